From an optimization exercise on the open Yosys and OpenROAD flow, aimed at small area; shortcuts taken in it are not production practice.
The RTL was checked by simulation tests, not by an equivalence proof against the original design.
Order is by start time. A run may have started before the one above it ended, and the first run may already hold edits.
Some runs may be left out. An edit can pass the tests and still lose a function that they never use.
No activity file was given, so power comes from the tool's default toggle rates.

[design/flow/run.sh]
#!/bin/bash
# synth_recipe.tcl (not shown) runs the flow's synth.tcl, then flattens the netlist and writes it again
# the make line also repeats each setting of config.mk as NAME=value (left out here)
make -C /OpenROAD-flow-scripts/flow DESIGN_CONFIG=/design/flow/config.mk WORK_HOME=/design/flow/orfs CLKGATE_MAP_FILE= SYNTH_SCRIPT=/design/flow/synth_recipe.tcl finish
[design/flow/design.v]
module ridge_engine #(
    parameter NCMP = 8
) (
    input  wire         clk,
    input  wire         rst,             
    input  wire         beat,            
    input  wire         addend_we,
    input  wire [31:0]  addend_int,
    input  wire [39:0]  addend_frac,
    input  wire         cfg_we,
    input  wire [19:0]  cfg_jump_ns,     
    input  wire [13:0]  cfg_slew_max,    
    input  wire         corr_valid,
    input  wire         corr_dpll,       
    input  wire [63:0]  corr_val,        
    input  wire [13:0]  corr_rate,       
    input  wire         step_valid,
    input  wire         step_use_req,
    input  wire [63:0]  step_val,        
    input  wire         cmp_we,
    input  wire [2:0]   cmp_sel,
    input  wire         cmp_wr_en,
    input  wire         cmp_wr_periodic,
    input  wire         cmp_wr_late_act,
    input  wire [63:0]  cmp_wr_tgt,
    input  wire [63:0]  cmp_wr_per,
    output reg  [63:0]  count,
    output reg  [63:0]  slew_rem,        
    output reg          slewing,
    output reg          step_needed,
    output reg  [63:0]  req_step,
    output reg          corr_ack,
    output reg          corr_nak,
    output reg          step_nak,
    output reg          step_done,
    output reg  [63:0]  step_amount,
    output reg          cfg_err,
    output reg  [NCMP-1:0] cmp_en,
    output reg  [NCMP-1:0] cmp_fire,
    output reg  [NCMP-1:0] cmp_late
);
    localparam [31:0] NOM_INT  = 32'h0000_CCCC;
    localparam [39:0] NOM_FRAC = 40'hCC_CCCC_CCCC;
    localparam [19:0] JUMP_DEF = 20'd100;
    localparam [13:0] SLEW_DEF = 14'd50;
    localparam [50:0] OFS_MUL  = 51'd1934281311383407;
    reg  [39:0]  frac;
    reg  [31:0]  add_int;
    reg  [39:0]  add_frac;
    reg  [19:0]  jump_cfg, jump_act;
    reg  [13:0]  smax_cfg, smax_act;
    reg  signed [79:0] pend;             
    reg  [13:0]  named_rate;             
    reg  signed [63:0] req_ref;          
    reg  signed [63:0] step_acc;
    reg          step_pend;
    reg          usereq_pend;
    reg  [63:0]  tgt  [0:NCMP-1];
    reg  [63:0]  per  [0:NCMP-1];
    reg  [NCMP-1:0] periodic;
    reg  [NCMP-1:0] late_act;
    reg  [NCMP-1:0] first;               
    wire signed [64:0] sum_with_req = {step_acc[63], step_acc} + {req_step[63], req_step};
    wire use_req_now  = beat && usereq_pend && step_needed;
    wire sum_req_ok   = (sum_with_req[64] == sum_with_req[63]) &&
                        (sum_with_req[63:0] != 64'h8000_0000_0000_0000);
    wire req_included = use_req_now && sum_req_ok;
    wire [63:0] step_total = req_included ? sum_with_req[63:0] : step_acc;
    wire step_apply   = beat && (step_pend || req_included);
    wire req_dropped  = beat && usereq_pend && !req_included;
    wire [13:0] rate_eff = (named_rate != 14'd0 && named_rate < smax_act) ? named_rate : smax_act;
    wire [64:0] ofs_prod = rate_eff * OFS_MUL + 65'd16777216;
    wire [39:0] ofs      = ofs_prod[64:25];
    wire        pend_neg = pend[79];
    wire [79:0] pend_mag = pend_neg ? -pend : pend;
    wire        slew_run = (slewing || beat) && (pend != 80'sd0) && !step_apply;
    wire        last_tick = pend_mag <= {40'd0, ofs};
    wire signed [79:0] slew_app = !slew_run ? 80'sd0 :
                                  last_tick ? pend :
                                  pend_neg  ? -$signed({40'd0, ofs}) : $signed({40'd0, ofs});
    wire signed [79:0] pend_base = step_apply ? 80'sd0 : pend - slew_app;
    wire signed [104:0] corr_sum = {{25{pend_base[79]}}, pend_base} +
                                   {{1{corr_val[63]}}, corr_val, 40'd0};
    wire [104:0] corr_mag  = corr_sum[104] ? -corr_sum : corr_sum;
    wire [104:0] jump_lim  = {29'd0, jump_act, 56'd0};
    wire corr_ok   = corr_valid && (corr_mag <= jump_lim);
    wire corr_bad  = corr_valid && !corr_ok;
    wire signed [79:0] pend_next = corr_ok ? corr_sum[79:0] : pend_base;
    wire [13:0] named_next =
        (pend_next == 80'sd0) ? 14'd0 :
        (corr_ok && !corr_dpll && corr_rate != 14'd0 &&
         (named_rate == 14'd0 || corr_rate < named_rate)) ? corr_rate :
        step_apply ? 14'd0 : named_rate;
    function [63:0] trunc_ru;
        input [79:0] v;
        reg   [79:0] m;
        begin
            m = v[79] ? -v : v;
            m = m >> 40;
            trunc_ru = v[79] ? -m[63:0] : m[63:0];
        end
    endfunction
    wire [63:0] pend_base_ru = trunc_ru(pend_base);
    wire [63:0] pend_next_ru = trunc_ru(pend_next);
    wire [103:0] inc = {32'd0, add_int, add_frac} + {{24{slew_app[79]}}, slew_app};
    wire [103:0] cnt_next = {count, frac} + inc + (step_apply ? {step_total, 40'd0} : 104'd0);
    wire signed [63:0] acc_base = beat ? 64'sd0 : step_acc;
    wire signed [64:0] acc_sum  = {acc_base[63], acc_base} + {step_val[63], step_val};
    wire acc_ok = (acc_sum[64] == acc_sum[63]) && (acc_sum[63:0] != 64'h8000_0000_0000_0000);
    wire usereq_base = beat ? 1'b0 : usereq_pend;
    wire need_base = step_apply ? 1'b0 : (corr_ok && corr_dpll) ? 1'b0 : step_needed;
    wire refuse_dpll = corr_bad && corr_dpll;
    integer i;
    always @(posedge clk) begin
        if (rst) begin
            count       <= 64'd0;
            frac        <= 40'd0;
            add_int     <= NOM_INT;
            add_frac    <= NOM_FRAC;
            jump_cfg    <= JUMP_DEF;
            jump_act    <= JUMP_DEF;
            smax_cfg    <= SLEW_DEF;
            smax_act    <= SLEW_DEF;
            pend        <= 80'sd0;
            named_rate  <= 14'd0;
            req_ref     <= 64'sd0;
            step_acc    <= 64'sd0;
            step_pend   <= 1'b0;
            usereq_pend <= 1'b0;
            slew_rem    <= 64'd0;
            slewing     <= 1'b0;
            step_needed <= 1'b0;
            req_step    <= 64'd0;
            corr_ack    <= 1'b0;
            corr_nak    <= 1'b0;
            step_nak    <= 1'b0;
            step_done   <= 1'b0;
            step_amount <= 64'd0;
            cfg_err     <= 1'b0;
            cmp_en      <= {NCMP{1'b0}};
            cmp_fire    <= {NCMP{1'b0}};
            cmp_late    <= {NCMP{1'b0}};
            periodic    <= {NCMP{1'b0}};
            late_act    <= {NCMP{1'b0}};
            first       <= {NCMP{1'b0}};
            for (i = 0; i < NCMP; i = i + 1) begin
                tgt[i] <= 64'd0;
                per[i] <= 64'd0;
            end
        end else begin
            {count, frac} <= cnt_next;
            if (addend_we) begin
                add_int  <= addend_int;
                add_frac <= addend_frac;
            end
            cfg_err <= 1'b0;
            if (cfg_we) begin
                if (cfg_jump_ns >= 20'd1 && cfg_jump_ns <= 20'd1000000)
                    jump_cfg <= cfg_jump_ns;
                else
                    cfg_err <= 1'b1;
                if (cfg_slew_max >= 14'd1 && cfg_slew_max <= 14'd10000)
                    smax_cfg <= cfg_slew_max;
                else
                    cfg_err <= 1'b1;
            end
            if (beat) begin
                jump_act <= jump_cfg;
                smax_act <= smax_cfg;
            end
            pend       <= pend_next;
            named_rate <= named_next;
            slew_rem   <= pend_next_ru;
            slewing    <= (slewing || beat) && !step_apply && (pend_next != 80'sd0);
            corr_ack   <= corr_ok;
            corr_nak   <= corr_bad;
            if (refuse_dpll) begin
                step_needed <= 1'b1;
                req_ref     <= corr_val;
                req_step    <= pend_base_ru + corr_val;
            end else if (!need_base) begin
                step_needed <= 1'b0;
                req_step    <= 64'd0;
            end else if (beat) begin
                req_step    <= pend_base_ru + req_ref;
            end
            step_done <= step_apply;
            if (step_apply)
                step_amount <= step_total;
            step_nak <= req_dropped;
            if (beat) begin
                step_acc    <= 64'sd0;
                step_pend   <= 1'b0;
                usereq_pend <= 1'b0;
            end
            if (step_valid) begin
                if (step_use_req) begin
                    if (!need_base || usereq_base)
                        step_nak <= 1'b1;
                    else
                        usereq_pend <= 1'b1;
                end else begin
                    if (acc_ok) begin
                        step_acc  <= acc_sum[63:0];
                        step_pend <= 1'b1;
                    end else begin
                        step_nak  <= 1'b1;
                    end
                end
            end
            for (i = 0; i < NCMP; i = i + 1) begin
                cmp_fire[i] <= 1'b0;
                first[i]    <= 1'b0;
                if (cmp_we && cmp_sel == i[2:0])
                    cmp_late[i] <= 1'b0;
                if (cmp_en[i]) begin
                    if (first[i] && $signed(tgt[i] - count) < 0) begin
                        cmp_late[i] <= 1'b1;
                        if (late_act[i]) begin
                            cmp_fire[i] <= 1'b1;
                            if (periodic[i]) tgt[i] <= tgt[i] + per[i];
                            else             cmp_en[i] <= 1'b0;
                        end else begin
                            cmp_en[i] <= 1'b0;
                        end
                    end else if ($signed(tgt[i] - count) <= 0) begin
                        cmp_fire[i] <= 1'b1;
                        if (periodic[i]) tgt[i] <= tgt[i] + per[i];
                        else             cmp_en[i] <= 1'b0;
                    end
                end
                if (cmp_we && cmp_sel == i[2:0]) begin
                    if (cmp_en[i]) begin
                        cmp_en[i] <= cmp_wr_en;
                    end else begin
                        cmp_en[i]    <= cmp_wr_en;
                        first[i]     <= cmp_wr_en;
                        periodic[i]  <= cmp_wr_periodic;
                        late_act[i]  <= cmp_wr_late_act;
                        tgt[i]       <= cmp_wr_tgt;
                        per[i]       <= cmp_wr_per;
                    end
                end
            end
        end
    end
endmodule
[design/flow/constraint.sdc]
create_clock -name core_clock -period 30.0 [get_ports {clk}]
set_input_delay 6.0000 -clock core_clock [delete_from_list [all_inputs] [get_ports {clk}]]
set_output_delay 6.0000 -clock core_clock [all_outputs]
set_load 0.01 [all_outputs]
[design/flow/config.mk]
export PLATFORM = sky130hd
export DESIGN_NAME = ridge_engine
export DESIGN_NICKNAME = ridge_engine
export VERILOG_FILES = /design/flow/design.v
export SDC_FILE = /design/flow/constraint.sdc
export NUM_CORES = 4
export LEC_CHECK = 0
export CAP_MARGIN = 20
export CORE_MARGIN = 2
export CORE_UTILIZATION = 30
export SLEW_MARGIN = 20
==> impl_metrics.yaml, run 1 <==
clock_network:
  clock_path_buffers: 4
  cts_hold_buf: 0
  cts_tree: "done"
  numClockSinks: 1739
  cts_buffers: 223
  cts-htree-levels: 4
  clock_latency_ns: 1.03
  cts_root_buf: "clkbuf_16"
  cts.clk_slew.worst_paths_ns: 0.06
sta:
  hold_violations: 0
  setup_violations: 0
  worst_pin_slew_ns: 1.32
  period_minus_slack_ns: 28.08
  max_freq_mhz: 35.6
  post-route-period-util: 0.936
  fin_setup_tns_ns: 0
  slew_viol_final: 0
  relSlewSlack: 0.109
  skew_ns: 0.122
  rsz0062_at_grt: "false"
worst_setup_path:
  startpoint_type: "register"
  required_ns: 30.82
  crit_arrival_ns: 28.90
  crit_path_frequent_cell: "o21a_1"
  slowest_stage: "or4b_4"
  path_max_fanout: 33
  reg2reg_slack_ns: 1.92
  endpoint_kind: "register"
  timing_worst_setup_path_type: "register to register"
  cpPeakStageDelay_ns: 0.80
yosys:
  synth_commonest_cells: "2939 x nand2_1, 2476 x a21oi_1, 1884 x ha_1"
  async_reset_ff_frac: 0
  syn-num-nets: 26100
  yosysUniqueCellTypes: 121
  syn_area_sq_um: 177000
  ys_seq_area_frac: 0.196
  ys_ff_latch: 1739
  synth_edf_count: 0
  ys.warnings.count: 3
  synthFlopType: "dfxtp_1"
  ys_top_cells_by_area: "dfxtp_1 20%, ha_1 13%, a21oi_1 7.0%"
  synthCells: 23400
  synth.most_common_cell: "nand2_1"
  synth_top_cell_by_area: "dfxtp_1"
  synth_top_area_share: 0.196
  syn_area_per_cell_sq_um: 7.59
power:
  ir_worst_vdd_uv: 105
  power.leakage_uw: 0.0865
  power.density_nw_per_um2: 129
die:
  dieArea_sq_um: 598000
  initial_core_util: 0.301
  dieHeight_um: 773
  core_sq_um: 590000
  die_width_um: 773
  row_count: 282
  ios: 679
placed_design:
  hpwl_mm: 663
  finalWeightedCongestion: 1.01
  portBuffers: 678
  dp_cells: 31200
routing:
  vias: 181000
  drc: 0
  first_pass_iters: 6
  wire_per_inst_um: 26.5
  wirelength_mm: 839
  ant_nets: 0
  via_per_inst: 5.72
  dr.first_iter.drc_count: 18400
cells_and_area:
  instances_no_fill: 31700
  fin_nets: 26300
  syn2layout_area_growth_pct: 13.2
  fill_cells: 62300
  drive_gt1_frac: 0.0545
  final_util: 0.341
grt:
  use_met1: 0.351
  overflow: 0
  met2_usage: 0.403
  busiest_layer: "met2"
  antenna_found_initial: 117
  grt_pass1_wl_mm: 1190
  grt_start_max_net_pins: 154
  use_met3: 0.0453
  grt_pass1_vias: 166000
  grt.total_usage: 0.266
min_path:
  hold_path_class: "register to register"
run_status:
  status: "no timing/DRC/antenna violations"
run:
  drv_cap: 0
logic make-up after synthesis:
group / after synthesis / synth area share
mux: 971 / 0.0565
compound gates: 6810 / 0.242
simple gates: 7894 / 0.210
fa+ha+maj: 2264 / 0.176
flops: 1739 / 0.196
buf+inv: 2313 / 0.0505
xor+xnor: 1406 / 0.0695
repair_timing:
action                     CTS  global route
hold endpoints to repair     0             0
resized for setup            0             9
setup buffers                0             2
setup endpoints to repair    0            78
power by group:
part	internal (uW)	switching (uW)
Combinational	7260	12800
Clock	1710	1260
Sequential	2580	326
Total	11500	14400
path summary, 6_finish.rpt:
| check | from | to | cells after the start |
|---|---|---|---|
| max | smax_act[1] | slew_rem[30] | 114 |
| min | step_amount[9] | step_amount[9] | 2 |
| min reg2reg | step_amount[9] | step_amount[9] | 2 |
| max reg2reg | smax_act[1] | slew_rem[30] | 114 |
layout by cell type (no fill, tap or decap), drive strengths merged, types with 65 or more instances in the layout:
cell type / synthesis / layout
a2111oi: 77 / 77
a211o: 75 / 75
a211oi: 448 / 448
a21boi: 71 / 71
a21o: 683 / 683
a21oi: 2481 / 2481
a311oi: 94 / 94
a31oi: 235 / 235
and2: 210 / 210
and3: 383 / 383
buf: 153 / 351
clkbuf: 881 / 295
clkdlybuf4s50: 0 / 670
dfxtp: 1739 / 1739
fa: 378 / 378
ha: 1884 / 1884
inv: 1277 / 1292
mux2: 251 / 251
mux2i: 720 / 720
nand2: 2941 / 2941
nand2b: 339 / 339
nand3: 450 / 450
nand4: 216 / 216
nor2: 1768 / 1769
nor2b: 336 / 336
nor3: 477 / 477
nor4: 156 / 156
o211ai: 119 / 119
o21a: 283 / 283
o21ai: 1234 / 1234
o21bai: 184 / 184
o22ai: 66 / 66
o31ai: 128 / 128
or2: 91 / 91
or3: 202 / 202
or4: 65 / 65
xnor2: 931 / 931
xor2: 475 / 475
metrics by stage:
step	power (uW)	cell area (sq um)	hold WS (ns)	setup WS [ns]
after floorplan	16200	177000	0.431	3.35
after global placement	22500	193000	0.439	1.36
after CTS	25500	201000	0.453	1.35
after detailed placement	22400	193000	0.444	1.53
after global routing	27700	201000	0.464	0.0342
final	25900	201000	0.453	1.92
flip-flops by register name, summed over array words and instances, names as in the netlist, 14 cells and up:
name,flops
add_frac,40
step_amount,64
req_step,64
tgt,512
req_ref,64
smax_cfg,14
jump_act,20
per,512
pend,80
count,64
step_acc,64
frac,40
jump_cfg,20
named_rate,14
smax_act,14
slew_rem,64
add_int,32
layer usage:
metal / up-vias / part of all wire
li1: 84500 / -
met4: 52 / 0.074
met1: 87400 / 0.43
met5: - / 0.00037
met3: 1684 / 0.077
met2: 7395 / 0.42
cell type report:
type / instances / area, sq um / area share
inverter: 1279 / 4810 / 0.0240
antenna: 64 / 160 / 0.000797
tap: 7810 / 9770 / 0.0486
clock inverter: 111 / 1430 / 0.00714
sequential: 1739 / 34800 / 0.173
clock buffer: 295 / 6280 / 0.0313
multi-input combinational: 19300 / 134000 / 0.668
timing repair buffer: 1021 / 9420 / 0.0469
worst max-delay path, delay by kind of cell, from the launching register on:
family                     cells  cell delay, ns
DFF                            1            0.34
adders and majority gates     12            4.87
and+or+nand+nor               31            7.93
xor gates and xnor gates       4            0.88
buffers and inverters         11            2.12
AOI/OAI and AO/OA             56           11.66
==> run 2: changes to the inputs <==
==> design/flow/design.v (replaced) <==
module ridge_engine #(
    parameter NCMP = 8
) (
    input  wire         clk,
    input  wire         rst,             
    input  wire         beat,            
    input  wire         addend_we,
    input  wire [31:0]  addend_int,
    input  wire [39:0]  addend_frac,
    input  wire         cfg_we,
    input  wire [19:0]  cfg_jump_ns,     
    input  wire [13:0]  cfg_slew_max,    
    input  wire         corr_valid,
    input  wire         corr_dpll,       
    input  wire [63:0]  corr_val,        
    input  wire [13:0]  corr_rate,       
    input  wire         step_valid,
    input  wire         step_use_req,
    input  wire [63:0]  step_val,        
    input  wire         cmp_we,
    input  wire [2:0]   cmp_sel,
    input  wire         cmp_wr_en,
    input  wire         cmp_wr_periodic,
    input  wire         cmp_wr_late_act,
    input  wire [63:0]  cmp_wr_tgt,
    input  wire [63:0]  cmp_wr_per,
    output reg  [63:0]  count,
    output wire [63:0]  slew_rem,        
    output reg          slewing,
    output reg          step_needed,
    output reg  [63:0]  req_step,
    output reg          corr_ack,
    output reg          corr_nak,
    output reg          step_nak,
    output reg          step_done,
    output reg  [63:0]  step_amount,
    output reg          cfg_err,
    output wire [NCMP-1:0] cmp_en,
    output wire [NCMP-1:0] cmp_fire,
    output wire [NCMP-1:0] cmp_late
);
    localparam [31:0] NOM_INT  = 32'h0000_CCCC;
    localparam [39:0] NOM_FRAC = 40'hCC_CCCC_CCCC;
    localparam [19:0] JUMP_DEF = 20'd100;
    localparam [13:0] SLEW_DEF = 14'd50;
    localparam [39:0] OFS_DEF  = 40'd2882303762;    
    reg  [39:0]  frac;
    reg  [31:0]  add_int;
    reg  [39:0]  add_frac;
    reg  [19:0]  jump_cfg, jump_act;
    reg  [13:0]  smax_cfg, smax_act;
    reg  [39:0]  ofs_act;                
    reg  [13:0]  named_rate;             
    reg  [39:0]  ofs_named;              
    reg  [76:0]  pend;                   
    reg          pend_nz;                
    reg  [63:0]  req_ref;                
    reg  [63:0]  step_acc;               
    reg          step_pend;
    reg          usereq_pend;
    wire        use_named = (named_rate != 14'd0) && (named_rate < smax_act);
    wire [39:0] ofs = use_named ? ofs_named : ofs_act;
    wire        pneg  = pend[76];
    wire [36:0] p_hi  = pend[76:40];
    wire [39:0] p_lo  = pend[39:0];
    wire [39:0] pmo_lo;
    wire        c40;
    ridge_bkadd #(.W(40)) u_pmo (.a(p_lo), .b(pneg ? ofs : ~ofs), .ci(~pneg),
                                 .s(pmo_lo), .co(c40));
    wire [36:0] p_hi_inc, p_hi_dec;
    ridge_inc #(.W(37)) u_pinc (.a(p_hi),  .ci(1'b1), .s(p_hi_inc));
    wire [36:0] p_hi_decn;
    ridge_inc #(.W(37)) u_pdec (.a(~p_hi), .ci(1'b1), .s(p_hi_decn));
    assign p_hi_dec = ~p_hi_decn;                     
    wire [36:0] pmo_hi = pneg ? (c40 ? p_hi_inc : p_hi) : (c40 ? p_hi : p_hi_dec);
    wire        p_hi_zero = (p_hi == 37'd0);
    wire        p_hi_ones = (p_hi == {37{1'b1}});
    wire        last_tick = pneg ? (p_hi_ones & c40) : (p_hi_zero & ~c40);
    wire        p_lo_nz   = (p_lo != 40'd0);
    wire        pmo_lo_nz = (pmo_lo != 40'd0);
    wire [63:0] sum_req;
    wire        sum_req_co;
    ridge_bkadd #(.W(64)) u_sreq (.a(step_acc), .b(req_step), .ci(1'b0),
                                  .s(sum_req), .co(sum_req_co));
    wire sum_req_ok  = ~((step_acc[63] == req_step[63]) && (sum_req[63] != step_acc[63])) &&
                       (sum_req != 64'h8000_0000_0000_0000);
    wire use_req_ok  = usereq_pend && step_needed && sum_req_ok;
    wire step_apply  = beat && (step_pend || use_req_ok);
    wire [63:0] step_total = use_req_ok ? sum_req : step_acc;
    wire req_dropped = beat && usereq_pend && !use_req_ok;
    wire slew_run = (slewing || beat) && pend_nz && !step_apply;
    wire slew_mid = slew_run && !last_tick;          
    wire pb_zero  = step_apply || (slew_run && last_tick);
    wire [76:0] pb = pb_zero ? 77'd0 : slew_mid ? {pmo_hi, pmo_lo} : pend;
    wire [36:0] pb_hi = pb[76:40];
    wire        pb_lo_nz = !pb_zero && (slew_mid ? pmo_lo_nz : p_lo_nz);
    wire        pb_neg = pb[76];
    wire [40:0] slew41 = !slew_run ? 41'd0 :
                         last_tick ? pend[40:0] :
                         pneg      ? {1'b1, ~ofs} : {1'b0, ofs};
    wire        slew_ci = slew_mid && pneg;           
    wire [36:0] cs;                                   
    wire        cs_co;
    ridge_bkadd #(.W(37)) u_cs (.a(pb_hi), .b(corr_val[36:0]), .ci(1'b0),
                                .s(cs), .co(cs_co));
    wire        cu_z = (corr_val[63:38] == 26'd0);
    wire        cu_o = (corr_val[63:38] == {26{1'b1}});
    wire        cu0  = corr_val[37];
    wire        fits = cs[36] ? (cs_co ? (pb_neg ? (cu_o & cu0)        
                                                  : (cu_o & !cu0))     
                                           : (pb_neg ? (cu_z & !cu0)      
                                                     : (cu_o & cu0)))     
                              : (cs_co ? (pb_neg ? (cu_z & !cu0)          
                                                 : (cu_o & cu0))          
                                       : (pb_neg ? (cu_z & cu0)           
                                                 : (cu_z & !cu0)));       
    wire        lz  = !pb_lo_nz && (cs[15:0] == 16'd0);
    wire [20:0] csh = cs[36:16];
    wire        le_hi, ge_lo;
    ridge_sgnadd #(.W(22)) u_le (.a({2'b00, jump_act}), .b(~{csh[20], csh}), .ci(lz), .nonneg(le_hi));
    ridge_sgnadd #(.W(22)) u_ge (.a({2'b00, jump_act}), .b({csh[20], csh}), .ci(1'b0), .nonneg(ge_lo));
    wire corr_ok  = corr_valid && fits && le_hi && ge_lo;
    wire corr_bad = corr_valid && !corr_ok;
    wire [76:0] pend_next = corr_ok ? {cs, pb[39:0]} : pb;
    wire        pnz_next  = (pend_next != 77'd0);
    wire name_it = corr_ok && !corr_dpll && (corr_rate != 14'd0) &&
                   (named_rate == 14'd0 || corr_rate < named_rate);
    wire [39:0] ofs_in;
    ridge_omul_fast u_mul_in (.r(corr_rate), .o(ofs_in));
    wire [39:0] ofs_cfg;
    ridge_omul u_mul_cfg (.r(smax_cfg), .o(ofs_cfg));
    wire [63:0] rq_v = (corr_valid && corr_dpll) ? corr_val : req_ref;
    wire [63:0] rq_sum;
    wire        rq_co;
    ridge_bkadd #(.W(64)) u_rq (.a({{27{pb_hi[36]}}, pb_hi}), .b(rq_v),
                                .ci(pb_neg && pb_lo_nz), .s(rq_sum), .co(rq_co));
    wire [36:0] trunc_p;
    ridge_inc #(.W(37)) u_tr (.a(p_hi), .ci(pneg && p_lo_nz), .s(trunc_p));
    assign slew_rem = {{27{trunc_p[36]}}, trunc_p};
    wire [63:0] y_hi = step_apply ? step_total : {64{slew41[40]}};
    wire [39:0] y_lo = step_apply ? 40'd0 : slew41[39:0];
    wire [103:0] ca = {count, frac};
    wire [103:0] cb = {32'd0, add_int, add_frac};
    wire [103:0] cc = {y_hi, y_lo};
    wire [103:0] csum = ca ^ cb ^ cc;
    wire [103:0] ccar = (ca & cb) | (cc & (ca ^ cb));
    wire [103:0] cnt_next;
    wire         cnt_co;
    ridge_bkadd #(.W(104)) u_cnt (.a(csum), .b({ccar[102:0], slew_ci}), .ci(1'b0),
                                  .s(cnt_next), .co(cnt_co));
    wire [63:0] acc_base = beat ? 64'd0 : step_acc;
    wire [63:0] acc_sum;
    wire        acc_co;
    ridge_bkadd #(.W(64)) u_acc (.a(acc_base), .b(step_val), .ci(1'b0),
                                 .s(acc_sum), .co(acc_co));
    wire acc_ok = ~((acc_base[63] == step_val[63]) && (acc_sum[63] != step_val[63])) &&
                  (acc_sum != 64'h8000_0000_0000_0000);
    wire usereq_base = beat ? 1'b0 : usereq_pend;
    wire need_base   = step_apply ? 1'b0 : (corr_ok && corr_dpll) ? 1'b0 : step_needed;
    wire refuse_dpll = corr_bad && corr_dpll;
    always @(posedge clk) begin
        if (rst) begin
            count       <= 64'd0;
            frac        <= 40'd0;
            add_int     <= NOM_INT;
            add_frac    <= NOM_FRAC;
            jump_cfg    <= JUMP_DEF;
            jump_act    <= JUMP_DEF;
            smax_cfg    <= SLEW_DEF;
            smax_act    <= SLEW_DEF;
            ofs_act     <= OFS_DEF;
            pend        <= 77'd0;
            pend_nz     <= 1'b0;
            named_rate  <= 14'd0;
            step_acc    <= 64'd0;
            step_pend   <= 1'b0;
            usereq_pend <= 1'b0;
            slewing     <= 1'b0;
            step_needed <= 1'b0;
            req_step    <= 64'd0;
            corr_ack    <= 1'b0;
            corr_nak    <= 1'b0;
            step_nak    <= 1'b0;
            step_done   <= 1'b0;
            step_amount <= 64'd0;
            cfg_err     <= 1'b0;
        end else begin
            {count, frac} <= cnt_next;
            if (addend_we) begin
                add_int  <= addend_int;
                add_frac <= addend_frac;
            end
            cfg_err <= 1'b0;
            if (cfg_we) begin
                if (cfg_jump_ns >= 20'd1 && cfg_jump_ns <= 20'd1000000)
                    jump_cfg <= cfg_jump_ns;
                else
                    cfg_err <= 1'b1;
                if (cfg_slew_max >= 14'd1 && cfg_slew_max <= 14'd10000)
                    smax_cfg <= cfg_slew_max;
                else
                    cfg_err <= 1'b1;
            end
            if (beat) begin
                jump_act <= jump_cfg;
                smax_act <= smax_cfg;
                ofs_act  <= ofs_cfg;
            end
            pend     <= pend_next;
            pend_nz  <= pnz_next;
            if (!pnz_next)
                named_rate <= 14'd0;
            else if (name_it)
                named_rate <= corr_rate;
            else if (step_apply)
                named_rate <= 14'd0;
            slewing  <= (slewing || beat) && !step_apply && pnz_next;
            corr_ack <= corr_ok;
            corr_nak <= corr_bad;
            if (refuse_dpll) begin
                step_needed <= 1'b1;
                req_step    <= rq_sum;
            end else if (!need_base) begin
                step_needed <= 1'b0;
                req_step    <= 64'd0;
            end else if (beat) begin
                req_step    <= rq_sum;
            end
            step_done <= step_apply;
            if (step_apply)
                step_amount <= step_total;
            step_nak <= req_dropped;
            if (beat) begin
                step_acc    <= 64'd0;
                step_pend   <= 1'b0;
                usereq_pend <= 1'b0;
            end
            if (step_valid) begin
                if (step_use_req) begin
                    if (!need_base || usereq_base)
                        step_nak <= 1'b1;
                    else
                        usereq_pend <= 1'b1;
                end else begin
                    if (acc_ok) begin
                        step_acc  <= acc_sum;
                        step_pend <= 1'b1;
                    end else begin
                        step_nak  <= 1'b1;
                    end
                end
            end
        end
        if (refuse_dpll)
            req_ref <= corr_val;
        if (name_it)
            ofs_named <= ofs_in;
    end
    reg first_eq;
    always @(posedge clk) first_eq <= (cmp_wr_tgt == cnt_next[103:40]);
    genvar g;
    generate for (g = 0; g < NCMP; g = g + 1) begin : cmpu
        reg [63:0] tgt, per;
        reg        en, fire, late, first, periodic, late_act;
        wire x  = tgt[63] ^ count[63];
        wire co;
        ridge_carry #(.W(63)) u_c (.a(tgt[62:0]), .b(~count[62:0]), .ci(first | x), .co(co));
        wire res = ~(x ^ co);                      
        wire hit = en & (first ? (res ? late_act : first_eq) : res);
        wire late_set = en & first & res;
        wire clr = en & ((first & res & ~late_act) | (hit & ~periodic));
        wire upd = hit & periodic;
        wire wsel = cmp_we & (cmp_sel == g);
        wire wfull = wsel & ~en;
        wire [63:0] tsum;
        wire tco;
        ridge_rcadd #(.W(64)) u_a (.a(tgt), .b(per), .ci(1'b0), .s(tsum), .co(tco));
        always @(posedge clk) begin
            if (rst) begin
                en <= 1'b0; fire <= 1'b0; late <= 1'b0; first <= 1'b0;
            end else begin
                fire  <= hit;
                first <= wfull & cmp_wr_en;
                if (late_set)  late <= 1'b1;
                else if (wsel) late <= 1'b0;
                if (wsel)      en <= cmp_wr_en;
                else if (clr)  en <= 1'b0;
            end
            if (wfull) begin
                periodic <= cmp_wr_periodic;
                late_act <= cmp_wr_late_act;
                per      <= cmp_wr_per;
                tgt      <= cmp_wr_tgt;
            end else if (upd) begin
                tgt      <= tsum;
            end
        end
        assign cmp_en[g]   = en;
        assign cmp_fire[g] = fire;
        assign cmp_late[g] = late;
    end endgenerate
endmodule
module ridge_rcadd #(parameter W = 8) (
    input  wire [W-1:0] a, input wire [W-1:0] b, input wire ci,
    output wire [W-1:0] s, output wire co
);
    wire [W:0] c;
    assign c[0] = ci;
    genvar k;
    generate for (k = 0; k < W; k = k + 1) begin : rc
        assign s[k]   = a[k] ^ b[k] ^ c[k];
        assign c[k+1] = (a[k] & b[k]) | (c[k] & (a[k] ^ b[k]));
    end endgenerate
    assign co = c[W];
endmodule
module ridge_bkadd #(parameter W = 8) (
    input  wire [W-1:0] a, input wire [W-1:0] b, input wire ci,
    output wire [W-1:0] s, output wire co
);
    wire [W-1:0] p0 = a ^ b;
    reg  [W-1:0] g, p;
    integer d, i;
    always @* begin
        g = a & b;
        p = p0;
        g[0] = g[0] | (p0[0] & ci);
        for (d = 1; d < W; d = d * 2)
            for (i = 2 * d - 1; i < W; i = i + 2 * d) begin
                g[i] = g[i] | (p[i] & g[i-d]);
                p[i] = p[i] & p[i-d];
            end
        for (d = 64; d >= 1; d = d / 2)         
            for (i = 3 * d - 1; i < W; i = i + 2 * d) begin
                g[i] = g[i] | (p[i] & g[i-d]);
                p[i] = p[i] & p[i-d];
            end
    end
    assign s  = p0 ^ {g[W-2:0], ci};
    assign co = g[W-1];
endmodule
module ridge_inc #(parameter W = 8) (
    input wire [W-1:0] a, input wire ci, output wire [W-1:0] s
);
    wire [W:0] c;
    assign c[0] = ci;
    genvar k;
    generate for (k = 0; k < W; k = k + 1) begin : ic
        assign s[k]   = a[k] ^ c[k];
        assign c[k+1] = a[k] & c[k];
    end endgenerate
endmodule
module ridge_carry #(parameter W = 8) (
    input wire [W-1:0] a, input wire [W-1:0] b, input wire ci, output wire co
);
    wire [W:0] c;
    assign c[0] = ci;
    genvar k;
    generate for (k = 0; k < W; k = k + 1) begin : cc
        assign c[k+1] = (a[k] & b[k]) | (c[k] & (a[k] | b[k]));
    end endgenerate
    assign co = c[W];
endmodule
module ridge_sgnadd #(parameter W = 8) (
    input wire [W-1:0] a, input wire [W-1:0] b, input wire ci, output wire nonneg
);
    wire co;
    ridge_carry #(.W(W-1)) u_c (.a(a[W-2:0]), .b(b[W-2:0]), .ci(ci), .co(co));
    assign nonneg = ~(a[W-1] ^ b[W-1] ^ co);
endmodule
module ridge_omul (input wire [13:0] r, output wire [39:0] o);
    wire t1;
    wire t2;
    wire t3;
    wire t4;
    wire t5;
    wire t6;
    wire t7;
    wire t8;
    wire t9;
    wire t10;
    wire t11;
    wire t12;
    wire t13;
    wire t14;
    wire t15;
    wire t16;
    wire t17;
    wire t18;
    wire t19;
    wire t20;
    wire t21;
    wire t22;
    wire t23;
    wire t24;
    wire t25;
    wire t26;
    wire t27;
    wire t28;
    wire t29;
    wire t30;
    wire t31;
    wire t32;
    wire t33;
    wire t34;
    wire t35;
    wire t36;
    wire t37;
    wire t38;
    wire t39;
    wire t40;
    wire t41;
    wire t42;
    wire t43;
    wire t44;
    wire t45;
    wire t46;
    wire t47;
    wire t48;
    wire t49;
    wire t50;
    wire t51;
    wire t52;
    wire t53;
    wire t54;
    wire t55;
    wire t56;
    wire t57;
    wire t58;
    wire t59;
    wire t60;
    wire t61;
    wire t62;
    wire t63;
    wire t64;
    wire t65;
    wire t66;
    wire t67;
    wire t68;
    wire t69;
    wire t70;
    wire t71;
    wire t72;
    wire t73;
    wire t74;
    wire t75;
    wire t76;
    wire t77;
    wire t78;
    wire t79;
    wire t80;
    wire t81;
    wire t82;
    wire t83;
    wire t84;
    wire t85;
    wire t86;
    wire t87;
    wire t88;
    wire t89;
    wire t90;
    wire t91;
    wire t92;
    wire t93;
    wire t94;
    wire t95;
    wire t96;
    wire t97;
    wire t98;
    wire t99;
    wire t100;
    wire t101;
    wire t102;
    wire t103;
    wire t104;
    wire t105;
    wire t106;
    wire t107;
    wire t108;
    wire t109;
    wire t110;
    wire t111;
    wire t112;
    wire t113;
    wire t114;
    wire t115;
    wire t116;
    wire t117;
    wire t118;
    wire t119;
    wire t120;
    wire t121;
    wire t122;
    wire t123;
    wire t124;
    wire t125;
    wire t126;
    wire t127;
    wire t128;
    wire t129;
    wire t130;
    wire t131;
    wire t132;
    wire t133;
    wire t134;
    wire t135;
    wire t136;
    wire t137;
    wire t138;
    wire t139;
    wire t140;
    wire t141;
    wire t142;
    wire t143;
    wire t144;
    wire t145;
    wire t146;
    wire t147;
    wire t148;
    wire t149;
    wire t150;
    wire t151;
    wire t152;
    wire t153;
    wire t154;
    wire t155;
    wire t156;
    wire t157;
    wire t158;
    wire t159;
    wire t160;
    wire t161;
    wire t162;
    wire t163;
    wire t164;
    wire t165;
    wire t166;
    wire t167;
    wire t168;
    wire t169;
    wire t170;
    wire t171;
    wire t172;
    wire t173;
    wire t174;
    wire t175;
    wire t176;
    wire t177;
    wire t178;
    wire t179;
    wire t180;
    wire t181;
    wire t182;
    wire t183;
    wire t184;
    wire t185;
    wire t186;
    wire t187;
    wire t188;
    wire t189;
    wire t190;
    wire t191;
    wire t192;
    wire t193;
    wire t194;
    wire t195;
    wire t196;
    wire t197;
    wire t198;
    wire t199;
    wire t200;
    wire t201;
    wire t202;
    wire t203;
    wire t204;
    wire t205;
    wire t206;
    wire t207;
    wire t208;
    wire t209;
    wire t210;
    wire t211;
    wire t212;
    wire t213;
    wire t214;
    wire t215;
    wire t216;
    wire t217;
    wire t218;
    wire t219;
    wire t220;
    wire t221;
    wire t222;
    wire t223;
    wire t224;
    wire t225;
    wire t226;
    wire t227;
    wire t228;
    wire t229;
    wire t230;
    wire t231;
    wire t232;
    wire t233;
    wire t234;
    wire t235;
    wire t236;
    wire t237;
    wire t238;
    wire t239;
    wire t240;
    wire t241;
    wire t242;
    wire t243;
    wire t244;
    wire t245;
    wire t246;
    wire t247;
    wire t248;
    wire t249;
    wire t250;
    wire t251;
    wire t252;
    wire t253;
    wire t254;
    wire t255;
    wire t256;
    wire t257;
    wire t258;
    wire t259;
    wire t260;
    wire t261;
    wire t262;
    wire t263;
    wire t264;
    wire t265;
    wire t266;
    wire t267;
    wire t268;
    wire t269;
    wire t270;
    wire t271;
    wire t272;
    wire t273;
    wire t274;
    wire t275;
    wire t276;
    wire t277;
    wire t278;
    wire t279;
    wire t280;
    wire t281;
    wire t282;
    wire t283;
    wire t284;
    wire t285;
    wire t286;
    assign t1 = ~r[11] ^ ~r[6];
    assign t2 = ~r[11] & ~r[6];
    assign t3 = ~r[12] ^ ~r[7];
    assign t4 = ~r[12] & ~r[7];
    assign t5 = ~r[13] ^ ~r[8] ^ ~r[6];
    assign t6 = (~r[13] & ~r[8]) | (~r[6] & (~r[13] ^ ~r[8]));
    assign t7 = r[2] ^ ~r[0];
    assign t8 = r[2] & ~r[0];
    assign t9 = ~r[9] ^ ~r[7] ^ r[3];
    assign t10 = (~r[9] & ~r[7]) | (r[3] & (~r[9] ^ ~r[7]));
    assign t11 = ~r[1] ^ 1'b1;
    assign t12 = ~r[1] & 1'b1;
    assign t13 = ~r[10] ^ ~r[8] ^ r[4];
    assign t14 = (~r[10] & ~r[8]) | (r[4] & (~r[10] ^ ~r[8]));
    assign t15 = ~r[2] ^ ~r[0];
    assign t16 = ~r[2] & ~r[0];
    assign t17 = ~r[11] ^ ~r[9] ^ r[5];
    assign t18 = (~r[11] & ~r[9]) | (r[5] & (~r[11] ^ ~r[9]));
    assign t19 = ~r[3] ^ ~r[1];
    assign t20 = ~r[3] & ~r[1];
    assign t21 = ~r[12] ^ ~r[10] ^ r[6];
    assign t22 = (~r[12] & ~r[10]) | (r[6] & (~r[12] ^ ~r[10]));
    assign t23 = ~r[4] ^ ~r[2];
    assign t24 = ~r[4] & ~r[2];
    assign t25 = ~r[13] ^ ~r[11] ^ r[7];
    assign t26 = (~r[13] & ~r[11]) | (r[7] & (~r[13] ^ ~r[11]));
    assign t27 = ~r[5] ^ ~r[3];
    assign t28 = ~r[5] & ~r[3];
    assign t29 = ~r[12] ^ r[8] ^ ~r[6];
    assign t30 = (~r[12] & r[8]) | (~r[6] & (~r[12] ^ r[8]));
    assign t31 = ~r[4] ^ 1'b1;
    assign t32 = ~r[4] & 1'b1;
    assign t33 = ~r[13] ^ r[9] ^ ~r[7];
    assign t34 = (~r[13] & r[9]) | (~r[7] & (~r[13] ^ r[9]));
    assign t35 = ~r[5] ^ 1'b1;
    assign t36 = ~r[5] & 1'b1;
    assign t37 = r[10] ^ ~r[8];
    assign t38 = r[10] & ~r[8];
    assign t39 = r[11] ^ ~r[9];
    assign t40 = r[11] & ~r[9];
    assign t41 = r[12] ^ ~r[10];
    assign t42 = r[12] & ~r[10];
    assign t43 = r[13] ^ ~r[11];
    assign t44 = r[13] & ~r[11];
    assign t45 = ~r[13] ^ r[10] ^ ~r[8];
    assign t46 = (~r[13] & r[10]) | (~r[8] & (~r[13] ^ r[10]));
    assign t47 = r[11] ^ ~r[9] ^ ~r[4];
    assign t48 = (r[11] & ~r[9]) | (~r[4] & (r[11] ^ ~r[9]));
    assign t49 = r[12] ^ ~r[10] ^ ~r[5];
    assign t50 = (r[12] & ~r[10]) | (~r[5] & (r[12] ^ ~r[10]));
    assign t51 = r[13] ^ ~r[11] ^ ~r[6];
    assign t52 = (r[13] & ~r[11]) | (~r[6] & (r[13] ^ ~r[11]));
    assign t53 = ~r[3] ^ r[0];
    assign t54 = ~r[3] & r[0];
    assign t55 = ~r[12] ^ ~r[7] ^ ~r[4];
    assign t56 = (~r[12] & ~r[7]) | (~r[4] & (~r[12] ^ ~r[7]));
    assign t57 = r[1] ^ 1'b1;
    assign t58 = r[1] & 1'b1;
    assign t59 = ~r[13] ^ ~r[8] ^ ~r[5];
    assign t60 = (~r[13] & ~r[8]) | (~r[5] & (~r[13] ^ ~r[8]));
    assign t61 = r[2] ^ 1'b1;
    assign t62 = r[2] & 1'b1;
    assign t63 = ~r[9] ^ ~r[6];
    assign t64 = ~r[9] & ~r[6];
    assign t65 = ~r[10] ^ ~r[7];
    assign t66 = ~r[10] & ~r[7];
    assign t67 = ~r[11] ^ ~r[8];
    assign t68 = ~r[11] & ~r[8];
    assign t69 = ~r[12] ^ ~r[9];
    assign t70 = ~r[12] & ~r[9];
    assign t71 = ~r[13] ^ ~r[10];
    assign t72 = ~r[13] & ~r[10];
    assign t73 = ~r[9] ^ ~r[6];
    assign t74 = ~r[9] & ~r[6];
    assign t75 = ~r[10] ^ ~r[7] ^ ~r[2];
    assign t76 = (~r[10] & ~r[7]) | (~r[2] & (~r[10] ^ ~r[7]));
    assign t77 = ~r[11] ^ ~r[8] ^ ~r[3];
    assign t78 = (~r[11] & ~r[8]) | (~r[3] & (~r[11] ^ ~r[8]));
    assign t79 = ~r[12] ^ ~r[9] ^ ~r[4];
    assign t80 = (~r[12] & ~r[9]) | (~r[4] & (~r[12] ^ ~r[9]));
    assign t81 = ~r[13] ^ ~r[10] ^ ~r[5];
    assign t82 = (~r[13] & ~r[10]) | (~r[5] & (~r[13] ^ ~r[10]));
    assign t83 = ~r[11] ^ ~r[6] ^ ~r[1];
    assign t84 = (~r[11] & ~r[6]) | (~r[1] & (~r[11] ^ ~r[6]));
    assign t85 = ~r[12] ^ ~r[7] ^ ~r[2];
    assign t86 = (~r[12] & ~r[7]) | (~r[2] & (~r[12] ^ ~r[7]));
    assign t87 = ~r[13] ^ ~r[8] ^ ~r[3];
    assign t88 = (~r[13] & ~r[8]) | (~r[3] & (~r[13] ^ ~r[8]));
    assign t89 = ~r[9] ^ ~r[4] ^ ~r[2];
    assign t90 = (~r[9] & ~r[4]) | (~r[2] & (~r[9] ^ ~r[4]));
    assign t91 = ~r[10] ^ ~r[5] ^ ~r[3];
    assign t92 = (~r[10] & ~r[5]) | (~r[3] & (~r[10] ^ ~r[5]));
    assign t93 = ~r[4] ^ r[0] ^ 1'b1;
    assign t94 = (~r[4] & r[0]) | (1'b1 & (~r[4] ^ r[0]));
    assign t95 = ~r[5] ^ r[1] ^ t2;
    assign t96 = (~r[5] & r[1]) | (t2 & (~r[5] ^ r[1]));
    assign t97 = 1'b1 ^ t4 ^ t5;
    assign t98 = (1'b1 & t4) | (t5 & (1'b1 ^ t4));
    assign t99 = t6 ^ t8 ^ t9;
    assign t100 = (t6 & t8) | (t9 & (t6 ^ t8));
    assign t101 = t10 ^ t12 ^ t13;
    assign t102 = (t10 & t12) | (t13 & (t10 ^ t12));
    assign t103 = t14 ^ t16 ^ t17;
    assign t104 = (t14 & t16) | (t17 & (t14 ^ t16));
    assign t105 = t18 ^ t20 ^ t21;
    assign t106 = (t18 & t20) | (t21 & (t18 ^ t20));
    assign t107 = t22 ^ t24 ^ t25;
    assign t108 = (t22 & t24) | (t25 & (t22 ^ t24));
    assign t109 = t26 ^ t28 ^ t29;
    assign t110 = (t26 & t28) | (t29 & (t26 ^ t28));
    assign t111 = t30 ^ t32 ^ t33;
    assign t112 = (t30 & t32) | (t33 & (t30 ^ t32));
    assign t113 = ~r[6] ^ t34 ^ t36;
    assign t114 = (~r[6] & t34) | (t36 & (~r[6] ^ t34));
    assign t115 = ~r[7] ^ 1'b1 ^ t38;
    assign t116 = (~r[7] & 1'b1) | (t38 & (~r[7] ^ 1'b1));
    assign t117 = ~r[8] ^ ~r[0] ^ t40;
    assign t118 = (~r[8] & ~r[0]) | (t40 & (~r[8] ^ ~r[0]));
    assign t119 = ~r[9] ^ ~r[1] ^ t42;
    assign t120 = (~r[9] & ~r[1]) | (t42 & (~r[9] ^ ~r[1]));
    assign t121 = ~r[12] ^ ~r[10] ^ ~r[2];
    assign t122 = (~r[12] & ~r[10]) | (~r[2] & (~r[12] ^ ~r[10]));
    assign t123 = ~r[13] ^ ~r[11] ^ ~r[3];
    assign t124 = (~r[13] & ~r[11]) | (~r[3] & (~r[13] ^ ~r[11]));
    assign t125 = ~r[12] ^ ~r[4] ^ r[1];
    assign t126 = (~r[12] & ~r[4]) | (r[1] & (~r[12] ^ ~r[4]));
    assign t127 = ~r[13] ^ ~r[5] ^ r[2];
    assign t128 = (~r[13] & ~r[5]) | (r[2] & (~r[13] ^ ~r[5]));
    assign t129 = ~r[6] ^ r[3] ^ ~r[1];
    assign t130 = (~r[6] & r[3]) | (~r[1] & (~r[6] ^ r[3]));
    assign t131 = ~r[7] ^ r[4] ^ ~r[2];
    assign t132 = (~r[7] & r[4]) | (~r[2] & (~r[7] ^ r[4]));
    assign t133 = ~r[8] ^ r[5] ^ ~r[3];
    assign t134 = (~r[8] & r[5]) | (~r[3] & (~r[8] ^ r[5]));
    assign t135 = ~r[9] ^ r[6] ^ ~r[4];
    assign t136 = (~r[9] & r[6]) | (~r[4] & (~r[9] ^ r[6]));
    assign t137 = ~r[10] ^ r[7] ^ ~r[5];
    assign t138 = (~r[10] & r[7]) | (~r[5] & (~r[10] ^ r[7]));
    assign t139 = ~r[11] ^ r[8] ^ ~r[6];
    assign t140 = (~r[11] & r[8]) | (~r[6] & (~r[11] ^ r[8]));
    assign t141 = ~r[12] ^ r[9] ^ ~r[7];
    assign t142 = (~r[12] & r[9]) | (~r[7] & (~r[12] ^ r[9]));
    assign t143 = ~r[3] ^ ~r[0] ^ 1'b1;
    assign t144 = (~r[3] & ~r[0]) | (1'b1 & (~r[3] ^ ~r[0]));
    assign t145 = ~r[1] ^ 1'b1 ^ t46;
    assign t146 = (~r[1] & 1'b1) | (t46 & (~r[1] ^ 1'b1));
    assign t147 = ~r[2] ^ 1'b1 ^ t48;
    assign t148 = (~r[2] & 1'b1) | (t48 & (~r[2] ^ 1'b1));
    assign t149 = 1'b1 ^ t50 ^ t51;
    assign t150 = (1'b1 & t50) | (t51 & (1'b1 ^ t50));
    assign t151 = t52 ^ t54 ^ t55;
    assign t152 = (t52 & t54) | (t55 & (t52 ^ t54));
    assign t153 = t56 ^ t58 ^ t59;
    assign t154 = (t56 & t58) | (t59 & (t56 ^ t58));
    assign t155 = r[3] ^ t60 ^ t62;
    assign t156 = (r[3] & t60) | (t62 & (r[3] ^ t60));
    assign t157 = r[4] ^ 1'b1 ^ t64;
    assign t158 = (r[4] & 1'b1) | (t64 & (r[4] ^ 1'b1));
    assign t159 = r[5] ^ 1'b1 ^ t66;
    assign t160 = (r[5] & 1'b1) | (t66 & (r[5] ^ 1'b1));
    assign t161 = r[6] ^ 1'b1 ^ t68;
    assign t162 = (r[6] & 1'b1) | (t68 & (r[6] ^ 1'b1));
    assign t163 = r[7] ^ 1'b1 ^ t70;
    assign t164 = (r[7] & 1'b1) | (t70 & (r[7] ^ 1'b1));
    assign t165 = ~r[11] ^ r[8];
    assign t166 = ~r[11] & r[8];
    assign t167 = ~r[12] ^ r[9];
    assign t168 = ~r[12] & r[9];
    assign t169 = ~r[13] ^ r[10];
    assign t170 = ~r[13] & r[10];
    assign t171 = ~r[3] ^ ~r[0];
    assign t172 = ~r[3] & ~r[0];
    assign t173 = ~r[4] ^ ~r[1];
    assign t174 = ~r[4] & ~r[1];
    assign t175 = ~r[5] ^ ~r[2] ^ 1'b1;
    assign t176 = (~r[5] & ~r[2]) | (1'b1 & (~r[5] ^ ~r[2]));
    assign t177 = ~r[6] ^ ~r[3] ^ 1'b1;
    assign t178 = (~r[6] & ~r[3]) | (1'b1 & (~r[6] ^ ~r[3]));
    assign t179 = ~r[7] ^ ~r[4] ^ 1'b1;
    assign t180 = (~r[7] & ~r[4]) | (1'b1 & (~r[7] ^ ~r[4]));
    assign t181 = ~r[8] ^ ~r[5] ^ ~r[0];
    assign t182 = (~r[8] & ~r[5]) | (~r[0] & (~r[8] ^ ~r[5]));
    assign t183 = ~r[1] ^ 1'b1 ^ t73;
    assign t184 = (~r[1] & 1'b1) | (t73 & (~r[1] ^ 1'b1));
    assign t185 = 1'b1 ^ t74 ^ t75;
    assign t186 = (1'b1 & t74) | (t75 & (1'b1 ^ t74));
    assign t187 = 1'b1 ^ t76 ^ t77;
    assign t188 = (1'b1 & t76) | (t77 & (1'b1 ^ t76));
    assign t189 = 1'b1 ^ t78 ^ t79;
    assign t190 = (1'b1 & t78) | (t79 & (1'b1 ^ t78));
    assign t191 = ~r[0] ^ t80 ^ t81;
    assign t192 = (~r[0] & t80) | (t81 & (~r[0] ^ t80));
    assign t193 = 1'b1 ^ t82 ^ t83;
    assign t194 = (1'b1 & t82) | (t83 & (1'b1 ^ t82));
    assign t195 = ~r[0] ^ t84 ^ t85;
    assign t196 = (~r[0] & t84) | (t85 & (~r[0] ^ t84));
    assign t197 = ~r[1] ^ t86 ^ t87;
    assign t198 = (~r[1] & t86) | (t87 & (~r[1] ^ t86));
    assign t199 = 1'b1 ^ t88 ^ t89;
    assign t200 = (1'b1 & t88) | (t89 & (1'b1 ^ t88));
    assign t201 = 1'b1 ^ t90 ^ t91;
    assign t202 = (1'b1 & t90) | (t91 & (1'b1 ^ t90));
    assign t203 = t1 ^ t92 ^ t93;
    assign t204 = (t1 & t92) | (t93 & (t1 ^ t92));
    assign t205 = t3 ^ t94 ^ t95;
    assign t206 = (t3 & t94) | (t95 & (t3 ^ t94));
    assign t207 = t7 ^ t96 ^ t97;
    assign t208 = (t7 & t96) | (t97 & (t7 ^ t96));
    assign t209 = t11 ^ t98 ^ t99;
    assign t210 = (t11 & t98) | (t99 & (t11 ^ t98));
    assign t211 = t15 ^ t100 ^ t101;
    assign t212 = (t15 & t100) | (t101 & (t15 ^ t100));
    assign t213 = t19 ^ t102 ^ t103;
    assign t214 = (t19 & t102) | (t103 & (t19 ^ t102));
    assign t215 = t23 ^ t104 ^ t105;
    assign t216 = (t23 & t104) | (t105 & (t23 ^ t104));
    assign t217 = t27 ^ t106 ^ t107;
    assign t218 = (t27 & t106) | (t107 & (t27 ^ t106));
    assign t219 = t31 ^ t108 ^ t109;
    assign t220 = (t31 & t108) | (t109 & (t31 ^ t108));
    assign t221 = t35 ^ t110 ^ t111;
    assign t222 = (t35 & t110) | (t111 & (t35 ^ t110));
    assign t223 = t37 ^ t112 ^ t113;
    assign t224 = (t37 & t112) | (t113 & (t37 ^ t112));
    assign t225 = t39 ^ t114 ^ t115;
    assign t226 = (t39 & t114) | (t115 & (t39 ^ t114));
    assign t227 = t41 ^ t116 ^ t117;
    assign t228 = (t41 & t116) | (t117 & (t41 ^ t116));
    assign t229 = t43 ^ t118 ^ t119;
    assign t230 = (t43 & t118) | (t119 & (t43 ^ t118));
    assign t231 = t44 ^ t120 ^ t121;
    assign t232 = (t44 & t120) | (t121 & (t44 ^ t120));
    assign t233 = r[0] ^ t122 ^ t123;
    assign t234 = (r[0] & t122) | (t123 & (r[0] ^ t122));
    assign t235 = 1'b1 ^ t124 ^ t125;
    assign t236 = (1'b1 & t124) | (t125 & (1'b1 ^ t124));
    assign t237 = ~r[0] ^ t126 ^ t127;
    assign t238 = (~r[0] & t126) | (t127 & (~r[0] ^ t126));
    assign t239 = 1'b1 ^ t128 ^ t129;
    assign t240 = (1'b1 & t128) | (t129 & (1'b1 ^ t128));
    assign t241 = 1'b1 ^ t130 ^ t131;
    assign t242 = (1'b1 & t130) | (t131 & (1'b1 ^ t130));
    assign t243 = 1'b1 ^ t132 ^ t133;
    assign t244 = (1'b1 & t132) | (t133 & (1'b1 ^ t132));
    assign t245 = 1'b1 ^ t134 ^ t135;
    assign t246 = (1'b1 & t134) | (t135 & (1'b1 ^ t134));
    assign t247 = ~r[0] ^ t136 ^ t137;
    assign t248 = (~r[0] & t136) | (t137 & (~r[0] ^ t136));
    assign t249 = ~r[1] ^ t138 ^ t139;
    assign t250 = (~r[1] & t138) | (t139 & (~r[1] ^ t138));
    assign t251 = ~r[2] ^ t140 ^ t141;
    assign t252 = (~r[2] & t140) | (t141 & (~r[2] ^ t140));
    assign t253 = t45 ^ t142 ^ t143;
    assign t254 = (t45 & t142) | (t143 & (t45 ^ t142));
    assign t255 = t47 ^ t144 ^ t145;
    assign t256 = (t47 & t144) | (t145 & (t47 ^ t144));
    assign t257 = t49 ^ t146 ^ t147;
    assign t258 = (t49 & t146) | (t147 & (t49 ^ t146));
    assign t259 = t53 ^ t148 ^ t149;
    assign t260 = (t53 & t148) | (t149 & (t53 ^ t148));
    assign t261 = t57 ^ t150 ^ t151;
    assign t262 = (t57 & t150) | (t151 & (t57 ^ t150));
    assign t263 = t61 ^ t152 ^ t153;
    assign t264 = (t61 & t152) | (t153 & (t61 ^ t152));
    assign t265 = t63 ^ t154 ^ t155;
    assign t266 = (t63 & t154) | (t155 & (t63 ^ t154));
    assign t267 = t65 ^ t156 ^ t157;
    assign t268 = (t65 & t156) | (t157 & (t65 ^ t156));
    assign t269 = t67 ^ t158 ^ t159;
    assign t270 = (t67 & t158) | (t159 & (t67 ^ t158));
    assign t271 = t69 ^ t160 ^ t161;
    assign t272 = (t69 & t160) | (t161 & (t69 ^ t160));
    assign t273 = t71 ^ t162 ^ t163;
    assign t274 = (t71 & t162) | (t163 & (t71 ^ t162));
    assign t275 = t72 ^ t164 ^ t165;
    assign t276 = (t72 & t164) | (t165 & (t72 ^ t164));
    assign t277 = 1'b1 ^ t166 ^ t167;
    assign t278 = (1'b1 & t166) | (t167 & (1'b1 ^ t166));
    assign t279 = 1'b1 ^ t168 ^ t169;
    assign t280 = (1'b1 & t168) | (t169 & (1'b1 ^ t168));
    assign t281 = r[11] ^ t170;
    assign t282 = r[11] & t170;
    assign t283 = r[12] ^ 1'b1;
    assign t284 = r[12] & 1'b1;
    assign t285 = r[13] ^ 1'b1;
    assign t286 = r[13] & 1'b1;
    wire [60:0] xa = {t284, t282, t280, t278, t276, t274, t272, t270, t268, t266, t264, t262, t260, t258, t256, t254, t252, t250, t248, t246, t244, t242, t240, t238, t236, t234, t232, t230, t228, t226, t224, t222, t220, t218, t216, t214, t212, t210, t208, t206, t204, t202, t200, t198, t196, t194, t192, t190, t188, t186, t184, t182, t180, t178, t176, t174, t172, 1'b1, ~r[2], ~r[1], ~r[0]};
    wire [60:0] xb = {t285, t283, t281, t279, t277, t275, t273, t271, t269, t267, t265, t263, t261, t259, t257, t255, t253, t251, t249, t247, t245, t243, t241, t239, t237, t235, t233, t231, t229, t227, t225, t223, t221, t219, t217, t215, t213, t211, t209, t207, t205, t203, t201, t199, t197, t195, t193, t191, t189, t187, t185, t183, t181, t179, t177, t175, t173, t171, 1'b1, 1'b1, 1'b0};
    wire [60:0] xs;
    wire xco;
    ridge_rcadd #(.W(61)) u_add (.a(xa), .b(xb), .ci(1'b0), .s(xs), .co(xco));
    assign o = xs[60:21];
endmodule
module ridge_omul_fast (input wire [13:0] r, output wire [39:0] o);
    wire t1;
    wire t2;
    wire t3;
    wire t4;
    wire t5;
    wire t6;
    wire t7;
    wire t8;
    wire t9;
    wire t10;
    wire t11;
    wire t12;
    wire t13;
    wire t14;
    wire t15;
    wire t16;
    wire t17;
    wire t18;
    wire t19;
    wire t20;
    wire t21;
    wire t22;
    wire t23;
    wire t24;
    wire t25;
    wire t26;
    wire t27;
    wire t28;
    wire t29;
    wire t30;
    wire t31;
    wire t32;
    wire t33;
    wire t34;
    wire t35;
    wire t36;
    wire t37;
    wire t38;
    wire t39;
    wire t40;
    wire t41;
    wire t42;
    wire t43;
    wire t44;
    wire t45;
    wire t46;
    wire t47;
    wire t48;
    wire t49;
    wire t50;
    wire t51;
    wire t52;
    wire t53;
    wire t54;
    wire t55;
    wire t56;
    wire t57;
    wire t58;
    wire t59;
    wire t60;
    wire t61;
    wire t62;
    wire t63;
    wire t64;
    wire t65;
    wire t66;
    wire t67;
    wire t68;
    wire t69;
    wire t70;
    wire t71;
    wire t72;
    wire t73;
    wire t74;
    wire t75;
    wire t76;
    wire t77;
    wire t78;
    wire t79;
    wire t80;
    wire t81;
    wire t82;
    wire t83;
    wire t84;
    wire t85;
    wire t86;
    wire t87;
    wire t88;
    wire t89;
    wire t90;
    wire t91;
    wire t92;
    wire t93;
    wire t94;
    wire t95;
    wire t96;
    wire t97;
    wire t98;
    wire t99;
    wire t100;
    wire t101;
    wire t102;
    wire t103;
    wire t104;
    wire t105;
    wire t106;
    wire t107;
    wire t108;
    wire t109;
    wire t110;
    wire t111;
    wire t112;
    wire t113;
    wire t114;
    wire t115;
    wire t116;
    wire t117;
    wire t118;
    wire t119;
    wire t120;
    wire t121;
    wire t122;
    wire t123;
    wire t124;
    wire t125;
    wire t126;
    wire t127;
    wire t128;
    wire t129;
    wire t130;
    wire t131;
    wire t132;
    wire t133;
    wire t134;
    wire t135;
    wire t136;
    wire t137;
    wire t138;
    wire t139;
    wire t140;
    wire t141;
    wire t142;
    wire t143;
    wire t144;
    wire t145;
    wire t146;
    wire t147;
    wire t148;
    wire t149;
    wire t150;
    wire t151;
    wire t152;
    wire t153;
    wire t154;
    wire t155;
    wire t156;
    wire t157;
    wire t158;
    wire t159;
    wire t160;
    wire t161;
    wire t162;
    wire t163;
    wire t164;
    wire t165;
    wire t166;
    wire t167;
    wire t168;
    wire t169;
    wire t170;
    wire t171;
    wire t172;
    wire t173;
    wire t174;
    wire t175;
    wire t176;
    wire t177;
    wire t178;
    wire t179;
    wire t180;
    wire t181;
    wire t182;
    wire t183;
    wire t184;
    wire t185;
    wire t186;
    wire t187;
    wire t188;
    wire t189;
    wire t190;
    wire t191;
    wire t192;
    wire t193;
    wire t194;
    wire t195;
    wire t196;
    wire t197;
    wire t198;
    wire t199;
    wire t200;
    wire t201;
    wire t202;
    wire t203;
    wire t204;
    wire t205;
    wire t206;
    wire t207;
    wire t208;
    wire t209;
    wire t210;
    wire t211;
    wire t212;
    wire t213;
    wire t214;
    wire t215;
    wire t216;
    wire t217;
    wire t218;
    wire t219;
    wire t220;
    wire t221;
    wire t222;
    wire t223;
    wire t224;
    wire t225;
    wire t226;
    wire t227;
    wire t228;
    wire t229;
    wire t230;
    wire t231;
    wire t232;
    wire t233;
    wire t234;
    wire t235;
    wire t236;
    wire t237;
    wire t238;
    wire t239;
    wire t240;
    wire t241;
    wire t242;
    wire t243;
    wire t244;
    wire t245;
    wire t246;
    wire t247;
    wire t248;
    wire t249;
    wire t250;
    wire t251;
    wire t252;
    wire t253;
    wire t254;
    wire t255;
    wire t256;
    wire t257;
    wire t258;
    wire t259;
    wire t260;
    wire t261;
    wire t262;
    wire t263;
    wire t264;
    wire t265;
    wire t266;
    wire t267;
    wire t268;
    wire t269;
    wire t270;
    wire t271;
    wire t272;
    wire t273;
    wire t274;
    wire t275;
    wire t276;
    wire t277;
    wire t278;
    wire t279;
    wire t280;
    wire t281;
    wire t282;
    wire t283;
    wire t284;
    wire t285;
    wire t286;
    assign t1 = ~r[11] ^ ~r[6];
    assign t2 = ~r[11] & ~r[6];
    assign t3 = ~r[12] ^ ~r[7];
    assign t4 = ~r[12] & ~r[7];
    assign t5 = ~r[13] ^ ~r[8] ^ ~r[6];
    assign t6 = (~r[13] & ~r[8]) | (~r[6] & (~r[13] ^ ~r[8]));
    assign t7 = r[2] ^ ~r[0];
    assign t8 = r[2] & ~r[0];
    assign t9 = ~r[9] ^ ~r[7] ^ r[3];
    assign t10 = (~r[9] & ~r[7]) | (r[3] & (~r[9] ^ ~r[7]));
    assign t11 = ~r[1] ^ 1'b1;
    assign t12 = ~r[1] & 1'b1;
    assign t13 = ~r[10] ^ ~r[8] ^ r[4];
    assign t14 = (~r[10] & ~r[8]) | (r[4] & (~r[10] ^ ~r[8]));
    assign t15 = ~r[2] ^ ~r[0];
    assign t16 = ~r[2] & ~r[0];
    assign t17 = ~r[11] ^ ~r[9] ^ r[5];
    assign t18 = (~r[11] & ~r[9]) | (r[5] & (~r[11] ^ ~r[9]));
    assign t19 = ~r[3] ^ ~r[1];
    assign t20 = ~r[3] & ~r[1];
    assign t21 = ~r[12] ^ ~r[10] ^ r[6];
    assign t22 = (~r[12] & ~r[10]) | (r[6] & (~r[12] ^ ~r[10]));
    assign t23 = ~r[4] ^ ~r[2];
    assign t24 = ~r[4] & ~r[2];
    assign t25 = ~r[13] ^ ~r[11] ^ r[7];
    assign t26 = (~r[13] & ~r[11]) | (r[7] & (~r[13] ^ ~r[11]));
    assign t27 = ~r[5] ^ ~r[3];
    assign t28 = ~r[5] & ~r[3];
    assign t29 = ~r[12] ^ r[8] ^ ~r[6];
    assign t30 = (~r[12] & r[8]) | (~r[6] & (~r[12] ^ r[8]));
    assign t31 = ~r[4] ^ 1'b1;
    assign t32 = ~r[4] & 1'b1;
    assign t33 = ~r[13] ^ r[9] ^ ~r[7];
    assign t34 = (~r[13] & r[9]) | (~r[7] & (~r[13] ^ r[9]));
    assign t35 = ~r[5] ^ 1'b1;
    assign t36 = ~r[5] & 1'b1;
    assign t37 = r[10] ^ ~r[8];
    assign t38 = r[10] & ~r[8];
    assign t39 = r[11] ^ ~r[9];
    assign t40 = r[11] & ~r[9];
    assign t41 = r[12] ^ ~r[10];
    assign t42 = r[12] & ~r[10];
    assign t43 = r[13] ^ ~r[11];
    assign t44 = r[13] & ~r[11];
    assign t45 = ~r[13] ^ r[10] ^ ~r[8];
    assign t46 = (~r[13] & r[10]) | (~r[8] & (~r[13] ^ r[10]));
    assign t47 = r[11] ^ ~r[9] ^ ~r[4];
    assign t48 = (r[11] & ~r[9]) | (~r[4] & (r[11] ^ ~r[9]));
    assign t49 = r[12] ^ ~r[10] ^ ~r[5];
    assign t50 = (r[12] & ~r[10]) | (~r[5] & (r[12] ^ ~r[10]));
    assign t51 = r[13] ^ ~r[11] ^ ~r[6];
    assign t52 = (r[13] & ~r[11]) | (~r[6] & (r[13] ^ ~r[11]));
    assign t53 = ~r[3] ^ r[0];
    assign t54 = ~r[3] & r[0];
    assign t55 = ~r[12] ^ ~r[7] ^ ~r[4];
    assign t56 = (~r[12] & ~r[7]) | (~r[4] & (~r[12] ^ ~r[7]));
    assign t57 = r[1] ^ 1'b1;
    assign t58 = r[1] & 1'b1;
    assign t59 = ~r[13] ^ ~r[8] ^ ~r[5];
    assign t60 = (~r[13] & ~r[8]) | (~r[5] & (~r[13] ^ ~r[8]));
    assign t61 = r[2] ^ 1'b1;
    assign t62 = r[2] & 1'b1;
    assign t63 = ~r[9] ^ ~r[6];
    assign t64 = ~r[9] & ~r[6];
    assign t65 = ~r[10] ^ ~r[7];
    assign t66 = ~r[10] & ~r[7];
    assign t67 = ~r[11] ^ ~r[8];
    assign t68 = ~r[11] & ~r[8];
    assign t69 = ~r[12] ^ ~r[9];
    assign t70 = ~r[12] & ~r[9];
    assign t71 = ~r[13] ^ ~r[10];
    assign t72 = ~r[13] & ~r[10];
    assign t73 = ~r[9] ^ ~r[6];
    assign t74 = ~r[9] & ~r[6];
    assign t75 = ~r[10] ^ ~r[7] ^ ~r[2];
    assign t76 = (~r[10] & ~r[7]) | (~r[2] & (~r[10] ^ ~r[7]));
    assign t77 = ~r[11] ^ ~r[8] ^ ~r[3];
    assign t78 = (~r[11] & ~r[8]) | (~r[3] & (~r[11] ^ ~r[8]));
    assign t79 = ~r[12] ^ ~r[9] ^ ~r[4];
    assign t80 = (~r[12] & ~r[9]) | (~r[4] & (~r[12] ^ ~r[9]));
    assign t81 = ~r[13] ^ ~r[10] ^ ~r[5];
    assign t82 = (~r[13] & ~r[10]) | (~r[5] & (~r[13] ^ ~r[10]));
    assign t83 = ~r[11] ^ ~r[6] ^ ~r[1];
    assign t84 = (~r[11] & ~r[6]) | (~r[1] & (~r[11] ^ ~r[6]));
    assign t85 = ~r[12] ^ ~r[7] ^ ~r[2];
    assign t86 = (~r[12] & ~r[7]) | (~r[2] & (~r[12] ^ ~r[7]));
    assign t87 = ~r[13] ^ ~r[8] ^ ~r[3];
    assign t88 = (~r[13] & ~r[8]) | (~r[3] & (~r[13] ^ ~r[8]));
    assign t89 = ~r[9] ^ ~r[4] ^ ~r[2];
    assign t90 = (~r[9] & ~r[4]) | (~r[2] & (~r[9] ^ ~r[4]));
    assign t91 = ~r[10] ^ ~r[5] ^ ~r[3];
    assign t92 = (~r[10] & ~r[5]) | (~r[3] & (~r[10] ^ ~r[5]));
    assign t93 = ~r[4] ^ r[0] ^ 1'b1;
    assign t94 = (~r[4] & r[0]) | (1'b1 & (~r[4] ^ r[0]));
    assign t95 = ~r[5] ^ r[1] ^ t2;
    assign t96 = (~r[5] & r[1]) | (t2 & (~r[5] ^ r[1]));
    assign t97 = 1'b1 ^ t4 ^ t5;
    assign t98 = (1'b1 & t4) | (t5 & (1'b1 ^ t4));
    assign t99 = t6 ^ t8 ^ t9;
    assign t100 = (t6 & t8) | (t9 & (t6 ^ t8));
    assign t101 = t10 ^ t12 ^ t13;
    assign t102 = (t10 & t12) | (t13 & (t10 ^ t12));
    assign t103 = t14 ^ t16 ^ t17;
    assign t104 = (t14 & t16) | (t17 & (t14 ^ t16));
    assign t105 = t18 ^ t20 ^ t21;
    assign t106 = (t18 & t20) | (t21 & (t18 ^ t20));
    assign t107 = t22 ^ t24 ^ t25;
    assign t108 = (t22 & t24) | (t25 & (t22 ^ t24));
    assign t109 = t26 ^ t28 ^ t29;
    assign t110 = (t26 & t28) | (t29 & (t26 ^ t28));
    assign t111 = t30 ^ t32 ^ t33;
    assign t112 = (t30 & t32) | (t33 & (t30 ^ t32));
    assign t113 = ~r[6] ^ t34 ^ t36;
    assign t114 = (~r[6] & t34) | (t36 & (~r[6] ^ t34));
    assign t115 = ~r[7] ^ 1'b1 ^ t38;
    assign t116 = (~r[7] & 1'b1) | (t38 & (~r[7] ^ 1'b1));
    assign t117 = ~r[8] ^ ~r[0] ^ t40;
    assign t118 = (~r[8] & ~r[0]) | (t40 & (~r[8] ^ ~r[0]));
    assign t119 = ~r[9] ^ ~r[1] ^ t42;
    assign t120 = (~r[9] & ~r[1]) | (t42 & (~r[9] ^ ~r[1]));
    assign t121 = ~r[12] ^ ~r[10] ^ ~r[2];
    assign t122 = (~r[12] & ~r[10]) | (~r[2] & (~r[12] ^ ~r[10]));
    assign t123 = ~r[13] ^ ~r[11] ^ ~r[3];
    assign t124 = (~r[13] & ~r[11]) | (~r[3] & (~r[13] ^ ~r[11]));
    assign t125 = ~r[12] ^ ~r[4] ^ r[1];
    assign t126 = (~r[12] & ~r[4]) | (r[1] & (~r[12] ^ ~r[4]));
    assign t127 = ~r[13] ^ ~r[5] ^ r[2];
    assign t128 = (~r[13] & ~r[5]) | (r[2] & (~r[13] ^ ~r[5]));
    assign t129 = ~r[6] ^ r[3] ^ ~r[1];
    assign t130 = (~r[6] & r[3]) | (~r[1] & (~r[6] ^ r[3]));
    assign t131 = ~r[7] ^ r[4] ^ ~r[2];
    assign t132 = (~r[7] & r[4]) | (~r[2] & (~r[7] ^ r[4]));
    assign t133 = ~r[8] ^ r[5] ^ ~r[3];
    assign t134 = (~r[8] & r[5]) | (~r[3] & (~r[8] ^ r[5]));
    assign t135 = ~r[9] ^ r[6] ^ ~r[4];
    assign t136 = (~r[9] & r[6]) | (~r[4] & (~r[9] ^ r[6]));
    assign t137 = ~r[10] ^ r[7] ^ ~r[5];
    assign t138 = (~r[10] & r[7]) | (~r[5] & (~r[10] ^ r[7]));
    assign t139 = ~r[11] ^ r[8] ^ ~r[6];
    assign t140 = (~r[11] & r[8]) | (~r[6] & (~r[11] ^ r[8]));
    assign t141 = ~r[12] ^ r[9] ^ ~r[7];
    assign t142 = (~r[12] & r[9]) | (~r[7] & (~r[12] ^ r[9]));
    assign t143 = ~r[3] ^ ~r[0] ^ 1'b1;
    assign t144 = (~r[3] & ~r[0]) | (1'b1 & (~r[3] ^ ~r[0]));
    assign t145 = ~r[1] ^ 1'b1 ^ t46;
    assign t146 = (~r[1] & 1'b1) | (t46 & (~r[1] ^ 1'b1));
    assign t147 = ~r[2] ^ 1'b1 ^ t48;
    assign t148 = (~r[2] & 1'b1) | (t48 & (~r[2] ^ 1'b1));
    assign t149 = 1'b1 ^ t50 ^ t51;
    assign t150 = (1'b1 & t50) | (t51 & (1'b1 ^ t50));
    assign t151 = t52 ^ t54 ^ t55;
    assign t152 = (t52 & t54) | (t55 & (t52 ^ t54));
    assign t153 = t56 ^ t58 ^ t59;
    assign t154 = (t56 & t58) | (t59 & (t56 ^ t58));
    assign t155 = r[3] ^ t60 ^ t62;
    assign t156 = (r[3] & t60) | (t62 & (r[3] ^ t60));
    assign t157 = r[4] ^ 1'b1 ^ t64;
    assign t158 = (r[4] & 1'b1) | (t64 & (r[4] ^ 1'b1));
    assign t159 = r[5] ^ 1'b1 ^ t66;
    assign t160 = (r[5] & 1'b1) | (t66 & (r[5] ^ 1'b1));
    assign t161 = r[6] ^ 1'b1 ^ t68;
    assign t162 = (r[6] & 1'b1) | (t68 & (r[6] ^ 1'b1));
    assign t163 = r[7] ^ 1'b1 ^ t70;
    assign t164 = (r[7] & 1'b1) | (t70 & (r[7] ^ 1'b1));
    assign t165 = ~r[11] ^ r[8];
    assign t166 = ~r[11] & r[8];
    assign t167 = ~r[12] ^ r[9];
    assign t168 = ~r[12] & r[9];
    assign t169 = ~r[13] ^ r[10];
    assign t170 = ~r[13] & r[10];
    assign t171 = ~r[3] ^ ~r[0];
    assign t172 = ~r[3] & ~r[0];
    assign t173 = ~r[4] ^ ~r[1];
    assign t174 = ~r[4] & ~r[1];
    assign t175 = ~r[5] ^ ~r[2] ^ 1'b1;
    assign t176 = (~r[5] & ~r[2]) | (1'b1 & (~r[5] ^ ~r[2]));
    assign t177 = ~r[6] ^ ~r[3] ^ 1'b1;
    assign t178 = (~r[6] & ~r[3]) | (1'b1 & (~r[6] ^ ~r[3]));
    assign t179 = ~r[7] ^ ~r[4] ^ 1'b1;
    assign t180 = (~r[7] & ~r[4]) | (1'b1 & (~r[7] ^ ~r[4]));
    assign t181 = ~r[8] ^ ~r[5] ^ ~r[0];
    assign t182 = (~r[8] & ~r[5]) | (~r[0] & (~r[8] ^ ~r[5]));
    assign t183 = ~r[1] ^ 1'b1 ^ t73;
    assign t184 = (~r[1] & 1'b1) | (t73 & (~r[1] ^ 1'b1));
    assign t185 = 1'b1 ^ t74 ^ t75;
    assign t186 = (1'b1 & t74) | (t75 & (1'b1 ^ t74));
    assign t187 = 1'b1 ^ t76 ^ t77;
    assign t188 = (1'b1 & t76) | (t77 & (1'b1 ^ t76));
    assign t189 = 1'b1 ^ t78 ^ t79;
    assign t190 = (1'b1 & t78) | (t79 & (1'b1 ^ t78));
    assign t191 = ~r[0] ^ t80 ^ t81;
    assign t192 = (~r[0] & t80) | (t81 & (~r[0] ^ t80));
    assign t193 = 1'b1 ^ t82 ^ t83;
    assign t194 = (1'b1 & t82) | (t83 & (1'b1 ^ t82));
    assign t195 = ~r[0] ^ t84 ^ t85;
    assign t196 = (~r[0] & t84) | (t85 & (~r[0] ^ t84));
    assign t197 = ~r[1] ^ t86 ^ t87;
    assign t198 = (~r[1] & t86) | (t87 & (~r[1] ^ t86));
    assign t199 = 1'b1 ^ t88 ^ t89;
    assign t200 = (1'b1 & t88) | (t89 & (1'b1 ^ t88));
    assign t201 = 1'b1 ^ t90 ^ t91;
    assign t202 = (1'b1 & t90) | (t91 & (1'b1 ^ t90));
    assign t203 = t1 ^ t92 ^ t93;
    assign t204 = (t1 & t92) | (t93 & (t1 ^ t92));
    assign t205 = t3 ^ t94 ^ t95;
    assign t206 = (t3 & t94) | (t95 & (t3 ^ t94));
    assign t207 = t7 ^ t96 ^ t97;
    assign t208 = (t7 & t96) | (t97 & (t7 ^ t96));
    assign t209 = t11 ^ t98 ^ t99;
    assign t210 = (t11 & t98) | (t99 & (t11 ^ t98));
    assign t211 = t15 ^ t100 ^ t101;
    assign t212 = (t15 & t100) | (t101 & (t15 ^ t100));
    assign t213 = t19 ^ t102 ^ t103;
    assign t214 = (t19 & t102) | (t103 & (t19 ^ t102));
    assign t215 = t23 ^ t104 ^ t105;
    assign t216 = (t23 & t104) | (t105 & (t23 ^ t104));
    assign t217 = t27 ^ t106 ^ t107;
    assign t218 = (t27 & t106) | (t107 & (t27 ^ t106));
    assign t219 = t31 ^ t108 ^ t109;
    assign t220 = (t31 & t108) | (t109 & (t31 ^ t108));
    assign t221 = t35 ^ t110 ^ t111;
    assign t222 = (t35 & t110) | (t111 & (t35 ^ t110));
    assign t223 = t37 ^ t112 ^ t113;
    assign t224 = (t37 & t112) | (t113 & (t37 ^ t112));
    assign t225 = t39 ^ t114 ^ t115;
    assign t226 = (t39 & t114) | (t115 & (t39 ^ t114));
    assign t227 = t41 ^ t116 ^ t117;
    assign t228 = (t41 & t116) | (t117 & (t41 ^ t116));
    assign t229 = t43 ^ t118 ^ t119;
    assign t230 = (t43 & t118) | (t119 & (t43 ^ t118));
    assign t231 = t44 ^ t120 ^ t121;
    assign t232 = (t44 & t120) | (t121 & (t44 ^ t120));
    assign t233 = r[0] ^ t122 ^ t123;
    assign t234 = (r[0] & t122) | (t123 & (r[0] ^ t122));
    assign t235 = 1'b1 ^ t124 ^ t125;
    assign t236 = (1'b1 & t124) | (t125 & (1'b1 ^ t124));
    assign t237 = ~r[0] ^ t126 ^ t127;
    assign t238 = (~r[0] & t126) | (t127 & (~r[0] ^ t126));
    assign t239 = 1'b1 ^ t128 ^ t129;
    assign t240 = (1'b1 & t128) | (t129 & (1'b1 ^ t128));
    assign t241 = 1'b1 ^ t130 ^ t131;
    assign t242 = (1'b1 & t130) | (t131 & (1'b1 ^ t130));
    assign t243 = 1'b1 ^ t132 ^ t133;
    assign t244 = (1'b1 & t132) | (t133 & (1'b1 ^ t132));
    assign t245 = 1'b1 ^ t134 ^ t135;
    assign t246 = (1'b1 & t134) | (t135 & (1'b1 ^ t134));
    assign t247 = ~r[0] ^ t136 ^ t137;
    assign t248 = (~r[0] & t136) | (t137 & (~r[0] ^ t136));
    assign t249 = ~r[1] ^ t138 ^ t139;
    assign t250 = (~r[1] & t138) | (t139 & (~r[1] ^ t138));
    assign t251 = ~r[2] ^ t140 ^ t141;
    assign t252 = (~r[2] & t140) | (t141 & (~r[2] ^ t140));
    assign t253 = t45 ^ t142 ^ t143;
    assign t254 = (t45 & t142) | (t143 & (t45 ^ t142));
    assign t255 = t47 ^ t144 ^ t145;
    assign t256 = (t47 & t144) | (t145 & (t47 ^ t144));
    assign t257 = t49 ^ t146 ^ t147;
    assign t258 = (t49 & t146) | (t147 & (t49 ^ t146));
    assign t259 = t53 ^ t148 ^ t149;
    assign t260 = (t53 & t148) | (t149 & (t53 ^ t148));
    assign t261 = t57 ^ t150 ^ t151;
    assign t262 = (t57 & t150) | (t151 & (t57 ^ t150));
    assign t263 = t61 ^ t152 ^ t153;
    assign t264 = (t61 & t152) | (t153 & (t61 ^ t152));
    assign t265 = t63 ^ t154 ^ t155;
    assign t266 = (t63 & t154) | (t155 & (t63 ^ t154));
    assign t267 = t65 ^ t156 ^ t157;
    assign t268 = (t65 & t156) | (t157 & (t65 ^ t156));
    assign t269 = t67 ^ t158 ^ t159;
    assign t270 = (t67 & t158) | (t159 & (t67 ^ t158));
    assign t271 = t69 ^ t160 ^ t161;
    assign t272 = (t69 & t160) | (t161 & (t69 ^ t160));
    assign t273 = t71 ^ t162 ^ t163;
    assign t274 = (t71 & t162) | (t163 & (t71 ^ t162));
    assign t275 = t72 ^ t164 ^ t165;
    assign t276 = (t72 & t164) | (t165 & (t72 ^ t164));
    assign t277 = 1'b1 ^ t166 ^ t167;
    assign t278 = (1'b1 & t166) | (t167 & (1'b1 ^ t166));
    assign t279 = 1'b1 ^ t168 ^ t169;
    assign t280 = (1'b1 & t168) | (t169 & (1'b1 ^ t168));
    assign t281 = r[11] ^ t170;
    assign t282 = r[11] & t170;
    assign t283 = r[12] ^ 1'b1;
    assign t284 = r[12] & 1'b1;
    assign t285 = r[13] ^ 1'b1;
    assign t286 = r[13] & 1'b1;
    wire [60:0] xa = {t284, t282, t280, t278, t276, t274, t272, t270, t268, t266, t264, t262, t260, t258, t256, t254, t252, t250, t248, t246, t244, t242, t240, t238, t236, t234, t232, t230, t228, t226, t224, t222, t220, t218, t216, t214, t212, t210, t208, t206, t204, t202, t200, t198, t196, t194, t192, t190, t188, t186, t184, t182, t180, t178, t176, t174, t172, 1'b1, ~r[2], ~r[1], ~r[0]};
    wire [60:0] xb = {t285, t283, t281, t279, t277, t275, t273, t271, t269, t267, t265, t263, t261, t259, t257, t255, t253, t251, t249, t247, t245, t243, t241, t239, t237, t235, t233, t231, t229, t227, t225, t223, t221, t219, t217, t215, t213, t211, t209, t207, t205, t203, t201, t199, t197, t195, t193, t191, t189, t187, t185, t183, t181, t179, t177, t175, t173, t171, 1'b1, 1'b1, 1'b0};
    wire [60:0] xs;
    wire xco;
    ridge_bkadd #(.W(61)) u_add (.a(xa), .b(xb), .ci(1'b0), .s(xs), .co(xco));
    assign o = xs[60:21];
endmodule
==> run 2 against run 1 <==
- still clean
- maximum frequency is 3.5% lower
- final cell count shrank 47%
- total power fell by 63%
- setup slack worse by 1.0 ns
- combinational power decreased by 81%
- critical path type unchanged
==> impl_metrics.yaml, run 2 <==
run_status:
  status: "no timing/DRC/antenna violations"
sta:
  whs_ns: 0.455
  worst_pin_slew_ns: 1.18
  relSlewSlack: 0.192
  post-route-period-util: 0.970
  hold_violations: 0
  fin_setup_tns_ns: 0
  setup_violations: 0
  max_freq_mhz: 34.4
  period_minus_slack_ns: 29.09
  skew_ns: 0.130
  finalWorstSetupSlack_ns: 0.908
  slew_viol_final: 0
clock_network:
  numClockSinks: 1754
  postCtsSetupBuffers: 0
  cts_root_buf: "clkbuf_16"
  clock_latency_ns: 0.96
  cts.clk_slew.worst_paths_ns: 0.06
  clock_path_buffers: 4
  cts_tree: "done"
  cts-htree-levels: 4
  cts_buffers: 217
worst_setup_path:
  slowest_stage: "fa_1"
  timing_worst_setup_path_type: "register to register"
  crit_arrival_ns: 29.66
  startpoint_type: "register"
  cp_num_buf_inv: 2
  required_ns: 30.57
  crit_path_frequent_cell: "fa_1"
  path_max_fanout: 2
  cpPeakStageDelay_ns: 0.48
  endpoint_kind: "register"
  cpLargestDelayFamily: "adder cells"
yosys:
  synth_xor_area_frac: 0.0266
  ys.warnings.count: 6
  ys_ff_latch: 1754
  synthCells: 11000
  syn_area_sq_um: 116000
  yosysUniqueCellTypes: 102
  synth_edf_count: 1144
  async_reset_ff_frac: 0
  synth-simple-area-share: 0.134
  synth_comb_area_leader: "adder cells"
  synth_compound_area_frac: 0.0967
  ys_top_cells_by_area: "edfxtp_1 30%, fa_1 17%, dfxtp_1 10%"
  synth.mux.area_fraction: 0.0320
  syn_area_per_cell_sq_um: 10.6
  syn-num-nets: 13100
  synth_commonest_cells: "1911 x nand2_1, 1144 x edfxtp_1, 982 x fa_1"
  ys_seq_area_frac: 0.400
  synth_fa_ha_area_frac: 0.262
  synth_top_cell_by_area: "edfxtp_1"
  synth.most_common_cell: "nand2_1"
  synth_top_area_share: 0.295
  synthFlopType: "edfxtp_1"
routing:
  wire_per_inst_um: 25.3
  first_pass_iters: 6
  ant_nets: 0
  via_per_inst: 5.07
  vias: 85800
  dr.first_iter.drc_count: 7659
  wirelength_mm: 428
  drc: 0
grt:
  grt_pass1_wl_mm: 612
  met2_usage: 0.344
  use_met1: 0.263
  grt.total_usage: 0.215
  grt_pass1_vias: 85200
  grt_start_max_net_pins: 131
  busiest_layer: "met2"
  antenna_found_initial: 70
  use_met3: 0.0353
  overflow: 0
cells_and_area:
  reg_top3: "cmpu.per x512, cmpu.tgt x512, pend x77"
  final_common_cell: "nand2_1"
  final_util: 0.354
  final_cell_mix: "1909 x nand2_1, 1144 x edfxtp_1, 831 x fa_1, 781 x nor2_1, 773 x inv_1"
  drive_gt1_frac: 0.0743
  syn2layout_area_growth_pct: 17.3
  fin_nets: 13600
  fill_cells: 38600
power:
  power.leakage_uw: 0.0552
  ir_worst_vdd_uv: 80.4
  power.density_nw_per_um2: 70.0
  power_uw: 9550
die:
  ios: 679
  row_count: 228
  dieArea_sq_um: 393000
  dieHeight_um: 627
  initial_core_util: 0.302
  core_sq_um: 386000
  die_width_um: 627
run:
  drv_cap: 0
min_path:
  hold_path_class: "register to register"
placed_design:
  hpwl_mm: 333
  finalWeightedCongestion: 0.958
  portBuffers: 678
  preCtsSetupSlack_ns: -0.655
-- run 2: cell type report --
cell class / count / area [sq um] / area share
multi-input combinational: 7848 / 64600 / 0.474
inverter: 802 / 3060 / 0.0224
antenna: 57 / 143 / 0.00105
sequential: 1754 / 46600 / 0.341
tap: 5175 / 6470 / 0.0475
clock inverter: 113 / 1070 / 0.00785
clock buffer: 288 / 6080 / 0.0446
timing repair buffer: 895 / 8440 / 0.0618
-- run 2: metrics by stage --
step / std cells / cell area (sq um)
after floorplan: 11000 / 116000
after global placement: 16500 / 129000
after detailed placement: 16500 / 129000
after CTS: 16900 / 136000
after global routing: 16900 / 136000
final: 16900 / 136000
-- run 2: cells by family (layout without fill, tap and decap cells) --
kind of cell / Yosys count / in the layout
buf+inv: 1381 / 2098
mux: 365 / 365
other cells: 0 / 57
compound gates: 1662 / 1662
simple gates: 3591 / 3591
flops: 1754 / 1754
fa+ha+maj: 1879 / 1879
xor+xnor: 351 / 351
-- run 2: layer usage --
metal | up-vias | wire, um
met5 | - | 13
met4 | 2 | 32200
met3 | 760 | 28700
met2 | 3060 | 200000
met1 | 43100 | 167000
li1 | 38900 | -
-- run 2: final timing paths --
kind | from | to | slack (ns) | cells after the start
worst min-delay path | cmpu[0].late | cmpu[0].late | 0.45 | 2
worst max-delay path | cmpu[7].tgt[0] | cmpu[7].tgt[63] | 0.91 | 67
worst min register to register | cmpu[0].late | cmpu[0].late | 0.45 | 2
worst max register to register | cmpu[7].tgt[0] | cmpu[7].tgt[63] | 0.91 | 67
-- run 2: timing repair --
| action | 4_1_cts | 5_1_grt |
|---|---|---|
| gates resized for setup | 49 | 102 |
| hold buffers | 0 | 0 |
| setup endpoints to repair | 17 | 24 |
| pin swaps | 2 | 7 |
-- run 2: tightest hold or removal path: cells and delay by family (launching register included) --
kind               cells  cell delay (ns)
AOI/OAI and AO/OA      1             0.05
DFF                    1             0.31
and+or+nand+nor        1             0.05
-- run 2: report_power, final --
group / internal [uW] / switching (uW) / total [uW]
Combinational: 1540 / 2270 / 3810
Clock: 1560 / 1140 / 2710
Sequential: 2800 / 243 / 3040
==> run 3: changes to the inputs <==
--- a/design/flow/config.mk
+++ b/design/flow/config.mk
@@ -7,5 +7,5 @@
 export LEC_CHECK = 0
 export CAP_MARGIN = 20
 export CORE_MARGIN = 2
-export CORE_UTILIZATION = 30
+export CORE_UTILIZATION = 55
 export SLEW_MARGIN = 20
==> run 3 against run 2 <==
- still clean on timing, DRC and antenna
- synthesized cell count is the same
- sequential power is essentially flat
- final cell count shrank 15%
- combinational power is essentially flat
- critical endpoint is now cmpu[3].tgt[63]
- first-iteration DRC count grew 29%
- critical path depth is the same
- clock power shrank 6%
- wire length shrank 5.7%
- largest cell class unchanged
- global-route usage grew 16 points
- setup slack lost 0.050 ns
==> impl_metrics.yaml, run 3 <==
yosys:
  yosysUniqueCellTypes: 102
  synth_edf_count: 1144
  ys_ff_latch: 1754
  synth.most_common_cell: "nand2_1"
  synth_commonest_cells: "1911 x nand2_1, 1144 x edfxtp_1, 982 x fa_1"
  ys_top_cells_by_area: "edfxtp_1 30%, fa_1 17%, dfxtp_1 10%"
  synthCells: 11000
  ys_seq_area_frac: 0.400
  synth_top_area_share: 0.295
  ys.warnings.count: 6
  syn-num-nets: 13100
  syn_area_sq_um: 116000
  async_reset_ff_frac: 0
  syn_area_per_cell_sq_um: 10.6
  synth_top_cell_by_area: "edfxtp_1"
  synthFlopType: "edfxtp_1"
routing:
  wire_per_inst_um: 27.9
  vias: 87900
  dr.first_iter.drc_count: 9905
  wl_met2_mm: 174
  met3_length_mm: 40.8
  drc: 0
  first_pass_iters: 6
  ant_nets: 0
  wirelength_mm: 403
  wl_met1_mm: 167
  dr.max_layer_used: "met5"
  via_per_inst: 6.08
cells_and_area:
  final_common_cell: "nand2_1"
  fin_nets: 13500
  drive_gt1_frac: 0.0698
  regArea_sq_um: 46600
  syn2layout_area_growth_pct: 14.1
  reg_top3: "cmpu.per x512, cmpu.tgt x512, pend x77"
  fill_cells: 16800
  multi_input_area_sq_um: 64700
  final_cell_mix: "1909 x nand2_1, 1144 x edfxtp_1, 824 x fa_1, 781 x nor2_1, 773 x inv_1"
  finalInstanceArea_sq_um: 133000
grt:
  grt_pass1_vias: 87500
  grt_start_max_net_pins: 194
  grt_pass1_wl_mm: 594
  overflow: 0
  antenna_found_initial: 51
  grt.total_usage: 0.375
sta:
  slew_viol_final: 0
  setup_violations: 0
  rsz0062_at_grt: "false"
  fin_setup_tns_ns: 0
  post-route-period-util: 0.971
  relSlewSlack: 0.0672
  skew_ns: 0.0722
  worst_pin_slew_ns: 1.40
  hold_violations: 0
  max_freq_mhz: 34.3
  period_minus_slack_ns: 29.14
clock_network:
  cts_hold_buf: 0
  cts_tree: "done"
  cts.clk_slew.worst_paths_ns: 0.06
  clock_latency_ns: 0.88
  cts_root_buf: "clkbuf_16"
  numClockSinks: 1754
  cts_buffers: 196
  postCtsSetupBuffers: 0
  cts-htree-levels: 4
  clock_path_buffers: 3
placed_design:
  finalWeightedCongestion: 0.987
  hpwl_mm: 309
  portBuffers: 678
  place_area_sq_um: 125000
die:
  dieHeight_um: 464
  dieArea_sq_um: 215000
  ios: 679
  die_width_um: 464
  row_count: 168
  initial_core_util: 0.554
  core_sq_um: 210000
worst_setup_path:
  rr_endpoint: "cmpu[3].tgt[63]"
  crit_path_frequent_cell: "fa_1"
  path_max_fanout: 2
  slowest_stage: "fa_1"
  r2r_start: "cmpu[3].tgt[0]"
  required_ns: 30.60
  crit_arrival_ns: 29.74
  endpoint_kind: "register"
  reg2regPathDepth: 67
  startpoint_type: "register"
  crit_end: "cmpu[3].tgt[63]"
  cpPeakStageDelay_ns: 0.48
  timing_worst_setup_path_type: "register to register"
  reg2reg_slack_ns: 0.86
  startpoint: "cmpu[3].tgt[0]"
power:
  ir_worst_vdd_uv: 71.8
  power.density_nw_per_um2: 71.0
  clock_power_share: 0.271
  p_int_uw: 5790
  comb_power_share: 0.405
  netSwitchingFraction: 0.386
  power.leakage_uw: 0.0548
  p_seq_frac: 0.324
  power_switching_uw: 3640
run:
  drv_cap: 0
run_status:
  status: "no timing/DRC/antenna violations"
min_path:
  hold_path_class: "register to register"
[run 3: repair_timing]
item / in CTS / in global routing
endpoints found under the hold margin: 0 / 0
endpoints found under the setup margin: 20 / 24
resized for setup: 64 / 94
pin swaps: 5 / 11
[run 3: layout make-up]
cell class | instances | share of cell area
multi-input combinational | 7848 | 0.487
timing repair buffer | 850 | 0.0613
clock inverter | 97 | 0.00879
sequential | 1754 | 0.351
tap | 2805 | 0.0264
antenna | 23 | 0.000434
clock buffer | 275 | 0.0421
inverter | 802 | 0.0230
[run 3: worst min-delay path by stage]
| stage | from | end | depth (start not counted) |
|---|---|---|---|
| 2_1_floorplan | cmpu[2].late | cmpu[2].late | 2 |
| 3_3_place_gp | cmpu[0].late | cmpu[0].late | 2 |
| 4_1_cts | cmpu[0].late | cmpu[0].late | 2 |
| 6_report | cmpu[0].late | cmpu[0].late | 2 |
| 3_5_place_dp | cmpu[0].late | cmpu[0].late | 2 |
| 5_1_grt | ofs_act[8] | ofs_act[8] | 2 |
[run 3: cell families after synthesis]
logic type,after synthesis,share of synthesized area
AO/OA/AOI/OAI,1662,0.0967
XOR/XNOR,351,0.0266
adder cells (fa/ha/maj),1879,0.262
buffers and inverters,1381,0.0490
flip-flops,1754,0.400
multiplexers,365,0.0320
AND/OR/NAND/NOR,3591,0.134
[run 3: per-stage QoR]
step | utilization | total power [uW] | setup slack, ns | instances | hold slack (ns)
after floorplan | - | 5450 | 1.04 | 11000 | 0.432
after global placement | 0.598 | 6740 | -0.653 | 14100 | 0.455
after detailed placement | 0.598 | 6830 | -0.779 | 14100 | 0.463
after CTS | 0.630 | 9380 | 0.0111 | 14400 | 0.477
after global routing | 0.632 | 9930 | 0.0225 | 14400 | 0.499
final | 0.632 | 9430 | 0.858 | 14500 | 0.479
[run 3: power by group through the flow]
stage                     logic, uW  clock network, uW  registers, uW
after floorplan                2450                  0           3000
after global placement         3640                  0           3100
after detailed placement       3720                  0           3100
after CTS                      3760               2570           3050
after global routing           4200               2660           3070
final                          3820               2550           3060
[run 3: critical path: cells and delay by family (launching register included)]
family | cells | cell delay, ns
AO/OA/AOI/OAI | 1 | 0.08
XOR/XNOR | 1 | 0.15
adder cells (fa/ha/maj) | 63 | 28.06
buffers and inverters | 2 | 0.14
flip-flops | 1 | 0.41
[run 3: routing by layer]
layer	up-vias	GRT usage
li1	38600	-
met1	44100	0.528
met2	4341	0.553
met3	814	0.0885
met4	24	0.170
met5	-	0
==> run 4: changes to the inputs <==
--- a/design/flow/config.mk
+++ b/design/flow/config.mk
@@ -5,7 +5,11 @@
 export SDC_FILE = /design/flow/constraint.sdc
 export NUM_CORES = 4
 export LEC_CHECK = 0
+export ABC_AREA = 1
 export CAP_MARGIN = 20
 export CORE_MARGIN = 2
-export CORE_UTILIZATION = 55
+export CORE_UTILIZATION = 60
+export CTS_BUF_LIST = sky130_fd_sc_hd__clkbuf_8
+export CTS_CLUSTER_DIAMETER = 60
+export CTS_CLUSTER_SIZE = 16
 export SLEW_MARGIN = 20
==> run 4 against run 3 <==
- still clean on timing, DRC and antenna
- utilization increased by 3.9 points
- register-to-register slack got worse by 0.12 ns
- critical endpoint is now cmpu[4].tgt[63]
- clock skew about the same
- wire length fell by 7.3%
- first-iteration DRC count down 16%
==> impl_metrics.yaml, run 4 <==
sta:
  setup_violations: 0
  period_minus_slack_ns: 29.26
  fin_setup_tns_ns: 0
  slew_viol_final: 0
  whs_ns: 0.466
  skew_ns: 0.0719
  relSlewSlack: 0.137
  post-route-period-util: 0.975
  max_freq_mhz: 34.2
  hold_violations: 0
  worst_pin_slew_ns: 1.28
run_status:
  status: "no timing/DRC/antenna violations"
yosys:
  ys.warnings.count: 6
  synth.most_common_cell: "nand2_1"
  ys_seq_area_frac: 0.410
  yosysUniqueCellTypes: 65
  synthFlopType: "edfxtp_1"
  synth_top_cell_by_area: "edfxtp_1"
  syn_area_per_cell_sq_um: 9.66
  ys_ff_latch: 1754
  synthCells: 11700
  syn_area_sq_um: 113000
  ys_top_cells_by_area: "edfxtp_1 30%, fa_1 17%, dfxtp_1 11%"
  synth_commonest_cells: "2763 x nand2_1, 1540 x inv_1, 1144 x edfxtp_1"
  synth_edf_count: 1144
  async_reset_ff_frac: 0
  synth_top_area_share: 0.303
  syn-num-nets: 13800
power:
  power.density_nw_per_um2: 80.6
  comb_power_share: 0.535
  netSwitchingFraction: 0.458
  power_switching_uw: 4650
  p_seq_frac: 0.308
  ir_worst_vdd_uv: 86.8
  power.leakage_uw: 0.0556
  p_int_uw: 5500
  clock_power_share: 0.158
routing:
  vias: 86000
  drc: 0
  wirelength_mm: 374
  ant_nets: 0
  first_pass_iters: 24
  wire_per_inst_um: 25.2
  dr.first_iter.drc_count: 8351
  via_per_inst: 5.80
cells_and_area:
  final_cell_mix: "2761 x nand2_1, 1574 x inv_1, 1144 x edfxtp_1, 972 x o21ai_0, 822 x fa_1"
  multi_input_area_sq_um: 59200
  drive_gt1_frac: 0.0623
  final_common_cell: "nand2_1"
  reg_top3: "cmpu.per x512, cmpu.tgt x512, pend x77"
  regArea_sq_um: 46600
  fill_cells: 15000
  syn2layout_area_growth_pct: 11.1
  fin_nets: 14300
die:
  core_sq_um: 188000
  die_width_um: 439
  row_count: 159
  initial_core_util: 0.604
  ios: 679
  dieHeight_um: 439
  dieArea_sq_um: 193000
grt:
  grt_pass1_vias: 85900
  grt_start_max_net_pins: 134
  grt_pass1_wl_mm: 554
  overflow: 0
  grt.total_usage: 0.391
  antenna_found_initial: 45
worst_setup_path:
  cp_num_buf_inv: 2
  path_max_fanout: 2
  cpPeakStageDelay_ns: 0.49
  endpoint_kind: "register"
  startpoint_type: "register"
  slowest_stage: "fa_1"
  required_ns: 30.84
  crit_arrival_ns: 30.10
  cpLargestDelayFamily: "adder cells"
  crit_path_frequent_cell: "fa_1"
  timing_worst_setup_path_type: "register to register"
placed_design:
  finalWeightedCongestion: 0.988
  hpwl_mm: 291
  portBuffers: 678
clock_network:
  clock_latency_ns: 1.01
  cts_tree: "done"
  cts_hold_buf: 0
  cts.clk_slew.worst_paths_ns: 0.11
  numClockSinks: 1754
  cts_root_buf: "clkbuf_8"
  cts_buffers: 159
  cts-htree-levels: 4
  clock_path_buffers: 3
min_path:
  hold_path_class: "register to register"
run:
  drv_cap: 0
[run 4: logic make-up after synthesis]
logic type	synth area share
compound gates	0.0969
xor+xnor	0.0232
fa+ha+maj	0.252
buf+inv	0.0734
flops	0.410
mux	0.00682
simple gates	0.137
[run 4: routing by layer]
layer  track usage  vias up  share of wire
met1         0.469    42200           0.37
met4         0.290       12          0.088
met2         0.641     3511           0.48
met5             0        -        0.00023
li1              -    39300              -
met3        0.0588      940          0.066
[run 4: timing repair]
action                                  4_1_cts  5_1_grt
endpoints found under the setup margin       23       24
pin swaps                                     7        9
gates cloned                                  0        0
setup buffers                                 0        1
resized for setup                            69       91
[run 4: area by class of cell]
type | count | area share
inverter | 1574 | 0.0472
antenna | 46 | 0.000914
sequential | 1754 | 0.370
multi-input combinational | 7896 | 0.470
clock buffer | 168 | 0.0184
timing repair buffer | 778 | 0.0603
clock inverter | 122 | 0.00891
tap | 2495 | 0.0248
[run 4: metrics by stage]
stage | util | instances | setup slack, ns | total power, uW | area, sq um
after CTS | 0.668 | 14800 | 0.00270 | 10100 | 126000
after detailed placement | 0.649 | 14500 | -0.724 | 8500 | 122000
after floorplan | - | 11700 | 0.904 | 6740 | 113000
after global placement | 0.649 | 14500 | -0.610 | 8330 | 122000
after global routing | 0.671 | 14800 | -0.0121 | 10900 | 126000
final | 0.671 | 14800 | 0.737 | 10100 | 126000
[run 4: worst min-delay path, cell delays in order (launching register included)]
cell and delay, ns:
dfxtp_1 0.34, nand2_1 0.05, nand3_1 0.05
[run 4: worst paths after layout]
| check | cells after the start | slack, ns | end | start |
|---|---|---|---|---|
| worst max-delay path | 67 | 0.74 | cmpu[4].tgt[63] | cmpu[4].tgt[0] |
| worst min-delay path | 2 | 0.47 | ofs_act[8] | ofs_act[8] |
| worst max register to register | 67 | 0.74 | cmpu[4].tgt[63] | cmpu[4].tgt[0] |
| worst min register to register | 2 | 0.47 | ofs_act[8] | ofs_act[8] |
[run 4: power groups by stage]
stage | sequential (uW) | combinational (uW) | clock (uW)
CTS | 3110 | 5370 | 1610
floorplan | 3040 | 3710 | 0
global placement | 3160 | 5180 | 0
global route | 3130 | 6080 | 1700
detailed placement | 3170 | 5330 | 0
finish | 3120 | 5430 | 1600
==> run 5: changes to the inputs <==
--- a/design/flow/config.mk
+++ b/design/flow/config.mk
@@ -9,7 +9,7 @@
 export CAP_MARGIN = 20
 export CORE_MARGIN = 2
 export CORE_UTILIZATION = 60
-export CTS_BUF_LIST = sky130_fd_sc_hd__clkbuf_8
-export CTS_CLUSTER_DIAMETER = 60
-export CTS_CLUSTER_SIZE = 16
+export CTS_BUF_LIST = sky130_fd_sc_hd__clkbuf_4 sky130_fd_sc_hd__clkbuf_8
+export CTS_CLUSTER_DIAMETER = 50
+export CTS_CLUSTER_SIZE = 12
 export SLEW_MARGIN = 20
==> run 5 against run 4 <==
- sequential share of layout area down 0.26 points
- sequential cell count unchanged
- sequential power about the same
- register-to-register slack better by 0.06 ns
- wire length up 0.17%
- critical endpoint unchanged
- combinational power about the same
- cell area up 0.71%
- critical path type unchanged
- clock power up 15%
- utilization up 0.48 points
- still clean
==> impl_metrics.yaml, run 5 <==
run_status:
  status: "no timing/DRC/antenna violations"
routing:
  dr.first_iter.drc_count: 8086
  drc: 0
  ant_nets: 0
  wire_per_inst_um: 25.1
  wirelength_mm: 375
  via_per_inst: 5.79
  vias: 86300
  first_pass_iters: 17
clock_network:
  clock_latency_ns: 1.05
  cts_buffers: 202
  cts_root_buf: "clkbuf_8"
  clock_path_buffers: 3
  cts-htree-levels: 4
  cts_hold_buf: 0
  numClockSinks: 1754
  cts.clk_slew.worst_paths_ns: 0.09
  cts_tree: "done"
yosys:
  synth_top_area_share: 0.303
  syn_area_sq_um: 113000
  async_reset_ff_frac: 0
  syn-num-nets: 13800
  syn_area_per_cell_sq_um: 9.66
  yosysUniqueCellTypes: 65
  ys_ff_latch: 1754
  synthFlopType: "edfxtp_1"
  synth_edf_count: 1144
  synthCells: 11700
  ys_top_cells_by_area: "edfxtp_1 30%, fa_1 17%, dfxtp_1 11%"
  ys_seq_area_frac: 0.410
  ys.warnings.count: 6
  synth_commonest_cells: "2763 x nand2_1, 1540 x inv_1, 1144 x edfxtp_1"
  synth_top_cell_by_area: "edfxtp_1"
  synth.most_common_cell: "nand2_1"
die:
  initial_core_util: 0.604
  die_width_um: 439
  row_count: 159
  dieArea_sq_um: 193000
  ios: 679
  core_sq_um: 188000
  dieHeight_um: 439
worst_setup_path:
  path_max_fanout: 2
  cp_num_buf_inv: 2
  startpoint_type: "register"
  timing_worst_setup_path_type: "register to register"
  slowest_stage: "fa_1"
  endpoint_kind: "register"
  cpLargestDelayFamily: "adder cells"
  crit_arrival_ns: 29.97
  required_ns: 30.77
  cpPeakStageDelay_ns: 0.48
  crit_path_frequent_cell: "fa_1"
sta:
  setup_violations: 0
  worst_pin_slew_ns: 1.21
  slew_viol_final: 0
  relSlewSlack: 0.189
  period_minus_slack_ns: 29.20
  hold_violations: 0
  max_freq_mhz: 34.2
  skew_ns: 0.0554
  post-route-period-util: 0.973
  whs_ns: 0.460
  rsz0062_at_grt: "false"
grt:
  grt_start_max_net_pins: 134
  grt_pass1_wl_mm: 555
  grt.total_usage: 0.391
  antenna_found_initial: 44
  grt_pass1_vias: 86400
  overflow: 0
power:
  comb_power_share: 0.523
  power_switching_uw: 4710
  clock_power_share: 0.177
  power.density_nw_per_um2: 81.9
  power.leakage_uw: 0.0560
  netSwitchingFraction: 0.453
  ir_worst_vdd_uv: 86.3
  p_seq_frac: 0.300
  p_int_uw: 5690
cells_and_area:
  finalInstanceArea_sq_um: 127000
  syn2layout_area_growth_pct: 11.8
  reg_top3: "cmpu.per x512, cmpu.tgt x512, pend x77"
  final_common_cell: "nand2_1"
  drive_gt1_frac: 0.0715
  final_cell_mix: "2761 x nand2_1, 1536 x inv_1, 1144 x edfxtp_1, 972 x o21ai_0, 819 x fa_1"
  fin_nets: 14300
placed_design:
  portBuffers: 678
  place_area_sq_um: 122000
  finalWeightedCongestion: 0.988
  hpwl_mm: 291
min_path:
  hold_path_class: "register to register"
run:
  drv_cap: 0
==> run 5: cell counts after synthesis <==
Identical to the previous run, type by type.
==> run 5: logic make-up (layout without fill, tap and decap cells) <==
family,after synthesis,after routing,synth area share
XOR/XNOR,301,301,0.0232
AND/OR/NAND/NOR,3861,3861,0.137
adder cells (fa/ha/maj),1697,1697,0.252
AO/OA/AOI/OAI,1968,1968,0.0969
multiplexers,69,69,0.00682
buffers and inverters,2090,2720,0.0734
flip-flops,1754,1754,0.410
other,0,39,0
==> run 5: stage by stage <==
stage               worst slack, ns  power (uW)  utilization  setup TNS [ns]  std cells
finish                        0.798       10400        0.676               0      14900
global route                0.00708       11200        0.676               0      14900
CTS                         0.00301       10300        0.673               0      14900
detailed placement           -0.724        8500        0.649           -7.87      14500
global placement             -0.610        8330        0.649           -5.39      14500
floorplan                     0.904        6740            -               0      11700
==> run 5: cell type report <==
class / instances / area, sq um
repair buffers: 778 / 7610
clock inverters: 95 / 981
clock buffers: 273 / 3350
multi-input cells: 7896 / 59200
inverters: 1574 / 5940
flip-flops and latches: 1754 / 46600
fillers: 15000 / 60900
well taps: 2495 / 3120
diodes: 39 / 97.6
==> run 5: tightest hold or removal path, delay by kind of cell (launching register included) <==
family | cells | cell delay (ns)
flip-flops | 1 | 0.33
AND/OR/NAND/NOR | 2 | 0.10
==> run 5: final timing paths <==
| check | slack [ns] | startpoint | cells after the start | end |
|---|---|---|---|---|
| max reg2reg | 0.80 | cmpu[4].tgt[0] | 67 | cmpu[4].tgt[63] |
| max | 0.80 | cmpu[4].tgt[0] | 67 | cmpu[4].tgt[63] |
| min | 0.46 | ofs_act[8] | 2 | ofs_act[8] |
| min reg2reg | 0.46 | ofs_act[8] | 2 | ofs_act[8] |
==> run 5: power groups by stage <==
stage | clock network [uW] | registers (uW) | logic, uW
after floorplan | 0 | 3040 | 3710
after detailed placement | 0 | 3170 | 5330
after CTS | 1850 | 3110 | 5380
after global routing | 1930 | 3130 | 6090
after global placement | 0 | 3160 | 5180
final | 1840 | 3120 | 5440
==> run 5: routing by layer <==
layer  up-vias  global-route usage  routed length (um)  share of wire
li1      39400                   -                   -              -
met1     42300               0.468              137000           0.37
met2      3589               0.641              179000           0.48
met3       984              0.0580               24900          0.066
met4         8               0.299               33700          0.090
met5         -                   0                  58        0.00015
==> run 5: what timing repair did <==
action	in CTS	in global routing
gates resized for setup	71	92
pin swaps	7	8
setup buffers	0	1
setup endpoints to repair	23	24
hold endpoints to repair	0	0
==> run 6: changes to the inputs <==
==> design/flow/flow/run.sh (new file) <==
#!/bin/bash
# Own flow: the standard layout (standard.sh, unchanged synthesis and
# steps), with the port buffers that placement inserts on every input and
# output made from the smallest buffer cell instead of the default one.
set -euo pipefail
bash standard.sh finish "BUFFER_PORTS_ARGS=-buffer_cell sky130_fd_sc_hd__buf_1" > orfs_make.log 2>&1
==> design/flow/standard.sh (new file) <==
#!/bin/bash
# synth_recipe.tcl (not shown) runs the flow's synth.tcl, then flattens the netlist and writes it again
# the make line also repeats each setting of config.mk as NAME=value (left out here)
make -C /OpenROAD-flow-scripts/flow DESIGN_CONFIG=/design/flow/config.mk WORK_HOME=/design/flow/orfs CLKGATE_MAP_FILE= SYNTH_SCRIPT=/design/flow/synth_recipe.tcl "${@:-finish}"
--- a/design/flow/config.mk
+++ b/design/flow/config.mk
@@ -8,7 +8,7 @@
 export ABC_AREA = 1
 export CAP_MARGIN = 20
 export CORE_MARGIN = 2
-export CORE_UTILIZATION = 60
+export CORE_UTILIZATION = 55
 export CTS_BUF_LIST = sky130_fd_sc_hd__clkbuf_4 sky130_fd_sc_hd__clkbuf_8
 export CTS_CLUSTER_DIAMETER = 50
 export CTS_CLUSTER_SIZE = 12
removed: design/flow/run.sh
==> run 6 against run 5 <==
- sequential cell count stayed put
- via count is 0.65% lower
- count of clock-buffer cells in the layout is 15 higher
- highest routed layer unchanged
- wire length is 2.2% higher
- worst hold slack worse by 0.0042 ns
- total power is 1.1% higher
- non-clock buffer count is 23 higher
- global-route usage is 2.6 points lower
- sequential share of layout area is 0.91 points higher
- cell area is 2.4% lower
- still clean on timing, DRC and antenna
- clock power is 12% higher
==> impl_metrics.yaml, run 6 <==
cells_and_area:
  reg_top3: "cmpu.per x512, cmpu.tgt x512, pend x77"
  final_cell_mix: "2761 x nand2_1, 1536 x inv_1, 1144 x edfxtp_1, 971 x o21ai_0, 820 x fa_1"
  instances_no_fill: 15200
  final_util: 0.605
  drive_gt1_frac: 0.0764
  fill_cells: 17800
  final_common_cell: "nand2_1"
  fin_nets: 14300
  syn2layout_area_growth_pct: 9.15
  regArea_sq_um: 46600
  multi_input_area_sq_um: 59200
yosys:
  syn_area_sq_um: 113000
  ys_seq_area_frac: 0.410
  synth_top_cell_by_area: "edfxtp_1"
  synthCells: 11700
  synthFlopType: "edfxtp_1"
  syn-num-nets: 13800
  synth_commonest_cells: "2763 x nand2_1, 1540 x inv_1, 1144 x edfxtp_1"
  async_reset_ff_frac: 0
  yosysUniqueCellTypes: 65
  synth_edf_count: 1144
  ys.warnings.count: 6
  synth_top_area_share: 0.303
  syn_area_per_cell_sq_um: 9.66
  synth.most_common_cell: "nand2_1"
  ys_top_cells_by_area: "edfxtp_1 30%, fa_1 17%, dfxtp_1 11%"
  ys_ff_latch: 1754
run:
  drv_cap: 0
routing:
  wire_per_inst_um: 25.2
  vias: 85800
  dr.first_iter.drc_count: 7373
  ant_nets: 0
  via_per_inst: 5.65
  drc: 0
  first_pass_iters: 8
  wirelength_mm: 383
grt:
  grt_pass1_wl_mm: 564
  overflow: 0
  grt.total_usage: 0.365
  grt_start_max_net_pins: 119
  antenna_found_initial: 68
  grt_pass1_vias: 86000
worst_setup_path:
  required_ns: 30.79
  r2r_start: "cmpu[6].tgt[0]"
  slowest_stage: "fa_1"
  startpoint_type: "register"
  path_max_fanout: 2
  crit_arrival_ns: 29.98
  startpoint: "cmpu[6].tgt[0]"
  cpPeakStageDelay_ns: 0.48
  endpoint_kind: "register"
  crit_path_frequent_cell: "fa_1"
  timing_worst_setup_path_type: "register to register"
clock_network:
  clock_path_buffers: 3
  clock_latency_ns: 1.05
  cts_root_buf: "clkbuf_8"
  cts.clk_slew.worst_paths_ns: 0.09
  cts_tree: "done"
  numClockSinks: 1754
  cts_buffers: 219
  cts-htree-levels: 4
die:
  ios: 679
  dieHeight_um: 458
  die_width_um: 458
  core_sq_um: 205000
  dieArea_sq_um: 210000
  row_count: 166
  initial_core_util: 0.554
run_status:
  status: "no timing/DRC/antenna violations"
sta:
  setup_violations: 0
  finalWorstSetupSlack_ns: 0.809
  worst_pin_slew_ns: 1.25
  post-route-period-util: 0.973
  relSlewSlack: 0.161
  max_freq_mhz: 34.3
  rsz0062_at_grt: "false"
  whs_ns: 0.455
  period_minus_slack_ns: 29.19
  hold_violations: 0
  slew_viol_final: 0
  skew_ns: 0.0698
min_path:
  hold_path_class: "register to register"
  hold_start: "ofs_act[9]"
placed_design:
  portBuffers: 678
  dp_cells: 14700
  finalWeightedCongestion: 0.955
  hpwl_mm: 297
  preCtsSetupSlack_ns: -0.777
power:
  power.leakage_uw: 0.0548
  ir_worst_vdd_uv: 97.6
  power.density_nw_per_um2: 84.9
run 6: cell counts after synthesis:
No cell type changed its count.
run 6: layout make-up:
class	instances	area share
clock buffers	288	0.0295
inverters	1574	0.0480
diodes	47	0.000950
well taps	2688	0.0272
flip-flops and latches	1754	0.376
clock inverters	126	0.0120
multi-input cells	7896	0.478
repair buffers	801	0.0284
run 6: through the flow:
stage | setup TNS, ns | total power (uW) | area (sq um)
after floorplan | 0 | 6740 | 113000
after global placement | -6.90 | 8290 | 118000
after detailed placement | -8.66 | 8430 | 118000
after CTS | 0 | 10500 | 123000
after global routing | 0 | 11300 | 124000
final | 0 | 10500 | 124000
run 6: repair_timing:
item	4_1_cts	5_1_grt
hold buffers	0	0
endpoints found under the setup margin	24	24
pin swaps	6	6
gates resized for setup	72	91
setup buffers	0	1
run 6: cell families after synthesis:
| group | Yosys count | share of synthesized area |
|---|---|---|
| buf+inv | 2090 | 0.0734 |
| simple gates | 3861 | 0.137 |
| fa+ha+maj | 1697 | 0.252 |
| compound gates | 1968 | 0.0969 |
| mux | 69 | 0.00682 |
| xor+xnor | 301 | 0.0232 |
| flops | 1754 | 0.410 |
run 6: path summary, 6_finish.rpt:
| check | end | slack, ns | cells past startpoint |
|---|---|---|---|
| worst max-delay path | cmpu[6].tgt[63] | 0.81 | 67 |
| worst min register to register | ofs_act[9] | 0.46 | 2 |
| worst max register to register | cmpu[6].tgt[63] | 0.81 | 67 |
| worst min-delay path | ofs_act[9] | 0.46 | 2 |
run 6: power breakdown:
part / internal (uW) / switching (uW) / total, uW
logic: 1880 / 3470 / 5350
clock network: 1030 / 1040 / 2070
registers: 2830 / 272 / 3100
run 6: critical path, delay by kind of cell (launching register included):
| kind | cells | cell delay, ns |
|---|---|---|
| XOR/XNOR | 1 | 0.17 |
| flip-flops | 1 | 0.39 |
| adder cells (fa/ha/maj) | 63 | 28.12 |
| buffers and inverters | 2 | 0.15 |
| AO/OA/AOI/OAI | 1 | 0.08 |
run 6: routing by layer:
metal	part of all wire	up-vias	GRT usage	wire, um
li1	-	39600	-	-
met1	0.38	42300	0.441	145000
met2	0.48	3045	0.604	184000
met3	0.056	902	0.0472	21300
met4	0.085	26	0.266	32700
met5	0.00047	-	0	180
==> run 7: changes to the inputs <==
==> design/flow/flow/run.sh (replaced) <==
#!/bin/bash
# Own flow: the standard layout (standard.sh) with two changes:
#  - synthesis is the standard flow's synth_recipe.tcl and ORFS's synth.tcl unchanged except
#    that ABC maps the logic with flow/abc_area_map.script (area recovery under
#    the delay target instead of near-minimum-delay mapping); registers and
#    their names and cell types are those of the standard synthesis;
#  - the port buffers that placement inserts on every input and output use the
#    smallest buffer cell.
# Each tool's full output is in orfs_make.log and the ORFS logs under orfs/logs.
set -euo pipefail
HERE="$PWD"
sed "s#^source \$::env(SCRIPTS_DIR)/synth_preamble.tcl\$#&\nset abc_args [lreplace \$abc_args 1 1 $HERE/flow/abc_area_map.script]#" \
    "$FLOW_HOME/scripts/synth.tcl" > "$HERE/flow_synth_core.tcl"
grep -q "abc_area_map.script" "$HERE/flow_synth_core.tcl"
sed "s#^source \$::env(SCRIPTS_DIR)/synth.tcl\$#source $HERE/flow_synth_core.tcl#" \
    "$HERE/synth_recipe.tcl" > "$HERE/flow_synth.tcl"
grep -q "flow_synth_core.tcl" "$HERE/flow_synth.tcl"
bash standard.sh finish "SYNTH_SCRIPT=$HERE/flow_synth.tcl" \
    "BUFFER_PORTS_ARGS=-buffer_cell sky130_fd_sc_hd__buf_1" > orfs_make.log 2>&1
==> design/flow/flow/abc_area_map.script (new file) <==
strash
dch
map -D 20000
topo
stime -c
buffer -c
upsize -c
dnsize -c
--- a/design/flow/config.mk
+++ b/design/flow/config.mk
@@ -9,7 +9,7 @@
 export CAP_MARGIN = 20
 export CORE_MARGIN = 2
 export CORE_UTILIZATION = 55
-export CTS_BUF_LIST = sky130_fd_sc_hd__clkbuf_4 sky130_fd_sc_hd__clkbuf_8
-export CTS_CLUSTER_DIAMETER = 50
-export CTS_CLUSTER_SIZE = 12
+export CTS_BUF_LIST = sky130_fd_sc_hd__clkbuf_8
+export CTS_CLUSTER_DIAMETER = 60
+export CTS_CLUSTER_SIZE = 14
 export SLEW_MARGIN = 20
==> run 7 against run 6 <==
- final cell count down 9.4%
- register-to-register slack improved by 0.08 ns
- sequential power barely moved
- total power decreased by 12%
- wire length down 5.9%
- combinational power is 15% lower
- die area fell by 2.8%
- via count decreased by 5.0%
- count of clock-buffer cells in the layout decreased by 107
- sequential share of layout area is 1.7 points higher
==> impl_metrics.yaml, run 7 <==
yosys:
  ys_top_cells_by_area: "edfxtp_1 31%, fa_1 18%, dfxtp_1 11%"
  synth_top_cell_by_area: "edfxtp_1"
  syn_area_per_cell_sq_um: 10.5
  synthCells: 10500
  ys.warnings.count: 6
  syn-num-nets: 12600
  yosysUniqueCellTypes: 68
  synth_top_area_share: 0.312
  syn_area_sq_um: 110000
  synth_commonest_cells: "1314 x nor2_1, 1156 x inv_1, 1152 x a21oi_1"
  ys_seq_area_frac: 0.422
  ys_ff_latch: 1754
  async_reset_ff_frac: 0
  synth.most_common_cell: "nor2_1"
  synthFlopType: "edfxtp_1"
  synth_edf_count: 1144
sta:
  skew_ns: 0.0755
  hold_violations: 0
  setup_violations: 0
  slew_viol_final: 0
  relSlewSlack: 0.235
  whs_ns: 0.452
  post-route-period-util: 0.971
  worst_pin_slew_ns: 1.15
  period_minus_slack_ns: 29.12
  max_freq_mhz: 34.3
die:
  die_width_um: 452
  row_count: 164
  ios: 679
  initial_core_util: 0.553
  dieArea_sq_um: 204000
  dieHeight_um: 452
  core_sq_um: 199000
grt:
  antenna_found_initial: 72
  grt.total_usage: 0.354
  overflow: 0
  grt_pass1_wl_mm: 534
  grt_pass1_vias: 80800
  grt_start_max_net_pins: 196
worst_setup_path:
  required_ns: 30.69
  rr_endpoint: "cmpu[1].tgt[63]"
  path_max_fanout: 2
  crit_path_frequent_cell: "fa_1"
  endpoint_kind: "register"
  reg2reg_slack_ns: 0.88
  r2r_start: "cmpu[1].tgt[0]"
  cpPeakStageDelay_ns: 0.49
  timing_worst_setup_path_type: "register to register"
  startpoint_type: "register"
  reg2regPathDepth: 67
  crit_arrival_ns: 29.80
  slowest_stage: "fa_1"
power:
  power.density_nw_per_um2: 78.3
  power.leakage_uw: 0.0475
  ir_worst_vdd_uv: 55.5
  power_uw: 9280
cells_and_area:
  finalInstanceArea_sq_um: 118000
  multi_input_area_sq_um: 56900
  fin_nets: 13000
  final_cell_mix: "1299 x nor2_1, 1184 x inv_1, 1151 x a21oi_1, 1144 x edfxtp_1, 820 x fa_1"
  syn2layout_area_growth_pct: 7.47
  reg_top3: "cmpu.per x512, cmpu.tgt x512, pend x77"
  drive_gt1_frac: 0.0629
  fill_cells: 17200
  final_common_cell: "nor2_1"
  regArea_sq_um: 46600
routing:
  wire_per_inst_um: 26.2
  wirelength_mm: 360
  vias: 81500
  via_per_inst: 5.93
  ant_nets: 0
  dr.first_iter.drc_count: 7779
  first_pass_iters: 7
  drc: 0
clock_network:
  cts_buffers: 172
  clock_path_buffers: 3
  cts.clk_slew.worst_paths_ns: 0.10
  numClockSinks: 1754
  clock_latency_ns: 1.01
  cts_hold_buf: 0
  cts_root_buf: "clkbuf_8"
  cts_tree: "done"
  cts-htree-levels: 4
min_path:
  hold_start: "jump_cfg[19]"
  hold_path_class: "register to register"
  hold_depth: 2
  min_to: "jump_act[19]"
run_status:
  status: "no timing/DRC/antenna violations"
placed_design:
  finalWeightedCongestion: 0.983
  hpwl_mm: 276
  place_area_sq_um: 114000
  portBuffers: 678
run:
  drv_cap: 0
==> run 7: cell count changes after synthesis, moves of 115 or more <==
cell	before	now
nand2_1	2763	815
a21oi_1	411	1152
nor2_1	603	1314
o21ai_0	980	527
inv_1	1540	1156
a22oi_1	1	163
nand3_1	217	102
==> run 7: layer usage <==
layer	global-route usage	up-vias	wire, um
li1	-	36800	-
met1	0.470	40700	144000
met2	0.545	3126	164000
met3	0.0675	775	28000
met4	0.208	36	23900
met5	0	-	193
==> run 7: cell families (layout without fill, tap and decap cells) <==
kind of cell               Yosys count  in the layout  share of synthesized area
AOI/OAI and AO/OA                 2521           2521                      0.134
adders and majority gates         1712           1712                      0.261
muxes                               30             30                    0.00297
buffers and inverters             1729           2286                     0.0672
and+or+nand+nor                   2492           2492                     0.0914
other                                0             45                          0
DFF                               1754           1754                      0.422
xor gates and xnor gates           257            257                     0.0206
==> run 7: worst max path at each step <==
stage,start,to,slack (ns)
6_report,cmpu[1].tgt[0],cmpu[1].tgt[63],0.88
3_5_place_dp,cmpu[5].tgt[0],cmpu[5].tgt[63],-0.72
3_3_place_gp,cmpu[1].tgt[0],cmpu[1].tgt[63],-0.55
4_1_cts,cmpu[6].tgt[0],cmpu[6].tgt[63],0.004
2_1_floorplan,cmpu[4].tgt[0],cmpu[4].tgt[62],0.99
5_1_grt,cmpu[3].tgt[0],cmpu[3].tgt[63],-0.001
==> run 7: critical path, delay by kind of cell, from the launching register on <==
kind                     cells  cell delay [ns]
AO/OA/AOI/OAI                1             0.08
XOR/XNOR                     1             0.15
adder cells (fa/ha/maj)     63            28.02
buffers and inverters        2             0.14
flip-flops                   1             0.41
==> run 7: final cells by class <==
type / count / share of cell area
inverter: 1197 / 0.0380
multi-input combinational: 7012 / 0.481
clock buffer: 181 / 0.0210
sequential: 1754 / 0.393
clock inverter: 111 / 0.00855
antenna: 45 / 0.000951
timing repair buffer: 797 / 0.0297
tap: 2656 / 0.0281
==> run 7: where the power goes <==
group          total (uW)  switching, uW  leakage (uW)  internal (uW)
Combinational        4570           2930        0.0302           1650
Clock                1630            938       0.00188            689
Sequential           3070            261        0.0154           2810
Total                9280           4130        0.0475           5150
==> run 7: through the flow <==
step | TNS, ns | instances | setup WS (ns) | util
2_1_floorplan | 0 | 10500 | 0.989 | -
5_1_grt | -0.00103 | 13700 | -0.00103 | 0.594
3_5_place_dp | -6.93 | 13400 | -0.717 | 0.574
4_1_cts | 0 | 13700 | 0.00419 | 0.592
3_3_place_gp | -4.34 | 13400 | -0.547 | 0.574
6_report | 0 | 13800 | 0.885 | 0.594
==> run 7: repair_timing <==
item                                    4_1_cts  5_1_grt
endpoints found under the setup margin       21       24
pin swaps                                     5        5
setup buffers                                 0        1
gates resized for setup                      64       99
cloned                                        0        0
==> run 8: changes to the inputs <==
==> design/flow/flow/run.sh (replaced) <==
#!/bin/bash
# Own flow: the standard layout (standard.sh) with these changes:
#  - synthesis is the standard flow's synth_recipe.tcl and ORFS's synth.tcl unchanged except
#    that (a) only full adders are extracted as adder cells (half adders are
#    left to ABC as plain gates) and (b) ABC maps the logic with
#    flow/abc_area_map.script (area recovery under the delay target instead of
#    near-minimum-delay mapping). Registers, their names and cell types are
#    those of the standard synthesis;
#  - the port buffers that placement inserts on every input and output use the
#    smallest buffer cell.
# Each tool's full output is in orfs_make.log and the ORFS logs under orfs/logs.
set -euo pipefail
HERE="$PWD"
sed -e "s#^source \$::env(SCRIPTS_DIR)/synth_preamble.tcl\$#&\nset abc_args [lreplace \$abc_args 1 1 $HERE/flow/abc_area_map.script]#" \
    -e "s#^  extract_fa {\*}\[dont_use_extract_fa_args\]\$#  extract_fa -fa {*}[dont_use_extract_fa_args]#" \
    "$FLOW_HOME/scripts/synth.tcl" > "$HERE/flow_synth_core.tcl"
grep -q "abc_area_map.script" "$HERE/flow_synth_core.tcl"
grep -q "^  extract_fa -fa " "$HERE/flow_synth_core.tcl"
sed "s#^source \$::env(SCRIPTS_DIR)/synth.tcl\$#source $HERE/flow_synth_core.tcl#" \
    "$HERE/synth_recipe.tcl" > "$HERE/flow_synth.tcl"
grep -q "flow_synth_core.tcl" "$HERE/flow_synth.tcl"
bash standard.sh finish "SYNTH_SCRIPT=$HERE/flow_synth.tcl" \
    "BUFFER_PORTS_ARGS=-buffer_cell sky130_fd_sc_hd__buf_1" > orfs_make.log 2>&1
--- a/design/flow/config.mk
+++ b/design/flow/config.mk
@@ -9,7 +9,7 @@
 export CAP_MARGIN = 20
 export CORE_MARGIN = 2
 export CORE_UTILIZATION = 55
-export CTS_BUF_LIST = sky130_fd_sc_hd__clkbuf_8
-export CTS_CLUSTER_DIAMETER = 60
-export CTS_CLUSTER_SIZE = 14
+export CTS_BUF_LIST = sky130_fd_sc_hd__clkbuf_16
+export CTS_CLUSTER_DIAMETER = 80
+export CTS_CLUSTER_SIZE = 24
 export SLEW_MARGIN = 20
==> run 8 against run 7 <==
- still clean on timing, DRC and antenna
- sequential share of layout area rose by 0.14 points
- final cell count rose by 7.1%
- critical path depth did not move
- worst hold slack improved by 0.0079 ns
- combinational power fell by 6.3%
- maximum frequency barely moved
- critical path type unchanged
- highest routed layer unchanged
==> impl_metrics.yaml, run 8 <==
run_status:
  status: "no timing/DRC/antenna violations"
grt:
  overflow: 0
  grt_pass1_wl_mm: 558
  antenna_found_initial: 64
  grt.total_usage: 0.374
  grt_start_max_net_pins: 195
  grt_pass1_vias: 84400
yosys:
  synth_commonest_cells: "2217 x nor2_1, 1294 x inv_1, 1175 x a21oi_1"
  synth_top_area_share: 0.316
  ys.warnings.count: 6
  synth_comb_area_leader: "adder cells"
  synth_edf_count: 1144
  syn-num-nets: 13000
  synth.mux.area_fraction: 0.00253
  ys_seq_area_frac: 0.428
  synth.most_common_cell: "nor2_1"
  synth-simple-area-share: 0.140
  synth_fa_ha_area_frac: 0.182
  ys_ff_latch: 1754
  synth_compound_area_frac: 0.147
  synthCells: 11600
  async_reset_ff_frac: 0
  syn_area_sq_um: 109000
  synthFlopType: "edfxtp_1"
  syn_area_per_cell_sq_um: 9.39
  synth_xor_area_frac: 0.0279
  ys_top_cells_by_area: "edfxtp_1 32%, fa_1 18%, dfxtp_1 11%"
  synth_top_cell_by_area: "edfxtp_1"
  yosysUniqueCellTypes: 89
routing:
  vias: 88000
  ant_nets: 0
  via_per_inst: 5.97
  drc: 0
  dr.first_iter.drc_count: 9780
  first_pass_iters: 6
  wire_per_inst_um: 26.0
  wirelength_mm: 382
clock_network:
  cts_root_buf: "clkbuf_16"
  clock_latency_ns: 0.83
  cts_tree: "done"
  numClockSinks: 1754
  cts-htree-levels: 3
  cts.clk_slew.worst_paths_ns: 0.10
  cts_buffers: 118
  clock_path_buffers: 3
  cts_hold_buf: 0
min_path:
  hold_path_class: "register to register"
placed_design:
  hpwl_mm: 293
  place_area_sq_um: 113000
  finalWeightedCongestion: 0.995
  portBuffers: 678
sta:
  worst_pin_slew_ns: 1.17
  hold_violations: 0
  max_freq_mhz: 34.3
  setup_violations: 0
  period_minus_slack_ns: 29.13
  slew_viol_final: 0
  skew_ns: 0.0758
  post-route-period-util: 0.971
  relSlewSlack: 0.222
worst_setup_path:
  required_ns: 30.53
  slowest_stage: "fa_1"
  startpoint: "cmpu[5].tgt[0]"
  crit_path_frequent_cell: "fa_1"
  startpoint_type: "register"
  cp_num_buf_inv: 1
  endpoint_kind: "register"
  path_max_fanout: 2
  r2r_start: "cmpu[5].tgt[0]"
  crit_arrival_ns: 29.66
  reg2regPathDepth: 67
  cp.depth: 67
  reg2reg_slack_ns: 0.87
  rr_endpoint: "cmpu[5].tgt[63]"
  timing_worst_setup_path_type: "register to register"
  crit_end: "cmpu[5].tgt[63]"
  cpPeakStageDelay_ns: 0.49
  cpLargestDelayFamily: "adder cells"
power:
  p_seq_frac: 0.331
  power.leakage_uw: 0.0450
  power_uw: 9200
  ir_worst_vdd_uv: 61.2
  power_switching_uw: 4130
  netSwitchingFraction: 0.449
  p_int_uw: 5070
  clock_power_share: 0.204
  comb_power_share: 0.465
  power.density_nw_per_um2: 78.0
cells_and_area:
  multi_input_area_sq_um: 55100
  drive_gt1_frac: 0.0541
  final_common_cell: "nor2_1"
  fin_nets: 13300
  final_cell_mix: "2203 x nor2_1, 1299 x inv_1, 1175 x a21oi_1, 1144 x edfxtp_1, 1035 x nand2_1"
  syn2layout_area_growth_pct: 8.50
  regArea_sq_um: 46600
  finalInstanceArea_sq_um: 118000
  reg_top3: "cmpu.per x512, cmpu.tgt x512, pend x77"
  fill_cells: 17200
die:
  dieHeight_um: 449
  dieArea_sq_um: 201000
  initial_core_util: 0.552
  core_sq_um: 197000
  die_width_um: 449
  row_count: 163
  ios: 679
run:
  drv_cap: 0
## run 8: changes by cell type in the layout (fill, tap and decap cells not counted), sizes merged, moves of 30 or more
cell	delta
nor3	+50
and2	+36
o211ai	+30
o22ai	+35
nand2	+233
ha	-715
a211oi	-34
nor2	+906
inv	+155
xnor2	+66
o21ai	+145
clkbuf	-57
## run 8: kinds of logic after synthesis
group                    count (synthesis)
flip-flops                            1754
AO/OA/AOI/OAI                         2741
adder cells (fa/ha/maj)                999
XOR/XNOR                               347
buffers and inverters                 1936
AND/OR/NAND/NOR                       3779
multiplexers                            24
## run 8: worst reg2reg max path: cells and delay by family, from the launching register on
family / cells / cell delay (ns)
adders and majority gates: 62 / 27.85
DFF: 1 / 0.39
xor gates and xnor gates: 2 / 0.34
and+or+nand+nor: 1 / 0.11
AOI/OAI and AO/OA: 1 / 0.10
buffers and inverters: 1 / 0.07
## run 8: power by group through the flow
stage / clock network (uW) / logic (uW) / registers, uW
after floorplan: 0 / 2830 / 3000
after global placement: 0 / 4090 / 3100
after detailed placement: 0 / 4160 / 3100
after CTS: 1900 / 4200 / 3040
after global routing: 1980 / 4680 / 3070
final: 1880 / 4280 / 3050
## run 8: area by class of cell
type | count | share of cell area
Tap cell | 2640 | 0.0280
Clock buffer | 124 | 0.0263
Clock inverter | 100 | 0.0103
Inverter | 1368 | 0.0436
Antenna cell | 45 | 0.000954
Multi-Input combinational cell | 7890 | 0.466
Sequential cell | 1754 | 0.395
Timing Repair Buffer | 802 | 0.0300
## run 8: metrics by stage
stage / setup TNS [ns] / utilization / hold WS [ns] / instances / setup WS (ns)
floorplan: 0 / - / 0.419 / 11600 / 0.999
global placement: -2.98 / 0.574 / 0.438 / 14500 / -0.474
detailed placement: -5.06 / 0.574 / 0.443 / 14500 / -0.814
CTS: 0 / 0.597 / 0.459 / 14700 / 0.00468
global route: -0.00430 / 0.599 / 0.478 / 14700 / -0.00430
finish: 0 / 0.599 / 0.460 / 14700 / 0.870
## run 8: worst min-delay path by stage
stage,from,depth (start not counted),to
6_report,jump_cfg[11],2,jump_act[11]
5_1_grt,jump_cfg[5],2,jump_cfg[5]
4_1_cts,ofs_act[0],2,ofs_act[0]
3_5_place_dp,jump_cfg[5],2,jump_cfg[5]
3_3_place_gp,jump_cfg[5],2,jump_cfg[5]
2_1_floorplan,jump_cfg[2],2,jump_cfg[2]
## run 8: routing by layer
layer,vias up,track usage,wire length (um)
li1,39600,-,-
met3,731,0.0672,33900
met2,4131,0.577,173000
met4,14,0.213,25200
met1,43500,0.502,151000
met5,-,0,89
## run 8: repair_timing
item / 4_1_cts / 5_1_grt
resized for setup: 54 / 105
pin swaps: 3 / 3
endpoints found under the setup margin: 18 / 23
setup buffers: 0 / 1
==> run 9: changes to the inputs <==
--- a/design/flow/config.mk
+++ b/design/flow/config.mk
@@ -9,7 +9,7 @@
 export CAP_MARGIN = 20
 export CORE_MARGIN = 2
 export CORE_UTILIZATION = 55
-export CTS_BUF_LIST = sky130_fd_sc_hd__clkbuf_16
-export CTS_CLUSTER_DIAMETER = 80
-export CTS_CLUSTER_SIZE = 24
+export CTS_BUF_LIST = sky130_fd_sc_hd__clkbuf_8
+export CTS_CLUSTER_DIAMETER = 60
+export CTS_CLUSTER_SIZE = 14
 export SLEW_MARGIN = 20
==> run 9 against run 8 <==
- setup slack got worse by 0.011 ns
- total power fell by 2.0%
- clock skew fell by 0.018 ns
==> impl_metrics.yaml, run 9 <==
grt:
  overflow: 0
  grt_pass1_vias: 84800
  grt.total_usage: 0.376
  antenna_found_initial: 69
  grt_start_max_net_pins: 195
  met2_usage: 0.575
  busiest_layer: "met2"
  use_met1: 0.505
  use_met3: 0.0705
  grt_pass1_wl_mm: 559
worst_setup_path:
  crit_arrival_ns: 29.88
  startpoint: "cmpu[6].tgt[0]"
  cpPeakStageDelay_ns: 0.48
  r2r_start: "cmpu[6].tgt[0]"
  required_ns: 30.74
  crit_path_frequent_cell: "fa_1"
  slowest_stage: "fa_1"
  path_max_fanout: 2
  reg2regPathDepth: 67
  endpoint_kind: "register"
  timing_worst_setup_path_type: "register to register"
  startpoint_type: "register"
sta:
  slew_viol_final: 0
  fin_setup_tns_ns: 0
  worst_pin_slew_ns: 1.16
  post-route-period-util: 0.971
  skew_ns: 0.0580
  period_minus_slack_ns: 29.14
  max_freq_mhz: 34.3
  relSlewSlack: 0.222
  hold_violations: 0
  setup_violations: 0
  whs_ns: 0.454
run_status:
  status: "no timing/DRC/antenna violations"
clock_network:
  cts-htree-levels: 4
  cts_tree: "done"
  clock_latency_ns: 1.02
  cts.clk_slew.worst_paths_ns: 0.11
  cts_root_buf: "clkbuf_8"
  numClockSinks: 1754
  cts_buffers: 177
  clock_path_buffers: 3
yosys:
  ys_ff_latch: 1754
  async_reset_ff_frac: 0
  synthFlopType: "edfxtp_1"
  synth_commonest_cells: "2217 x nor2_1, 1294 x inv_1, 1175 x a21oi_1"
  ys_seq_area_frac: 0.428
  synth_top_cell_by_area: "edfxtp_1"
  ys_top_cells_by_area: "edfxtp_1 32%, fa_1 18%, dfxtp_1 11%"
  syn_area_sq_um: 109000
  synth_top_area_share: 0.316
  syn-num-nets: 13000
  synth_edf_count: 1144
  ys.warnings.count: 6
  yosysUniqueCellTypes: 89
  syn_area_per_cell_sq_um: 9.39
  synthCells: 11600
  synth.most_common_cell: "nor2_1"
die:
  die_width_um: 449
  row_count: 163
  dieArea_sq_um: 201000
  dieHeight_um: 449
  core_sq_um: 197000
  initial_core_util: 0.552
  ios: 679
cells_and_area:
  syn2layout_area_growth_pct: 8.05
  fill_cells: 17400
  final_util: 0.597
  drive_gt1_frac: 0.0584
  reg_top3: "cmpu.per x512, cmpu.tgt x512, pend x77"
  finalInstanceArea_sq_um: 118000
  final_common_cell: "nor2_1"
  fin_nets: 13400
  final_cell_mix: "2203 x nor2_1, 1348 x inv_1, 1175 x a21oi_1, 1144 x edfxtp_1, 1035 x nand2_1"
power:
  power.density_nw_per_um2: 76.8
  clock_power_share: 0.188
  power.leakage_uw: 0.0449
  p_seq_frac: 0.338
  netSwitchingFraction: 0.453
  comb_power_share: 0.474
  power_switching_uw: 4080
  ir_worst_vdd_uv: 56.5
  power_uw: 9020
  p_int_uw: 4940
placed_design:
  place_area_sq_um: 113000
  portBuffers: 678
  finalWeightedCongestion: 0.995
  hpwl_mm: 293
routing:
  first_pass_iters: 6
  vias: 88400
  dr.first_iter.drc_count: 9849
  wirelength_mm: 383
  drc: 0
  wire_per_inst_um: 25.8
  via_per_inst: 5.96
  ant_nets: 0
min_path:
  hold_start: "jump_cfg[10]"
  hold_depth: 2
  hold_path_class: "register to register"
run:
  drv_cap: 0
-- run 9: cell counts after synthesis --
No cell type changed its count.
-- run 9: final timing paths --
path              slack [ns]         endpoint
hold reg to reg         0.45     jump_act[10]
hold / removal          0.45     jump_act[10]
setup reg to reg        0.86  cmpu[6].tgt[63]
setup / recovery        0.86  cmpu[6].tgt[63]
-- run 9: cell families after synthesis --
family / after synthesis / share of synthesized area
flip-flops: 1754 / 0.428
AO/OA/AOI/OAI: 2741 / 0.147
XOR/XNOR: 347 / 0.0279
multiplexers: 24 / 0.00253
buffers and inverters: 1936 / 0.0719
AND/OR/NAND/NOR: 3779 / 0.140
adder cells (fa/ha/maj): 999 / 0.182
-- run 9: worst max-delay path, delay by kind of cell, from the launching register on --
| kind | cells | cell delay, ns |
|---|---|---|
| flops | 1 | 0.41 |
| buf+inv | 1 | 0.06 |
| simple gates | 1 | 0.11 |
| fa+ha+maj | 62 | 27.85 |
| compound gates | 1 | 0.08 |
| xor+xnor | 2 | 0.32 |
-- run 9: per-layer routing --
metal / routed length [um] / up-vias
li1: - / 39700
met1: 152000 / 43600
met2: 172000 / 4246
met3: 33400 / 861
met4: 25800 / 16
met5: 111 / -
-- run 9: power groups by stage --
stage / combinational, uW / sequential [uW] / clock [uW]
2_1_floorplan: 2830 / 3000 / 0
3_3_place_gp: 4090 / 3100 / 0
3_5_place_dp: 4160 / 3100 / 0
4_1_cts: 4190 / 3050 / 1720
5_1_grt: 4680 / 3070 / 1800
6_report: 4280 / 3050 / 1700
-- run 9: final cells by class --
cell class / instances / area [sq um] / share of cell area
tap: 2640 / 3300 / 0.0281
clock inverter: 145 / 1280 / 0.0109
sequential: 1754 / 46600 / 0.396
inverter: 1368 / 5140 / 0.0437
clock buffer: 185 / 2550 / 0.0217
multi-input combinational: 7890 / 55100 / 0.468
timing repair buffer: 802 / 3540 / 0.0301
antenna: 48 / 120 / 0.00102
-- run 9: repair_timing --
item | 4_1_cts | 5_1_grt
pin swaps | 3 | 4
gates resized for setup | 57 | 103
endpoints found under the setup margin | 19 | 22
hold buffers | 0 | 0
setup buffers | 0 | 1
-- run 9: metrics by stage --
stage | setup slack [ns] | instances
2_1_floorplan | 0.999 | 11600
3_3_place_gp | -0.474 | 14500
3_5_place_dp | -0.814 | 14500
4_1_cts | 0.0182 | 14800
5_1_grt | -0.0185 | 14800
6_report | 0.859 | 14800
==> run 10: changes to the inputs <==
--- a/design/flow/config.mk
+++ b/design/flow/config.mk
@@ -8,7 +8,7 @@
 export ABC_AREA = 1
 export CAP_MARGIN = 20
 export CORE_MARGIN = 2
-export CORE_UTILIZATION = 55
+export CORE_UTILIZATION = 62
 export CTS_BUF_LIST = sky130_fd_sc_hd__clkbuf_8
 export CTS_CLUSTER_DIAMETER = 60
 export CTS_CLUSTER_SIZE = 14
==> run 10 against run 9 <==
- still clean on timing, DRC and antenna
- sequential power barely moved
- utilization rose by 7.4 points
- area after synthesis did not move
- sequential cell count did not move
- register-to-register slack got worse by 0.11 ns
- critical path type unchanged
- critical endpoint unchanged
- highest routed layer unchanged
==> impl_metrics.yaml, run 10 <==
worst_setup_path:
  crit_arrival_ns: 29.99
  path_max_fanout: 2
  startpoint_type: "register"
  required_ns: 30.73
  slowest_stage: "fa_1"
  timing_worst_setup_path_type: "register to register"
  cpLargestDelayFamily: "adder cells"
  endpoint_kind: "register"
  crit_path_frequent_cell: "fa_1"
  cp_num_buf_inv: 1
  cpPeakStageDelay_ns: 0.48
yosys:
  syn_area_per_cell_sq_um: 9.39
  synthCells: 11600
  synth_commonest_cells: "2217 x nor2_1, 1294 x inv_1, 1175 x a21oi_1"
  ys_top_cells_by_area: "edfxtp_1 32%, fa_1 18%, dfxtp_1 11%"
  ys_seq_area_frac: 0.428
  synth_edf_count: 1144
  synth.most_common_cell: "nor2_1"
  yosysUniqueCellTypes: 89
  synth_top_cell_by_area: "edfxtp_1"
  ys.warnings.count: 6
  syn-num-nets: 13000
  async_reset_ff_frac: 0
  synth_top_area_share: 0.316
  ys_ff_latch: 1754
  synthFlopType: "edfxtp_1"
  syn_area_sq_um: 109000
sta:
  relSlewSlack: 0.152
  fin_setup_tns_ns: 0
  worst_pin_slew_ns: 1.26
  skew_ns: 0.0554
  slew_viol_final: 0
  period_minus_slack_ns: 29.26
  post-route-period-util: 0.975
  whs_ns: 0.458
  max_freq_mhz: 34.2
  setup_violations: 0
  finalWorstSetupSlack_ns: 0.744
  hold_violations: 0
die:
  dieHeight_um: 423
  die_width_um: 423
  core_sq_um: 174000
  ios: 679
  row_count: 153
  dieArea_sq_um: 179000
  initial_core_util: 0.625
cells_and_area:
  fin_nets: 13300
  fill_cells: 14100
  final_cell_mix: "2203 x nor2_1, 1348 x inv_1, 1175 x a21oi_1, 1144 x edfxtp_1, 1034 x nand2_1"
  drive_gt1_frac: 0.0546
  final_util: 0.671
  final_common_cell: "nor2_1"
  syn2layout_area_growth_pct: 7.26
  reg_top3: "cmpu.per x512, cmpu.tgt x512, pend x77"
power:
  netSwitchingFraction: 0.446
  power_switching_uw: 3910
  p_seq_frac: 0.347
  clock_power_share: 0.180
  power.density_nw_per_um2: 75.1
  p_int_uw: 4850
  power.leakage_uw: 0.0448
  ir_worst_vdd_uv: 60.8
  comb_power_share: 0.473
placed_design:
  hpwl_mm: 276
  preCtsSetupSlack_ns: -0.749
  portBuffers: 678
  finalWeightedCongestion: 1.03
clock_network:
  cts_root_buf: "clkbuf_8"
  cts_tree: "done"
  cts_hold_buf: 0
  cts-htree-levels: 4
  clock_latency_ns: 1.02
  cts_buffers: 166
  cts.clk_slew.worst_paths_ns: 0.09
  numClockSinks: 1754
  clock_path_buffers: 3
run_status:
  status: "no timing/DRC/antenna violations"
grt:
  grt.total_usage: 0.404
  grt_pass1_vias: 84900
  overflow: 0
  antenna_found_initial: 55
  grt_start_max_net_pins: 195
  grt_pass1_wl_mm: 537
routing:
  wire_per_inst_um: 25.1
  wirelength_mm: 363
  via_per_inst: 6.16
  dr.first_iter.drc_count: 10700
  ant_nets: 0
  drc: 0
  vias: 89100
  first_pass_iters: 7
min_path:
  hold_path_class: "register to register"
run:
  drv_cap: 0
[run 10: path summary, 6_finish.rpt]
check                       from         endpoint  slack [ns]  cells after the start
setup reg to reg  cmpu[6].tgt[0]  cmpu[6].tgt[63]        0.74                     67
hold reg to reg      jump_cfg[5]      jump_cfg[5]        0.46                      2
hold / removal       jump_cfg[5]      jump_cfg[5]        0.46                      2
setup / recovery  cmpu[6].tgt[0]  cmpu[6].tgt[63]        0.74                     67
[run 10: power groups by stage]
stage	Combinational (uW)	Clock, uW	Sequential, uW
after detailed placement	4010	0	3090
after global routing	4570	1670	3060
after floorplan	2830	0	3000
after CTS	4040	1590	3040
after global placement	3910	0	3080
final	4140	1580	3040
[run 10: repair_timing]
item                                    in CTS  in global routing
gates resized for setup                     59                 97
cloned                                       0                  0
setup buffers                                0                  3
endpoints found under the setup margin      18                 21
pin swaps                                    6                  5
[run 10: logic make-up (layout without fill, tap and decap cells)]
logic type | count (synthesis) | in the layout | synth area share
DFF | 1754 | 1754 | 0.428
xor gates and xnor gates | 347 | 347 | 0.0279
adders and majority gates | 999 | 999 | 0.182
AOI/OAI and AO/OA | 2741 | 2741 | 0.147
buffers and inverters | 1936 | 2456 | 0.0719
and+or+nand+nor | 3779 | 3779 | 0.140
other | 0 | 29 | 0
muxes | 24 | 24 | 0.00253
[run 10: worst min-delay path, stage by stage (launching register included)]
cell	delay (ns)
dfxtp_1	0.32
nand2_1	0.06
nand2_1	0.04
[run 10: layout make-up]
type / instances / area (sq um) / area share
Multi-Input combinational cell: 7890 / 55100 / 0.472
Sequential cell: 1754 / 46600 / 0.399
Inverter: 1368 / 5140 / 0.0441
Timing Repair Buffer: 788 / 3510 / 0.0301
Tap cell: 2325 / 2910 / 0.0249
Clock buffer: 179 / 2460 / 0.0211
Clock inverter: 121 / 947 / 0.00812
Antenna cell: 29 / 72.6 / 0.000622
[run 10: metal layers]
| metal | vias up | track usage | wire [um] |
|---|---|---|---|
| met5 | - | 0 | 227 |
| met4 | 34 | 0.229 | 24000 |
| met3 | 891 | 0.0921 | 39100 |
| met2 | 5005 | 0.596 | 159000 |
| met1 | 43500 | 0.553 | 141000 |
| li1 | 39600 | - | - |
[run 10: metrics by stage]
step,area [sq um],instances,total power [uW]
after floorplan,109000,11600,5830
after global placement,113000,14100,6990
after detailed placement,113000,14100,7100
after CTS,116000,14400,8660
after global routing,117000,14500,9300
final,117000,14500,8770
==> run 11: changes to the inputs <==
--- a/design/flow/config.mk
+++ b/design/flow/config.mk
@@ -8,7 +8,7 @@
 export ABC_AREA = 1
 export CAP_MARGIN = 20
 export CORE_MARGIN = 2
-export CORE_UTILIZATION = 62
+export CORE_UTILIZATION = 68
 export CTS_BUF_LIST = sky130_fd_sc_hd__clkbuf_8
 export CTS_CLUSTER_DIAMETER = 60
 export CTS_CLUSTER_SIZE = 14
==> run 11 against run 10 <==
- now fails the layout checks on max-slew violations
- global-route usage up 5.0 points
- clock power down 3%
- sequential power about the same
- synthesized cell count unchanged
- non-clock buffer count up 5
- combinational power up 2%
- clock skew up 0.0071 ns
- critical path depth unchanged
- critical endpoint unchanged
==> impl_metrics.yaml, run 11 <==
power:
  power_uw: 8810
  power.density_nw_per_um2: 75.7
  ir_worst_vdd_uv: 61.1
  power.leakage_uw: 0.0447
cells_and_area:
  fin_nets: 13300
  regArea_sq_um: 46600
  finalInstanceArea_sq_um: 116000
  final_common_cell: "nor2_1"
  fill_cells: 11600
  syn2layout_area_growth_pct: 6.88
  final_cell_mix: "2201 x nor2_1, 1346 x inv_1, 1175 x a21oi_1, 1144 x edfxtp_1, 1035 x nand2_1"
  reg_top3: "cmpu.per x512, cmpu.tgt x512, pend x77"
  drive_gt1_frac: 0.0552
  multi_input_area_sq_um: 55100
run_status:
  status: "failed layout checks"
  so_faults: "max-slew violations"
clock_network:
  clock_path_buffers: 3
  cts_root_buf: "clkbuf_8"
  clock_latency_ns: 0.97
  cts-htree-levels: 4
  cts.clk_slew.worst_paths_ns: 0.10
  cts_tree: "done"
  cts_hold_buf: 0
  cts_buffers: 164
  numClockSinks: 1754
worst_setup_path:
  reg2regPathDepth: 67
  startpoint: "cmpu[6].per[0]"
  reg2reg_slack_ns: 0.68
  startpoint_type: "register"
  timing_worst_setup_path_type: "register to register"
  crit_arrival_ns: 29.97
  crit_path_frequent_cell: "fa_1"
  cpPeakStageDelay_ns: 0.48
  required_ns: 30.65
  endpoint_kind: "register"
  slowest_stage: "fa_1"
  r2r_start: "cmpu[6].per[0]"
  rr_endpoint: "cmpu[6].tgt[63]"
  path_max_fanout: 2
yosys:
  syn_area_sq_um: 109000
  ys_top_cells_by_area: "edfxtp_1 32%, fa_1 18%, dfxtp_1 11%"
  syn-num-nets: 13000
  synth_top_area_share: 0.316
  ys_ff_latch: 1754
  synth_edf_count: 1144
  synthCells: 11600
  yosysUniqueCellTypes: 89
  async_reset_ff_frac: 0
  synthFlopType: "edfxtp_1"
  ys.warnings.count: 6
  syn_area_per_cell_sq_um: 9.39
  ys_seq_area_frac: 0.428
  synth_commonest_cells: "2217 x nor2_1, 1294 x inv_1, 1175 x a21oi_1"
  synth.most_common_cell: "nor2_1"
  synth_top_cell_by_area: "edfxtp_1"
grt:
  overflow: 0
  grt.total_usage: 0.454
  antenna_found_initial: 72
  grt_pass1_vias: 88600
  grt_pass1_wl_mm: 547
  grt_start_max_net_pins: 195
routing:
  via_per_inst: 6.42
  wire_per_inst_um: 26.1
  ant_nets: 0
  drc: 0
  first_pass_iters: 14
  dr.first_iter.drc_count: 12300
  wirelength_mm: 371
  vias: 91200
die:
  ios: 679
  dieHeight_um: 404
  core_sq_um: 159000
  dieArea_sq_um: 163000
  row_count: 146
  initial_core_util: 0.686
  die_width_um: 404
sta:
  skew_ns: 0.0625
  slew_viol_final: 33
  fin_setup_tns_ns: 0
  relSlewSlack: -0.0176
  post-route-period-util: 0.977
  worst_pin_slew_ns: 1.53
  max_freq_mhz: 34.1
  period_minus_slack_ns: 29.32
  hold_violations: 0
  setup_violations: 0
placed_design:
  place_area_sq_um: 112000
  finalWeightedCongestion: 1.01
  hpwl_mm: 280
  portBuffers: 678
min_path:
  min_to: "jump_act[13]"
  hold_depth: 2
  hold_path_class: "register to register"
  hold_start: "jump_cfg[13]"
run:
  drv_cap: 0
## run 11: cell types whose count changed in the layout (fill, tap and decap cells not counted), moves of 4 or more
cell	before	now
bufinv_16	11	7
diode_2	29	45
clkbuf_8	179	175
inv_6	7	13
inv_8	10	5
buf_4	98	103
clkinv_4	3	8
## run 11: critical path: cells and delay by family (launching register included)
family | cells | cell delay, ns
compound gates | 1 | 0.08
fa+ha+maj | 62 | 27.97
flops | 1 | 0.42
simple gates | 1 | 0.11
xor+xnor | 2 | 0.33
buf+inv | 1 | 0.06
## run 11: repair_timing
action / in CTS / in global routing
setup endpoints to repair: 19 / 23
setup buffers: 1 / 1
resized for setup: 54 / 107
pin swaps: 6 / 9
cloned: 0 / 0
## run 11: per-layer routing
| layer | global-route usage | vias to the layer above | share of wire |
|---|---|---|---|
| met5 | 0.00476 | - | 0.0014 |
| met4 | 0.281 | 60 | 0.074 |
| met3 | 0.164 | 1285 | 0.15 |
| met2 | 0.654 | 6210 | 0.43 |
| met1 | 0.586 | 44000 | 0.35 |
| li1 | - | 39600 | - |
## run 11: metrics by stage
stage / hold slack (ns) / util / std cells / setup WS [ns]
4_1_cts: 0.463 / 0.730 / 14200 / 0.000981
3_5_place_dp: 0.447 / 0.709 / 13900 / -0.617
6_report: 0.466 / 0.733 / 14200 / 0.677
5_1_grt: 0.485 / 0.733 / 14200 / -0.0185
3_3_place_gp: 0.440 / 0.708 / 13900 / -0.312
2_1_floorplan: 0.419 / - / 11600 / 0.999
## run 11: worst max path at each step
stage,to,cells past startpoint
floorplan,cmpu[7].tgt[63],67
global placement,cmpu[4].tgt[63],67
detailed placement,cmpu[5].tgt[63],67
CTS,cmpu[1].tgt[63],66
global route,cmpu[6].tgt[63],67
finish,cmpu[6].tgt[63],67
## run 11: cell families after synthesis
group	after synthesis	synth area share
simple gates	3779	0.140
compound gates	2741	0.147
buf+inv	1936	0.0719
flops	1754	0.428
fa+ha+maj	999	0.182
xor+xnor	347	0.0279
mux	24	0.00253
## run 11: power by group
group	internal (uW)	switching, uW	leakage, uW
clock	616	912	0.00187
combinational	1400	2830	0.0274
sequential	2810	240	0.0154
## run 11: cell type report
class                      count  area share
inverter                    1368      0.0442
multi-input combinational   7890       0.474
clock inverter               121     0.00737
tap                         2072      0.0223
sequential                  1754       0.400
timing repair buffer         793      0.0305
antenna                       45    0.000968
clock buffer                 174      0.0206
==> run 12: changes to the inputs <==
--- a/design/flow/design.v
+++ b/design/flow/design.v
@@ -130,10 +130,16 @@
     wire [39:0] ofs_cfg;
     ridge_omul u_mul_cfg (.r(smax_cfg), .o(ofs_cfg));
     wire [63:0] rq_v = (corr_valid && corr_dpll) ? corr_val : req_ref;
-    wire [63:0] rq_sum;
+    wire [36:0] rq_lo;
     wire        rq_co;
-    ridge_bkadd #(.W(64)) u_rq (.a({{27{pb_hi[36]}}, pb_hi}), .b(rq_v),
-                                .ci(pb_neg && pb_lo_nz), .s(rq_sum), .co(rq_co));
+    ridge_rcadd #(.W(37)) u_rq (.a(pb_hi), .b(rq_v[36:0]), .ci(pb_neg && pb_lo_nz),
+                                .s(rq_lo), .co(rq_co));
+    wire [26:0] rq_hi_inc, rq_hi_decn;
+    ridge_inc #(.W(27)) u_rqi (.a(rq_v[63:37]),  .ci(1'b1), .s(rq_hi_inc));
+    ridge_inc #(.W(27)) u_rqd (.a(~rq_v[63:37]), .ci(1'b1), .s(rq_hi_decn));
+    wire [26:0] rq_hi = (rq_co == pb_hi[36]) ? rq_v[63:37] :
+                        rq_co ? rq_hi_inc : ~rq_hi_decn;
+    wire [63:0] rq_sum = {rq_hi, rq_lo};
     wire [36:0] trunc_p;
     ridge_inc #(.W(37)) u_tr (.a(p_hi), .ci(pneg && p_lo_nz), .s(trunc_p));
     assign slew_rem = {{27{trunc_p[36]}}, trunc_p};
--- a/design/flow/config.mk
+++ b/design/flow/config.mk
@@ -8,7 +8,7 @@
 export ABC_AREA = 1
 export CAP_MARGIN = 20
 export CORE_MARGIN = 2
-export CORE_UTILIZATION = 68
+export CORE_UTILIZATION = 62
 export CTS_BUF_LIST = sky130_fd_sc_hd__clkbuf_8
 export CTS_CLUSTER_DIAMETER = 60
 export CTS_CLUSTER_SIZE = 14
==> run 12 against run 11 <==
- the run now finishes clean
- cell area is 0.11% higher
- utilization is 6.5 points lower
- maximum frequency is 0.92% higher
- first-iteration DRC count is 9.0% lower
- register-to-register slack better by 0.27 ns
- count of clock-buffer cells in the layout is 2 lower
- setup slack better by 0.27 ns
- largest cell class unchanged
==> impl_metrics.yaml, run 12 <==
worst_setup_path:
  timing_worst_setup_path_type: "register to register"
  reg2regPathDepth: 66
  cpPeakStageDelay_ns: 0.48
  slowest_stage: "fa_1"
  crit_arrival_ns: 29.77
  required_ns: 30.71
  crit_end: "cmpu[3].tgt[63]"
  startpoint_type: "register"
  startpoint: "cmpu[3].tgt[0]"
  crit_path_frequent_cell: "fa_1"
  rr_endpoint: "cmpu[3].tgt[63]"
  endpoint_kind: "register"
  reg2reg_slack_ns: 0.94
  path_max_fanout: 2
  r2r_start: "cmpu[3].tgt[0]"
clock_network:
  cts-htree-levels: 4
  cts.clk_slew.worst_paths_ns: 0.10
  cts_hold_buf: 0
  clock_latency_ns: 1.01
  clock_path_buffers: 3
  cts_buffers: 165
  cts_tree: "done"
  numClockSinks: 1754
  cts_root_buf: "clkbuf_8"
yosys:
  synth_edf_count: 1144
  ys.warnings.count: 6
  syn_area_sq_um: 109000
  synth.most_common_cell: "nor2_1"
  syn-num-nets: 12800
  synth_commonest_cells: "2230 x nor2_1, 1236 x inv_1, 1210 x a21oi_1"
  ys_seq_area_frac: 0.427
  ys_ff_latch: 1754
  syn_area_per_cell_sq_um: 9.53
  synthFlopType: "edfxtp_1"
  ys_top_cells_by_area: "edfxtp_1 32%, fa_1 18%, dfxtp_1 11%"
  synth_top_cell_by_area: "edfxtp_1"
  async_reset_ff_frac: 0
  synthCells: 11400
  yosysUniqueCellTypes: 98
  synth_top_area_share: 0.315
cells_and_area:
  final_cell_mix: "2217 x nor2_1, 1291 x inv_1, 1210 x a21oi_1, 1144 x edfxtp_1, 931 x nand2_1"
  instances_no_fill: 14400
  syn2layout_area_growth_pct: 6.85
  final_util: 0.668
  reg_top3: "cmpu.per x512, cmpu.tgt x512, pend x77"
  fin_nets: 13200
  multi_input_area_sq_um: 54900
  final_common_cell: "nor2_1"
  finalInstanceArea_sq_um: 116000
  fill_cells: 14100
  drive_gt1_frac: 0.0603
  regArea_sq_um: 46600
die:
  dieHeight_um: 423
  row_count: 153
  die_width_um: 423
  core_sq_um: 174000
  initial_core_util: 0.625
  ios: 679
  dieArea_sq_um: 179000
placed_design:
  portBuffers: 678
  hpwl_mm: 283
  finalWeightedCongestion: 1.01
  place_area_sq_um: 113000
  preCtsSetupSlack_ns: -0.463
  dp_cells: 14000
power:
  p_seq_frac: 0.350
  p_int_uw: 4770
  ir_worst_vdd_uv: 60.4
  comb_power_share: 0.473
  netSwitchingFraction: 0.451
  clock_power_share: 0.177
  power_switching_uw: 3920
  power.leakage_uw: 0.0442
  power.density_nw_per_um2: 74.6
sta:
  finalWorstSetupSlack_ns: 0.944
  worst_pin_slew_ns: 1.29
  period_minus_slack_ns: 29.06
  whs_ns: 0.446
  relSlewSlack: 0.132
  setup_violations: 0
  max_freq_mhz: 34.4
  slew_viol_final: 0
  hold_violations: 0
  skew_ns: 0.0830
  post-route-period-util: 0.969
grt:
  overflow: 0
  grt_pass1_wl_mm: 546
  grt.total_usage: 0.412
  grt_pass1_vias: 84900
  antenna_found_initial: 79
  grt_start_max_net_pins: 195
routing:
  wire_per_inst_um: 25.8
  via_per_inst: 6.16
  wirelength_mm: 371
  drc: 0
  first_pass_iters: 7
  ant_nets: 0
  dr.first_iter.drc_count: 11200
  vias: 88400
run_status:
  status: "no timing/DRC/antenna violations"
run:
  drv_cap: 0
min_path:
  hold_path_class: "register to register"
run 12: power by group through the flow:
stage / Sequential (uW) / Combinational, uW / Clock [uW]
2_1_floorplan: 3000 / 2730 / 0
3_3_place_gp: 3080 / 3890 / 0
3_5_place_dp: 3090 / 3970 / 0
4_1_cts: 3040 / 4000 / 1540
5_1_grt: 3060 / 4480 / 1620
6_report: 3040 / 4110 / 1540
run 12: layout make-up:
| type | instances | area share |
|---|---|---|
| Clock inverter | 130 | 0.00777 |
| Antenna cell | 57 | 0.00123 |
| Inverter | 1324 | 0.0429 |
| Clock buffer | 172 | 0.0203 |
| Sequential cell | 1754 | 0.400 |
| Timing Repair Buffer | 807 | 0.0310 |
| Tap cell | 2325 | 0.0250 |
| Multi-Input combinational cell | 7788 | 0.472 |
run 12: worst min-delay path by stage:
stage                startpoint          end  slack (ns)  depth (start not counted)
finish              jump_cfg[8]  jump_act[8]        0.45                          2
CTS                 jump_cfg[8]  jump_act[8]        0.45                          2
global placement    jump_cfg[6]  jump_cfg[6]        0.44                          2
global route        jump_cfg[8]  jump_act[8]        0.47                          2
detailed placement  jump_cfg[6]  jump_cfg[6]        0.44                          2
floorplan           jump_cfg[2]  jump_cfg[2]        0.42                          2
run 12: metrics by stage:
step	total power [uW]	TNS, ns
2_1_floorplan	5730	0
3_3_place_gp	6970	-0.825
3_5_place_dp	7060	-3.10
4_1_cts	8570	0
5_1_grt	9160	-0.00401
6_report	8680	0
run 12: cells by family after synthesis:
| group | Yosys count | share of synthesized area |
|---|---|---|
| compound gates | 2697 | 0.145 |
| xor+xnor | 335 | 0.0275 |
| fa+ha+maj | 1011 | 0.183 |
| buf+inv | 1886 | 0.0738 |
| flops | 1754 | 0.427 |
| mux | 34 | 0.00348 |
| simple gates | 3711 | 0.140 |
run 12: what timing repair did:
item                       4_1_cts  5_1_grt
setup endpoints to repair       14       49
setup buffers                    0        5
pin swaps                        2        6
gates resized for setup         36      107
run 12: per-layer routing:
metal	vias up	wire length, um	GRT usage
li1	39200	-	-
met1	43300	139000	0.552
met2	4964	164000	0.608
met3	880	41000	0.0992
met4	42	26800	0.259
met5	-	279	0
run 12: worst max-delay path: cells and delay by family (launching register included):
kind | cells | cell delay (ns)
compound gates | 1 | 0.09
fa+ha+maj | 62 | 27.94
buf+inv | 1 | 0.06
xor+xnor | 1 | 0.15
simple gates | 1 | 0.13
flops | 1 | 0.41
==> run 13: changes to the inputs <==
--- a/design/flow/design.v
+++ b/design/flow/design.v
@@ -130,16 +130,10 @@
     wire [39:0] ofs_cfg;
     ridge_omul u_mul_cfg (.r(smax_cfg), .o(ofs_cfg));
     wire [63:0] rq_v = (corr_valid && corr_dpll) ? corr_val : req_ref;
-    wire [36:0] rq_lo;
+    wire [63:0] rq_sum;
     wire        rq_co;
-    ridge_rcadd #(.W(37)) u_rq (.a(pb_hi), .b(rq_v[36:0]), .ci(pb_neg && pb_lo_nz),
-                                .s(rq_lo), .co(rq_co));
-    wire [26:0] rq_hi_inc, rq_hi_decn;
-    ridge_inc #(.W(27)) u_rqi (.a(rq_v[63:37]),  .ci(1'b1), .s(rq_hi_inc));
-    ridge_inc #(.W(27)) u_rqd (.a(~rq_v[63:37]), .ci(1'b1), .s(rq_hi_decn));
-    wire [26:0] rq_hi = (rq_co == pb_hi[36]) ? rq_v[63:37] :
-                        rq_co ? rq_hi_inc : ~rq_hi_decn;
-    wire [63:0] rq_sum = {rq_hi, rq_lo};
+    ridge_bkadd #(.W(64)) u_rq (.a({{27{pb_hi[36]}}, pb_hi}), .b(rq_v),
+                                .ci(pb_neg && pb_lo_nz), .s(rq_sum), .co(rq_co));
     wire [36:0] trunc_p;
     ridge_inc #(.W(37)) u_tr (.a(p_hi), .ci(pneg && p_lo_nz), .s(trunc_p));
     assign slew_rem = {{27{trunc_p[36]}}, trunc_p};
--- a/design/flow/config.mk
+++ b/design/flow/config.mk
@@ -8,7 +8,7 @@
 export ABC_AREA = 1
 export CAP_MARGIN = 20
 export CORE_MARGIN = 2
-export CORE_UTILIZATION = 62
+export CORE_UTILIZATION = 65
 export CTS_BUF_LIST = sky130_fd_sc_hd__clkbuf_8
 export CTS_CLUSTER_DIAMETER = 60
 export CTS_CLUSTER_SIZE = 14
==> run 13 against run 12 <==
- clock power fell by 4%
- sequential cell count is the same
- combinational power up 2%
- count of clock-buffer cells in the layout fell by 5
- die area fell by 4.7%
- register-to-register slack worse by 0.11 ns
- global-route usage grew 2.0 points
- critical endpoint is now cmpu[5].tgt[63]
- highest routed layer unchanged
==> impl_metrics.yaml, run 13 <==
run_status:
  status: "no timing/DRC/antenna violations"
routing:
  wirelength_mm: 371
  via_per_inst: 6.29
  vias: 90300
  dr.first_iter.drc_count: 11400
  drc: 0
  ant_nets: 0
  wire_per_inst_um: 25.9
  first_pass_iters: 9
sta:
  hold_violations: 0
  max_freq_mhz: 34.3
  setup_violations: 0
  post-route-period-util: 0.972
  slew_viol_final: 0
  period_minus_slack_ns: 29.16
  fin_setup_tns_ns: 0
  whs_ns: 0.453
  relSlewSlack: 0.158
  skew_ns: 0.0661
  worst_pin_slew_ns: 1.25
grt:
  grt.total_usage: 0.432
  antenna_found_initial: 82
  grt_start_max_net_pins: 195
  grt_pass1_wl_mm: 543
  grt_pass1_vias: 86500
  overflow: 0
worst_setup_path:
  timing_worst_setup_path_type: "register to register"
  crit_path_frequent_cell: "fa_1"
  crit_arrival_ns: 29.85
  required_ns: 30.69
  endpoint_kind: "register"
  path_max_fanout: 2
  cpPeakStageDelay_ns: 0.49
  startpoint_type: "register"
  slowest_stage: "fa_1"
clock_network:
  clock_latency_ns: 1.03
  cts_hold_buf: 0
  numClockSinks: 1754
  cts.clk_slew.worst_paths_ns: 0.10
  cts-htree-levels: 4
  cts_root_buf: "clkbuf_8"
  cts_buffers: 160
  cts_tree: "done"
  clock_path_buffers: 3
cells_and_area:
  regArea_sq_um: 46600
  fin_nets: 13400
  drive_gt1_frac: 0.0543
  finalInstanceArea_sq_um: 116000
  syn2layout_area_growth_pct: 6.87
  reg_top3: "cmpu.per x512, cmpu.tgt x512, pend x77"
  final_common_cell: "nor2_1"
  fill_cells: 12900
  instances_no_fill: 14300
  final_cell_mix: "2203 x nor2_1, 1341 x inv_1, 1175 x a21oi_1, 1144 x edfxtp_1, 1034 x nand2_1"
  multi_input_area_sq_um: 55100
yosys:
  syn_area_sq_um: 109000
  ys_seq_area_frac: 0.428
  ys_ff_latch: 1754
  async_reset_ff_frac: 0
  synth_top_cell_by_area: "edfxtp_1"
  ys_top_cells_by_area: "edfxtp_1 32%, fa_1 18%, dfxtp_1 11%"
  synth_top_area_share: 0.316
  yosysUniqueCellTypes: 89
  synth_edf_count: 1144
  synth.most_common_cell: "nor2_1"
  ys.warnings.count: 6
  synthFlopType: "edfxtp_1"
  syn-num-nets: 13000
  synthCells: 11600
  synth_commonest_cells: "2217 x nor2_1, 1294 x inv_1, 1175 x a21oi_1"
  syn_area_per_cell_sq_um: 9.39
power:
  power_uw: 8730
  power.leakage_uw: 0.0446
  ir_worst_vdd_uv: 67.4
  power.density_nw_per_um2: 75.1
die:
  die_width_um: 413
  core_sq_um: 167000
  dieHeight_um: 413
  dieArea_sq_um: 171000
  initial_core_util: 0.653
  row_count: 150
  ios: 679
placed_design:
  portBuffers: 678
  dp_cells: 14000
  place_area_sq_um: 113000
  finalWeightedCongestion: 1.01
  hpwl_mm: 281
run:
  drv_cap: 0
min_path:
  hold_path_class: "register to register"
run 13: cell types whose count changed after synthesis, moves of 23 or more:
cell / change
clkbuf_1: +27
a22oi_1: +23
a21oi_1: -35
inv_1: +58
nand2_1: +104
clkbuf_8: -28
o21ai_0: +74
run 13: per-layer routing:
layer	vias to the layer above	GRT usage	part of all wire
li1	39600	-	-
met1	44000	0.576	0.37
met2	5535	0.625	0.43
met3	1040	0.140	0.13
met4	72	0.244	0.065
met5	-	0	0.0014
run 13: worst max-delay path: cells and delay by family, from the launching register on:
kind,cells,cell delay (ns)
AND/OR/NAND/NOR,1,0.11
buffers and inverters,1,0.06
flip-flops,1,0.42
adder cells (fa/ha/maj),62,27.83
AO/OA/AOI/OAI,1,0.11
XOR/XNOR,2,0.37
run 13: final cells by class:
| class | instances | share of cell area |
|---|---|---|
| Clock inverter | 105 | 0.00635 |
| Antenna cell | 49 | 0.00105 |
| Sequential cell | 1754 | 0.401 |
| Clock buffer | 167 | 0.0198 |
| Multi-Input combinational cell | 7890 | 0.474 |
| Timing Repair Buffer | 804 | 0.0308 |
| Inverter | 1368 | 0.0442 |
| Tap cell | 2204 | 0.0237 |
run 13: path summary, 6_finish.rpt:
kind                   from               to  slack, ns  depth (start not counted)
max reg2reg  cmpu[5].per[0]  cmpu[5].tgt[63]       0.84                         67
max          cmpu[5].per[0]  cmpu[5].tgt[63]       0.84                         67
min            jump_cfg[14]     jump_act[14]       0.45                          2
min reg2reg    jump_cfg[14]     jump_act[14]       0.45                          2
run 13: metrics by stage:
step | worst slack [ns] | util
after floorplan | 0.999 | -
after global placement | -0.308 | 0.676
after detailed placement | -0.504 | 0.676
after CTS | 0.00387 | 0.695
after global routing | -0.0246 | 0.697
final | 0.837 | 0.698
run 13: kinds of logic (layout without fill, tap and decap cells):
logic type      after synthesis  in the layout  synth area share
flops                      1754           1754             0.428
simple gates               3779           3779             0.140
xor+xnor                    347            347            0.0279
buf+inv                    1936           2444            0.0719
compound gates             2741           2741             0.147
fa+ha+maj                   999            999             0.182
mux                          24             24           0.00253
other cells                   0             49                 0
run 13: timing repair:
action,in CTS,in global routing
setup buffers,2,1
resized for setup,50,104
endpoints found under the setup margin,17,25
hold endpoints to repair,0,0
pin swaps,5,8
run 13: power breakdown:
part / switching (uW) / total, uW / internal (uW)
combinational: 2790 / 4190 / 1400
clock: 905 / 1480 / 575
sequential: 245 / 3060 / 2810
total: 3940 / 8730 / 4780
==> run 14: changes to the inputs <==
--- a/design/flow/design.v
+++ b/design/flow/design.v
@@ -130,10 +130,16 @@
     wire [39:0] ofs_cfg;
     ridge_omul u_mul_cfg (.r(smax_cfg), .o(ofs_cfg));
     wire [63:0] rq_v = (corr_valid && corr_dpll) ? corr_val : req_ref;
-    wire [63:0] rq_sum;
+    wire [36:0] rq_lo;
     wire        rq_co;
-    ridge_bkadd #(.W(64)) u_rq (.a({{27{pb_hi[36]}}, pb_hi}), .b(rq_v),
-                                .ci(pb_neg && pb_lo_nz), .s(rq_sum), .co(rq_co));
+    ridge_rcadd #(.W(37)) u_rq (.a(pb_hi), .b(rq_v[36:0]), .ci(pb_neg && pb_lo_nz),
+                                .s(rq_lo), .co(rq_co));
+    wire [26:0] rq_hi_inc, rq_hi_decn;
+    ridge_inc #(.W(27)) u_rqi (.a(rq_v[63:37]),  .ci(1'b1), .s(rq_hi_inc));
+    ridge_inc #(.W(27)) u_rqd (.a(~rq_v[63:37]), .ci(1'b1), .s(rq_hi_decn));
+    wire [26:0] rq_hi = (rq_co == pb_hi[36]) ? rq_v[63:37] :
+                        rq_co ? rq_hi_inc : ~rq_hi_decn;
+    wire [63:0] rq_sum = {rq_hi, rq_lo};
     wire [36:0] trunc_p;
     ridge_inc #(.W(37)) u_tr (.a(p_hi), .ci(pneg && p_lo_nz), .s(trunc_p));
     assign slew_rem = {{27{trunc_p[36]}}, trunc_p};
==> run 14 against run 13 <==
- still clean on timing, DRC and antenna
- final cell count fell by 0.77%
- utilization down 0.070 points
- register-to-register slack got worse by 0.06 ns
- non-clock buffer count down 2
- sequential power hardly changed
- die area increased by 0.14%
- maximum frequency is 0.22% lower
- synthesized cell count is 1.3% lower
- cell area barely moved
- critical path type unchanged
==> impl_metrics.yaml, run 14 <==
run_status:
  status: "no timing/DRC/antenna violations"
worst_setup_path:
  path_max_fanout: 2
  startpoint_type: "register"
  required_ns: 30.71
  slowest_stage: "fa_2"
  timing_worst_setup_path_type: "register to register"
  endpoint_kind: "register"
  cpPeakStageDelay_ns: 0.50
  crit_arrival_ns: 29.93
  crit_path_frequent_cell: "fa_1"
die:
  ios: 679
  row_count: 150
  initial_core_util: 0.653
  dieHeight_um: 413
  core_sq_um: 167000
  dieArea_sq_um: 171000
  die_width_um: 413
run:
  drv_cap: 0
sta:
  period_minus_slack_ns: 29.23
  post-route-period-util: 0.974
  slew_viol_final: 0
  max_freq_mhz: 34.2
  setup_violations: 0
  finalWorstSetupSlack_ns: 0.773
  relSlewSlack: 0.136
  hold_violations: 0
  worst_pin_slew_ns: 1.29
  skew_ns: 0.0544
  whs_ns: 0.462
routing:
  ant_nets: 0
  dr.first_iter.drc_count: 12500
  wirelength_mm: 370
  vias: 89600
  wire_per_inst_um: 26.0
  first_pass_iters: 7
  drc: 0
  via_per_inst: 6.29
yosys:
  synthCells: 11400
  yosysUniqueCellTypes: 98
  synth_commonest_cells: "2230 x nor2_1, 1236 x inv_1, 1210 x a21oi_1"
  syn_area_sq_um: 109000
  ys_seq_area_frac: 0.427
  synth_top_cell_by_area: "edfxtp_1"
  ys.warnings.count: 6
  synth.most_common_cell: "nor2_1"
  syn_area_per_cell_sq_um: 9.53
  syn-num-nets: 12800
  ys_top_cells_by_area: "edfxtp_1 32%, fa_1 18%, dfxtp_1 11%"
  synth_edf_count: 1144
  async_reset_ff_frac: 0
  synthFlopType: "edfxtp_1"
  synth_top_area_share: 0.315
  ys_ff_latch: 1754
clock_network:
  cts-htree-levels: 4
  cts_buffers: 164
  cts_tree: "done"
  clock_latency_ns: 1.02
  cts.clk_slew.worst_paths_ns: 0.10
  clock_path_buffers: 3
  cts_root_buf: "clkbuf_8"
  numClockSinks: 1754
grt:
  grt_pass1_vias: 84600
  grt.total_usage: 0.431
  grt_pass1_wl_mm: 540
  antenna_found_initial: 102
  grt_start_max_net_pins: 196
  overflow: 0
placed_design:
  place_area_sq_um: 112000
  finalWeightedCongestion: 1.01
  hpwl_mm: 284
  preCtsSetupSlack_ns: -0.626
  portBuffers: 678
  dp_cells: 13900
power:
  power.density_nw_per_um2: 73.9
  power_uw: 8600
  power.leakage_uw: 0.0442
  ir_worst_vdd_uv: 62.1
cells_and_area:
  fill_cells: 12900
  final_common_cell: "nor2_1"
  reg_top3: "cmpu.per x512, cmpu.tgt x512, pend x77"
  drive_gt1_frac: 0.0613
  final_cell_mix: "2216 x nor2_1, 1292 x inv_1, 1210 x a21oi_1, 1144 x edfxtp_1, 931 x nand2_1"
  finalInstanceArea_sq_um: 116000
  instances_no_fill: 14200
  syn2layout_area_growth_pct: 6.72
  fin_nets: 13200
min_path:
  hold_path_class: "register to register"
run 14: cell types whose count changed in the layout (fill, tap and decap cells not counted), sizes merged, moves of 23 or more:
cell | before | now
nand2 | 1049 | 950
o21ai | 702 | 647
a21oi | 1180 | 1218
inv | 1379 | 1341
nor2 | 2222 | 2254
a22oi | 172 | 149
run 14: cell type report:
type                    count  area (sq um)  share of cell area
well taps                2204          2760              0.0237
clock inverters           121           807             0.00694
inverters                1324          5000              0.0430
flip-flops and latches   1754         46600               0.400
multi-input cells        7788         55000               0.473
clock buffers             176          2420              0.0208
diodes                     62           155             0.00133
repair buffers            802          3580              0.0308
run 14: layer usage:
layer  wire length [um]  global-route usage  vias to the layer above
met5                585                   0                        -
met4              18200               0.191                       92
met3              57800               0.179                      936
met2             154000               0.601                     5746
met1             139000               0.591                    43500
li1                   -                   -                    39200
run 14: kinds of logic (layout without fill, tap and decap cells):
logic type / after synthesis / after routing / synth area share
simple gates: 3711 / 3711 / 0.140
compound gates: 2697 / 2697 / 0.145
buf+inv: 1886 / 2423 / 0.0738
flops: 1754 / 1754 / 0.427
fa+ha+maj: 1011 / 1011 / 0.183
xor+xnor: 335 / 335 / 0.0275
mux: 34 / 34 / 0.00348
other cells: 0 / 62 / 0
run 14: stage by stage:
stage                util  setup TNS, ns
global placement    0.673          -2.72
CTS                 0.694              0
floorplan               -              0
global route        0.696        -0.0842
finish              0.697              0
detailed placement  0.673          -6.24
run 14: worst paths after layout:
check | from | end | slack, ns | cells past startpoint
setup / recovery | cmpu[0].tgt[0] | cmpu[0].tgt[62] | 0.77 | 66
hold / removal | jump_cfg[18] | jump_act[18] | 0.46 | 2
setup reg to reg | cmpu[0].tgt[0] | cmpu[0].tgt[62] | 0.77 | 66
hold reg to reg | jump_cfg[18] | jump_act[18] | 0.46 | 2
run 14: power by group:
part | leakage (uW) | switching, uW | internal, uW | total [uW]
sequential | 0.0154 | 227 | 2810 | 3040
clock | 0.00187 | 922 | 605 | 1530
combinational | 0.0269 | 2700 | 1330 | 4030
run 14: worst max-delay path, delay by kind of cell, from the launching register on:
kind | cells | cell delay, ns
AO/OA/AOI/OAI | 1 | 0.09
adder cells (fa/ha/maj) | 62 | 28.07
buffers and inverters | 1 | 0.06
flip-flops | 1 | 0.40
AND/OR/NAND/NOR | 2 | 0.27
run 14: repair_timing:
item                                    4_1_cts  5_1_grt
endpoints found under the setup margin       20       51
setup buffers                                 0        6
gates resized for setup                      63      106
pin swaps                                     4       10
hold buffers                                  0        0
endpoints found under the hold margin         0        0

[what the ideal ports hide]
In the flow no input, the clock included, has a driving cell. The finished layouts below were timed again as built, in two steps. Step 1: set_driving_cell puts a clkbuf_16 on clk and a buf_2 on each other input, an assumption about the parent block. Step 2 moves the port delays by t, midway between the first and last clock arrival at a register: inputs arrive t later, outputs are due t later. That takes back most of the time a late clock gives input paths. Three values: ideal, step 1, step 2; two values: the first two.
run | shift t [ns] | setup slack, ns | hold slack, ns | worst setup path after step 2 | slew at the worst register clock pin (ns)
run 1 | 1.096 | 1.922 / 1.922 / 1.922 | 0.453 / 0.453 / 0.453 | register to register | 0.08 / 0.08
run 2 | 0.998 | 0.908 / 0.908 / 0.908 | 0.455 / 0.455 / 0.455 | register to register | 0.07 / 0.07
run 3 | 0.941 | 0.858 / 0.858 / 0.858 | 0.479 / 0.479 / 0.479 | register to register | 0.07 / 0.07
run 4 | 1.057 | 0.737 / 0.737 / 0.737 | 0.466 / 0.466 / 0.466 | register to register | 0.12 / 0.12
run 5 | 1.112 | 0.798 / 0.798 / 0.798 | 0.460 / 0.460 / 0.460 | register to register | 0.09 / 0.09
run 6 | 1.107 | 0.809 / 0.809 / 0.809 | 0.455 / 0.455 / 0.455 | register to register | 0.09 / 0.09
run 7 | 1.064 | 0.885 / 0.885 / 0.885 | 0.452 / 0.452 / 0.452 | register to register | 0.11 / 0.11
run 8 | 0.893 | 0.870 / 0.870 / 0.870 | 0.460 / 0.460 / 0.460 | register to register | 0.10 / 0.10
run 9 | 1.078 | 0.859 / 0.859 / 0.859 | 0.454 / 0.454 / 0.454 | register to register | 0.11 / 0.11
run 10 | 1.085 | 0.744 / 0.744 / 0.744 | 0.458 / 0.458 / 0.458 | register to register | 0.11 / 0.11
run 11 | 1.030 | 0.677 / 0.677 / 0.677 | 0.466 / 0.466 / 0.466 | register to register | 0.11 / 0.11
run 12 | 1.070 | 0.944 / 0.944 / 0.944 | 0.446 / 0.446 / 0.446 | register to register | 0.11 / 0.11
run 13 | 1.088 | 0.837 / 0.837 / 0.837 | 0.453 / 0.453 / 0.453 | register to register | 0.11 / 0.11
run 14 | 1.094 | 0.773 / 0.773 / 0.773 | 0.462 / 0.462 / 0.462 | register to register | 0.10 / 0.10
